From an optimization exercise on the open Yosys and OpenROAD flow, aimed at small area, a short achievable clock period and few clock cycles per item; shortcuts taken in it are not production practice.
Where RTL was checked, it was by simulation tests only, not by an equivalence proof against the original.
Runs are listed by start time; runs that overlapped did not see each other's results, and the first one shown may already differ from the original design.
Some runs may be left out. An edit can pass the tests and still lose a function that they never use.
Only the layout flow was run in runs 2 to 4, 6, 10, 14, 17 to 21 and 29; the RTL was not checked for function there.

**design/flow/run.sh**
```bash
#!/bin/bash
# synth_recipe.tcl (not shown) runs the flow's synth.tcl, then flattens the netlist and writes it again
# the make line also repeats each setting of config.mk as NAME=value (left out here)
make -C /OpenROAD-flow-scripts/flow DESIGN_CONFIG=/design/flow/config.mk WORK_HOME=/design/flow/orfs CLKGATE_MAP_FILE= SYNTH_SCRIPT=/design/flow/synth_recipe.tcl finish
```
**design/flow/config.mk**
```make
export PLATFORM = sky130hd
export DESIGN_NAME = damask_ga
export DESIGN_NICKNAME = damask_ga
export VERILOG_FILES = /design/flow/design.v
export SDC_FILE = /design/flow/constraint.sdc
export NUM_CORES = 4
export LEC_CHECK = 0
export CAP_MARGIN = 20
export CORE_MARGIN = 2
export CORE_UTILIZATION = 40
export CTS_CLUSTER_DIAMETER = 60
export CTS_CLUSTER_SIZE = 12
export SLEW_MARGIN = 20
```
**design/flow/constraint.sdc**
```tcl
create_clock -name core_clock -period 12.0 [get_ports {clk}]
set_input_delay 2.4000 -clock core_clock [delete_from_list [all_inputs] [get_ports {clk}]]
set_output_delay 2.4000 -clock core_clock [all_outputs]
set_load 0.01 [all_outputs]
```
**design/flow/design.v**
```verilog
module damask_ga (
    input  wire        clk,
    input  wire        rst,         
    input  wire        start,       
    input  wire [47:0] acc,         
    input  wire [7:0]  dks,         
    input  wire [3:0]  cls,         
    input  wire [15:0] age_gmax,    
    input  wire        age_en,      
    output reg         dec_rd,      
    output reg  [3:0]  dec_cls,     
    output reg  [5:0]  dec_idx,     
    input  wire [15:0] dec_data,    
    output reg         done,        
    output reg  [15:0] ga,          
    output reg         age_cap      
);
    localparam [3:0] S_IDLE = 4'd0,
                     S_A    = 4'd1,
                     S_E    = 4'd2,
                     S_RD1  = 4'd3,
                     S_W0   = 4'd4,
                     S_W1   = 4'd5,
                     S_DIV  = 4'd6,
                     S_PREP = 4'd7,
                     S_OUT  = 4'd8;
    reg [3:0]  state;
    reg [47:0] a;
    reg [6:0]  j;           
    reg [15:0] f;           
    reg        mode;        
    reg [15:0] d0;          
    reg [15:0] v;           
    reg [29:0] rem;         
    reg [18:0] quo;         
    reg [4:0]  bitn;        
    wire [55:0] a_prod = acc * dks + 56'd64;
    wire [48:0] a_shr  = a_prod[55:7];
    wire [47:0] a_sat  = a_shr[48] ? 48'hFFFF_FFFF_FFFF : a_shr[47:0];
    reg [5:0] lz;
    integer k;
    always @(*) begin
        lz = 6'd0;
        for (k = 0; k < 48; k = k + 1)
            if (a[k])
                lz = k[5:0];
    end
    wire [47:0] a_sh  = a >> (lz - 6'd16);
    wire [23:0] x_val = {({1'b0, lz} - 7'd26), 18'd0} + {6'd0, a_sh[15:0], 2'b00};
    wire signed [16:0] dd0   = $signed({1'b0, dec_data}) - 17'sd32768;
    wire signed [44:0] lin_p = dd0 * $signed({1'b0, a[26:0]});
    wire signed [44:0] lin_s = lin_p >>> 26;
    wire signed [44:0] lin_v = lin_s + 45'sd32768;
    wire [33:0] ip = d0 * (17'd65536 - {1'b0, f}) + dec_data * f + 34'd32768;
    wire [35:0] v_sh  = {20'd0, v} << bitn;
    wire [35:0] trial = {6'd0, rem} - v_sh;
    wire        fits  = ({6'd0, rem} >= v_sh);
    wire [31:0] gmax_v = age_gmax * v;
    always @(posedge clk) begin
        if (rst) begin
            state   <= S_IDLE;
            done    <= 1'b0;
            dec_rd  <= 1'b0;
            dec_cls <= 4'd0;
            dec_idx <= 6'd0;
        end else begin
            done   <= 1'b0;
            dec_rd <= 1'b0;
            case (state)
                S_IDLE: begin
                    if (start)
                        state <= S_A;
                end
                S_A: begin
                    a     <= a_sat;
                    state <= S_E;
                end
                S_E: begin
                    mode    <= (a >= 48'h400_0000);
                    j       <= x_val[22:16];
                    f       <= x_val[15:0];
                    dec_rd  <= 1'b1;
                    dec_cls <= cls;
                    if (a < 48'h400_0000)
                        dec_idx <= 6'd0;
                    else if (x_val[22:16] >= 7'd63)
                        dec_idx <= 6'd63;
                    else
                        dec_idx <= x_val[21:16];
                    state   <= S_RD1;
                end
                S_RD1: begin
                    dec_rd  <= 1'b1;
                    dec_idx <= (j >= 7'd63) ? 6'd63 : j[5:0] + 6'd1;
                    state   <= S_W0;
                end
                S_W0: begin
                    d0 <= dec_data;
                    if (!mode) begin
                        v     <= lin_v[15:0];
                        state <= S_W1;
                    end else if (j >= 7'd63) begin
                        v     <= dec_data;
                        state <= S_W1;
                    end else
                        state <= S_W1;
                end
                S_W1: begin
                    if (mode && j < 7'd63)
                        v <= ip[31:16];
                    state <= S_PREP;
                end
                S_PREP: begin
                    rem   <= 30'h2000_0000 + {15'd0, v[15:1]};
                    quo   <= 19'd0;
                    bitn  <= 5'd18;
                    state <= S_DIV;
                end
                S_DIV: begin
                    if (fits) begin
                        rem       <= trial[29:0];
                        quo[bitn] <= 1'b1;
                    end
                    if (bitn == 5'd0)
                        state <= S_OUT;
                    else
                        bitn <= bitn - 5'd1;
                end
                S_OUT: begin
                    if (!age_en) begin
                        ga      <= 16'd16384;
                        age_cap <= 1'b0;
                    end else if (quo >= {3'd0, age_gmax}) begin
                        ga      <= age_gmax;
                        age_cap <= (gmax_v < 32'h2000_0000);
                    end else begin
                        ga      <= quo[15:0];
                        age_cap <= 1'b0;
                    end
                    done  <= 1'b1;
                    state <= S_IDLE;
                end
                default: state <= S_IDLE;
            endcase
        end
    end
endmodule
```
==> results.toml, run 1 <==
[run_status]
run_status = "complete, no violations"

[synthesis]
synth_xor_area_frac = 0.01784
yosysWarningCount = 1
async_flop_share = 0
synthesis.area_um2 = 61380
yosys.area_share.simple = 0.1720
synth_cells = 6774
number_of_synthesized_flops_with_an_enable_pin = 173
postSynthRegisterBits = 189
synth-seq-area-share = 0.08986
post_synth_mux_area_share = 0.02697
synth_comb_area_leader = "adder cells"
area_fraction_in_compound_gates_after_synthesis = 0.05612
yosys.area_share.adder = 0.5272
synth_flop_cell = "edfxtp_1"
post_syn_area_per_cell_um2 = 9.060
syn_nets = 8712
yosys.cell_types.count = 80

[critical_path]
crit_slowest_cell = "edfxtp_1"
crit_path_frequent_cell = "fa_1"
setup.worst_path.end_class = "register"
timing.setup.critical_path_class = "register to register"
critical_path.startpoint_type = "register"
crit_arrival_ps = 10730
worst_path_largest_cell_delay_ps = 740
cp.required_ps = 12270
worstPathMaxFanout = 17

[sta]
slew_headroom = 0.1849
setup_violations = 0
layout_worst_path_cycle_share = 0.8717
fin_worst_skew_ps = 26.56
finalSetupTns_ps = 0
max_slew.worst_pin.slew_ps = 1223
max_freq_ghz = 0.09560
rsz0062_at_grt = "false"
report.final.hold_viol_count = 0
report.final.slew_viol_count = 0
finalCriticalPeriod_ps = 10460

[detailed_routing]
route.detailed.wl_per_inst_um = 18.81
totalWireLength_mm = 164.0
routed_via_density = 5.139
drt_first_pass_iters = 8
first_iter_violations = 2942
detailroute.via_count = 44800
drc_errors = 0
detail-route-antenna-nets = 0

[clocking]
tritoncts = "done"
hold_buffers = 0
cts-buffers-inserted = 17
worst_setup_hold_path_clk_slew_ps = 90
maximum_clock_path_buffer_count = 2
clock_sinks = 189
cts_setup_buffers = 0
number_of_h_tree_branching_levels = 4
clockRootBuffer = "clkbuf_16"
cts_resized = 0
worstSkewPairLatency_ps = 540

[floorplan]
chipHeight_um = 395.7
floorplan.io_pins = 125
core-area_um2 = 152100
die_area_um2 = 156600
fp.dieW_um = 395.7
effective_utilization_at_floorplan = 0.4036
num_rows = 143

[grt]
grt_first_pass_wirelength_mm = 270.3
grt_overflow = 0
global_route.usage.met2 = 0.3541
grtUsageMet1 = 0.3092
groute.usage.overall = 0.2173
grt_most_used_layer = "met2"
maximum_number_of_pins_on_one_net_before_global_route_repair = 68
gr_layer_usage_met3 = 0.02717
vias_in_the_first_global_route = 48190
antenna_found_initial = 10

[placement]
routabilityCongestion = 0.9067
number_of_port_buffers = 124
dp_hpwl_mm = 126.8

[finish]
layout.filler_cells = 15040
postLayoutCoreUtil = 0.4286
layout-drive-gt1-share = 0.03455
finalNetCount = 8610
layout_commonest_cell = "inv_1"
area.growth.synth_to_final_pct = 6.193
final_cell_mix = "inv_1 (1428), fa_1 (1240), nand2_1 (1002)"

[min_path]
hold_path.class = "register to register"

[job]
max_cap_violations = 0
path summary, 6_finish.rpt:
path / start / to / slack [ps] / depth (start not counted)
hold reg to reg: dec_cls[3] / dec_cls[3] / 470 / 2
setup reg to reg: f[3] / v[14] / 1540 / 31
setup / recovery: f[3] / v[14] / 1540 / 31
hold / removal: dec_cls[3] / dec_cls[3] / 470 / 2
synth_stat cells (22+ instances only):
| cell | instances | share of area |
|---|---|---|
| inv_1 | 1428 | 0.087 |
| fa_1 | 1240 | 0.40 |
| nand2_1 | 1003 | 0.061 |
| and2_1 | 670 | 0.068 |
| ha_1 | 602 | 0.12 |
| clkbuf_1 | 308 | 0.019 |
| edfxtp_1 | 173 | 0.085 |
| nor2_1 | 151 | 0.0092 |
| a21oi_1 | 150 | 0.012 |
| mux2i_1 | 135 | 0.022 |
| o21ai_0 | 100 | 0.0082 |
| xnor2_1 | 71 | 0.010 |
| nand2b_1 | 56 | 0.0057 |
| xor2_1 | 54 | 0.0077 |
| a21o_1 | 50 | 0.0061 |
| nor3_1 | 50 | 0.0041 |
| nand3_1 | 47 | 0.0038 |
| nor2b_1 | 44 | 0.0045 |
| and3_1 | 31 | 0.0032 |
| a31oi_1 | 28 | 0.0029 |
| or2_2 | 26 | 0.0027 |
| o21a_1 | 24 | 0.0029 |
| o21bai_1 | 22 | 0.0027 |
through the flow:
stage                     instances  worst slack [ps]  hold WS (ps)  instance area [um^2]
after floorplan                6774              2647         480.5                 61380
after global placement         8682              1352         444.9                 64540
after detailed placement       8682              1254         454.6                 64540
after CTS                      8714              1539         466.6                 65160
after global routing           8718             917.7         492.9                 65180
final                          8718              1540         465.0                 65180
final cells by class:
cell class,instances,area [um^2],area share
antenna,3,7.507,0.0001152
clock inverter,15,190.2,0.002918
tap,2030,2540,0.03897
clock buffer,17,425.4,0.006527
inverter,1432,5375,0.08247
timing repair buffer,227,1932,0.02964
multi-input combinational,4805,49190,0.7547
sequential,189,5515,0.08462
layer usage:
metal / vias up / part of all wire
li1: 20400 / -
met1: 22910 / 0.46
met2: 1305 / 0.47
met3: 185 / 0.058
met4: 6 / 0.019
met5: - / 0.00021
critical path: cells and delay by family, from the launching register on:
| family | cells | cell delay [ps] |
|---|---|---|
| AO/OA/AOI/OAI | 7 | 1720 |
| XOR/XNOR | 1 | 600 |
| adder cells (fa/ha/maj) | 10 | 4630 |
| buffers and inverters | 5 | 750 |
| flip-flops | 1 | 740 |
| multiplexers | 1 | 120 |
| AND/OR/NAND/NOR | 7 | 1650 |
registers in the layout, summed over array words and instances (netlist names), 5 cells and up:
name / count
a: 48
rem: 30
quo: 19
d0: 16
ga: 16
v: 16
f: 14
j: 7
dec_idx: 6
bitn: 5
cell families (layout without fill, tap and decap cells):
family / count (synthesis) / count (layout)
AO/OA/AOI/OAI: 525 / 525
XOR/XNOR: 125 / 125
adder cells (fa/ha/maj): 1842 / 1842
buffers and inverters: 1780 / 1691
flip-flops: 189 / 189
multiplexers: 155 / 155
other: 0 / 3
AND/OR/NAND/NOR: 2158 / 2158
Testbench counts, summed over its fixed seeds: cycles 432,000, lamps 16,000.
Power of run 1 is left out: the tool's default activity adds up to more than one toggle a clock period on the data nets, which glitch-free logic cannot reach.
==> inputs of run 2 (changes only) <==
==> design/flow/design.v (replaced) <==
module damask_ga (
    input  wire        clk,
    input  wire        rst,         
    input  wire        start,       
    input  wire [47:0] acc,         
    input  wire [7:0]  dks,         
    input  wire [3:0]  cls,         
    input  wire [15:0] age_gmax,    
    input  wire        age_en,      
    output reg         dec_rd,      
    output reg  [3:0]  dec_cls,     
    output reg  [5:0]  dec_idx,     
    input  wire [15:0] dec_data,    
    output reg         done,        
    output reg  [15:0] ga,          
    output reg         age_cap      
);
    localparam [2:0] S_IDLE = 3'd0,
                     S_STR  = 3'd1,    
                     S_INT  = 3'd2,    
                     S_FAR  = 3'd3,    
                     S_DIV  = 3'd4,    
                     S_CAP  = 3'd5;    
    reg [2:0]  st;
    reg [5:0]  t;        
    reg [5:0]  s;        
    reg        abit;     
    reg [7:0]  R;        
    reg [16:0] W;        
    reg [16:0] L;        
    reg [15:0] rem;      
    reg        eq;       
    wire [47:0] accg = acc & {48{|dks}};
    reg  [5:0]  pe;
    integer k;
    always @(*) begin
        pe = 6'd0;
        for (k = 0; k < 48; k = k + 1)
            if (accg[k])
                pe = k[5:0];
    end
    wire far_early = (|acc[47:42] & dks[7])
                   | (|acc[47:43] & |dks[7:6])
                   | (|acc[47:44] & |dks[7:5])
                   | (|acc[47:45] & |dks[7:4])
                   | (|acc[47:46] & |dks[7:3])
                   | ( acc[47]    & |dks[7:2]);
    wire [8:0] sumR = {1'b0, R} + (abit ? {1'b0, dks} : 9'd0);
    wire       o    = sumR[0];
    wire       stop = (t >= s + 6'd2) && (R == 8'd0);    
    wire [3:0] tj   = t[3:0] - 4'd3;                      
    wire [5:0] j    = {tj, W[15:14]};
    wire in_str  = (st == S_STR);
    wire in_int  = (st == S_INT);
    wire in_far  = (st == S_FAR);
    wire in_div  = (st == S_DIV);
    wire in_cap  = (st == S_CAP);
    wire in_idle = (st == S_IDLE);
    wire at35     = (t == 6'd35);
    wire lin_now  = in_str & at35 & stop & ~W[16];
    wire str_far  = in_str & ((t == 6'd51) | (stop & (t == 6'd50) & (&W[15:14])));
    wire str_int  = in_str & ~lin_now & ~str_far & stop & (t >= 6'd35);
    wire lin_step = in_str & (t <= 6'd34);
    wire a_bit    = W[16] & (t >= 6'd9);
    wire int_init = in_int & (t == 6'd20);
    wire far_load = in_far & (t == 6'd34);
    wire ld_const = in_idle | int_init | far_load;
    wire [16:0] kconst = in_idle ? 17'd32768 : int_init ? 17'd8192 : 17'd0;
    wire [16:0] opA = ld_const ? kconst : L;
    wire [16:0] opB = lin_step ? (a_bit ? {1'b0, dec_data} : 17'd32768)
                    : ((in_int | far_load) ? {1'b0, dec_data} : 17'd0);
    wire [17:0] sumL = {1'b0, opA} + {1'b0, opB};
    wire        shL  = lin_step | (in_int & ~int_init);
    wire [16:0] Lnext = shL ? sumL[17:1] : sumL[16:0];
    wire        div_on = in_div | lin_now;
    wire [16:0] x      = {rem, ga[15] & ~in_cap};
    wire [17:0] dif    = {1'b0, x} - {1'b0, L} - {17'd0, in_cap};
    wire        fits   = ~dif[17];
    wire [3:0]  gidx   = 4'd2 - t[3:0];                   
    wire        gbit   = age_gmax[gidx];
    wire        sat    = at35 & (L <= 17'd8192);
    wire        gt     = eq & fits & ~gbit;
    wire        last   = (t == 6'd50);
    wire        eqlast = eq & (fits == gbit);
    always @(posedge clk) begin
        done    <= 1'b0;
        dec_rd  <= ~rst;
        dec_cls <= cls;
        abit    <= (t < 6'd48) ? acc[t] : 1'b0;
        R       <= in_str ? sumR[8:1] : 8'd64;
        W       <= (in_str & stop & (t >= 6'd35)) ? W : {o, W[16:1]};
        L       <= Lnext;
        rem     <= 16'd8192;
        eq      <= 1'b1;
        if (lin_step | in_int | in_far)
            if (t == 6'd34)
                ga <= {1'b0, Lnext[15:1]};
        if (rst) begin
            st      <= S_IDLE;
            t       <= 6'd0;
            dec_idx <= 6'd0;
        end else begin
            case (st)
                S_IDLE: begin
                    s       <= pe;
                    dec_idx <= 6'd0;
                    t       <= 6'd0;
                    if (start) begin
                        if (!age_en) begin
                            ga      <= 16'd16384;
                            age_cap <= 1'b0;
                            done    <= 1'b1;
                        end else if (far_early) begin
                            dec_idx <= 6'd63;
                            t       <= 6'd33;
                            st      <= S_FAR;
                        end else begin
                            t       <= 6'd1;
                            st      <= S_STR;
                        end
                    end
                end
                S_STR: begin
                    t <= t + 6'd1;
                    dec_idx <= 6'd0;
                    if (str_far) begin
                        dec_idx <= 6'd63;
                        t       <= 6'd33;
                        st      <= S_FAR;
                    end else if (str_int) begin
                        dec_idx <= j;
                        s       <= j;
                        t       <= 6'd19;
                        st      <= S_INT;
                    end else if (lin_now) begin
                        st      <= S_DIV;
                    end
                end
                S_INT: begin
                    t       <= t + 6'd1;
                    dec_idx <= s + {5'd0, W[0]};
                    if (t == 6'd34)
                        st <= S_DIV;
                end
                S_FAR: begin
                    t <= t + 6'd1;
                    if (t == 6'd34)
                        st <= S_DIV;
                end
                S_CAP: begin
                    ga      <= age_gmax;
                    age_cap <= fits;
                    done    <= 1'b1;
                    t       <= 6'd0;
                    st      <= S_IDLE;
                end
                default: ;
            endcase
            if (div_on) begin
                t   <= t + 6'd1;
                rem <= fits ? dif[15:0] : x[15:0];
                ga  <= {ga[14:0], fits};
                eq  <= eqlast;
                if (sat | gt) begin
                    ga      <= age_gmax;
                    age_cap <= 1'b1;
                    done    <= 1'b1;
                    t       <= 6'd0;
                    st      <= S_IDLE;
                end else if (last) begin
                    if (eqlast) begin
                        st <= S_CAP;
                    end else begin
                        age_cap <= 1'b0;
                        done    <= 1'b1;
                        t       <= 6'd0;
                        st      <= S_IDLE;
                    end
                end
            end
        end
    end
endmodule
==> run 2 against run 1 <==
  * Synthesized area shrank 86%
  * Still clean on timing, DRC and antenna
  * Sequential cell count shrank 85
  * Die area is 86% lower
  * Highest routed layer is now met4
  * Critical path type is now input port to register
  * Fmax up 98%
==> results.toml, run 2 <==
[detailed_routing]
first_iter_violations = 503
detailroute.via_count = 7853
totalWireLength_mm = 23.87
detail-route-antenna-nets = 0
drt_first_pass_iters = 5
drc_errors = 0
route.detailed.wl_per_inst_um = 17.15
routed_via_density = 5.642

[critical_path]
cp.required_ps = 12260
crit_arrival_ps = 5550
critical_path.startpoint_type = "input port"
setup.worst_path.end_class = "register"
timing.setup.critical_path_class = "input port to register"
worstPathMaxFanout = 4
reg2regPathDepth = 18

[grt]
groute.usage.overall = 0.2175
antenna_found_initial = 0
vias_in_the_first_global_route = 7434
grt_overflow = 0
grt_first_pass_wirelength_mm = 38.57
maximum_number_of_pins_on_one_net_before_global_route_repair = 32

[sta]
layout_worst_path_cycle_share = 0.4411
max_slew.worst_pin.slew_ps = 942.4
slew_headroom = 0.3717
finalSetupTns_ps = 0
report.final.hold_viol_count = 0
finalCriticalPeriod_ps = 5294
rsz0062_at_grt = "false"
max_freq_ghz = 0.1889
report.final.slew_viol_count = 0
fin_worst_skew_ps = 10.82
setup_violations = 0

[floorplan]
chipHeight_um = 149.8
floorplan.io_pins = 125
fp.dieW_um = 149.8
core-area_um2 = 20960
num_rows = 53
die_area_um2 = 22430
effective_utilization_at_floorplan = 0.4056

[min_path]
timing.hold.worst_path_depth = 0
hold_path.class = "register to register"

[clocking]
hold_buffers = 0
maximum_clock_path_buffer_count = 2
tritoncts = "done"
clockRootBuffer = "clkbuf_16"
cts_resized = 0
worst_setup_hold_path_clk_slew_ps = 80
worstSkewPairLatency_ps = 370
clock_sinks = 104
cts-buffers-inserted = 9
cts_setup_buffers = 0
number_of_h_tree_branching_levels = 3

[synthesis]
number_of_synthesized_flops_with_an_enable_pin = 24
yosysWarningCount = 1
post-synth-top-area-fraction = 0.1884
synthTopCellsByArea = "dfxtp_1 (19%), ha_1 (10%), edfxtp_1 (8.5%), nor2_1 (5.1%), a21oi_1 (4.5%)"
postSynthRegisterBits = 104
yosys.cell_types.count = 99
synth_cells = 1009
async_flop_share = 0
synth.largest_area_cell = "dfxtp_1"
synthMostInstantiatedCell = "nor2_1"
synth_flop_cell = "dfxtp_1"
synthTopCellsByCount = "nor2_1 (116), dfxtp_1 (80), inv_1 (80)"
post_syn_area_per_cell_um2 = 8.424
syn_nets = 1179
synthesis.area_um2 = 8499
synth-seq-area-share = 0.2732

[run_status]
run_status = "complete, no violations"

[placement]
post_dp_cell_area_um2 = 9946
dp_cells = 1376
routabilityCongestion = 0.9095
number_of_port_buffers = 124
dp_hpwl_mm = 18.61

[job]
max_cap_violations = 0

[finish]
layout.filler_cells = 2053
final_cell_count_no_fill = 1392
largest_registers = "L: 17 flops, W: 17 flops"
layout-drive-gt1-share = 0.06267
finalNetCount = 1282
postLayoutCoreUtil = 0.4913
final_cell_mix = "clkdlybuf4s50_1 (124), nor2_1 (116), dfxtp_1 (80), inv_1 (80), a21oi_1 (76)"
layout_commonest_cell = "clkdlybuf4s50_1"
antenna_cells = 0
area.growth.synth_to_final_pct = 21.12
fin_area_um2 = 10290
-- run 2: metrics by stage --
step           setup WS (ps)  hold slack (ps)
6_report                6706            423.6
5_1_grt                 6516            429.5
4_1_cts                 6743            425.7
3_5_place_dp            6350            406.3
3_3_place_gp            6368            402.9
2_1_floorplan           7071            400.3
-- run 2: cell families (layout without fill, tap and decap cells) --
| group | Yosys count | after routing | synth area share |
|---|---|---|---|
| compound gates | 273 | 273 | 0.2229 |
| xor+xnor | 43 | 43 | 0.04519 |
| fa+ha+maj | 74 | 74 | 0.1125 |
| buf+inv | 122 | 230 | 0.06197 |
| flops | 104 | 104 | 0.2732 |
| mux | 33 | 33 | 0.07272 |
| simple gates | 360 | 360 | 0.2115 |
-- run 2: worst max-delay path, cell delays in order --
cell and delay, ps:
clkdlybuf4s50_1 390, and2_1 140, ha_1 220, fa_1 420, a211oi_1 330, o21bai_1 160
a41oi_1 400, o21ai_1 220, a21o_1 250, a21oi_1 190, o22ai_1 90, a221o_1 350
-- run 2: path summary, 6_finish.rpt --
path	start	slack [ps]	endpoint
min	W[9]	420	W[8]
max reg2reg	t[1]	6910	L[16]
min reg2reg	W[9]	420	W[8]
max	dec_data[0]	6710	L[16]
-- run 2: final cells by class --
class                      count  area [um^2]  area share
clock inverter                 7        123.9     0.01203
sequential                   104         2322      0.2256
multi-input combinational    783         5670      0.5508
inverter                      82        307.8     0.02990
timing repair buffer         132         1301      0.1264
clock buffer                   9        225.2     0.02188
tap                          275        344.1     0.03342
-- run 2: metal layers --
metal	up-vias	global-route usage	part of all wire
li1	3889	-	-
met1	3690	0.3222	0.49
met2	253	0.3300	0.43
met3	21	0.03293	0.071
met4	0	0.05613	0.014
met5	-	0	0
Power of run 2 is not shown: the default activity estimate is doubtful for this run.
==> inputs of run 3 (changes only) <==
==> design/flow/design.v (replaced) <==
module damask_ga (
    input  wire        clk,
    input  wire        rst,         
    input  wire        start,       
    input  wire [47:0] acc,         
    input  wire [7:0]  dks,         
    input  wire [3:0]  cls,         
    input  wire [15:0] age_gmax,    
    input  wire        age_en,      
    output reg         dec_rd,      
    output reg  [3:0]  dec_cls,     
    output reg  [5:0]  dec_idx,     
    input  wire [15:0] dec_data,    
    output reg         done,        
    output reg  [15:0] ga,          
    output reg         age_cap      
);
    localparam [2:0] S_IDLE = 3'd0,
                     S_STR  = 3'd1,    
                     S_INT  = 3'd2,    
                     S_FAR  = 3'd3,    
                     S_DIV  = 3'd4,    
                     S_CAP  = 3'd5;    
    reg [2:0]  st;
    reg [4:0]  c;        
    reg [1:0]  pa;       
    reg        pz;       
    reg [7:0]  dk;       
    reg [7:0]  R;        
    reg [17:0] W;        
    reg        odd;      
    reg [16:0] L;        
    reg [15:0] X;        
    reg [15:0] dd;       
    reg        eq;       
    wire in_idle = (st == S_IDLE);
    wire in_str  = (st == S_STR);
    wire in_int  = (st == S_INT);
    wire in_far  = (st == S_FAR);
    wire in_div  = (st == S_DIV);
    wire in_cap  = (st == S_CAP);
    wire [55:0] accx = {7'd0, acc, 1'b0};               
    wire [6:0]  nzb;                                     
    genvar gi;
    generate for (gi = 0; gi < 7; gi = gi + 1) begin : NZ
        assign nzb[gi] = |accx[8*gi +: 8];
    end endgenerate
    wire [2:0]  cb   = c[4:2];
    wire [7:0]  B    = (cb < 3'd7) ? accx[8*cb +: 8] : 8'd0;
    wire [7:0]  Bs   = B >> {c[1:0], 1'b0};
    wire [6:0]  nzab = nzb >> cb;                        
    wire        abv  = |nzab[6:1];
    wire        pz_n = ~(|Bs | abv) | ~(|dks);
    wire far_early = (|acc[47:42] & dks[7])
                   | (|acc[47:43] & |dks[7:6])
                   | (|acc[47:44] & |dks[7:5])
                   | (|acc[47:45] & |dks[7:4])
                   | (|acc[47:46] & |dks[7:3])
                   | ( acc[47]    & |dks[7:2]);
    wire [9:0] sumR = {2'b0, R} + (pa[0] ? {2'b0, dk} : 10'd0)
                                + (pa[1] ? {1'b0, dk, 1'b0} : 10'd0);
    wire       stop = pz & (R == 8'd0);        
    wire       odd_n = W[17];
    wire [1:0] m2   = odd_n ? W[16:15] : W[15:14];
    wire [2:0] cj   = c[2:0] - 3'd3;             
    wire [5:0] j    = {cj, odd_n, m2};
    wire lin_now  = in_str & (c == 5'd18) & stop;
    wire str_late = in_str & (c >= 5'd19);
    wire str_far  = str_late & (stop ? (j == 6'd63) : (c == 5'd26));
    wire str_int  = str_late & stop & (j != 6'd63);
    wire lin_step = in_str & (c >= 5'd6) & (c <= 5'd18);
    wire int_step = in_int & (c >= 5'd4);
    wire [1:0] fb = lin_step ? W[17:16] : (odd ? W[2:1] : W[1:0]);
    wire [15:0] s0 = fb[0] ? dd : X;
    wire [15:0] s1 = fb[1] ? dd : X;
    wire [18:0] sumL = {2'b0, L} + {3'b0, s0} + {2'b0, s1, 1'b0};
    wire [16:0] Lstep = sumL[18:2];
    wire        l_end = lin_now | (in_int & (c == 5'd10));
    wire [16:0] Lnext = (lin_step | int_step) ? Lstep
                      : in_idle ? 17'd32768
                      : (in_int & (c == 5'd3)) ? {1'b0, dd} + 17'd8192
                      : in_far ? {1'b0, dd}
                      : L;
    wire [16:0] V    = L;
    wire [16:0] x1   = {X, ga[15] & ~in_cap};
    wire [17:0] d1   = {1'b0, x1} - {1'b0, V} - {17'd0, in_cap};
    wire        q1   = ~d1[17];
    wire [15:0] r1   = q1 ? d1[15:0] : x1[15:0];
    wire [16:0] x2   = {r1, ga[14]};
    wire [17:0] d2   = {1'b0, x2} - {1'b0, V};
    wire        q2   = ~d2[17];
    wire [15:0] r2   = q2 ? d2[15:0] : x2[15:0];
    wire [7:0]  godd = {age_gmax[15], age_gmax[13], age_gmax[11], age_gmax[9],
                        age_gmax[7],  age_gmax[5],  age_gmax[3],  age_gmax[1]};
    wire [7:0]  gevn = {age_gmax[14], age_gmax[12], age_gmax[10], age_gmax[8],
                        age_gmax[6],  age_gmax[4],  age_gmax[2],  age_gmax[0]};
    wire        g1   = godd[3'd7 - c[2:0]];
    wire        g2   = gevn[3'd7 - c[2:0]];
    wire        sat  = (c == 5'd0) & (V <= 17'd8192);
    wire        eq1  = eq & (q1 == g1);
    wire        gt   = (eq & q1 & ~g1) | (eq1 & q2 & ~g2);
    wire        eq2  = eq1 & (q2 == g2);
    wire        last = (c[2:0] == 3'd7);
    always @(posedge clk) begin
        done    <= 1'b0;
        dec_rd  <= ~rst;
        dec_cls <= cls;
        dd      <= dec_data;
        dk      <= dks;
        pa      <= {B[{c[1:0], 1'b1}], B[{c[1:0], 1'b0}]};
        pz      <= pz_n;
        R       <= in_str ? sumR[9:2] : 8'd128;
        L       <= Lnext;
        eq      <= 1'b1;
        if (l_end)
            ga <= {1'b0, Lnext[15:1]};
        if ((in_str & ~(str_late & stop)) | int_step)
            W <= {sumR[1:0], W[17:2]};
        if (in_idle)
            X <= 16'd32768;
        else if ((in_str & (c == 5'd18)) | in_far | (in_int & (c == 5'd10)))
            X <= 16'd8192;
        else if (in_int & (c == 5'd3))
            X <= dd;
        if (rst) begin
            st      <= S_IDLE;
            c       <= 5'd0;
            dec_idx <= 6'd0;
        end else begin
            c <= c + 5'd1;
            case (st)
                S_IDLE: begin
                    dec_idx <= 6'd0;
                    c       <= 5'd0;
                    if (start) begin
                        if (!age_en) begin
                            ga      <= 16'd16384;
                            age_cap <= 1'b0;
                            done    <= 1'b1;
                        end else if (far_early) begin
                            dec_idx <= 6'd63;
                            c       <= 5'd1;
                            st      <= S_FAR;
                        end else begin
                            c       <= 5'd1;
                            st      <= S_STR;
                        end
                    end
                end
                S_STR: begin
                    dec_idx <= 6'd0;
                    if (str_far) begin
                        dec_idx <= 6'd63;
                        c       <= 5'd1;
                        st      <= S_FAR;
                    end else if (str_int) begin
                        dec_idx <= j;
                        odd     <= odd_n;
                        c       <= 5'd1;
                        st      <= S_INT;
                    end else if (lin_now) begin
                        c       <= 5'd0;
                        st      <= S_DIV;
                    end
                end
                S_INT: begin
                    if (c == 5'd1)
                        dec_idx <= dec_idx + 6'd1;
                    if (c == 5'd10) begin
                        c  <= 5'd0;
                        st <= S_DIV;
                    end
                end
                S_FAR: begin
                    if (c == 5'd3) begin
                        ga <= {1'b0, dd[15:1]};
                        c  <= 5'd0;
                        st <= S_DIV;
                    end
                end
                S_DIV: begin
                    X  <= r2;
                    ga <= {ga[13:0], q1, q2};
                    eq <= eq2;
                    if (sat | gt) begin
                        ga      <= age_gmax;
                        age_cap <= 1'b1;
                        done    <= 1'b1;
                        c       <= 5'd0;
                        st      <= S_IDLE;
                    end else if (last) begin
                        if (eq2) begin
                            st <= S_CAP;
                        end else begin
                            age_cap <= 1'b0;
                            done    <= 1'b1;
                            c       <= 5'd0;
                            st      <= S_IDLE;
                        end
                    end
                end
                S_CAP: begin
                    ga      <= age_gmax;
                    age_cap <= q1;
                    done    <= 1'b1;
                    c       <= 5'd0;
                    st      <= S_IDLE;
                end
                default: st <= S_IDLE;
            endcase
        end
    end
endmodule
==> run 3 against run 2 <==
  * Via count grew 20%
  * Critical path type is now register to register
  * Still clean on timing, DRC and antenna
  * Setup slack lost 1600 ps
  * Synthesized cell count grew 19%
  * Die area grew 20%
==> results.toml, run 3 <==
[run_status]
run_status = "complete, no violations"

[clocking]
cts-buffers-inserted = 17
worst_setup_hold_path_clk_slew_ps = 60
number_of_h_tree_branching_levels = 4
tritoncts = "done"
cts_resized = 0
clockRootBuffer = "clkbuf_16"
worstSkewPairLatency_ps = 430
hold_buffers = 0
maximum_clock_path_buffer_count = 2
clock_sinks = 125
cts_setup_buffers = 0

[sta]
max_freq_ghz = 0.1450
rsz0062_at_grt = "false"
report.final.hold_viol_count = 0
finalSetupTns_ps = 0
fin_worst_skew_ps = 12.09
report.final.slew_viol_count = 0
max_slew.worst_pin.slew_ps = 1154
finalCriticalPeriod_ps = 6899
layout_worst_path_cycle_share = 0.5749
slew_headroom = 0.2275
setup_violations = 0

[critical_path]
setup.worst_path.end_class = "register"
cp.required_ps = 12350
crit_arrival_ps = 7250
reg2regPathDepth = 25
worstPathMaxFanout = 26
timing.setup.critical_path_class = "register to register"
critical_path.startpoint_type = "register"

[min_path]
hold_path.class = "register to register"
timing.hold.worst_path_depth = 0

[finish]
registers.top_by_ff_count = "W"
final_cell_mix = "inv_1 (135), clkdlybuf4s50_1 (124), dfxtp_1 (103)"
largest_register_ff_count = 18
layout_commonest_cell = "inv_1"
area.growth.synth_to_final_pct = 20.54
largest_registers = "W: 18 flops, L: 17 flops"
antenna_cells = 0
finalNetCount = 1503
layout-drive-gt1-share = 0.06174

[detailed_routing]
totalWireLength_mm = 31.55
drc_errors = 0
detailroute.via_count = 9385
route.detailed.wl_per_inst_um = 19.21
routed_via_density = 5.716
first_iter_violations = 814
detail-route-antenna-nets = 0
drt_first_pass_iters = 6

[synthesis]
postSynthRegisterBits = 125
synth_cells = 1198
post_syn_area_per_cell_um2 = 8.563
synthTopCellsByArea = "dfxtp_1 (20%), ha_1 (9.9%), mux2i_1 (7.7%), edfxtp_1 (6.4%), fa_1 (5.3%)"
number_of_synthesized_flops_with_an_enable_pin = 22
synth_flop_cell = "dfxtp_1"
yosys.cell_types.count = 87
synth-seq-area-share = 0.2654
yosysWarningCount = 1
synthMostInstantiatedCell = "inv_1"
async_flop_share = 0
synth.largest_area_cell = "dfxtp_1"
synthTopCellsByCount = "inv_1 (135), dfxtp_1 (103), nor2_1 (102)"
post-synth-top-area-fraction = 0.2010
syn_nets = 1402
synthesis.area_um2 = 10260

[grt]
grt_first_pass_wirelength_mm = 49.52
vias_in_the_first_global_route = 8976
groute.usage.overall = 0.2389
grt_overflow = 0
maximum_number_of_pins_on_one_net_before_global_route_repair = 30
antenna_found_initial = 0

[floorplan]
die_area_um2 = 26940
floorplan.io_pins = 125
fp.dieW_um = 164.1
num_rows = 58
chipHeight_um = 164.1
core-area_um2 = 25180
effective_utilization_at_floorplan = 0.4074

[placement]
number_of_port_buffers = 124
dp_hpwl_mm = 24.85
routabilityCongestion = 0.9708

[job]
max_cap_violations = 0
run 3: cell count changes after synthesis, sizes merged, moves of 9 or more:
cell,change
o22ai,+27
buf,+9
o21ai,+17
nor2,-12
mux2i,+70
ha,+11
dfxtp,+23
a21oi,+10
inv,+55
fa,+23
a21o,+10
and2,-35
run 3: worst paths after layout:
kind              startpoint    end  slack (ps)
setup reg to reg       st[2]   c[0]        5100
hold / removal         W[13]  W[11]         420
hold reg to reg        W[13]  W[11]         420
setup / recovery       st[2]   c[0]        5100
run 3: metal layers:
| metal | GRT usage | share of wire | routed length, um | vias to the layer above |
|---|---|---|---|---|
| li1 | - | - | - | 4521 |
| met1 | 0.3580 | 0.48 | 15000 | 4438 |
| met2 | 0.3459 | 0.43 | 13470 | 380 |
| met3 | 0.04217 | 0.077 | 2429 | 46 |
| met4 | 0.07257 | 0.021 | 648 | 0 |
| met5 | 0 | 0 | 0 | - |
run 3: cells by family after synthesis:
family	after synthesis	synth area share
multiplexers	97	0.1111
buffers and inverters	186	0.07062
adder cells (fa/ha/maj)	108	0.1515
AND/OR/NAND/NOR	308	0.1490
flip-flops	125	0.2654
XOR/XNOR	52	0.04440
AO/OA/AOI/OAI	322	0.2080
run 3: metrics by stage:
stage	std cells	setup WS [ps]	cell area (um^2)	util	hold slack [ps]
after floorplan	1198	6258	10260	-	400.3
after global placement	1609	5383	11760	0.4668	402.4
after detailed placement	1609	5160	11760	0.4668	404.5
after CTS	1641	5148	12350	0.4904	418.1
after global routing	1642	4649	12370	0.4911	424.4
final	1642	5101	12370	0.4911	419.5
run 3: worst max-delay path, cell delays in order (launching register included):
cell	delay (ps)
dfxtp_1	550
and3b_1	280
inv_1	150
and2_1	210
fa_1	500
inv_1	50
ha_1	190
o21a_1	200
o21ai_1	230
a21oi_1	160
o21ai_1	180
mux2i_1	340
nor2_1	150
buf_4	250
o21ai_0	270
ha_1	330
a21o_1	210
a31oi_1	170
o21ai_1	100
or4_1	420
a21oi_2	270
o21ai_2	160
a211oi_4	770
a21boi_2	370
o41ai_1	120
a21oi_1	160
run 3: final cells by class:
cell class                 instances  area, um^2
clock buffer                      21       460.4
clock inverter                    11       132.6
fill                            2417       12820
inverter                         137       514.2
multi-input combinational        887        6822
sequential                       125        2723
tap                              330       412.9
timing repair buffer             131        1301
Power of run 3 is left out: the tool's default activity adds up to more than one toggle a clock period on the data nets, which glitch-free logic cannot reach.
==> inputs of run 4 (changes only) <==
--- a/design/flow/config.mk
+++ b/design/flow/config.mk
@@ -5,6 +5,7 @@
 export SDC_FILE = /design/flow/constraint.sdc
 export NUM_CORES = 4
 export LEC_CHECK = 0
+export ABC_CLOCK_PERIOD_IN_PS = 3500
 export CAP_MARGIN = 20
 export CORE_MARGIN = 2
 export CORE_UTILIZATION = 40
==> run 4 against run 3 <==
  * Critical path depth did not move
  * Design area unchanged
  * Die area did not move
  * First-iteration DRC count did not move
  * Synthesized area stayed put
  * Cell count stayed put
  * Routed wire length unchanged
  * Count of clock-buffer cells in the layout did not move
  * Critical path type unchanged
==> results.toml, run 4 <==
[grt]
gr_layer_usage_met3 = 0.04217
vias_in_the_first_global_route = 8976
grt_most_used_layer = "met1"
global_route.usage.met2 = 0.3459
grt_first_pass_wirelength_mm = 49.52
groute.usage.overall = 0.2389
antenna_found_initial = 0
grtUsageMet1 = 0.3580
maximum_number_of_pins_on_one_net_before_global_route_repair = 30
grt_overflow = 0

[synthesis]
area_fraction_in_compound_gates_after_synthesis = 0.2080
postSynthRegisterBits = 125
synth_xor_area_frac = 0.04440
yosys.area_share.adder = 0.1515
number_of_synthesized_flops_with_an_enable_pin = 22
async_flop_share = 0
post_syn_area_per_cell_um2 = 8.563
yosys.cell_types.count = 87
synth.largest_area_cell = "dfxtp_1"
syn_nets = 1402
yosysWarningCount = 1
synth-seq-area-share = 0.2654
synthMostInstantiatedCell = "inv_1"
synth_cells = 1198
synth_comb_area_leader = "compound AO/OA/AOI/OAI gates"
synthTopCellsByArea = "dfxtp_1 (20%), ha_1 (9.9%), mux2i_1 (7.7%), edfxtp_1 (6.4%), fa_1 (5.3%)"
post_synth_mux_area_share = 0.1111
synthesis.area_um2 = 10260
synthTopCellsByCount = "inv_1 (135), dfxtp_1 (103), nor2_1 (102)"
yosys.area_share.simple = 0.1490
synth_flop_cell = "dfxtp_1"
post-synth-top-area-fraction = 0.2010

[floorplan]
fp.dieW_um = 164.1
die_area_um2 = 26940
floorplan.io_pins = 125
effective_utilization_at_floorplan = 0.4074
core-area_um2 = 25180
chipHeight_um = 164.1
num_rows = 58

[detailed_routing]
routed_via_density = 5.716
totalWireLength_mm = 31.55
first_iter_violations = 814
route.detailed.wl_per_inst_um = 19.21
drc_errors = 0
detail-route-antenna-nets = 0
detailroute.via_count = 9385
drt_first_pass_iters = 6

[critical_path]
cp.required_ps = 12350
setup.worst_path.end_class = "register"
reg2regPathDepth = 25
critical_path.startpoint_type = "register"
crit_arrival_ps = 7250
timing.setup.critical_path_class = "register to register"
worstPathMaxFanout = 26
r2r_end = "c[0]"
regToRegSetupSlack_ps = 5100
reg2reg_from = "st[2]"

[finish]
final_cell_mix = "inv_1 (135), clkdlybuf4s50_1 (124), dfxtp_1 (103)"
registers.top_by_ff_count = "W"
area.growth.synth_to_final_pct = 20.54
largest_registers = "W: 18 flops, L: 17 flops"
finalNetCount = 1503
layout-drive-gt1-share = 0.06174
largest_register_ff_count = 18
layout_commonest_cell = "inv_1"
antenna_cells = 0

[placement]
number_of_port_buffers = 124
dp_hpwl_mm = 24.85
routabilityCongestion = 0.9708

[sta]
max_freq_ghz = 0.1450
report.final.hold_viol_count = 0
finalSetupTns_ps = 0
setup_violations = 0
fin_worst_skew_ps = 12.09
rsz0062_at_grt = "false"
slew_headroom = 0.2275
report.final.slew_viol_count = 0
max_slew.worst_pin.slew_ps = 1154
layout_worst_path_cycle_share = 0.5749
finalCriticalPeriod_ps = 6899

[clocking]
tritoncts = "done"
worst_setup_hold_path_clk_slew_ps = 60
worstSkewPairLatency_ps = 430
clock_sinks = 125
cts_resized = 0
cts-buffers-inserted = 17
clockRootBuffer = "clkbuf_16"
maximum_clock_path_buffer_count = 2
number_of_h_tree_branching_levels = 4
cts_setup_buffers = 0
hold_buffers = 0

[run_status]
run_status = "complete, no violations"

[job]
max_cap_violations = 0

[min_path]
whs_endpoint = "W[11]"
min-delay-start = "W[13]"
hold_path.class = "register to register"
timing.hold.worst_path_depth = 0
## run 4: cell counts after synthesis
Identical to the previous run, type by type.
## run 4: final cells by class
class,count,area [um^2]
Sequential cell,125,2723
Tap cell,330,412.9
Clock inverter,11,132.6
Fill cell,2417,12820
Clock buffer,21,460.4
Multi-Input combinational cell,887,6822
Timing Repair Buffer,131,1301
Inverter,137,514.2
## run 4: per-stage QoR
step | worst slack (ps) | instance area (um^2) | instances | hold slack (ps) | util
3_5_place_dp | 5160 | 11760 | 1609 | 404.5 | 0.4668
6_report | 5101 | 12370 | 1642 | 419.5 | 0.4911
4_1_cts | 5148 | 12350 | 1641 | 418.1 | 0.4904
3_3_place_gp | 5383 | 11760 | 1609 | 402.4 | 0.4668
5_1_grt | 4649 | 12370 | 1642 | 424.4 | 0.4911
2_1_floorplan | 6258 | 10260 | 1198 | 400.3 | -
## run 4: cells by family (layout without fill, tap and decap cells)
kind of cell,Yosys count,after routing
simple gates,308,308
mux,97,97
xor+xnor,52,52
fa+ha+maj,108,108
buf+inv,186,300
flops,125,125
compound gates,322,322
## run 4: worst max-delay path, cell delays in order (launching register included)
cell,delay [ps]
dfxtp_1,550
and3b_1,280
inv_1,150
and2_1,210
fa_1,500
inv_1,50
ha_1,190
o21a_1,200
o21ai_1,230
a21oi_1,160
o21ai_1,180
mux2i_1,340
nor2_1,150
buf_4,250
o21ai_0,270
ha_1,330
a21o_1,210
a31oi_1,170
o21ai_1,100
or4_1,420
a21oi_2,270
o21ai_2,160
a211oi_4,770
a21boi_2,370
o41ai_1,120
a21oi_1,160
## run 4: how the worst max path moves through the flow
stage               to  slack, ps  startpoint
3_5_place_dp   age_cap       5160       st[2]
3_3_place_gp     ga[0]       5380       st[2]
4_1_cts        age_cap       5150       st[2]
2_1_floorplan  age_cap       6260       st[2]
6_report          c[0]       5100       st[2]
5_1_grt           c[0]       4650       st[2]
## run 4: routing by layer
layer  part of all wire  up-vias
li1                   -     4521
met1               0.48     4438
met2               0.43      380
met3              0.077       46
met4              0.021        0
met5                  0        -
Power of run 4 is left out for the same reason.
==> inputs of run 5 (changes only) <==
--- a/design/flow/design.v
+++ b/design/flow/design.v
@@ -33,6 +33,7 @@
     reg [15:0] X;        
     reg [15:0] dd;       
     reg        eq;       
+    reg        stop_d;   
     wire in_idle = (st == S_IDLE);
     wire in_str  = (st == S_STR);
     wire in_int  = (st == S_INT);
@@ -76,14 +77,21 @@
     wire [18:0] sumL = {2'b0, L} + {3'b0, s0} + {2'b0, s1, 1'b0};
     wire [16:0] Lstep = sumL[18:2];
     wire        l_end = lin_now | (in_int & (c == 5'd10));
-    wire [16:0] Lnext = (lin_step | int_step) ? Lstep
+    wire        tail  = in_str & stop_d & (c <= 5'd14);
+    wire        tl16  = (c <= 5'd10);
+    wire signed [15:0] u = {~L[15], L[14:0]};
+    wire signed [15:0] u8 = u >>> 8;
+    wire [16:0] Ltail = tl16 ? {1'b0, L[15], {15{~L[15]}}}
+                             : {1'b0, ~u8[15], u8[14:0]};
+    wire [16:0] Lnext = tail ? Ltail
+                      : (lin_step | int_step) ? Lstep
                       : in_idle ? 17'd32768
                       : (in_int & (c == 5'd3)) ? {1'b0, dd} + 17'd8192
-                      : in_far ? {1'b0, dd}
+                      : (in_far & (c == 5'd2)) ? {1'b0, dec_data}
                       : L;
     wire [16:0] V    = L;
-    wire [16:0] x1   = {X, ga[15] & ~in_cap};
-    wire [17:0] d1   = {1'b0, x1} - {1'b0, V} - {17'd0, in_cap};
+    wire [16:0] x1   = {X, ga[15]};
+    wire [17:0] d1   = {1'b0, x1} - {1'b0, V};
     wire        q1   = ~d1[17];
     wire [15:0] r1   = q1 ? d1[15:0] : x1[15:0];
     wire [16:0] x2   = {r1, ga[14]};
@@ -112,6 +120,7 @@
         R       <= in_str ? sumR[9:2] : 8'd128;
         L       <= Lnext;
         eq      <= 1'b1;
+        stop_d  <= stop & in_str;
         if (l_end)
             ga <= {1'b0, Lnext[15:1]};
         if ((in_str & ~(str_late & stop)) | int_step)
@@ -149,6 +158,8 @@
                 end
                 S_STR: begin
                     dec_idx <= 6'd0;
+                    if (tail)
+                        c <= c + (tl16 ? 5'd8 : 5'd4);
                     if (str_far) begin
                         dec_idx <= 6'd63;
                         c       <= 5'd1;
@@ -172,8 +183,8 @@
                     end
                 end
                 S_FAR: begin
-                    if (c == 5'd3) begin
-                        ga <= {1'b0, dd[15:1]};
+                    if (c == 5'd2) begin
+                        ga <= {1'b0, dec_data[15:1]};
                         c  <= 5'd0;
                         st <= S_DIV;
                     end
@@ -201,7 +212,7 @@
                 end
                 S_CAP: begin
                     ga      <= age_gmax;
-                    age_cap <= q1;
+                    age_cap <= ({X, 1'b0} > V);
                     done    <= 1'b1;
                     c       <= 5'd0;
                     st      <= S_IDLE;
--- a/design/flow/config.mk
+++ b/design/flow/config.mk
@@ -5,7 +5,6 @@
 export SDC_FILE = /design/flow/constraint.sdc
 export NUM_CORES = 4
 export LEC_CHECK = 0
-export ABC_CLOCK_PERIOD_IN_PS = 3500
 export CAP_MARGIN = 20
 export CORE_MARGIN = 2
 export CORE_UTILIZATION = 40
==> run 5 against run 4 <==
  * Still clean
  * Design area increased by 1.7%
  * Non-clock buffer count up 8
  * First-iteration DRC count increased by 15%
  * Setup slack gained 280 ps
  * Fmax increased by 4.2%
  * Clock skew decreased by 3.6 ps
  * Hold slack lost 5.4 ps
  * Utilization shrank 0.44 points
  * Via count grew 2.7%
  * Synthesized cell count rose by 0.25%
  * Routed wire length increased by 5.5%
  * Critical endpoint is now ga[12]
  * Largest cell class unchanged
  * Highest routed layer unchanged
==> results.toml, run 5 <==
[clocking]
maximum_clock_path_buffer_count = 2
worst_setup_hold_path_clk_slew_ps = 60
worstSkewPairLatency_ps = 430
number_of_h_tree_branching_levels = 4
cts_setup_buffers = 0
clockRootBuffer = "clkbuf_16"
cts_resized = 0
clock_sinks = 126
tritoncts = "done"
hold_buffers = 0
cts-buffers-inserted = 17

[synthesis]
post-synth-top-area-fraction = 0.2000
synthTopCellsByArea = "dfxtp_1 (20%), ha_1 (8.1%), mux2i_1 (6.8%), edfxtp_1 (6.3%), fa_1 (5.2%)"
synth-seq-area-share = 0.2635
postSynthRegisterBits = 126
yosys.cell_types.count = 98
yosysWarningCount = 1
post_syn_area_per_cell_um2 = 8.666
synthTopCellsByCount = "nand2_1 (107), dfxtp_1 (104), inv_1 (91), nor2_1 (91), a21oi_1 (78)"
synthMostInstantiatedCell = "nand2_1"
synthesis.area_um2 = 10410
synth_cells = 1201
synth.largest_area_cell = "dfxtp_1"
async_flop_share = 0
synth_flop_cell = "dfxtp_1"
syn_nets = 1391
number_of_synthesized_flops_with_an_enable_pin = 22

[critical_path]
setup.worst_path.end_class = "register"
crit_slowest_cell = "dfxtp_1"
worstPathMaxFanout = 19
cp.required_ps = 12370
critical_path.startpoint_type = "register"
timing.setup.critical_path_class = "register to register"
worst_path_largest_cell_delay_ps = 860
reg2regPathDepth = 20
crit_arrival_ps = 6990
path_cells = "inv_1 > ha_1 > nor4_4 > nor2_4 > a221o_1 > nand2_1 > mux2_2 > fa_1 > nand3_1 > fa_1 > nor2b_1 > o31ai_1 > a221oi_1 > o31ai_1 > nor2b_1 > o21ai_0 > mux2_2 > o221ai_1 > a22oi_1 > nand2_1"

[detailed_routing]
detail-route-antenna-nets = 0
drc_errors = 0
routed_via_density = 5.822
first_iter_violations = 933
detailroute.via_count = 9635
drt_first_pass_iters = 7
totalWireLength_mm = 33.30
route.detailed.wl_per_inst_um = 20.12

[sta]
finalHoldWorstSlack_ps = 414.1
fin_worst_skew_ps = 8.526
setup_violations = 0
report.final.slew_viol_count = 0
finalCriticalPeriod_ps = 6622
max_freq_ghz = 0.1510
finalSetupTns_ps = 0
report.final.hold_viol_count = 0
layout_worst_path_cycle_share = 0.5519
slew_headroom = 0.3130
max_slew.worst_pin.slew_ps = 1028
rsz0062_at_grt = "false"

[job]
max_cap_violations = 0

[finish]
layout.filler_cells = 2538
registers.top_by_ff_count = "W"
layout_commonest_cell = "clkdlybuf4s50_1"
sequential_cell_area_um2 = 2744
multi_input_area_um2 = 7046
final_cell_mix = "clkdlybuf4s50_1 (124), nand2_1 (107), dfxtp_1 (103)"
fin_area_um2 = 12570
largest_register_ff_count = 18
layout-drive-gt1-share = 0.08485
antenna_cells = 0
area.growth.synth_to_final_pct = 20.82
finalNetCount = 1497
largest_registers = "W: 18 flops, L: 17 flops"

[floorplan]
chipHeight_um = 165.3
die_area_um2 = 27330
core-area_um2 = 25840
floorplan.io_pins = 125
num_rows = 59
effective_utilization_at_floorplan = 0.4028
fp.dieW_um = 165.3

[grt]
groute.usage.overall = 0.2494
grt_overflow = 0
maximum_number_of_pins_on_one_net_before_global_route_repair = 37
vias_in_the_first_global_route = 9345
antenna_found_initial = 0
grt_first_pass_wirelength_mm = 52.22

[placement]
post_dp_cell_area_um2 = 11910
dp_hpwl_mm = 26.08
number_of_port_buffers = 124
routabilityCongestion = 0.9280

[run_status]
run_status = "complete, no violations"

[min_path]
timing.hold.worst_path_depth = 0
hold_path.class = "register to register"
-- run 5: cell types whose count changed in the layout (fill, tap and decap cells not counted), sizes merged, moves of 8 or more --
cell,delta
nor2,-12
nand2,+40
a31oi,+10
o21ai,+16
buf,+8
ha,-14
a211oi,+8
nor4,-9
a21oi,-9
inv,-48
o22ai,-22
mux2i,-9
mux2,+10
and2,-8
-- run 5: per-layer routing --
metal	part of all wire	GRT usage	routed length, um
met1	0.48	0.3610	15990
met2	0.43	0.3754	14340
met3	0.065	0.04446	2177
met4	0.024	0.08072	788
met5	0	0	0
-- run 5: cell type report --
| cell class | instances | share of cell area |
|---|---|---|
| Multi-Input combinational cell | 930 | 0.5603 |
| Sequential cell | 126 | 0.2182 |
| Tap cell | 335 | 0.03333 |
| Timing Repair Buffer | 139 | 0.1077 |
| Clock inverter | 11 | 0.01692 |
| Inverter | 93 | 0.02776 |
| Clock buffer | 21 | 0.03582 |
-- run 5: critical path, delay by kind of cell, from the launching register on --
family,cells,cell delay [ps]
adders and majority gates,3,1070
muxes,2,820
DFF,1,860
and+or+nand+nor,7,1310
buffers and inverters,1,330
AOI/OAI and AO/OA,7,2180
-- run 5: final timing paths --
kind | from | endpoint | slack, ps
worst max-delay path | c[0] | ga[12] | 5380
worst min-delay path | W[12] | W[10] | 410
worst max register to register | c[0] | ga[12] | 5380
worst min register to register | W[12] | W[10] | 410
-- run 5: through the flow --
stage	worst slack, ps	instances	util
floorplan	6700	1201	-
detailed placement	5502	1623	0.4610
CTS	5455	1655	0.4867
global route	4945	1655	0.4867
finish	5378	1655	0.4867
global placement	5726	1623	0.4610
-- run 5: cell families after synthesis --
kind of cell             count (synthesis)  synth area share
AO/OA/AOI/OAI                          349            0.2313
flip-flops                             126            0.2635
AND/OR/NAND/NOR                        341            0.1610
adder cells (fa/ha/maj)                 94            0.1325
multiplexers                            98            0.1112
XOR/XNOR                                48           0.04039
buffers and inverters                  145           0.06011
Testbench counts for the RTL of run 5, summed over its fixed seeds: cycles 405,173, lamps 16,000.
Power of run 5 is not shown: the default activity estimate is doubtful for this run.
==> inputs of run 6 (changes only) <==
--- a/design/flow/design.v
+++ b/design/flow/design.v
@@ -94,21 +94,11 @@
     wire [17:0] d1   = {1'b0, x1} - {1'b0, V};
     wire        q1   = ~d1[17];
     wire [15:0] r1   = q1 ? d1[15:0] : x1[15:0];
-    wire [16:0] x2   = {r1, ga[14]};
-    wire [17:0] d2   = {1'b0, x2} - {1'b0, V};
-    wire        q2   = ~d2[17];
-    wire [15:0] r2   = q2 ? d2[15:0] : x2[15:0];
-    wire [7:0]  godd = {age_gmax[15], age_gmax[13], age_gmax[11], age_gmax[9],
-                        age_gmax[7],  age_gmax[5],  age_gmax[3],  age_gmax[1]};
-    wire [7:0]  gevn = {age_gmax[14], age_gmax[12], age_gmax[10], age_gmax[8],
-                        age_gmax[6],  age_gmax[4],  age_gmax[2],  age_gmax[0]};
-    wire        g1   = godd[3'd7 - c[2:0]];
-    wire        g2   = gevn[3'd7 - c[2:0]];
+    wire        g1   = age_gmax[4'd15 - c[3:0]];
     wire        sat  = (c == 5'd0) & (V <= 17'd8192);
-    wire        eq1  = eq & (q1 == g1);
-    wire        gt   = (eq & q1 & ~g1) | (eq1 & q2 & ~g2);
-    wire        eq2  = eq1 & (q2 == g2);
-    wire        last = (c[2:0] == 3'd7);
+    wire        gt   = eq & q1 & ~g1;
+    wire        eq2  = eq & (q1 == g1);
+    wire        last = (c[3:0] == 4'd15);
     always @(posedge clk) begin
         done    <= 1'b0;
         dec_rd  <= ~rst;
@@ -190,8 +180,8 @@
                     end
                 end
                 S_DIV: begin
-                    X  <= r2;
-                    ga <= {ga[13:0], q1, q2};
+                    X  <= r1;
+                    ga <= {ga[14:0], q1};
                     eq <= eq2;
                     if (sat | gt) begin
                         ga      <= age_gmax;
==> run 6 against run 5 <==
  * Hold slack better by 4.0 ps
  * Clock skew is 6.1 ps higher
  * Cell count fell by 11%
  * Synthesized area decreased by 11%
  * Critical path depth up 1
  * Via count fell by 8.9%
  * Fmax is 3.9% lower
  * Synthesized cell count fell by 10%
  * Routed wire length decreased by 8.0%
  * Setup slack worse by 270 ps
  * Utilization is 1.1 points higher
==> results.toml, run 6 <==
[run_status]
run_status = "complete, no violations"

[detailed_routing]
drc_errors = 0
detail-route-antenna-nets = 0
first_iter_violations = 958
route.detailed.wl_per_inst_um = 20.72
routed_via_density = 5.932
totalWireLength_mm = 30.65
drt_first_pass_iters = 5
detailroute.via_count = 8773

[sta]
setup_violations = 0
report.final.slew_viol_count = 0
max_slew.worst_pin.slew_ps = 1029
report.final.hold_viol_count = 0
max_freq_ghz = 0.1452
finalHoldWorstSlack_ps = 418.1
slew_headroom = 0.3130
finalSetupTns_ps = 0
layout_worst_path_cycle_share = 0.5740
fin_worst_skew_ps = 14.58
finalCriticalPeriod_ps = 6888
rsz0062_at_grt = "false"

[finish]
antenna_cells = 0
registers.top_by_ff_count = "W"
layout-drive-gt1-share = 0.06030
sequential_cell_area_um2 = 2743
largest_registers = "W: 18 flops, L: 17 flops"
area.growth.synth_to_final_pct = 22.02
finalNetCount = 1352
fin_area_um2 = 11270
final_cell_mix = "clkdlybuf4s50_1 (124), dfxtp_1 (104), nand2_1 (101)"
layout.filler_cells = 2154
largest_register_ff_count = 18
layout_commonest_cell = "clkdlybuf4s50_1"
multi_input_area_um2 = 5929

[synthesis]
synth_flop_cell = "dfxtp_1"
number_of_synthesized_flops_with_an_enable_pin = 22
synth.largest_area_cell = "dfxtp_1"
synthTopCellsByCount = "dfxtp_1 (104), nand2_1 (101), inv_1 (95)"
post_syn_area_per_cell_um2 = 8.549
yosys.cell_types.count = 68
synthMostInstantiatedCell = "dfxtp_1"
synth_cells = 1080
yosysWarningCount = 1
syn_nets = 1251
async_flop_share = 0
synthTopCellsByArea = "dfxtp_1 (23%), mux2i_1 (7.3%), edfxtp_1 (7.2%), ha_1 (6.6%), fa_1 (5.6%)"
postSynthRegisterBits = 126
post-synth-top-area-fraction = 0.2255
synth-seq-area-share = 0.2971
synthesis.area_um2 = 9233

[job]
max_cap_violations = 0

[clocking]
hold_buffers = 0
cts_resized = 0
worst_setup_hold_path_clk_slew_ps = 60
clock_sinks = 126
worstSkewPairLatency_ps = 440
maximum_clock_path_buffer_count = 2
tritoncts = "done"
cts_setup_buffers = 0
number_of_h_tree_branching_levels = 4
cts-buffers-inserted = 17
clockRootBuffer = "clkbuf_16"

[critical_path]
critical_path.startpoint_type = "register"
cp.required_ps = 12330
timing.setup.critical_path_class = "register to register"
setup.worst_path.end_class = "register"
crit_arrival_ps = 7220
worstPathMaxFanout = 22

[grt]
maximum_number_of_pins_on_one_net_before_global_route_repair = 35
grt_overflow = 0
groute.usage.overall = 0.2568
antenna_found_initial = 0
grt_first_pass_wirelength_mm = 48.03
vias_in_the_first_global_route = 8516

[placement]
number_of_port_buffers = 124
routabilityCongestion = 0.9075
post_dp_cell_area_um2 = 10710
dp_hpwl_mm = 24.12

[floorplan]
fp.dieW_um = 155.9
num_rows = 55
floorplan.io_pins = 125
effective_utilization_at_floorplan = 0.4078
chipHeight_um = 155.9
core-area_um2 = 22640
die_area_um2 = 24310

[min_path]
hold_path.class = "register to register"
run 6: cell types whose count changed after synthesis, sizes merged, moves of 9 or more:
cell	delta
a21oi	-11
clkbuf	+16
o21ai	-14
buf	-16
mux2	-11
a22o	-9
ha	-18
a222oi	+10
nor2	-15
xnor2	-14
o22ai	+11
run 6: per-stage QoR:
step | util | std cells | worst slack [ps]
2_1_floorplan | - | 1080 | 6570
3_3_place_gp | 0.4722 | 1446 | 5255
3_5_place_dp | 0.4728 | 1447 | 5070
4_1_cts | 0.4973 | 1479 | 5053
5_1_grt | 0.4976 | 1479 | 4545
6_report | 0.4976 | 1479 | 5112
run 6: worst paths after layout:
| path | start | end | slack, ps | cells past startpoint |
|---|---|---|---|---|
| worst max-delay path | c[1] | ga[14] | 5110 | 21 |
| worst max register to register | c[1] | ga[14] | 5110 | 21 |
| worst min register to register | W[7] | W[5] | 420 | 0 |
| worst min-delay path | W[7] | W[5] | 420 | 0 |
run 6: final cells by class:
cell class / instances / share of cell area
Tap cell: 285 / 0.03165
Timing Repair Buffer: 134 / 0.1175
Clock buffer: 17 / 0.03776
Inverter: 96 / 0.03199
Multi-Input combinational cell: 806 / 0.5263
Sequential cell: 126 / 0.2434
Clock inverter: 15 / 0.01133
run 6: logic make-up after synthesis:
| family | count (synthesis) | synth area share |
|---|---|---|
| AND/OR/NAND/NOR | 306 | 0.1552 |
| flip-flops | 126 | 0.2971 |
| adder cells (fa/ha/maj) | 75 | 0.1228 |
| multiplexers | 84 | 0.1092 |
| XOR/XNOR | 34 | 0.03225 |
| buffers and inverters | 148 | 0.06288 |
| AO/OA/AOI/OAI | 307 | 0.2206 |
run 6: critical path, cell delays in order, from the launching register on:
cell and delay (ps):
dfxtp_1 830, ha_1 360, o21ai_0 120, a221oi_2 640
nor2_1 190, a21oi_4 570, mux2_2 420, fa_1 530
nand2_1 80, or3_1 370, a21oi_1 190, nor2_1 100
fa_1 410, nor2b_1 110, o21ai_0 100, a21boi_0 440
a211oi_1 180, o31ai_1 390, a31oi_1 170, xnor2_1 240
nor3_1 90, o32ai_1 240
run 6: layer usage:
metal	GRT usage	routed length, um
met5	0	0
met4	0.06772	637
met3	0.06194	2418
met2	0.3778	13100
met1	0.3757	14490
Power of run 6 is not shown: the default activity estimate is doubtful for this run.
==> inputs of run 7 (changes only) <==
==> design/flow/design.v (replaced) <==
module damask_ga (
    input  wire        clk,
    input  wire        rst,         
    input  wire        start,       
    input  wire [47:0] acc,         
    input  wire [7:0]  dks,         
    input  wire [3:0]  cls,         
    input  wire [15:0] age_gmax,    
    input  wire        age_en,      
    output reg         dec_rd,      
    output reg  [3:0]  dec_cls,     
    output reg  [5:0]  dec_idx,     
    input  wire [15:0] dec_data,    
    output reg         done,        
    output reg  [15:0] ga,          
    output reg         age_cap      
);
    localparam I_IDLE = 0, I_STR = 1, I_INT = 2, I_FAR = 3, I_DIV = 4, I_CAP = 5;
    reg [5:0]  st;
    reg [4:0]  c;        
    reg [1:0]  pa;       
    reg        pz;       
    reg [7:0]  dk;       
    reg [7:0]  R;        
    reg [17:0] W;        
    reg        odd;      
    reg [16:0] L;        
    reg [15:0] X;        
    reg [15:0] dd;       
    reg        eq;       
    reg        stop_d;   
    reg f_lin, f_int, f_c14, f_c10, f_c18, f_late, f_c26;
    reg f_int1, f_int3, f_int10, f_far2, f_div0, f_last, g;
    wire in_idle = st[I_IDLE];
    wire in_str  = st[I_STR];
    wire in_int  = st[I_INT];
    wire in_far  = st[I_FAR];
    wire in_div  = st[I_DIV];
    wire in_cap  = st[I_CAP];
    wire [4:0]  ci   = in_idle ? 5'd0 : c;
    wire [55:0] accx = {7'd0, acc, 1'b0};               
    wire [6:0]  nzb;                                     
    genvar gi;
    generate for (gi = 0; gi < 7; gi = gi + 1) begin : NZ
        assign nzb[gi] = |accx[8*gi +: 8];
    end endgenerate
    wire [2:0]  cb   = ci[4:2];
    wire [7:0]  B    = (cb < 3'd7) ? accx[8*cb +: 8] : 8'd0;
    wire [7:0]  Bs   = B >> {ci[1:0], 1'b0};
    wire [6:0]  nzab = nzb >> cb;                        
    wire        abv  = |nzab[6:1];
    wire        pz_n = ~(|Bs | abv) | ~(|dks);
    wire far_early = (|acc[47:42] & dks[7])
                   | (|acc[47:43] & |dks[7:6])
                   | (|acc[47:44] & |dks[7:5])
                   | (|acc[47:45] & |dks[7:4])
                   | (|acc[47:46] & |dks[7:3])
                   | ( acc[47]    & |dks[7:2]);
    wire [9:0] sumR = {2'b0, R} + (pa[0] ? {2'b0, dk} : 10'd0)
                                + (pa[1] ? {1'b0, dk, 1'b0} : 10'd0);
    wire       stop  = pz & (R == 8'd0);       
    wire       odd_n = W[17];
    wire [1:0] m2    = odd_n ? W[16:15] : W[15:14];
    wire [2:0] cj    = c[2:0] - 3'd3;            
    wire [5:0] j     = {cj, odd_n, m2};
    wire lin_now  = in_str & f_c18 & stop;
    wire str_late = in_str & f_late;
    wire str_far  = str_late & (stop ? (j == 6'd63) : f_c26);
    wire str_int  = str_late & stop & (j != 6'd63);
    wire tail     = in_str & f_c14 & stop_d;
    wire [1:0] fb = f_lin ? W[17:16] : (odd ? W[2:1] : W[1:0]);
    wire [15:0] s0 = fb[0] ? dd : X;
    wire [15:0] s1 = fb[1] ? dd : X;
    wire [18:0] sumL = {2'b0, L} + {3'b0, s0} + {2'b0, s1, 1'b0};
    wire [16:0] Lstep = sumL[18:2];
    wire signed [15:0] u  = {~L[15], L[14:0]};
    wire signed [15:0] u8 = u >>> 8;
    wire [16:0] Ltail = f_c10 ? {1'b0, L[15], {15{~L[15]}}}
                              : {1'b0, ~u8[15], u8[14:0]};
    wire [16:0] Lload = in_idle ? 17'd32768
                      : f_int3  ? {1'b0, dd} + 17'd8192
                      : f_far2  ? {1'b0, dec_data}
                      : L;
    wire [16:0] Lnext = tail ? Ltail : (f_lin | f_int) ? Lstep : Lload;
    wire        l_end = lin_now | f_int10 | f_far2;
    wire [16:0] V    = L;
    wire [16:0] x1   = {X, ga[15]};
    wire [17:0] d1   = {1'b0, x1} - {1'b0, V};
    wire        q1   = ~d1[17];
    wire [15:0] r1   = q1 ? d1[15:0] : x1[15:0];
    wire        sat  = f_div0 & (V <= 17'd8192);
    wire        gt   = eq & q1 & ~g;
    wire        eq2  = eq & (q1 == g);
    wire        xit  = in_div & (sat | gt);
    reg [5:0] st_n;
    reg [4:0] c_n;
    always @(*) begin
        st_n = st;
        c_n  = c + 5'd1;
        if (rst) begin
            st_n = 6'd1 << I_IDLE;
            c_n  = 5'd0;
        end else begin
            if (in_idle) begin
                c_n = 5'd1;
                if (start & age_en)
                    st_n = far_early ? (6'd1 << I_FAR) : (6'd1 << I_STR);
            end
            if (in_str) begin
                if (str_far)      begin st_n = 6'd1 << I_FAR; c_n = 5'd1; end
                else if (str_int) begin st_n = 6'd1 << I_INT; c_n = 5'd1; end
                else if (lin_now) begin st_n = 6'd1 << I_DIV; c_n = 5'd0; end
                else if (tail)    c_n = c + (f_c10 ? 5'd8 : 5'd4);
            end
            if (in_int & f_int10) begin st_n = 6'd1 << I_DIV; c_n = 5'd0; end
            if (in_far & f_far2)  begin st_n = 6'd1 << I_DIV; c_n = 5'd0; end
            if (in_div & (xit | (f_last & ~eq2))) st_n = 6'd1 << I_IDLE;
            if (in_div & f_last & eq2 & ~xit)      st_n = 6'd1 << I_CAP;
            if (in_cap)                            st_n = 6'd1 << I_IDLE;
        end
    end
    wire n_str = ~rst & ((in_idle & start & age_en & ~far_early)
               | (in_str & ~str_far & ~str_int & ~lin_now));
    wire n_int = ~rst & ((in_str & str_int) | (in_int & ~f_int10));
    wire n_far = ~rst & ((in_idle & start & age_en & far_early)
               | (in_str & str_far) | (in_far & ~f_far2));
    wire n_div = ~rst & ((in_str & lin_now) | (in_int & f_int10)
               | (in_far & f_far2) | (in_div & ~f_last));
    always @(posedge clk) begin
        st <= st_n;
        c  <= c_n;
        f_lin   <= n_str & (c_n >= 5'd6) & (c_n <= 5'd18);
        f_int   <= n_int & (c_n >= 5'd4);
        f_c14   <= n_str & (c_n <= 5'd14);
        f_c10   <= (c_n <= 5'd10);
        f_c18   <= n_str & (c_n == 5'd18);
        f_late  <= n_str & (c_n >= 5'd19);
        f_c26   <= (c_n == 5'd26);
        f_int1  <= n_int & (c_n == 5'd1);
        f_int3  <= n_int & (c_n == 5'd3);
        f_int10 <= n_int & (c_n == 5'd10);
        f_far2  <= n_far & (c_n == 5'd2);
        f_div0  <= n_div & (c_n == 5'd0);
        f_last  <= n_div & (c_n == 5'd15);
        g       <= age_gmax[4'd15 - c_n[3:0]];
        done    <= 1'b0;
        dec_rd  <= ~rst;
        dec_cls <= cls;
        dd      <= dec_data;
        dk      <= dks;
        pa      <= {B[{ci[1:0], 1'b1}], B[{ci[1:0], 1'b0}]};
        pz      <= pz_n;
        R       <= in_str ? sumR[9:2] : 8'd128;
        L       <= Lnext;
        stop_d  <= stop & in_str;
        eq      <= in_div ? eq2 : 1'b1;
        if ((in_str & ~(str_late & stop)) | f_int)
            W <= {sumR[1:0], W[17:2]};
        if (in_str & str_int)
            odd <= odd_n;
        if (in_idle)
            X <= 16'd32768;
        else if (in_div)
            X <= r1;
        else if (f_c18 | in_far | f_int10)
            X <= 16'd8192;
        else if (f_int3)
            X <= dd;
        if (in_div)
            ga <= (gt | sat) ? age_gmax : {ga[14:0], q1};
        else if (in_cap)
            ga <= age_gmax;
        else if (l_end)
            ga <= {1'b0, Lnext[15:1]};
        else
            ga <= 16'd16384;
        if (in_div & (sat | gt))
            age_cap <= 1'b1;
        else if (in_cap)
            age_cap <= ({X, 1'b0} > V);
        else
            age_cap <= 1'b0;
        if (in_idle)
            dec_idx <= (start & far_early) ? 6'd63 : 6'd0;
        else if (in_str)
            dec_idx <= str_far ? 6'd63 : str_int ? j : 6'd0;
        else if (f_int1)
            dec_idx <= dec_idx + 6'd1;
        if (rst)
            done <= 1'b0;
        else
            done <= (in_idle & start & ~age_en) | xit
                  | (in_div & f_last & ~eq2) | in_cap;
    end
endmodule
--- a/design/flow/config.mk
+++ b/design/flow/config.mk
@@ -7,7 +7,8 @@
 export LEC_CHECK = 0
 export CAP_MARGIN = 20
 export CORE_MARGIN = 2
-export CORE_UTILIZATION = 40
+export CORE_UTILIZATION = 65
 export CTS_CLUSTER_DIAMETER = 60
 export CTS_CLUSTER_SIZE = 12
+export PLACE_DENSITY = 0.85
 export SLEW_MARGIN = 20
==> run 7 against run 6 <==
  * Critical path type unchanged
  * Design area is 5.5% higher
  * Fmax is 46% higher
  * Clock skew is 3.9 ps lower
  * Hold slack worse by 1.2 ps
==> results.toml, run 7 <==
[clocking]
tritoncts = "done"
maximum_clock_path_buffer_count = 2
worst_setup_hold_path_clk_slew_ps = 70
clockRootBuffer = "clkbuf_16"
cts_setup_buffers = 0
cts_resized = 0
worstSkewPairLatency_ps = 440
cts-buffers-inserted = 17
hold_buffers = 0
number_of_h_tree_branching_levels = 4
clock_sinks = 143

[grt]
antenna_found_initial = 0
maximum_number_of_pins_on_one_net_before_global_route_repair = 43
groute.usage.overall = 0.3666
vias_in_the_first_global_route = 9123
grt_first_pass_wirelength_mm = 47.27
grt_overflow = 0

[synthesis]
synthTopCellsByArea = "dfxtp_1 (23%), edfxtp_1 (8.1%), mux2i_1 (6.5%), ha_1 (5.7%), fa_1 (5.2%)"
synthTopCellsByCount = "dfxtp_1 (116), nand2_1 (109), inv_1 (101)"
yosysWarningCount = 1
synth-seq-area-share = 0.3123
syn_nets = 1349
synth_cells = 1181
synthesis.area_um2 = 10030
synth.largest_area_cell = "dfxtp_1"
async_flop_share = 0
post_synth_mux_area_share = 0.08618
yosys.cell_types.count = 84
number_of_synthesized_flops_with_an_enable_pin = 27
synth_flop_cell = "dfxtp_1"
yosys.area_share.adder = 0.1093
post-synth-top-area-fraction = 0.2315
yosys.area_share.simple = 0.1795
synth_xor_area_frac = 0.03318
synthMostInstantiatedCell = "dfxtp_1"
synth_comb_area_leader = "compound AO/OA/AOI/OAI gates"
area_fraction_in_compound_gates_after_synthesis = 0.2148
postSynthRegisterBits = 143
post_syn_area_per_cell_um2 = 8.495

[finish]
antenna_cells = 0
area.growth.synth_to_final_pct = 18.48
layout_commonest_cell = "clkdlybuf4s50_1"
largest_registers = "W: 18 flops, L: 17 flops"
final_cell_count_no_fill = 1480
finalNetCount = 1447
fin_area_um2 = 11890
final_cell_mix = "clkdlybuf4s50_1 (124), dfxtp_1 (116), nand2_1 (109)"
largest_register_ff_count = 18
registers.top_by_ff_count = "W"
layout-drive-gt1-share = 0.06115

[floorplan]
chipHeight_um = 128.2
floorplan.io_pins = 125
core-area_um2 = 15150
fp.dieW_um = 128.2
effective_utilization_at_floorplan = 0.6624
num_rows = 45
die_area_um2 = 16440

[detailed_routing]
drc_errors = 0
first_iter_violations = 1038
totalWireLength_mm = 29.49
detailroute.via_count = 9754
detail-route-antenna-nets = 0
route.detailed.wl_per_inst_um = 19.93
routed_via_density = 6.591
drt_first_pass_iters = 7

[sta]
layout_worst_path_cycle_share = 0.3941
max_slew.worst_pin.slew_ps = 1025
finalCriticalPeriod_ps = 4730
max_freq_ghz = 0.2114
fin_worst_skew_ps = 10.69
finalHoldWorstSlack_ps = 416.9
setup_violations = 0
report.final.slew_viol_count = 0
report.final.hold_viol_count = 0
slew_headroom = 0.3138
rsz0062_at_grt = "false"
finalSetupTns_ps = 0

[critical_path]
timing.setup.critical_path_class = "register to register"
setup.worst_path.end_class = "register"
crit_arrival_ps = 5070
cp.required_ps = 12340
critical_path.startpoint_type = "register"
worstPathMaxFanout = 15

[placement]
post_dp_cell_area_um2 = 11310
dp_hpwl_mm = 22.48
routabilityCongestion = 0.9761
dp_cells = 1447
number_of_port_buffers = 124

[run_status]
run_status = "complete, no violations"

[min_path]
hold_path.class = "register to register"

[job]
max_cap_violations = 0
-- run 7: changes by cell type after synthesis, moves of 9 or more --
| cell | delta |
|---|---|
| a222oi_1 | -9 |
| o22ai_1 | -12 |
| mux4_2 | -12 |
| nor2_1 | +10 |
| dfxtp_1 | +12 |
| nor3_1 | +16 |
-- run 7: final cells by class --
cell class              count  area [um^2]
repair buffers            133         1313
fillers                  1093         3259
multi-input cells         881         6261
clock inverters            14        118.9
well taps                 188        235.2
inverters                 103        386.6
flip-flops and latches    143         3133
clock buffers              18        439.2
-- run 7: layer usage --
layer | vias to the layer above | routed length, um | global-route usage
li1 | 4509 | - | -
met1 | 4575 | 12220 | 0.5156
met2 | 595 | 13470 | 0.5754
met3 | 75 | 2962 | 0.05259
met4 | 0 | 836 | 0.1370
met5 | - | 0 | 0
-- run 7: cells by family (layout without fill, tap and decap cells) --
logic type / Yosys count / count (layout)
fa+ha+maj: 72 / 72
flops: 143 / 143
buf+inv: 157 / 268
mux: 83 / 83
compound gates: 320 / 320
xor+xnor: 38 / 38
simple gates: 368 / 368
-- run 7: critical path, cell delays in order, from the launching register on --
cell      delay (ps)
dfxtp_1          550
nor2b_1          230
a21o_1           630
mux2_2           430
fa_1             510
nand2_1           70
a21oi_1          170
inv_1            100
fa_1             380
nor2b_1          210
o31a_1           230
o211ai_1         160
a21boi_0         280
nor2b_1          130
mux2i_1          160
nand3_1          160
a222oi_1         240
-- run 7: final timing paths --
check | from | end | slack (ps) | cells after the start
hold / removal | W[8] | W[6] | 420 | 0
setup / recovery | f_lin | ga[14] | 7270 | 16
setup reg to reg | f_lin | ga[14] | 7270 | 16
hold reg to reg | W[8] | W[6] | 420 | 0
-- run 7: per-stage QoR --
| step | util | setup slack, ps |
|---|---|---|
| final | 0.7848 | 7270 |
| after global routing | 0.7848 | 6944 |
| after CTS | 0.7839 | 7352 |
| after detailed placement | 0.7470 | 7251 |
| after global placement | 0.7470 | 7304 |
| after floorplan | - | 7759 |
Testbench counts for the RTL of run 7, summed over its fixed seeds: cycles 503,262, lamps 16,000.
Power of run 7 is not shown: the default activity estimate is doubtful for this run.
==> inputs of run 8 (changes only) <==
==> design/flow/flow/run.sh (new file) <==
#!/bin/bash
# Standard layout, with the timing repair steps asked for more setup slack
# than the design's period needs (the clock and constraints are unchanged).
set -euo pipefail
export SETUP_SLACK_MARGIN=${MARGIN:-8}
bash standard.sh > standard.log 2>&1
==> design/flow/standard.sh (new file) <==
#!/bin/bash
# synth_recipe.tcl (not shown) runs the flow's synth.tcl, then flattens the netlist and writes it again
# the make line also repeats each setting of config.mk as NAME=value (left out here)
make -C /OpenROAD-flow-scripts/flow DESIGN_CONFIG=/design/flow/config.mk WORK_HOME=/design/flow/orfs CLKGATE_MAP_FILE= SYNTH_SCRIPT=/design/flow/synth_recipe.tcl "${@:-finish}"
--- a/design/flow/config.mk
+++ b/design/flow/config.mk
@@ -7,8 +7,7 @@
 export LEC_CHECK = 0
 export CAP_MARGIN = 20
 export CORE_MARGIN = 2
-export CORE_UTILIZATION = 65
+export CORE_UTILIZATION = 40
 export CTS_CLUSTER_DIAMETER = 60
 export CTS_CLUSTER_SIZE = 12
-export PLACE_DENSITY = 0.85
 export SLEW_MARGIN = 20
removed: design/flow/run.sh
==> run 8 against run 7 <==
  * First-iteration DRC count up 0.67%
  * Register-to-register slack better by 820 ps
  * Synthesized cell count unchanged
  * Hold slack better by 3.0 ps
  * Global-route usage down 13 points
  * Cell count up 9.9%
  * Sequential share of layout area down 1.2 points
  * Critical path type is now input port to register
  * Sequential cell count unchanged
  * Critical endpoint is now pz
  * Non-clock buffer count up 11
==> results.toml, run 8 <==
[synthesis]
synth_cells = 1181
post_syn_area_per_cell_um2 = 8.495
synthesis.area_um2 = 10030
synth-seq-area-share = 0.3123
synth_flop_cell = "dfxtp_1"
yosys.cell_types.count = 84
synth.largest_area_cell = "dfxtp_1"
synthTopCellsByCount = "dfxtp_1 (116), nand2_1 (109), inv_1 (101)"
post-synth-top-area-fraction = 0.2315
number_of_synthesized_flops_with_an_enable_pin = 27
async_flop_share = 0
synthMostInstantiatedCell = "dfxtp_1"
yosysWarningCount = 1
postSynthRegisterBits = 143
syn_nets = 1349
synthTopCellsByArea = "dfxtp_1 (23%), edfxtp_1 (8.1%), mux2i_1 (6.5%), ha_1 (5.7%), fa_1 (5.2%)"

[sta]
max_slew.worst_pin.slew_ps = 878.1
max_freq_ghz = 0.2525
setup_violations = 0
slew_headroom = 0.4138
layout_worst_path_cycle_share = 0.3301
rsz0062_at_grt = "true"
finalSetupTns_ps = 0
fin_worst_skew_ps = 16.17
finalCriticalPeriod_ps = 3961
report.final.slew_viol_count = 0
report.final.hold_viol_count = 0
finalHoldWorstSlack_ps = 420.0

[grt]
grt_most_used_layer = "met2"
groute.usage.overall = 0.2403
antenna_found_initial = 0
grt_overflow = 0
grtUsageMet1 = 0.3213
grt_first_pass_wirelength_mm = 49.57
global_route.usage.met2 = 0.3868
gr_layer_usage_met3 = 0.04558
maximum_number_of_pins_on_one_net_before_global_route_repair = 34
vias_in_the_first_global_route = 9049

[min_path]
hold_path.class = "register to register"
min-delay-start = "W[12]"
timing.hold.worst_path_depth = 0
whs_endpoint = "W[10]"

[placement]
number_of_port_buffers = 124
dp_hpwl_mm = 24.21
routabilityCongestion = 0.9541

[critical_path]
reg2regPathDepth = 15
path_cells = "clkdlybuf4s50_1 > a221o_1 > a22oi_2 > nor2_2 > or3_1 > a222oi_1 > a32o_1"
setup.worst_path.end_class = "register"
cp.required_ps = 12380
reg2reg_from = "odd"
worstPathMaxFanout = 3
crit_arrival_ps = 4340
regToRegSetupSlack_ps = 8090
crit_slowest_cell = "clkdlybuf4s50_1"
worst_path_largest_cell_delay_ps = 440
timing.setup.critical_path_class = "input port to register"
r2r_end = "ga[14]"
critical_path.startpoint_type = "input port"

[detailed_routing]
drt_first_pass_iters = 5
drc_errors = 0
route.detailed.wl_per_inst_um = 19.58
totalWireLength_mm = 31.85
detail-route-antenna-nets = 0
detailroute.via_count = 9485
routed_via_density = 5.830
first_iter_violations = 1045

[finish]
largest_registers = "W: 18 flops, L: 17 flops"
layout.filler_cells = 2356
sequential_cell_area_um2 = 3134
layout_commonest_cell = "clkdlybuf4s50_1"
antenna_cells = 0
area.growth.synth_to_final_pct = 24.38
multi_input_area_um2 = 6529
final_cell_mix = "clkdlybuf4s50_1 (116), dfxtp_1 (115), nand2_1 (108)"
finalNetCount = 1458
registers.top_by_ff_count = "W"
layout-drive-gt1-share = 0.1067
largest_register_ff_count = 18

[clocking]
number_of_h_tree_branching_levels = 4
maximum_clock_path_buffer_count = 2
cts-buffers-inserted = 17
hold_buffers = 0
clockRootBuffer = "clkbuf_16"
clock_sinks = 143
worstSkewPairLatency_ps = 440
tritoncts = "done"
worst_setup_hold_path_clk_slew_ps = 70

[floorplan]
effective_utilization_at_floorplan = 0.4101
num_rows = 57
chipHeight_um = 162.4
core-area_um2 = 24460
die_area_um2 = 26360
floorplan.io_pins = 125
fp.dieW_um = 162.4

[job]
max_cap_violations = 0

[run_status]
run_status = "complete, no violations"
run 8: cell counts after synthesis:
No cell type changed its count.
run 8: area by class of cell:
cell class	instances	area share
clock inverters	15	0.01464
clock buffers	17	0.03409
repair buffers	144	0.1134
multi-input cells	881	0.5232
inverters	103	0.03098
well taps	324	0.03249
flip-flops and latches	143	0.2512
run 8: critical path, delay by kind of cell:
family | cells | cell delay [ps]
compound gates | 4 | 1090
buf+inv | 1 | 440
simple gates | 2 | 410
run 8: repair_timing:
item | 4_1_cts | 5_1_grt
endpoints found under the setup margin | 43 | 36
resized for setup | 24 | 54
setup buffers | 5 | 4
pin swaps | 12 | 33
gates cloned | 0 | 0
run 8: worst max path at each step:
stage                        from  slack (ps)     end  cells after the start
after floorplan            dks[7]        8010  f_late                      7
after global placement     dks[7]        7260  f_late                      8
after detailed placement   dks[7]        7220   f_lin                      8
after CTS                     odd        7980  ga[13]                     15
after global routing          odd        7850   ga[8]                     16
final                     acc[21]        8040      pz                      7
run 8: metrics by stage:
step | util | instance area, um^2 | setup slack, ps | cells
2_1_floorplan | - | 10040 | 8011 | 1181
3_3_place_gp | 0.4704 | 11510 | 7257 | 1586
3_5_place_dp | 0.4704 | 11510 | 7218 | 1586
4_1_cts | 0.4997 | 12220 | 7982 | 1623
5_1_grt | 0.5101 | 12480 | 7851 | 1627
6_report | 0.5101 | 12480 | 8039 | 1627
run 8: metal layers:
metal | share of wire | vias up
met3 | 0.067 | 65
met1 | 0.44 | 4516
met5 | 0 | -
li1 | - | 4518
met4 | 0.029 | 0
met2 | 0.46 | 386
run 8: kinds of logic after synthesis:
| group | after synthesis | synth area share |
|---|---|---|
| flops | 143 | 0.3123 |
| simple gates | 368 | 0.1795 |
| fa+ha+maj | 72 | 0.1093 |
| buf+inv | 157 | 0.06485 |
| mux | 83 | 0.08618 |
| xor+xnor | 38 | 0.03318 |
| compound gates | 320 | 0.2148 |
Power of run 8 is not shown: the default activity estimate is doubtful for this run.
==> inputs of run 9 (changes only) <==
==> design/flow/design.v: back to that of run 5 <==
==> design/flow/flow/run.sh (replaced) <==
#!/bin/bash
# Standard layout, with the timing repair steps asked for more setup slack
# than the design's period needs (the clock and constraints are unchanged).
set -euo pipefail
export SETUP_SLACK_MARGIN=${MARGIN:-8.3}
bash standard.sh > standard.log 2>&1
--- a/design/flow/config.mk
+++ b/design/flow/config.mk
@@ -7,7 +7,8 @@
 export LEC_CHECK = 0
 export CAP_MARGIN = 20
 export CORE_MARGIN = 2
-export CORE_UTILIZATION = 40
+export CORE_UTILIZATION = 65
 export CTS_CLUSTER_DIAMETER = 60
 export CTS_CLUSTER_SIZE = 12
+export PLACE_DENSITY = 0.85
 export SLEW_MARGIN = 20
==> run 9 against run 8 <==
  * The run now fails in global routing (5_1_grt)
  * Synthesized cell count grew 1.7%
  * Synthesized area up 3.7%
==> results.toml, run 9 <==
[synthesis]
synthTopCellsByArea = "dfxtp_1 (20%), ha_1 (8.1%), mux2i_1 (6.8%), edfxtp_1 (6.3%), fa_1 (5.2%)"
post-synth-top-area-fraction = 0.2000
yosys.cell_types.count = 98
post_syn_area_per_cell_um2 = 8.666
synthesis.area_um2 = 10410
syn_nets = 1391
synthMostInstantiatedCell = "nand2_1"
synthTopCellsByCount = "nand2_1 (107), dfxtp_1 (104), inv_1 (91), nor2_1 (91), a21oi_1 (78)"
yosysWarningCount = 1
number_of_synthesized_flops_with_an_enable_pin = 22
synth_cells = 1201
postSynthRegisterBits = 126
synth_flop_cell = "dfxtp_1"
synth-seq-area-share = 0.2635
synth.largest_area_cell = "dfxtp_1"
async_flop_share = 0

[floorplan]
floorplan.io_pins = 125
num_rows = 46
effective_utilization_at_floorplan = 0.6599
chipHeight_um = 130.5
fp.dieW_um = 130.5

[clocking]
clock_sinks = 126
hold_buffers = 0
clockRootBuffer = "clkbuf_16"
number_of_h_tree_branching_levels = 4
maximum_clock_path_buffer_count = 2
cts-buffers-inserted = 17

[run_status]
run_status = "did not finish"
run.stop_error = "[ERROR GRT-0232] Routing congestion too high. Check the congestion heatmap in the GUI."
stop_stage = "global routing (5_1_grt)"

[grt]
grt_overflow = 2
maximum_number_of_pins_on_one_net_before_global_route_repair = 35
groute.usage.overall = 0.7906

[placement]
dp_hpwl_mm = 25.70
number_of_port_buffers = 124
routabilityCongestion = 0.9736

[sta]
timing.grt.repair.worst_endpoint = "ga[11]$_DFF_P_/D"
timing.repair.worst_endpoint_type = "register data pin"
## run 9: how the worst max path moves through the flow
stage,to,cells past startpoint
after CTS,ga[7],18
after detailed placement,L[15],18
after global placement,ga[12],18
after floorplan,ga[14],20
## run 9: timing repair
action | CTS
gates cloned | 5
resized for setup | 296
endpoints found under the setup margin | 92
pin swaps | 84
setup buffers | 88
## run 9: cell families after synthesis
| logic type | share of synthesized area |
|---|---|
| AO/OA/AOI/OAI | 0.2313 |
| AND/OR/NAND/NOR | 0.1610 |
| buffers and inverters | 0.06011 |
| flip-flops | 0.2635 |
| multiplexers | 0.1112 |
| adder cells (fa/ha/maj) | 0.1325 |
| XOR/XNOR | 0.04039 |
## run 9: stage by stage
step / util / cell area [um^2] / setup slack, ps / instances
after floorplan: - / 10910 / 7531 / 1201
after global placement: 0.7702 / 12150 / 6702 / 1497
after detailed placement: 0.7702 / 12150 / 6566 / 1497
after CTS: 0.8869 / 13990 / 7437 / 1622
## run 9: layer usage
metal  GRT usage  overflow
met5      0.4000         0
met4      0.7403         1
met3      0.6844         0
met2      0.9157         1
met1      0.8074         0
Testbench counts for the RTL of run 9, summed over its fixed seeds: cycles 405,173, lamps 16,000.
==> inputs of run 10 (changes only) <==
==> design/flow/design.v (replaced) <==
module damask_ga (
    input  wire        clk,
    input  wire        rst,         
    input  wire        start,       
    input  wire [47:0] acc,         
    input  wire [7:0]  dks,         
    input  wire [3:0]  cls,         
    input  wire [15:0] age_gmax,    
    input  wire        age_en,      
    output reg         dec_rd,      
    output reg  [3:0]  dec_cls,     
    output reg  [5:0]  dec_idx,     
    input  wire [15:0] dec_data,    
    output reg         done,        
    output reg  [15:0] ga,          
    output reg         age_cap      
);
    localparam I_IDLE = 0, I_STR = 1, I_INT = 2, I_FAR = 3, I_DIV = 4, I_CAP = 5;
    reg [5:0]  st;
    reg [4:0]  c;        
    reg [1:0]  pa;       
    reg        pz;       
    reg [7:0]  dk;       
    reg [7:0]  R;        
    reg [17:0] W;        
    reg        odd;      
    reg [16:0] L;        
    reg [17:0] X;        
    reg [15:0] dd;       
    reg        eq;       
    reg        stop_d;   
    reg f_lin, f_int, f_c14, f_c10, f_c18, f_late, f_c26;
    reg f_int1, f_int3, f_int10, f_far2, f_div0, f_last, g, g2;
    wire in_idle = st[I_IDLE];
    wire in_str  = st[I_STR];
    wire in_int  = st[I_INT];
    wire in_far  = st[I_FAR];
    wire in_div  = st[I_DIV];
    wire in_cap  = st[I_CAP];
    wire [4:0]  ci   = in_idle ? 5'd0 : c;
    wire [55:0] accx = {7'd0, acc, 1'b0};               
    wire [6:0]  nzb;                                     
    genvar gi;
    generate for (gi = 0; gi < 7; gi = gi + 1) begin : NZ
        assign nzb[gi] = |accx[8*gi +: 8];
    end endgenerate
    wire [2:0]  cb   = ci[4:2];
    wire [7:0]  B    = (cb < 3'd7) ? accx[8*cb +: 8] : 8'd0;
    wire [7:0]  Bs   = B >> {ci[1:0], 1'b0};
    wire [6:0]  nzab = nzb >> cb;                        
    wire        abv  = |nzab[6:1];
    wire        pz_n = ~(|Bs | abv) | ~(|dks);
    wire far_early = (|acc[47:42] & dks[7])
                   | (|acc[47:43] & |dks[7:6])
                   | (|acc[47:44] & |dks[7:5])
                   | (|acc[47:45] & |dks[7:4])
                   | (|acc[47:46] & |dks[7:3])
                   | ( acc[47]    & |dks[7:2]);
    wire [9:0] sumR = {2'b0, R} + (pa[0] ? {2'b0, dk} : 10'd0)
                                + (pa[1] ? {1'b0, dk, 1'b0} : 10'd0);
    wire       stop  = pz & (R == 8'd0);       
    wire       odd_n = W[17];
    wire [1:0] m2    = odd_n ? W[16:15] : W[15:14];
    wire [2:0] cj    = c[2:0] - 3'd3;            
    wire [5:0] j     = {cj, odd_n, m2};
    wire lin_now  = in_str & f_c18 & stop;
    wire str_late = in_str & f_late;
    wire str_far  = str_late & (stop ? (j == 6'd63) : f_c26);
    wire str_int  = str_late & stop & (j != 6'd63);
    wire tail     = in_str & f_c14 & stop_d;
    wire [1:0] fb = f_lin ? W[17:16] : (odd ? W[2:1] : W[1:0]);
    wire [15:0] s0 = fb[0] ? dd : X[15:0];
    wire [15:0] s1 = fb[1] ? dd : X[15:0];
    wire [18:0] sumL = {2'b0, L} + {3'b0, s0} + {2'b0, s1, 1'b0};
    wire [16:0] Lstep = sumL[18:2];
    wire signed [15:0] u  = {~L[15], L[14:0]};
    wire signed [15:0] u8 = u >>> 8;
    wire [16:0] Ltail = f_c10 ? {1'b0, L[15], {15{~L[15]}}}
                              : {1'b0, ~u8[15], u8[14:0]};
    wire [16:0] Lload = in_idle ? 17'd32768
                      : f_int3  ? {1'b0, dd} + 17'd8192
                      : f_far2  ? {1'b0, dec_data}
                      : L;
    wire [16:0] Lnext = tail ? Ltail : (f_lin | f_int) ? Lstep : Lload;
    wire        l_end = lin_now | f_int10 | f_far2;
    wire [17:0] V    = {1'b0, L};
    wire [17:0] t1   = {X[16:0], ga[15]} + (X[17] ? V : ~V) + {17'd0, ~X[17]};
    wire        q1   = ~t1[17];
    wire [17:0] t2   = {t1[16:0], ga[14]} + (t1[17] ? V : ~V) + {17'd0, ~t1[17]};
    wire        q2   = ~t2[17];
    wire        sat  = f_div0 & (L <= 17'd8192);
    wire        eq1  = eq & (q1 == g);
    wire        gt   = (eq & q1 & ~g) | (eq1 & q2 & ~g2);
    wire        eq2  = eq1 & (q2 == g2);
    wire        xit  = in_div & (sat | gt);
    wire [17:0] tc   = {X[16:0], 1'b0} + (X[17] ? V : ~V) + {17'd0, ~X[17]};
    wire        capq = ~tc[17] & (|tc);
    reg [5:0] st_n;
    reg [4:0] c_n;
    always @(*) begin
        st_n = st;
        c_n  = c + 5'd1;
        if (rst) begin
            st_n = 6'd1 << I_IDLE;
            c_n  = 5'd0;
        end else begin
            if (in_idle) begin
                c_n = 5'd1;
                if (start & age_en)
                    st_n = far_early ? (6'd1 << I_FAR) : (6'd1 << I_STR);
            end
            if (in_str) begin
                if (str_far)      begin st_n = 6'd1 << I_FAR; c_n = 5'd1; end
                else if (str_int) begin st_n = 6'd1 << I_INT; c_n = 5'd1; end
                else if (lin_now) begin st_n = 6'd1 << I_DIV; c_n = 5'd0; end
                else if (tail)    c_n = c + (f_c10 ? 5'd8 : 5'd4);
            end
            if (in_int & f_int10) begin st_n = 6'd1 << I_DIV; c_n = 5'd0; end
            if (in_far & f_far2)  begin st_n = 6'd1 << I_DIV; c_n = 5'd0; end
            if (in_div & (xit | (f_last & ~eq2))) st_n = 6'd1 << I_IDLE;
            if (in_div & f_last & eq2 & ~xit)      st_n = 6'd1 << I_CAP;
            if (in_cap)                            st_n = 6'd1 << I_IDLE;
        end
    end
    wire n_str = ~rst & ((in_idle & start & age_en & ~far_early)
               | (in_str & ~str_far & ~str_int & ~lin_now));
    wire n_int = ~rst & ((in_str & str_int) | (in_int & ~f_int10));
    wire n_far = ~rst & ((in_idle & start & age_en & far_early)
               | (in_str & str_far) | (in_far & ~f_far2));
    wire n_div = ~rst & ((in_str & lin_now) | (in_int & f_int10)
               | (in_far & f_far2) | (in_div & ~f_last));
    always @(posedge clk) begin
        st <= st_n;
        c  <= c_n;
        f_lin   <= n_str & (c_n >= 5'd6) & (c_n <= 5'd18);
        f_int   <= n_int & (c_n >= 5'd4);
        f_c14   <= n_str & (c_n <= 5'd14);
        f_c10   <= (c_n <= 5'd10);
        f_c18   <= n_str & (c_n == 5'd18);
        f_late  <= n_str & (c_n >= 5'd19);
        f_c26   <= (c_n == 5'd26);
        f_int1  <= n_int & (c_n == 5'd1);
        f_int3  <= n_int & (c_n == 5'd3);
        f_int10 <= n_int & (c_n == 5'd10);
        f_far2  <= n_far & (c_n == 5'd2);
        f_div0  <= n_div & (c_n == 5'd0);
        f_last  <= n_div & (c_n == 5'd7);
        g       <= age_gmax[{3'd7 - c_n[2:0], 1'b1}];
        g2      <= age_gmax[{3'd7 - c_n[2:0], 1'b0}];
        done    <= 1'b0;
        dec_rd  <= ~rst;
        dec_cls <= cls;
        dd      <= dec_data;
        dk      <= dks;
        pa      <= {B[{ci[1:0], 1'b1}], B[{ci[1:0], 1'b0}]};
        pz      <= pz_n;
        R       <= in_str ? sumR[9:2] : 8'd128;
        L       <= Lnext;
        stop_d  <= stop & in_str;
        eq      <= in_div ? eq2 : 1'b1;
        if ((in_str & ~(str_late & stop)) | f_int)
            W <= {sumR[1:0], W[17:2]};
        if (in_str & str_int)
            odd <= odd_n;
        if (in_idle)
            X <= 18'd32768;
        else if (in_div)
            X <= t2;
        else if (f_c18 | in_far | f_int10)
            X <= 18'd8192;
        else if (f_int3)
            X <= {2'b0, dd};
        if (in_div)
            ga <= (gt | sat) ? age_gmax : {ga[13:0], q1, q2};
        else if (in_cap)
            ga <= age_gmax;
        else if (l_end)
            ga <= {1'b0, Lnext[15:1]};
        else
            ga <= 16'd16384;
        if (in_div & (sat | gt))
            age_cap <= 1'b1;
        else if (in_cap)
            age_cap <= capq;
        else
            age_cap <= 1'b0;
        if (in_idle)
            dec_idx <= (start & far_early) ? 6'd63 : 6'd0;
        else if (in_str)
            dec_idx <= str_far ? 6'd63 : str_int ? j : 6'd0;
        else if (f_int1)
            dec_idx <= dec_idx + 6'd1;
        if (rst)
            done <= 1'b0;
        else
            done <= (in_idle & start & ~age_en) | xit
                  | (in_div & f_last & ~eq2) | in_cap;
    end
endmodule
--- a/design/flow/config.mk
+++ b/design/flow/config.mk
@@ -7,8 +7,7 @@
 export LEC_CHECK = 0
 export CAP_MARGIN = 20
 export CORE_MARGIN = 2
-export CORE_UTILIZATION = 65
+export CORE_UTILIZATION = 50
 export CTS_CLUSTER_DIAMETER = 60
 export CTS_CLUSTER_SIZE = 12
-export PLACE_DENSITY = 0.85
 export SLEW_MARGIN = 20
==> run 10 against run 9 <==
  * The run now finishes clean
  * Synthesized area grew 13%
  * Synthesized cell count grew 18%
==> results.toml, run 10 <==
[critical_path]
critical_path.startpoint_type = "register"
crit_arrival_ps = 5220
regToRegSetupSlack_ps = 7090
r2r_end = "done"
worstPathMaxFanout = 6
setup.worst_path.end_class = "register"
crit_slowest_cell = "dfxtp_4"
timing.setup.critical_path_class = "register to register"
cp.required_ps = 12310
worst_path_largest_cell_delay_ps = 400
critical_path_buffers_and_inverters = 4
reg2regPathDepth = 22
timing.critical_path.max_delay_family = "compound AO/OA/AOI/OAI gates"
reg2reg_from = "X[17]"
path_cells = "buf_16 > xnor2_4 > ha_4 > nand4_4 > a2111oi_4 > buf_4 > a211oi_4 > o2bb2ai_4 > nor2_4 > buf_12 > xnor2_2 > ha_1 > a21o_1 > a21oi_2 > o21bai_2 > a221o_1 > a221oi_2 > o21ai_4 > mux2_4 > buf_8 > o41ai_4 > a21oi_1"

[detailed_routing]
routed_via_density = 6.066
route.detailed.wl_per_inst_um = 21.85
first_iter_violations = 1006
met2WireLength_mm = 21.58
totalWireLength_mm = 41.96
drc_errors = 0
detail-route-antenna-nets = 0
detailroute.via_count = 11650
met3_wirelength_mm = 2.283
drt-met1-wl_mm = 16.67
highest_layer = "met4"
drt_first_pass_iters = 7

[run_status]
run_status = "complete, no violations"

[placement]
number_of_port_buffers = 124
pre_cts_ws_ps = 6315
routabilityCongestion = 0.9327
dp_hpwl_mm = 30.90

[sta]
finalCriticalPeriod_ps = 4910
setup_ws_ps = 7090
rsz0062_at_grt = "true"
slew_headroom = 0.2018
fin_worst_skew_ps = 14.14
report.final.slew_viol_count = 0
report.final.hold_viol_count = 0
max_slew.worst_pin.slew_ps = 1195
finalSetupTns_ps = 0
layout_worst_path_cycle_share = 0.4091
max_freq_ghz = 0.2037
setup_violations = 0

[grt]
vias_in_the_first_global_route = 11180
groute.usage.overall = 0.3289
grt_overflow = 0
grt_first_pass_wirelength_mm = 62.03
antenna_found_initial = 0
maximum_number_of_pins_on_one_net_before_global_route_repair = 43

[clocking]
number_of_h_tree_branching_levels = 4
worst_setup_hold_path_clk_slew_ps = 70
clock_sinks = 146
worstSkewPairLatency_ps = 440
tritoncts = "done"
cts-buffers-inserted = 17
maximum_clock_path_buffer_count = 2
clockRootBuffer = "clkbuf_16"

[synthesis]
synthMostInstantiatedCell = "nand2_1"
synth_flop_cell = "dfxtp_1"
number_of_synthesized_flops_with_an_enable_pin = 27
synthesis.area_um2 = 11800
synth_cells = 1414
yosys.cell_types.count = 95
synth.largest_area_cell = "dfxtp_1"
async_flop_share = 0
synthTopCellsByArea = "dfxtp_1 (20%), edfxtp_1 (6.9%), ha_1 (6.7%), mux2i_1 (6.1%), xnor2_1 (5.0%)"
post-synth-top-area-fraction = 0.2019
yosys.area_share.simple = 0.1793
synth_comb_area_leader = "compound AO/OA/AOI/OAI gates"
synth_xor_area_frac = 0.07645
synthTopCellsByCount = "nand2_1 (134), dfxtp_1 (119), inv_1 (111)"
postSynthRegisterBits = 146
synth-seq-area-share = 0.2706
post_syn_area_per_cell_um2 = 8.345
syn_nets = 1601
area_fraction_in_compound_gates_after_synthesis = 0.2279
yosys.area_share.adder = 0.1143
yosysWarningCount = 1
post_synth_mux_area_share = 0.07019

[floorplan]
effective_utilization_at_floorplan = 0.5057
fp.dieW_um = 157.6
floorplan.io_pins = 125
chipHeight_um = 157.6
die_area_um2 = 24850
num_rows = 56
core-area_um2 = 23330

[finish]
layout_commonest_cell = "nand2_1"
layout.filler_cells = 1866
area.growth.synth_to_final_pct = 35.94
largest_registers = "W: 18 flops, X: 18 flops, L: 17 flops"
finalNetCount = 1775
sequential_cell_area_um2 = 3214
antenna_cells = 0
postLayoutCoreUtil = 0.6875
layout-drive-gt1-share = 0.2349
multi_input_area_um2 = 9359
final_cell_mix = "nand2_1 (126), dfxtp_1 (108), inv_1 (107)"

[min_path]
min-delay-start = "W[6]"
whs_endpoint = "W[4]"
timing.hold.worst_path_depth = 0
hold_path.class = "register to register"

[job]
max_cap_violations = 0
-- run 10: cell count changes after synthesis, moves of 10 or more --
cell      previous run  this run
mux2_2              13         3
and2_1               4        17
inv_1               91       111
clkbuf_1            20        46
xnor2_1             33        68
nand2_1            107       134
nor4_1               8        18
xor2_1              15        28
a21oi_1             78        98
dfxtp_1            104       119
mux4_2              12         2
-- run 10: layout make-up --
class	instances	share of cell area
flip-flops and latches	146	0.2004
inverters	111	0.02597
multi-input cells	1091	0.5834
repair buffers	221	0.1299
clock inverters	15	0.008970
well taps	319	0.02488
clock buffers	17	0.02652
-- run 10: worst max path at each step --
stage	start	end	slack, ps	cells past startpoint
after floorplan	X[17]	st[3]	6910	22
after global routing	X[17]	done	6970	22
after CTS	X[17]	st[3]	7190	20
final	X[17]	done	7090	22
after global placement	X[17]	ga[13]	6410	19
after detailed placement	X[17]	ga[13]	6320	19
-- run 10: per-layer routing --
metal	vias to the layer above	track usage
met2	456	0.5961
met5	-	0
met1	5640	0.3920
met4	0	0.1152
met3	100	0.05365
li1	5450	-
-- run 10: timing repair --
item / in CTS / in global routing
pin swaps: 110 / 78
gates cloned: 4 / 0
setup buffers: 66 / 23
gates resized for setup: 254 / 115
setup endpoints to repair: 105 / 77
hold buffers: 0 / 0
-- run 10: worst register-to-register path, delay by kind of cell, from the launching register on --
family | cells | cell delay [ps]
AO/OA/AOI/OAI | 11 | 2270
XOR/XNOR | 2 | 280
adder cells (fa/ha/maj) | 2 | 610
buffers and inverters | 4 | 680
flip-flops | 1 | 400
multiplexers | 1 | 350
AND/OR/NAND/NOR | 2 | 210
-- run 10: through the flow --
stage               instances  hold slack, ps  cell area [um^2]
floorplan                1414           400.3             12000
global placement         1795           404.6             13340
detailed placement       1795           407.2             13340
CTS                      1897           426.2             15370
global route             1920           437.2             16040
finish                   1920           423.2             16040
-- run 10: logic make-up after synthesis --
family	after synthesis
mux	79
fa+ha+maj	91
compound gates	392
xor+xnor	99
buf+inv	179
simple gates	428
flops	146
Power of run 10 is not shown: the default activity estimate is doubtful for this run.
==> inputs of run 11 (changes only) <==
--- a/design/flow/design.v
+++ b/design/flow/design.v
@@ -25,31 +25,33 @@
     reg [17:0] W;        
     reg        odd;      
     reg [16:0] L;        
-    reg [17:0] X;        
+    reg [15:0] X;        
     reg [15:0] dd;       
     reg        eq;       
     reg        stop_d;   
-    reg f_lin, f_int, f_c14, f_c10, f_c18, f_late, f_c26;
-    reg f_int1, f_int3, f_int10, f_far2, f_div0, f_last, g, g2;
+    reg [7:0]  Bsel;     
+    reg [6:0]  nzr;      
+    reg [1:0]  fbr;      
+    reg f_lin, f_int, f_c16, f_c14, f_c10, f_c18, f_late, f_c26;
+    reg f_int1, f_int3, f_int10, f_far2, f_div0, f_last, g;
     wire in_idle = st[I_IDLE];
     wire in_str  = st[I_STR];
     wire in_int  = st[I_INT];
     wire in_far  = st[I_FAR];
     wire in_div  = st[I_DIV];
     wire in_cap  = st[I_CAP];
-    wire [4:0]  ci   = in_idle ? 5'd0 : c;
     wire [55:0] accx = {7'd0, acc, 1'b0};               
     wire [6:0]  nzb;                                     
     genvar gi;
     generate for (gi = 0; gi < 7; gi = gi + 1) begin : NZ
         assign nzb[gi] = |accx[8*gi +: 8];
     end endgenerate
-    wire [2:0]  cb   = ci[4:2];
-    wire [7:0]  B    = (cb < 3'd7) ? accx[8*cb +: 8] : 8'd0;
-    wire [7:0]  Bs   = B >> {ci[1:0], 1'b0};
-    wire [6:0]  nzab = nzb >> cb;                        
+    wire [7:0]  Bs   = Bsel >> {c[1:0], 1'b0};
+    wire [6:0]  nzab = nzr >> c[4:2];                    
     wire        abv  = |nzab[6:1];
-    wire        pz_n = ~(|Bs | abv) | ~(|dks);
+    wire        pz_n = in_idle ? ~(|acc & |dks)
+                               : (~(|Bs | abv) | (dk == 8'd0));
+    wire [1:0]  pa_n = in_idle ? {acc[0], 1'b0} : Bs[1:0];
     wire far_early = (|acc[47:42] & dks[7])
                    | (|acc[47:43] & |dks[7:6])
                    | (|acc[47:44] & |dks[7:5])
@@ -67,34 +69,33 @@
     wire str_late = in_str & f_late;
     wire str_far  = str_late & (stop ? (j == 6'd63) : f_c26);
     wire str_int  = str_late & stop & (j != 6'd63);
-    wire tail     = in_str & f_c14 & stop_d;
-    wire [1:0] fb = f_lin ? W[17:16] : (odd ? W[2:1] : W[1:0]);
-    wire [15:0] s0 = fb[0] ? dd : X[15:0];
-    wire [15:0] s1 = fb[1] ? dd : X[15:0];
+    wire tail     = in_str & f_c16 & stop_d;
+    wire odd_n2   = in_str ? odd_n : odd;
+    wire [1:0] fb = fbr;
+    wire [15:0] s0 = fb[0] ? dd : X;
+    wire [15:0] s1 = fb[1] ? dd : X;
     wire [18:0] sumL = {2'b0, L} + {3'b0, s0} + {2'b0, s1, 1'b0};
     wire [16:0] Lstep = sumL[18:2];
     wire signed [15:0] u  = {~L[15], L[14:0]};
     wire signed [15:0] u8 = u >>> 8;
+    wire signed [15:0] u4 = u >>> 4;
     wire [16:0] Ltail = f_c10 ? {1'b0, L[15], {15{~L[15]}}}
-                              : {1'b0, ~u8[15], u8[14:0]};
+                      : f_c14 ? {1'b0, ~u8[15], u8[14:0]}
+                              : {1'b0, ~u4[15], u4[14:0]};
     wire [16:0] Lload = in_idle ? 17'd32768
                       : f_int3  ? {1'b0, dd} + 17'd8192
                       : f_far2  ? {1'b0, dec_data}
                       : L;
     wire [16:0] Lnext = tail ? Ltail : (f_lin | f_int) ? Lstep : Lload;
-    wire        l_end = lin_now | f_int10 | f_far2;
-    wire [17:0] V    = {1'b0, L};
-    wire [17:0] t1   = {X[16:0], ga[15]} + (X[17] ? V : ~V) + {17'd0, ~X[17]};
-    wire        q1   = ~t1[17];
-    wire [17:0] t2   = {t1[16:0], ga[14]} + (t1[17] ? V : ~V) + {17'd0, ~t1[17]};
-    wire        q2   = ~t2[17];
-    wire        sat  = f_div0 & (L <= 17'd8192);
-    wire        eq1  = eq & (q1 == g);
-    wire        gt   = (eq & q1 & ~g) | (eq1 & q2 & ~g2);
-    wire        eq2  = eq1 & (q2 == g2);
+    wire [16:0] V    = L;
+    wire [16:0] x1   = {X, ga[15]};
+    wire [17:0] d1   = {1'b0, x1} - {1'b0, V};
+    wire        q1   = ~d1[17];
+    wire [15:0] r1   = q1 ? d1[15:0] : x1[15:0];
+    wire        sat  = f_div0 & (V <= 17'd8192);
+    wire        gt   = eq & q1 & ~g;
+    wire        eq2  = eq & (q1 == g);
     wire        xit  = in_div & (sat | gt);
-    wire [17:0] tc   = {X[16:0], 1'b0} + (X[17] ? V : ~V) + {17'd0, ~X[17]};
-    wire        capq = ~tc[17] & (|tc);
     reg [5:0] st_n;
     reg [4:0] c_n;
     always @(*) begin
@@ -113,7 +114,7 @@
                 if (str_far)      begin st_n = 6'd1 << I_FAR; c_n = 5'd1; end
                 else if (str_int) begin st_n = 6'd1 << I_INT; c_n = 5'd1; end
                 else if (lin_now) begin st_n = 6'd1 << I_DIV; c_n = 5'd0; end
-                else if (tail)    c_n = c + (f_c10 ? 5'd8 : 5'd4);
+                else if (tail)    c_n = c + (f_c10 ? 5'd8 : f_c14 ? 5'd4 : 5'd2);
             end
             if (in_int & f_int10) begin st_n = 6'd1 << I_DIV; c_n = 5'd0; end
             if (in_far & f_far2)  begin st_n = 6'd1 << I_DIV; c_n = 5'd0; end
@@ -134,7 +135,8 @@
         c  <= c_n;
         f_lin   <= n_str & (c_n >= 5'd6) & (c_n <= 5'd18);
         f_int   <= n_int & (c_n >= 5'd4);
-        f_c14   <= n_str & (c_n <= 5'd14);
+        f_c16   <= n_str & (c_n <= 5'd16);
+        f_c14   <= (c_n <= 5'd14);
         f_c10   <= (c_n <= 5'd10);
         f_c18   <= n_str & (c_n == 5'd18);
         f_late  <= n_str & (c_n >= 5'd19);
@@ -144,16 +146,23 @@
         f_int10 <= n_int & (c_n == 5'd10);
         f_far2  <= n_far & (c_n == 5'd2);
         f_div0  <= n_div & (c_n == 5'd0);
-        f_last  <= n_div & (c_n == 5'd7);
-        g       <= age_gmax[{3'd7 - c_n[2:0], 1'b1}];
-        g2      <= age_gmax[{3'd7 - c_n[2:0], 1'b0}];
+        f_last  <= n_div & (c_n == 5'd15);
+        g       <= age_gmax[4'd15 - c_n[3:0]];
         done    <= 1'b0;
         dec_rd  <= ~rst;
         dec_cls <= cls;
         dd      <= dec_data;
         dk      <= dks;
-        pa      <= {B[{ci[1:0], 1'b1}], B[{ci[1:0], 1'b0}]};
+        pa      <= pa_n;
         pz      <= pz_n;
+        Bsel    <= (c_n[4:2] < 3'd7) ? accx[8*c_n[4:2] +: 8] : 8'd0;
+        nzr     <= nzb;
+        if (n_int & (c_n == 5'd4))
+            fbr <= odd_n2 ? W[2:1] : W[1:0];
+        else if (n_int)
+            fbr <= odd_n2 ? W[4:3] : W[3:2];
+        else
+            fbr <= sumR[1:0];
         R       <= in_str ? sumR[9:2] : 8'd128;
         L       <= Lnext;
         stop_d  <= stop & in_str;
@@ -163,25 +172,24 @@
         if (in_str & str_int)
             odd <= odd_n;
         if (in_idle)
-            X <= 18'd32768;
+            X <= 16'd32768;
         else if (in_div)
-            X <= t2;
+            X <= r1;
         else if (f_c18 | in_far | f_int10)
-            X <= 18'd8192;
+            X <= 16'd8192;
         else if (f_int3)
-            X <= {2'b0, dd};
+            X <= dd;
         if (in_div)
-            ga <= (gt | sat) ? age_gmax : {ga[13:0], q1, q2};
+            ga <= (gt | sat) ? age_gmax
+                : f_div0 ? {L[15:1], q1} : {ga[14:0], q1};
         else if (in_cap)
             ga <= age_gmax;
-        else if (l_end)
-            ga <= {1'b0, Lnext[15:1]};
         else
             ga <= 16'd16384;
         if (in_div & (sat | gt))
             age_cap <= 1'b1;
         else if (in_cap)
-            age_cap <= capq;
+            age_cap <= ({X, 1'b0} > V);
         else
             age_cap <= 1'b0;
         if (in_idle)
==> design/flow/flow/run.sh (replaced) <==
#!/bin/bash
# Standard layout with two changes to how it is made (the clock and the
# constraints are unchanged):
#  - the timing repair steps aim for more setup slack than the period needs;
#  - the port buffers are plain buffers instead of the delay cells that
#    buffer_ports picks by default.
set -euo pipefail
export SETUP_SLACK_MARGIN=${MARGIN:-8.5}
export BUFFER_PORTS_ARGS="-buffer_cell sky130_fd_sc_hd__buf_2"
bash standard.sh > standard.log 2>&1
==> run 11 against run 10 <==
  * Highest routed layer is now met5
  * Global-route usage is 4.9 points lower
  * Cell count decreased by 19%
  * Setup slack improved by 1200 ps
==> results.toml, run 11 <==
[run_status]
run_status = "complete, no violations"

[finish]
layout.filler_cells = 1733
fin_area_um2 = 12410
layout_commonest_cell = "buf_2"
final_cell_mix = "buf_2 (119), dfxtp_1 (113), nor2_1 (91)"
largest_registers = "W: 18 flops, L: 17 flops"
largest_register_ff_count = 18
finalNetCount = 1433
registers.top_by_ff_count = "W"
antenna_cells = 0
layout-drive-gt1-share = 0.2563
area.growth.synth_to_final_pct = 20.66

[synthesis]
synth.largest_area_cell = "dfxtp_1"
synth_cells = 1130
synthMostInstantiatedCell = "dfxtp_1"
async_flop_share = 0
number_of_synthesized_flops_with_an_enable_pin = 42
synth_flop_cell = "dfxtp_1"
synthesis.area_um2 = 10290
synthTopCellsByArea = "dfxtp_1 (23%), edfxtp_1 (12%), ha_1 (5.8%), fa_1 (5.1%), mux2_2 (4.9%)"
yosys.cell_types.count = 80
synth-seq-area-share = 0.3522
post-synth-top-area-fraction = 0.2296
postSynthRegisterBits = 160
post_syn_area_per_cell_um2 = 9.105
syn_nets = 1300
synthTopCellsByCount = "dfxtp_1 (118), nor2_1 (94), nand2_1 (82)"
yosysWarningCount = 1

[floorplan]
num_rows = 52
chipHeight_um = 147.4
core-area_um2 = 20230
die_area_um2 = 21740
effective_utilization_at_floorplan = 0.5085
fp.dieW_um = 147.4
floorplan.io_pins = 125

[sta]
rsz0062_at_grt = "true"
fin_worst_skew_ps = 16.84
finalCriticalPeriod_ps = 3670
max_slew.worst_pin.slew_ps = 1078
slew_headroom = 0.2804
report.final.slew_viol_count = 0
setup_ws_ps = 8330
finalSetupTns_ps = 0
layout_worst_path_cycle_share = 0.3058
setup_violations = 0
report.final.hold_viol_count = 0
max_freq_ghz = 0.2725

[placement]
dp_hpwl_mm = 22.16
post_dp_cell_area_um2 = 11180
pre_cts_ws_ps = 7592
routabilityCongestion = 0.8545
number_of_port_buffers = 124

[detailed_routing]
detail-route-antenna-nets = 0
drc_errors = 0
drt_first_pass_iters = 8
totalWireLength_mm = 30.02
detailroute.via_count = 9204
first_iter_violations = 802
route.detailed.wl_per_inst_um = 19.42
routed_via_density = 5.953

[clocking]
tritoncts = "done"
clockRootBuffer = "clkbuf_16"
maximum_clock_path_buffer_count = 2
worst_setup_hold_path_clk_slew_ps = 70
cts-buffers-inserted = 17
worstSkewPairLatency_ps = 440
clock_sinks = 160
number_of_h_tree_branching_levels = 4

[critical_path]
crit_arrival_ps = 3860
worst_path_largest_cell_delay_ps = 470
timing.setup.critical_path_class = "register to register"
worstPathMaxFanout = 8
cp.required_ps = 12190
crit_slowest_cell = "fa_1"
setup.worst_path.end_class = "register"
path_cells = "buf_4 > buf_4 > mux2_2 > fa_1 > ha_1 > nor2b_1 > a41o_1 > o41a_1 > buf_4 > a21oi_2 > nor4b_2 > o31a_1"
crit_path_frequent_cell = "buf_4"
critical_path.startpoint_type = "register"

[min_path]
hold_path.class = "register to register"

[grt]
grt_overflow = 0
antenna_found_initial = 2
groute.usage.overall = 0.2803
grt_first_pass_wirelength_mm = 47.79
vias_in_the_first_global_route = 8828
maximum_number_of_pins_on_one_net_before_global_route_repair = 33

[job]
max_cap_violations = 0
-- run 11: cell types whose count changed after synthesis, moves of 15 or more --
cell | before | now
a21oi_1 | 98 | 79
a221oi_1 | 9 | 27
edfxtp_1 | 27 | 42
ha_1 | 63 | 48
inv_1 | 111 | 65
mux2_2 | 3 | 45
mux2i_1 | 72 | 48
nand2_1 | 134 | 82
xnor2_1 | 68 | 23
-- run 11: stage by stage --
stage / utilization / cells / hold WS, ps
after floorplan: - / 1130 / 400.3
after global placement: 0.5526 / 1479 / 402.1
after detailed placement: 0.5526 / 1479 / 407.9
after CTS: 0.5972 / 1531 / 425.6
after global routing: 0.6135 / 1546 / 436.7
final: 0.6135 / 1546 / 422.0
-- run 11: worst max-delay path, delay by kind of cell (launching register included) --
| family | cells | cell delay [ps] |
|---|---|---|
| AOI/OAI and AO/OA | 4 | 1090 |
| buffers and inverters | 3 | 510 |
| adders and majority gates | 2 | 840 |
| muxes | 1 | 360 |
| DFF | 1 | 420 |
| and+or+nand+nor | 2 | 210 |
-- run 11: kinds of logic after synthesis --
logic type,share of synthesized area
xor+xnor,0.03150
buf+inv,0.04718
fa+ha+maj,0.1090
mux,0.1091
simple gates,0.1634
compound gates,0.1876
flops,0.3522
-- run 11: routing by layer --
layer | track usage | routed length [um] | up-vias
met2 | 0.4131 | 12600 | 358
met3 | 0.06451 | 2442 | 40
met4 | 0.05769 | 433 | 2
met1 | 0.4215 | 14530 | 4361
met5 | 0 | 13 | -
li1 | - | - | 4443
-- run 11: layout make-up --
type / instances / area [um^2] / area share
multi-input combinational: 850 / 6588 / 0.5306
sequential: 160 / 3637 / 0.2930
timing repair buffer: 167 / 1049 / 0.08446
clock buffer: 20 / 436.7 / 0.03517
tap: 270 / 337.8 / 0.02721
inverter: 67 / 264.0 / 0.02127
clock inverter: 12 / 102.6 / 0.008264
-- run 11: worst paths after layout --
| path | startpoint | end | slack, ps | depth (start not counted) |
|---|---|---|---|---|
| worst max-delay path | fbr[0] | L[13] | 8330 | 12 |
| worst min-delay path | W[8] | W[6] | 420 | 0 |
| worst max register to register | fbr[0] | L[13] | 8330 | 12 |
| worst min register to register | W[8] | W[6] | 420 | 0 |
-- run 11: what timing repair did --
item | CTS | global route
pin swaps | 34 | 34
hold buffers | 0 | 0
cloned | 0 | 2
setup buffers | 20 | 13
resized for setup | 46 | 49
setup endpoints to repair | 62 | 61
Testbench counts for the RTL of run 11, summed over its fixed seeds: cycles 499,723, lamps 16,000.
Power of run 11 is not shown: the default activity estimate is doubtful for this run.
==> inputs of run 12 (changes only) <==
==> design/flow/design.v: back to that of run 7 <==
--- a/design/flow/flow/run.sh
+++ b/design/flow/flow/run.sh
@@ -5,6 +5,6 @@
 #  - the port buffers are plain buffers instead of the delay cells that
 #    buffer_ports picks by default.
 set -euo pipefail
-export SETUP_SLACK_MARGIN=${MARGIN:-8.5}
+export SETUP_SLACK_MARGIN=${MARGIN:-8.3}
 export BUFFER_PORTS_ARGS="-buffer_cell sky130_fd_sc_hd__buf_2"
 bash standard.sh > standard.log 2>&1
==> run 12 against run 11 <==
  * Still clean
  * Via count increased by 3.2%
  * Count of clock-buffer cells in the layout decreased by 2
  * Cell count increased by 1.8%
  * Register-to-register slack got worse by 130 ps
  * Global-route usage increased by 2.1 points
  * Critical path depth decreased by 4
  * First-iteration DRC count increased by 5.9%
  * Design area decreased by 3.4%
  * Clock skew decreased by 5.3 ps
  * Hold slack got worse by 1.8 ps
  * Routed wire length increased by 6.6%
  * Die area decreased by 2.4%
==> results.toml, run 12 <==
[run_status]
run_status = "complete, no violations"

[finish]
sequential_cell_area_um2 = 3134
multi_input_area_um2 = 6681
postLayoutCoreUtil = 0.6121
layout-drive-gt1-share = 0.2231
finalNetCount = 1464
final_cell_count_no_fill = 1574
layout.filler_cells = 1780
largest_register_ff_count = 18
registers.top_by_ff_count = "W"
antenna_cells = 0
layout_commonest_cell = "buf_2"
largest_registers = "W: 18 flops, L: 17 flops"
final_cell_mix = "buf_2 (122), dfxtp_1 (115), nand2_1 (108)"
area.growth.synth_to_final_pct = 19.53

[detailed_routing]
totalWireLength_mm = 32.00
detail-route-antenna-nets = 0
detailroute.via_count = 9502
drt_first_pass_iters = 6
routed_via_density = 6.037
drc_errors = 0
route.detailed.wl_per_inst_um = 20.33
first_iter_violations = 849

[clocking]
tritoncts = "done"
hold_buffers = 0
cts-buffers-inserted = 17
worst_setup_hold_path_clk_slew_ps = 60
clock_sinks = 143
clockRootBuffer = "clkbuf_16"
worstSkewPairLatency_ps = 440
number_of_h_tree_branching_levels = 4
maximum_clock_path_buffer_count = 2

[sta]
report.final.hold_viol_count = 0
layout_worst_path_cycle_share = 0.3178
rsz0062_at_grt = "true"
report.final.slew_viol_count = 0
setup_ws_ps = 8187
slew_headroom = 0.2779
fin_worst_skew_ps = 11.54
max_freq_ghz = 0.2623
finalCriticalPeriod_ps = 3813
finalSetupTns_ps = 0
max_slew.worst_pin.slew_ps = 1083
setup_violations = 0

[synthesis]
number_of_synthesized_flops_with_an_enable_pin = 27
syn_nets = 1349
async_flop_share = 0
yosys.cell_types.count = 84
synth-seq-area-share = 0.3123
synthesis.area_um2 = 10030
yosysWarningCount = 1
synthTopCellsByArea = "dfxtp_1 (23%), edfxtp_1 (8.1%), mux2i_1 (6.5%), ha_1 (5.7%), fa_1 (5.2%)"
synthTopCellsByCount = "dfxtp_1 (116), nand2_1 (109), inv_1 (101)"
post_syn_area_per_cell_um2 = 8.495
synth_cells = 1181
synthMostInstantiatedCell = "dfxtp_1"
post-synth-top-area-fraction = 0.2315
postSynthRegisterBits = 143
synth_flop_cell = "dfxtp_1"
synth.largest_area_cell = "dfxtp_1"

[critical_path]
crit_arrival_ps = 4190
reg2regPathDepth = 15
worstPathMaxFanout = 3
critical_path.startpoint_type = "input port"
setup.worst_path.end_class = "register"
r2r_end = "ga[2]"
cp.required_ps = 12380
reg2reg_from = "odd"
timing.setup.critical_path_class = "input port to register"
regToRegSetupSlack_ps = 8200

[min_path]
timing.hold.worst_path_depth = 0
whs_endpoint = "W[8]"
min-delay-start = "W[10]"
hold_path.class = "register to register"

[placement]
dp_cells = 1526
pre_cts_ws_ps = 7489
dp_hpwl_mm = 24.17
routabilityCongestion = 0.9377
number_of_port_buffers = 124

[floorplan]
floorplan.io_pins = 125
effective_utilization_at_floorplan = 0.5121
core-area_um2 = 19590
chipHeight_um = 145.7
die_area_um2 = 21210
fp.dieW_um = 145.7
num_rows = 51

[job]
max_cap_violations = 0

[grt]
maximum_number_of_pins_on_one_net_before_global_route_repair = 39
groute.usage.overall = 0.3010
antenna_found_initial = 0
grt_first_pass_wirelength_mm = 50.39
grt_overflow = 0
vias_in_the_first_global_route = 9034
run 12: changes by cell type in the layout (fill, tap and decap cells not counted), moves of 11 or more:
| cell | delta |
|---|---|
| a22oi_1 | +13 |
| a211oi_1 | -12 |
| mux2_2 | -29 |
| nor3_1 | +13 |
| nand2_1 | +30 |
| inv_1 | +35 |
| o211ai_1 | +11 |
| edfxtp_1 | -15 |
| a221oi_1 | -15 |
| buf_4 | -14 |
run 12: layout make-up:
type	instances	share of cell area
Inverter	103	0.03224
Clock buffer	18	0.03662
Timing Repair Buffer	150	0.07106
Sequential cell	143	0.2614
Multi-Input combinational cell	881	0.5572
Clock inverter	14	0.01388
Tap cell	265	0.02765
run 12: logic make-up after synthesis:
| logic type | count (synthesis) | synth area share |
|---|---|---|
| AOI/OAI and AO/OA | 320 | 0.2148 |
| buffers and inverters | 157 | 0.06485 |
| muxes | 83 | 0.08618 |
| adders and majority gates | 72 | 0.1093 |
| and+or+nand+nor | 368 | 0.1795 |
| xor gates and xnor gates | 38 | 0.03318 |
| DFF | 143 | 0.3123 |
run 12: timing repair:
item                       in CTS  in global routing
setup endpoints to repair      44                 43
pin swaps                      21                 43
hold endpoints to repair        0                  0
setup buffers                  12                  4
gates resized for setup        41                 51
cloned                          0                  0
run 12: through the flow:
step	hold WS, ps	area [um^2]
after floorplan	400.3	10060
after global placement	401.2	10820
after detailed placement	405.7	10820
after CTS	421.6	11710
after global routing	427.9	11990
final	420.3	11990
run 12: worst max-delay path, cell delays in order:
cell and delay, ps:
buf_2 110, mux2_2 260, a221o_1 310, a22oi_2 140, nor2_2 80, or3_1 300, a222oi_1 370, a32o_1 210
run 12: metal layers:
layer / global-route usage / share of wire / vias to the layer above
li1: - / - / 4529
met1: 0.4434 / 0.47 / 4534
met2: 0.4618 / 0.45 / 399
met3: 0.05329 / 0.075 / 40
met4: 0.06667 / 0.014 / 0
met5: 0 / 0 / -
run 12: worst max path at each step:
stage	from	endpoint	slack, ps	depth (start not counted)
6_report	acc[29]	pz	8190	8
2_1_floorplan	acc[29]	pz	8040	7
4_1_cts	acc[29]	pz	8210	8
3_3_place_gp	odd	ga[8]	7590	16
5_1_grt	odd	ga[14]	7990	16
3_5_place_dp	f_lin	ga[8]	7490	16
Testbench counts for the RTL of run 12, summed over its fixed seeds: cycles 503,262, lamps 16,000.
Power of run 12 is not shown: the default activity estimate is doubtful for this run.
==> inputs of run 13 (changes only) <==
==> design/flow/design.v: back to that of run 11 <==
--- a/design/flow/flow/run.sh
+++ b/design/flow/flow/run.sh
@@ -5,6 +5,6 @@
 #  - the port buffers are plain buffers instead of the delay cells that
 #    buffer_ports picks by default.
 set -euo pipefail
-export SETUP_SLACK_MARGIN=${MARGIN:-8.3}
-export BUFFER_PORTS_ARGS="-buffer_cell sky130_fd_sc_hd__buf_2"
+export SETUP_SLACK_MARGIN=${MARGIN:-8.4}
+export BUFFER_PORTS_ARGS="-buffer_cell sky130_fd_sc_hd__buf_1"
 bash standard.sh > standard.log 2>&1
==> run 13 against run 12 <==
  * Sequential share of layout area rose by 3.6 points
  * Synthesized cell count fell by 4.3%
  * Global-route usage fell by 1.5 points
  * Utilization fell by 0.81 points
  * Critical path depth rose by 3
  * Die area rose by 2.5%
  * Non-clock buffer count rose by 21
  * Highest routed layer unchanged
  * Critical endpoint is now L[12]
  * Fmax rose by 2.4%
  * Critical path type is now register to register
  * Cell count fell by 1.5%
==> results.toml, run 13 <==
[clocking]
tritoncts = "done"
worst_setup_hold_path_clk_slew_ps = 70
clockRootBuffer = "clkbuf_16"
clock_sinks = 160
maximum_clock_path_buffer_count = 2
worstSkewPairLatency_ps = 430
number_of_h_tree_branching_levels = 4
cts-buffers-inserted = 17
hold_buffers = 0

[critical_path]
critical_path.startpoint_type = "register"
regToRegSetupSlack_ps = 8280
worstPathMaxFanout = 7
reg2reg_from = "fbr[1]"
r2r_end = "L[12]"
crit_arrival_ps = 3920
cp.required_ps = 12190
crit_start = "fbr[1]"
setup.worst_path.end_class = "register"
timing.setup.critical_path_class = "register to register"
worst_setup_path_endpoint = "L[12]"
reg2regPathDepth = 11

[grt]
groute.usage.overall = 0.2861
maximum_number_of_pins_on_one_net_before_global_route_repair = 43
grt_overflow = 0
grt_first_pass_wirelength_mm = 48.73
vias_in_the_first_global_route = 8889
antenna_found_initial = 0

[detailed_routing]
drc_errors = 0
first_iter_violations = 660
route.detailed.wl_per_inst_um = 19.78
drt_first_pass_iters = 5
detail-route-antenna-nets = 0
routed_via_density = 5.987
totalWireLength_mm = 30.68
detailroute.via_count = 9286

[placement]
dp_hpwl_mm = 22.16
pre_cts_ws_ps = 7212
routabilityCongestion = 0.8884
post_dp_cell_area_um2 = 10980
number_of_port_buffers = 124

[floorplan]
die_area_um2 = 21740
core-area_um2 = 20230
floorplan.io_pins = 125
chipHeight_um = 147.4
fp.dieW_um = 147.4
effective_utilization_at_floorplan = 0.5085
num_rows = 52

[sta]
layout_worst_path_cycle_share = 0.3103
max_slew.worst_pin.slew_ps = 1027
report.final.hold_viol_count = 0
rsz0062_at_grt = "true"
setup_ws_ps = 8276
fin_worst_skew_ps = 9.751
finalCriticalPeriod_ps = 3724
report.final.slew_viol_count = 0
max_freq_ghz = 0.2685
finalSetupTns_ps = 0
finalHoldWorstSlack_ps = 427.8
setup_violations = 0
slew_headroom = 0.3087

[run_status]
run_status = "complete, no violations"

[synthesis]
synth_flop_cell = "dfxtp_1"
number_of_synthesized_flops_with_an_enable_pin = 42
synthMostInstantiatedCell = "dfxtp_1"
synth_cells = 1130
synthTopCellsByArea = "dfxtp_1 (23%), edfxtp_1 (12%), ha_1 (5.8%), fa_1 (5.1%), mux2_2 (4.9%)"
syn_nets = 1300
synth-seq-area-share = 0.3522
postSynthRegisterBits = 160
post-synth-top-area-fraction = 0.2296
yosys.cell_types.count = 80
yosysWarningCount = 1
synth.largest_area_cell = "dfxtp_1"
async_flop_share = 0
post_syn_area_per_cell_um2 = 9.105
synthTopCellsByCount = "dfxtp_1 (118), nor2_1 (94), nand2_1 (82)"
synthesis.area_um2 = 10290

[finish]
layout_commonest_cell = "buf_1"
layout-drive-gt1-share = 0.1514
final_cell_mix = "buf_1 (120), dfxtp_1 (114), nor2_1 (90)"
finalNetCount = 1438
antenna_cells = 0
largest_registers = "W: 18 flops, L: 17 flops"
largest_register_ff_count = 18
area.growth.synth_to_final_pct = 18.79
registers.top_by_ff_count = "W"
fin_area_um2 = 12220

[job]
max_cap_violations = 0

[min_path]
hold_path.class = "register to register"
[run 13: changes by cell type in the layout (fill, tap and decap cells not counted), sizes merged, moves of 17 or more]
cell,before,now
mux2,17,53
inv,111,76
mux2i,65,48
nand2,110,83
buf,150,170
[run 13: layer usage]
layer / global-route usage / wire length [um]
met3: 0.06235 / 2458
met1: 0.4325 / 14860
met5: 0 / 0
met4: 0.06731 / 368
met2: 0.4178 / 13000
[run 13: worst max-delay path, stage by stage, from the launching register on]
cell and delay, ps:
dfxtp_4 420, mux2_4 320, fa_1 510, ha_1 300, and4_1 210, a221o_1 400, a211o_1 340, o211ai_1 340
nand2b_1 140, a21oi_2 180, xnor2_1 90, a31o_1 230
[run 13: through the flow]
step           std cells    util
2_1_floorplan       1130       -
3_3_place_gp        1477  0.5426
3_5_place_dp        1477  0.5426
4_1_cts             1541  0.5937
5_1_grt             1551  0.6040
6_report            1551  0.6040
[run 13: area by class of cell]
cell class / instances / area, um^2
fillers: 1782 / 8013
multi-input cells: 851 / 6490
flip-flops and latches: 160 / 3636
repair buffers: 171 / 900.9
clock buffers: 17 / 425.4
well taps: 270 / 337.8
inverters: 67 / 264.0
clock inverters: 15 / 167.7
[run 13: kinds of logic (layout without fill, tap and decap cells)]
| logic type | after synthesis | count (layout) | synth area share |
|---|---|---|---|
| AND/OR/NAND/NOR | 338 | 339 | 0.1634 |
| AO/OA/AOI/OAI | 297 | 298 | 0.1876 |
| flip-flops | 160 | 160 | 0.3522 |
| buffers and inverters | 121 | 270 | 0.04718 |
| multiplexers | 103 | 103 | 0.1091 |
| adder cells (fa/ha/maj) | 74 | 74 | 0.1090 |
| XOR/XNOR | 37 | 37 | 0.03150 |
[run 13: how the worst min path moves through the flow]
stage           from     to  slack (ps)  cells past startpoint
2_1_floorplan  W[12]  W[10]         400                      0
3_3_place_gp    W[9]   W[7]         400                      0
3_5_place_dp    W[9]   W[7]         410                      0
4_1_cts        W[12]  W[10]         430                      0
5_1_grt         W[7]   W[5]         440                      0
6_report       W[12]  W[10]         430                      0
[run 13: repair_timing]
action                     in CTS  in global routing
resized for setup              42                 38
pin swaps                      22                 32
setup endpoints to repair      50                 52
hold endpoints to repair        0                  0
gates cloned                    2                  0
setup buffers                  30                 10
Testbench counts for the RTL of run 13, summed over its fixed seeds: cycles 499,723, lamps 16,000.
Power of run 13 is not shown: the default activity estimate is doubtful for this run.
==> inputs of run 14 (changes only) <==
--- a/design/flow/design.v
+++ b/design/flow/design.v
@@ -32,8 +32,9 @@
     reg [7:0]  Bsel;     
     reg [6:0]  nzr;      
     reg [1:0]  fbr;      
+    reg [17:0] T3;       
     reg f_lin, f_int, f_c16, f_c14, f_c10, f_c18, f_late, f_c26;
-    reg f_int1, f_int3, f_int10, f_far2, f_div0, f_last, g;
+    reg f_int1, f_int3, f_int10, f_far2, f_div0, f_last, g, g2;
     wire in_idle = st[I_IDLE];
     wire in_str  = st[I_STR];
     wire in_int  = st[I_INT];
@@ -88,13 +89,20 @@
                       : L;
     wire [16:0] Lnext = tail ? Ltail : (f_lin | f_int) ? Lstep : Lload;
     wire [16:0] V    = L;
-    wire [16:0] x1   = {X, ga[15]};
-    wire [17:0] d1   = {1'b0, x1} - {1'b0, V};
-    wire        q1   = ~d1[17];
-    wire [15:0] r1   = q1 ? d1[15:0] : x1[15:0];
+    wire [17:0] y    = {X, ga[15], ga[14]};
+    wire [18:0] e1   = {1'b0, y} - {2'b0, V};
+    wire [18:0] e2   = {1'b0, y} - {1'b0, V, 1'b0};
+    wire [18:0] e3   = {1'b0, y} - {1'b0, T3};
+    wire        k3   = ~e3[18];
+    wire        k2   = ~e2[18];
+    wire        k1   = ~e1[18];
+    wire        q1   = k2;                           
+    wire        q2   = k3 | (~k2 & k1);              
+    wire [15:0] r1   = k3 ? e3[15:0] : k2 ? e2[15:0] : k1 ? e1[15:0] : y[15:0];
     wire        sat  = f_div0 & (V <= 17'd8192);
-    wire        gt   = eq & q1 & ~g;
-    wire        eq2  = eq & (q1 == g);
+    wire        eq1  = eq & (q1 == g);
+    wire        gt   = ~f_div0 & ((eq & q1 & ~g) | (eq1 & q2 & ~g2));
+    wire        eq2  = eq1 & (q2 == g2);
     wire        xit  = in_div & (sat | gt);
     reg [5:0] st_n;
     reg [4:0] c_n;
@@ -146,8 +154,10 @@
         f_int10 <= n_int & (c_n == 5'd10);
         f_far2  <= n_far & (c_n == 5'd2);
         f_div0  <= n_div & (c_n == 5'd0);
-        f_last  <= n_div & (c_n == 5'd15);
-        g       <= age_gmax[4'd15 - c_n[3:0]];
+        f_last  <= n_div & (c_n == 5'd8);
+        g       <= age_gmax[{3'd0 - c_n[2:0], 1'b1}];      
+        g2      <= age_gmax[{3'd0 - c_n[2:0], 1'b0}];
+        T3      <= {1'b0, L} + {L, 1'b0};
         done    <= 1'b0;
         dec_rd  <= ~rst;
         dec_cls <= cls;
@@ -166,14 +176,14 @@
         R       <= in_str ? sumR[9:2] : 8'd128;
         L       <= Lnext;
         stop_d  <= stop & in_str;
-        eq      <= in_div ? eq2 : 1'b1;
+        eq      <= (in_div & ~f_div0) ? eq2 : 1'b1;
         if ((in_str & ~(str_late & stop)) | f_int)
             W <= {sumR[1:0], W[17:2]};
         if (in_str & str_int)
             odd <= odd_n;
         if (in_idle)
             X <= 16'd32768;
-        else if (in_div)
+        else if (in_div & ~f_div0)
             X <= r1;
         else if (f_c18 | in_far | f_int10)
             X <= 16'd8192;
@@ -181,7 +191,7 @@
             X <= dd;
         if (in_div)
             ga <= (gt | sat) ? age_gmax
-                : f_div0 ? {L[15:1], q1} : {ga[14:0], q1};
+                : f_div0 ? {1'b0, L[15:1]} : {ga[13:0], q1, q2};
         else if (in_cap)
             ga <= age_gmax;
         else
--- a/design/flow/flow/run.sh
+++ b/design/flow/flow/run.sh
@@ -5,6 +5,6 @@
 #  - the port buffers are plain buffers instead of the delay cells that
 #    buffer_ports picks by default.
 set -euo pipefail
-export SETUP_SLACK_MARGIN=${MARGIN:-8.4}
-export BUFFER_PORTS_ARGS="-buffer_cell sky130_fd_sc_hd__buf_1"
+export SETUP_SLACK_MARGIN=${MARGIN:-8.5}
+export BUFFER_PORTS_ARGS="-buffer_cell sky130_fd_sc_hd__buf_2"
 bash standard.sh > standard.log 2>&1
--- a/design/flow/config.mk
+++ b/design/flow/config.mk
@@ -5,6 +5,7 @@
 export SDC_FILE = /design/flow/constraint.sdc
 export NUM_CORES = 4
 export LEC_CHECK = 0
+export ABC_AREA = 1
 export CAP_MARGIN = 20
 export CORE_MARGIN = 2
 export CORE_UTILIZATION = 50
==> run 14 against run 13 <==
  * Synthesized area up 38%
  * Non-clock buffer count is 16 lower
  * Hold slack got worse by 7.0 ps
  * Still clean
  * Highest routed layer unchanged
  * Largest cell class unchanged
==> results.toml, run 14 <==
[critical_path]
cp.required_ps = 12350
reg2reg_from = "st[0]"
crit_path_frequent_cell = "nand2_1"
crit_slowest_cell = "ha_4"
reg2regPathDepth = 15
timing.setup.critical_path_class = "input port to register"
regToRegSetupSlack_ps = 8640
path_cells = "buf_2 > nor2_4 > buf_4 > nand3_4 > ha_4 > or2_0 > nand2_1 > inv_1 > nand2_1 > nand2_1"
worstPathMaxFanout = 7
setup.worst_path.end_class = "register"
worst_path_largest_cell_delay_ps = 230
r2r_end = "g"
crit_arrival_ps = 3830
critical_path.startpoint_type = "input port"

[detailed_routing]
first_iter_violations = 1365
drc_errors = 0
route.detailed.wl_per_inst_um = 18.36
routed_via_density = 5.655
drt_first_pass_iters = 6
detail-route-antenna-nets = 0
detailroute.via_count = 14500
totalWireLength_mm = 47.05

[min_path]
whs_endpoint = "W[6]"
hold_path.class = "register to register"
min-delay-start = "W[8]"
timing.hold.worst_path_depth = 0

[placement]
routabilityCongestion = 0.9528
dp_hpwl_mm = 36.14
number_of_port_buffers = 124

[floorplan]
fp.dieW_um = 172.8
die_area_um2 = 29860
num_rows = 61
effective_utilization_at_floorplan = 0.5100
core-area_um2 = 27930
chipHeight_um = 172.8
floorplan.io_pins = 125

[synthesis]
postSynthRegisterBits = 179
yosys.cell_types.count = 59
synthMostInstantiatedCell = "nand2_1"
synth.largest_area_cell = "dfxtp_1"
synthTopCellsByCount = "nand2_1 (525), inv_1 (255), o21ai_0 (180)"
synth_flop_cell = "dfxtp_1"
synthesis.area_um2 = 14250
syn_nets = 2285
synth_cells = 2047
async_flop_share = 0
number_of_synthesized_flops_with_an_enable_pin = 42
post-synth-top-area-fraction = 0.1925
synthTopCellsByArea = "dfxtp_1 (19%), nand2_1 (14%), ha_1 (9.9%), edfxtp_1 (8.9%), inv_1 (6.7%)"
post_syn_area_per_cell_um2 = 6.960
yosysWarningCount = 1
synth-seq-area-share = 0.2810

[sta]
report.final.hold_viol_count = 0
slew_headroom = 0.3893
layout_worst_path_cycle_share = 0.2896
fin_worst_skew_ps = 23.30
setup_violations = 0
max_freq_ghz = 0.2878
rsz0062_at_grt = "true"
max_slew.worst_pin.slew_ps = 913.5
finalSetupTns_ps = 0
finalCriticalPeriod_ps = 3475
report.final.slew_viol_count = 0

[grt]
groute.usage.overall = 0.3092
maximum_number_of_pins_on_one_net_before_global_route_repair = 34
global_route.usage.met2 = 0.4705
grt_overflow = 0
grtUsageMet1 = 0.4482
gr_layer_usage_met3 = 0.05563
grt_most_used_layer = "met2"
antenna_found_initial = 0
grt_first_pass_wirelength_mm = 72.92
vias_in_the_first_global_route = 13460

[finish]
largest_registers = "T3: 18 flops, W: 18 flops, L: 17 flops"
area.growth.synth_to_final_pct = 12.94
antenna_cells = 0
layout-drive-gt1-share = 0.1309
final_cell_mix = "nand2_1 (523), inv_1 (249), o21ai_0 (176)"
finalNetCount = 2410
layout_commonest_cell = "nand2_1"

[clocking]
maximum_clock_path_buffer_count = 2
worst_setup_hold_path_clk_slew_ps = 70
clock_sinks = 179
tritoncts = "done"
worstSkewPairLatency_ps = 460
clockRootBuffer = "clkbuf_16"
number_of_h_tree_branching_levels = 4
cts-buffers-inserted = 17

[run_status]
run_status = "complete, no violations"

[job]
max_cap_violations = 0
[run 14: cell types whose count changed after synthesis, moves of 19 or more]
cell / change
o21ai_0: +108
a211oi_1: -21
mux2i_1: -43
mux2_2: -45
nand3_1: +101
a21oi_1: +82
dfxtp_1: +19
ha_1: +65
a221oi_1: -20
inv_1: +190
nor2_1: +31
nand2_1: +443
[run 14: how the worst max path moves through the flow]
| stage | startpoint | to | slack (ps) | cells after the start |
|---|---|---|---|---|
| after floorplan | rst | g | 8420 | 10 |
| after global placement | rst | fbr[1] | 7440 | 7 |
| after detailed placement | rst | fbr[0] | 7330 | 7 |
| after CTS | fbr[0] | L[9] | 8450 | 13 |
| after global routing | st[0] | g | 8430 | 15 |
| final | rst | g | 8520 | 10 |
[run 14: cells by family after synthesis]
| logic type | Yosys count | share of synthesized area |
|---|---|---|
| AO/OA/AOI/OAI | 447 | 0.1721 |
| XOR/XNOR | 51 | 0.03188 |
| adder cells (fa/ha/maj) | 142 | 0.1400 |
| buffers and inverters | 325 | 0.09389 |
| flip-flops | 179 | 0.2810 |
| multiplexers | 5 | 0.003513 |
| AND/OR/NAND/NOR | 898 | 0.2775 |
[run 14: layout make-up]
class / count / area, um^2
Clock inverter: 12 / 138.9
Sequential cell: 179 / 4013
Timing Repair Buffer: 155 / 875.8
Fill cell: 2801 / 11850
Timing Repair inverter: 1 / 8.758
Multi-Input combinational cell: 1545 / 9065
Clock buffer: 20 / 457.9
Inverter: 273 / 1057
Tap cell: 378 / 473.0
[run 14: repair_timing]
| action | 4_1_cts | 5_1_grt |
|---|---|---|
| hold buffers | 0 | 0 |
| setup endpoints to repair | 69 | 58 |
| pin swaps | 1 | 8 |
| setup buffers | 6 | 18 |
| cloned | 0 | 3 |
| gates resized for setup | 16 | 17 |
[run 14: layer usage]
metal	up-vias	wire length, um
met2	596	19970
li1	7077	-
met5	-	0
met1	6761	22210
met4	0	1056
met3	61	3813
[run 14: metrics by stage]
step	std cells	setup WS (ps)	cell area, um^2	hold WS (ps)	utilization
floorplan	2047	8422	14320	400.3	-
global placement	2504	7444	15150	403.8	0.5424
detailed placement	2504	7334	15150	407.2	0.5424
global route	2563	8433	16090	437.1	0.5760
finish	2563	8525	16090	420.8	0.5760
CTS	2542	8447	15850	423.3	0.5672
[run 14: critical path: cells and delay by family]
family | cells | cell delay [ps]
simple gates | 6 | 760
fa+ha+maj | 1 | 230
buf+inv | 3 | 420
Power of run 14 is not shown: the default activity estimate is doubtful for this run.
==> inputs of run 15 (changes only) <==
==> design/flow/design.v: back to that of run 11 <==
==> run 15 against run 14 <==
  * Still clean on timing, DRC and antenna
  * Synthesized cell count fell by 27%
  * Via count fell by 27%
  * Sequential share of layout area rose by 4.7 points
  * Critical path type is now register to primary output
==> results.toml, run 15 <==
[critical_path]
cp.required_ps = 9600
worstPathMaxFanout = 4
timing.setup.critical_path_class = "register to primary output"
critical_path.startpoint_type = "register"
crit_slowest_cell = "edfxtp_1"
reg2reg_from = "fbr[0]"
crit_start = "dec_idx[0]"
critical_path_buffers_and_inverters = 1
setup.worst_path.end_class = "primary output"
worst_path_largest_cell_delay_ps = 450
crit_arrival_ps = 1060
timing.critical_path.max_delay_family = "flip-flops"
path_cells = "buf_2"

[grt]
grt_first_pass_wirelength_mm = 52.06
maximum_number_of_pins_on_one_net_before_global_route_repair = 33
vias_in_the_first_global_route = 9802
grt_overflow = 0
groute.usage.overall = 0.3002
antenna_found_initial = 0

[synthesis]
post_syn_area_per_cell_um2 = 7.093
post_synth_mux_area_share = 0.004735
post-synth-top-area-fraction = 0.2235
yosys.area_share.adder = 0.1061
synth_xor_area_frac = 0.008287
synth_cells = 1490
async_flop_share = 0
synthesis.area_um2 = 10570
syn_nets = 1660
yosys.cell_types.count = 51
synth-seq-area-share = 0.3428
synth.largest_area_cell = "dfxtp_1"
yosysWarningCount = 1
area_fraction_in_compound_gates_after_synthesis = 0.1758
postSynthRegisterBits = 160
number_of_synthesized_flops_with_an_enable_pin = 42
synthTopCellsByArea = "dfxtp_1 (22%), nand2_1 (15%), edfxtp_1 (12%), o21ai_0 (7.3%), inv_1 (5.9%)"
yosys.area_share.simple = 0.2806
synthMostInstantiatedCell = "nand2_1"
synth_comb_area_leader = "simple AND/OR/NAND/NOR gates"
synth_flop_cell = "dfxtp_1"
synthTopCellsByCount = "nand2_1 (429), inv_1 (165), o21ai_0 (155)"

[detailed_routing]
drt_first_pass_iters = 5
route.detailed.wl_per_inst_um = 17.29
drc_errors = 0
detail-route-antenna-nets = 0
detailroute.via_count = 10600
totalWireLength_mm = 32.84
routed_via_density = 5.580
first_iter_violations = 730

[finish]
layout-drive-gt1-share = 0.1453
layout.filler_cells = 2058
multi_input_area_um2 = 6212
largest_registers = "W: 18 flops, L: 17 flops"
sequential_cell_area_um2 = 3633
finalNetCount = 1781
final_cell_mix = "nand2_1 (428), inv_1 (163), o21ai_0 (151)"
largest_register_ff_count = 18
layout_commonest_cell = "nand2_1"
antenna_cells = 0
registers.top_by_ff_count = "W"
fin_area_um2 = 12240
area.growth.synth_to_final_pct = 15.80

[sta]
finalHoldWorstSlack_ps = 416.0
layout_worst_path_cycle_share = 0.2885
report.final.hold_viol_count = 0
finalCriticalPeriod_ps = 3462
setup_ws_ps = 8538
fin_worst_skew_ps = 12.64
rsz0062_at_grt = "true"
finalSetupTns_ps = 0
max_slew.worst_pin.slew_ps = 1109
max_freq_ghz = 0.2888
slew_headroom = 0.2583
setup_violations = 0
report.final.slew_viol_count = 0

[clocking]
clock_sinks = 160
number_of_h_tree_branching_levels = 4
clockRootBuffer = "clkbuf_16"
maximum_clock_path_buffer_count = 2
worst_setup_hold_path_clk_slew_ps = 70
worstSkewPairLatency_ps = 440
cts-buffers-inserted = 17
tritoncts = "done"

[placement]
routabilityCongestion = 0.8941
post_dp_cell_area_um2 = 11410
pre_cts_ws_ps = 7515
dp_hpwl_mm = 24.87
number_of_port_buffers = 124

[floorplan]
die_area_um2 = 22320
num_rows = 53
floorplan.io_pins = 125
fp.dieW_um = 149.4
core-area_um2 = 20890
effective_utilization_at_floorplan = 0.5060
chipHeight_um = 149.4

[min_path]
hold_path.class = "register to register"
min-delay-start = "W[6]"

[job]
max_cap_violations = 0

[run_status]
run_status = "complete, no violations"
[run 15: cell count changes in the layout (fill, tap and decap cells not counted), sizes merged, moves of 4 or more]
cell	delta
o21ai	-47
nand2	-111
xnor2	-10
clkbuf	-4
inv	-93
o211ai	+8
xor2	-31
ha	-65
a21oi	-67
buf	-4
nand3	-61
nor2	-39
dfxtp	-19
[run 15: final timing paths]
path                 to  slack [ps]  cells after the start
min reg2reg        W[4]         420                      0
max reg2reg        L[6]        8680                     11
max          dec_idx[0]        8540                      1
min                W[4]         420                      0
[run 15: cell type report]
| cell class | count | share of cell area |
|---|---|---|
| inverter | 176 | 0.05398 |
| timing repair buffer | 150 | 0.06870 |
| tap | 275 | 0.02811 |
| sequential | 160 | 0.2969 |
| multi-input combinational | 1106 | 0.5076 |
| clock buffer | 17 | 0.03476 |
| clock inverter | 15 | 0.01002 |
[run 15: per-stage QoR]
step / utilization / cells
CTS: 0.5770 / 1884
floorplan: - / 1490
global placement: 0.5460 / 1846
global route: 0.5859 / 1899
finish: 0.5859 / 1899
detailed placement: 0.5460 / 1846
[run 15: repair_timing]
action,CTS,global route
setup endpoints to repair,39,24
hold buffers,0,0
setup buffers,6,15
pin swaps,2,12
gates resized for setup,12,19
[run 15: cell families (layout without fill, tap and decap cells)]
kind of cell / after synthesis / after routing
simple gates: 684 / 684
flops: 160 / 160
xor+xnor: 10 / 10
fa+ha+maj: 74 / 74
compound gates: 333 / 333
mux: 5 / 5
buf+inv: 224 / 358
[run 15: per-layer routing]
layer / up-vias / part of all wire / track usage
li1: 5247 / - / -
met1: 4903 / 0.48 / 0.4461
met2: 399 / 0.42 / 0.4447
met3: 47 / 0.077 / 0.05321
met4: 0 / 0.018 / 0.08810
met5: - / 0 / 0
Testbench counts for the RTL of run 15, summed over its fixed seeds: cycles 499,723, lamps 16,000.
Power of run 15 is not shown: the default activity estimate is doubtful for this run.
==> inputs of run 16 (changes only) <==
--- a/design/flow/config.mk
+++ b/design/flow/config.mk
@@ -8,7 +8,7 @@
 export ABC_AREA = 1
 export CAP_MARGIN = 20
 export CORE_MARGIN = 2
-export CORE_UTILIZATION = 50
+export CORE_UTILIZATION = 40
 export CTS_CLUSTER_DIAMETER = 60
 export CTS_CLUSTER_SIZE = 12
 export SLEW_MARGIN = 20
==> run 16 against run 15 <==
  * Still clean on timing, DRC and antenna
  * Register-to-register slack got worse by 80 ps
  * Count of clock-buffer cells in the layout did not move
  * Clock skew down 3.0 ps
  * Via count is 0.13% higher
  * Die area up 24%
  * Cell count up 3.3%
  * Fmax is 0.53% lower
  * Sequential share of layout area down 0.56 points
  * Design area rose by 1.8%
  * Routed wire length up 1.7%
==> results.toml, run 16 <==
[placement]
number_of_port_buffers = 124
dp_hpwl_mm = 25.33
routabilityCongestion = 0.9267

[floorplan]
effective_utilization_at_floorplan = 0.4067
fp.dieW_um = 166.6
num_rows = 59
chipHeight_um = 166.6
core-area_um2 = 25980
die_area_um2 = 27740
floorplan.io_pins = 125

[detailed_routing]
totalWireLength_mm = 33.41
drc_errors = 0
first_iter_violations = 837
detail-route-antenna-nets = 0
drt_first_pass_iters = 5
routed_via_density = 5.408
detailroute.via_count = 10610
route.detailed.wl_per_inst_um = 17.03

[sta]
slew_headroom = 0.2607
max_slew.worst_pin.slew_ps = 1105
report.final.slew_viol_count = 0
rsz0062_at_grt = "true"
max_freq_ghz = 0.2873
fin_worst_skew_ps = 9.597
layout_worst_path_cycle_share = 0.2901
report.final.hold_viol_count = 0
setup_violations = 0
finalCriticalPeriod_ps = 3481
finalSetupTns_ps = 0

[clocking]
maximum_clock_path_buffer_count = 2
hold_buffers = 0
cts-buffers-inserted = 17
number_of_h_tree_branching_levels = 4
clock_sinks = 160
worst_setup_hold_path_clk_slew_ps = 70
worstSkewPairLatency_ps = 440
tritoncts = "done"
clockRootBuffer = "clkbuf_16"

[critical_path]
worst_path_largest_cell_delay_ps = 180
crit_arrival_ps = 3840
timing.critical_path.max_delay_family = "simple AND/OR/NAND/NOR gates"
critical_path_buffers_and_inverters = 2
cp.required_ps = 12360
critical_path.startpoint_type = "input port"
timing.setup.critical_path_class = "input port to register"
setup.worst_path.end_class = "register"
worstPathMaxFanout = 3
crit_path_frequent_cell = "nand2_1"
path_cells = "buf_2 > nor2_1 > nand2_1 > nor3_2 > nand2_1 > a21oi_2 > o2111ai_4 > nor2_2 > o21ai_2 > inv_1 > nand2_1 > a21oi_1"
crit_slowest_cell = "o2111ai_4"

[run_status]
run_status = "complete, no violations"

[synthesis]
yosysWarningCount = 1
synthMostInstantiatedCell = "nand2_1"
synth.largest_area_cell = "dfxtp_1"
post-synth-top-area-fraction = 0.2235
synth_cells = 1490
synthesis.area_um2 = 10570
synthTopCellsByArea = "dfxtp_1 (22%), nand2_1 (15%), edfxtp_1 (12%), o21ai_0 (7.3%), inv_1 (5.9%)"
synthTopCellsByCount = "nand2_1 (429), inv_1 (165), o21ai_0 (155)"
number_of_synthesized_flops_with_an_enable_pin = 42
postSynthRegisterBits = 160
yosys.cell_types.count = 51
synth-seq-area-share = 0.3428
async_flop_share = 0
synth_flop_cell = "dfxtp_1"
post_syn_area_per_cell_um2 = 7.093
syn_nets = 1660

[finish]
antenna_cells = 0
layout_commonest_cell = "nand2_1"
largest_registers = "W: 18 flops, L: 17 flops"
finalNetCount = 1784
final_cell_mix = "nand2_1 (425), inv_1 (160), o21ai_0 (147)"
layout.filler_cells = 2657
registers.top_by_ff_count = "W"
area.growth.synth_to_final_pct = 17.94
layout-drive-gt1-share = 0.1530
largest_register_ff_count = 18

[job]
max_cap_violations = 0

[grt]
vias_in_the_first_global_route = 10070
maximum_number_of_pins_on_one_net_before_global_route_repair = 33
antenna_found_initial = 0
groute.usage.overall = 0.2377
grt_overflow = 0
grt_first_pass_wirelength_mm = 53.07

[min_path]
hold_path.class = "register to register"
-- run 16: repair_timing --
item / CTS / global route
cloned: 2 / 0
pin swaps: 4 / 12
resized for setup: 17 / 29
endpoints found under the setup margin: 32 / 41
setup buffers: 5 / 14
hold endpoints to repair: 0 / 0
-- run 16: metrics by stage --
stage / area, um^2 / hold WS (ps) / util / std cells / setup slack [ps]
after floorplan: 10610 / 400.3 / - / 1490 / 8470
after global placement: 11500 / 402.2 / 0.4427 / 1909 / 7637
after detailed placement: 11500 / 405.1 / 0.4427 / 1909 / 7600
after CTS: 12260 / 425.8 / 0.4718 / 1948 / 8513
after global routing: 12460 / 434.3 / 0.4797 / 1962 / 8361
final: 12460 / 424.0 / 0.4797 / 1962 / 8519
-- run 16: area by class of cell --
cell class	instances	area, um^2	area share
clock inverters	15	145.1	0.01164
inverters	176	664.4	0.05330
flip-flops and latches	160	3631	0.2913
well taps	335	419.2	0.03363
repair buffers	153	938.4	0.07529
multi-input cells	1106	6241	0.5007
clock buffers	17	425.4	0.03413
-- run 16: metal layers --
metal	routed length, um	GRT usage	vias to the layer above
li1	-	-	5244
met1	15170	0.3218	4896
met2	15370	0.3902	415
met3	2107	0.03921	55
met4	761	0.07309	0
met5	0	0	-
-- run 16: cells by family after synthesis --
kind of cell	share of synthesized area
and+or+nand+nor	0.2806
muxes	0.004736
AOI/OAI and AO/OA	0.1758
xor gates and xnor gates	0.008288
buffers and inverters	0.08169
adders and majority gates	0.1061
DFF	0.3428
-- run 16: worst register-to-register path: stages, from the launching register on --
cell,delay [ps]
dfxtp_4,360
buf_12,150
nand2_1,70
o21ai_1,70
fa_1,500
inv_2,50
nor4_4,300
inv_2,90
fa_2,360
inv_2,70
a21oi_2,40
nor2_1,100
nor2_1,70
o21a_2,250
o21ai_4,220
nand3_2,100
nand2_1,70
nand2_1,50
nand3_1,60
nand2_1,60
nand2_1,50
nand2_1,60
-- run 16: final timing paths --
kind | from | to | slack, ps | cells after the start
worst max-delay path | acc[46] | f_lin | 8520 | 12
worst min-delay path | W[7] | W[5] | 420 | 0
worst max register to register | fbr[1] | L[9] | 8600 | 21
worst min register to register | W[7] | W[5] | 420 | 0
Power of run 16 is not shown: the default activity estimate is doubtful for this run.
==> inputs of run 17 (changes only) <==
--- a/design/flow/design.v
+++ b/design/flow/design.v
@@ -32,7 +32,7 @@
     reg [7:0]  Bsel;     
     reg [6:0]  nzr;      
     reg [1:0]  fbr;      
-    reg f_lin, f_int, f_c16, f_c14, f_c10, f_c18, f_late, f_c26;
+    reg f_lin, f_int, f_c17, f_c15, f_c11, f_end, f_c18, f_late, f_c26;
     reg f_int1, f_int3, f_int10, f_far2, f_div0, f_last, g;
     wire in_idle = st[I_IDLE];
     wire in_str  = st[I_STR];
@@ -68,8 +68,17 @@
     wire lin_now  = in_str & f_c18 & stop;
     wire str_late = in_str & f_late;
     wire str_far  = str_late & (stop ? (j == 6'd63) : f_c26);
-    wire str_int  = str_late & stop & (j != 6'd63);
-    wire tail     = in_str & f_c16 & stop_d;
+    wire       stop_nx = pz_n & (sumR[9:2] == 8'd0);
+    wire       odd_x   = sumR[1];
+    wire [1:0] m2_x    = odd_x ? {sumR[0], W[17]} : W[17:16];
+    wire [5:0] j_x     = {c[2:0] - 3'd2, odd_x, m2_x};   
+    wire pre_int  = in_str & (f_c18 | f_late) & ~stop & stop_nx & (j_x != 6'd63);
+    wire str_int0 = str_late & stop & (j != 6'd63);
+    wire str_int  = str_int0 | pre_int;
+    wire [5:0] j_e   = pre_int ? j_x : j;
+    wire       odd_e = pre_int ? odd_x : odd_n;
+    wire tail     = in_str & f_c17 & stop_d;
+    wire lin_end  = lin_now | (tail & f_end);
     wire odd_n2   = in_str ? odd_n : odd;
     wire [1:0] fb = fbr;
     wire [15:0] s0 = fb[0] ? dd : X;
@@ -79,8 +88,8 @@
     wire signed [15:0] u  = {~L[15], L[14:0]};
     wire signed [15:0] u8 = u >>> 8;
     wire signed [15:0] u4 = u >>> 4;
-    wire [16:0] Ltail = f_c10 ? {1'b0, L[15], {15{~L[15]}}}
-                      : f_c14 ? {1'b0, ~u8[15], u8[14:0]}
+    wire [16:0] Ltail = f_c11 ? {1'b0, L[15], {15{~L[15]}}}
+                      : f_c15 ? {1'b0, ~u8[15], u8[14:0]}
                               : {1'b0, ~u4[15], u4[14:0]};
     wire [16:0] Lload = in_idle ? 17'd32768
                       : f_int3  ? {1'b0, dd} + 17'd8192
@@ -113,8 +122,8 @@
             if (in_str) begin
                 if (str_far)      begin st_n = 6'd1 << I_FAR; c_n = 5'd1; end
                 else if (str_int) begin st_n = 6'd1 << I_INT; c_n = 5'd1; end
-                else if (lin_now) begin st_n = 6'd1 << I_DIV; c_n = 5'd0; end
-                else if (tail)    c_n = c + (f_c10 ? 5'd8 : f_c14 ? 5'd4 : 5'd2);
+                else if (lin_end) begin st_n = 6'd1 << I_DIV; c_n = 5'd0; end
+                else if (tail)    c_n = c + (f_c11 ? 5'd8 : f_c15 ? 5'd4 : 5'd2);
             end
             if (in_int & f_int10) begin st_n = 6'd1 << I_DIV; c_n = 5'd0; end
             if (in_far & f_far2)  begin st_n = 6'd1 << I_DIV; c_n = 5'd0; end
@@ -124,20 +133,21 @@
         end
     end
     wire n_str = ~rst & ((in_idle & start & age_en & ~far_early)
-               | (in_str & ~str_far & ~str_int & ~lin_now));
+               | (in_str & ~str_far & ~str_int & ~lin_end));
     wire n_int = ~rst & ((in_str & str_int) | (in_int & ~f_int10));
     wire n_far = ~rst & ((in_idle & start & age_en & far_early)
                | (in_str & str_far) | (in_far & ~f_far2));
-    wire n_div = ~rst & ((in_str & lin_now) | (in_int & f_int10)
+    wire n_div = ~rst & ((in_str & lin_end) | (in_int & f_int10)
                | (in_far & f_far2) | (in_div & ~f_last));
     always @(posedge clk) begin
         st <= st_n;
         c  <= c_n;
         f_lin   <= n_str & (c_n >= 5'd6) & (c_n <= 5'd18);
         f_int   <= n_int & (c_n >= 5'd4);
-        f_c16   <= n_str & (c_n <= 5'd16);
-        f_c14   <= (c_n <= 5'd14);
-        f_c10   <= (c_n <= 5'd10);
+        f_c17   <= n_str & (c_n <= 5'd17);
+        f_c15   <= (c_n <= 5'd15);
+        f_c11   <= (c_n <= 5'd11);
+        f_end   <= (c_n == 5'd11) | (c_n == 5'd15) | (c_n == 5'd17);
         f_c18   <= n_str & (c_n == 5'd18);
         f_late  <= n_str & (c_n >= 5'd19);
         f_c26   <= (c_n == 5'd26);
@@ -170,12 +180,12 @@
         if ((in_str & ~(str_late & stop)) | f_int)
             W <= {sumR[1:0], W[17:2]};
         if (in_str & str_int)
-            odd <= odd_n;
+            odd <= odd_e;
         if (in_idle)
             X <= 16'd32768;
         else if (in_div)
             X <= r1;
-        else if (f_c18 | in_far | f_int10)
+        else if (f_c18 | (tail & f_end) | in_far | f_int10)
             X <= 16'd8192;
         else if (f_int3)
             X <= dd;
@@ -195,7 +205,7 @@
         if (in_idle)
             dec_idx <= (start & far_early) ? 6'd63 : 6'd0;
         else if (in_str)
-            dec_idx <= str_far ? 6'd63 : str_int ? j : 6'd0;
+            dec_idx <= str_far ? 6'd63 : str_int ? j_e : 6'd0;
         else if (f_int1)
             dec_idx <= dec_idx + 6'd1;
         if (rst)
--- a/design/flow/config.mk
+++ b/design/flow/config.mk
@@ -8,7 +8,7 @@
 export ABC_AREA = 1
 export CAP_MARGIN = 20
 export CORE_MARGIN = 2
-export CORE_UTILIZATION = 40
+export CORE_UTILIZATION = 50
 export CTS_CLUSTER_DIAMETER = 60
 export CTS_CLUSTER_SIZE = 12
 export SLEW_MARGIN = 20
==> run 17 against run 16 <==
  * Highest routed layer unchanged
  * Still clean on timing, DRC and antenna
  * Sequential cell count rose by 1
  * Largest cell class unchanged
  * Critical path type unchanged
  * Utilization grew 17 points
  * Sequential share of layout area decreased by 2.6 points
==> results.toml, run 17 <==
[run_status]
run_status = "complete, no violations"

[critical_path]
timing.setup.critical_path_class = "input port to register"
crit_slowest_cell = "o211ai_1"
crit_arrival_ps = 4190
path_cells = "buf_6 > inv_2 > nand2_4 > nor3_4 > nand2_1 > nor2_2 > a21oi_2 > nor2_4 > buf_4 > buf_4 > nand2_2 > o211ai_1 > nand3_1 > nand2_1 > nand2_1"
reg2reg_from = "pa[0]"
worstPathMaxFanout = 4
crit_path_frequent_cell = "nand2_1"
critical_path.startpoint_type = "input port"
reg2regPathDepth = 23
critical_path_buffers_and_inverters = 4
worst_path_largest_cell_delay_ps = 290
timing.critical_path.max_delay_family = "simple AND/OR/NAND/NOR gates"
regToRegSetupSlack_ps = 8260
r2r_end = "Bsel[2]"
cp.required_ps = 12200
setup.worst_path.end_class = "register"

[clocking]
clock_sinks = 161
tritoncts = "done"
hold_buffers = 0
worst_setup_hold_path_clk_slew_ps = 80
cts-buffers-inserted = 17
maximum_clock_path_buffer_count = 2
clockRootBuffer = "clkbuf_16"
worstSkewPairLatency_ps = 450
number_of_h_tree_branching_levels = 4

[grt]
groute.usage.overall = 0.3156
antenna_found_initial = 0
vias_in_the_first_global_route = 10190
grt_first_pass_wirelength_mm = 55.69
maximum_number_of_pins_on_one_net_before_global_route_repair = 35
grt_overflow = 0

[synthesis]
syn_nets = 1680
post_syn_area_per_cell_um2 = 7.204
synthesis.area_um2 = 10860
synth-seq-area-share = 0.3354
synth.largest_area_cell = "dfxtp_1"
synthMostInstantiatedCell = "nand2_1"
number_of_synthesized_flops_with_an_enable_pin = 42
yosys.cell_types.count = 59
yosysWarningCount = 1
synthTopCellsByCount = "nand2_1 (427), o21ai_0 (155), inv_1 (154)"
post-synth-top-area-fraction = 0.2193
async_flop_share = 0
postSynthRegisterBits = 161
synth_flop_cell = "dfxtp_1"
synth_cells = 1508
synthTopCellsByArea = "dfxtp_1 (22%), nand2_1 (15%), edfxtp_1 (12%), o21ai_0 (7.1%), ha_1 (5.8%)"

[floorplan]
core-area_um2 = 21150
chipHeight_um = 151.4
floorplan.io_pins = 125
effective_utilization_at_floorplan = 0.5136
num_rows = 53
die_area_um2 = 22920
fp.dieW_um = 151.4

[detailed_routing]
totalWireLength_mm = 36.47
first_iter_violations = 1027
drt_first_pass_iters = 5
detail-route-antenna-nets = 0
route.detailed.wl_per_inst_um = 18.62
routed_via_density = 5.722
drc_errors = 0
detailroute.via_count = 11200

[min_path]
timing.hold.worst_path_depth = 0
hold_path.class = "register to register"
min-delay-start = "W[9]"
whs_endpoint = "W[7]"

[sta]
finalSetupTns_ps = 0
fin_worst_skew_ps = 11.93
report.final.slew_viol_count = 0
rsz0062_at_grt = "true"
report.final.hold_viol_count = 0
layout_worst_path_cycle_share = 0.3328
slew_headroom = 0.3048
finalCriticalPeriod_ps = 3994
max_freq_ghz = 0.2504
setup_violations = 0
max_slew.worst_pin.slew_ps = 1039

[finish]
layout-drive-gt1-share = 0.2169
sequential_cell_area_um2 = 3650
final_cell_mix = "nand2_1 (406), inv_1 (150), o21ai_0 (140)"
area.growth.synth_to_final_pct = 26.52
multi_input_area_um2 = 6829
largest_register_ff_count = 18
layout_commonest_cell = "nand2_1"
largest_registers = "W: 18 flops, L: 17 flops"
antenna_cells = 0
layout.filler_cells = 1828
finalNetCount = 1842
registers.top_by_ff_count = "W"

[placement]
number_of_port_buffers = 124
dp_hpwl_mm = 25.76
routabilityCongestion = 0.9175

[job]
max_cap_violations = 0
-- run 17: cell count changes in the layout (fill, tap and decap cells not counted), moves of 11 or more --
cell      delta
o211ai_1    -15
buf_8       +13
nor2_1      -14
buf_2       -46
nor2_4      +14
nor4_1      -11
a31o_2      +14
nand2_2     +13
buf_6       +48
buf_4       +19
a221oi_1    +11
nand2_1     -19
-- run 17: layout make-up --
type,instances,area share
inverters,166,0.04815
clock buffers,17,0.03095
repair inverters,3,0.001820
repair buffers,188,0.1165
clock inverters,15,0.01520
multi-input cells,1133,0.4968
well taps,275,0.02503
flip-flops and latches,161,0.2655
-- run 17: cells by family after synthesis --
kind of cell | share of synthesized area
flops | 0.3354
buf+inv | 0.08039
simple gates | 0.2725
fa+ha+maj | 0.1055
mux | 0.002764
compound gates | 0.1874
xor+xnor | 0.01612
-- run 17: stage by stage --
| stage | area [um^2] | util | instances | setup WS [ps] | hold slack [ps] |
|---|---|---|---|---|---|
| detailed placement | 11710 | 0.5534 | 1866 | 7120 | 408.2 |
| global route | 13750 | 0.6498 | 1958 | 7931 | 432.4 |
| floorplan | 10910 | - | 1508 | 7995 | 400.3 |
| global placement | 11710 | 0.5534 | 1866 | 7149 | 402.3 |
| CTS | 13290 | 0.6284 | 1940 | 8113 | 423.9 |
| finish | 13750 | 0.6498 | 1958 | 8006 | 422.6 |
-- run 17: worst max-delay path by stage --
stage          startpoint    endpoint  slack (ps)  depth (start not counted)
2_1_floorplan     acc[46]           g        7990                         18
3_3_place_gp      acc[33]     Bsel[6]        7150                         18
3_5_place_dp      acc[34]     Bsel[6]        7120                         18
4_1_cts            acc[4]     Bsel[2]        8110                         18
5_1_grt           acc[39]     Bsel[2]        7930                         18
6_report          acc[33]  dec_idx[4]        8010                         15
-- run 17: worst reg2reg max path: stages, from the launching register on --
cell     delay, ps
dfxtp_2        440
nand2_1         90
inv_1           70
fa_1           420
ha_1           240
fa_1           420
nand3_1        110
nand2_1        100
nand2_1        100
nand2_1         50
nand2_1         50
nand2_1        110
nand2_1        130
nor2_4          70
nand2_8         80
nand2_8         80
inv_12          90
nand4_4        230
buf_6          270
nor2_4         230
nand2_1        110
nand3_2         90
nand2_2         60
nand2_1         50
-- run 17: layer usage --
| layer | routed length [um] | part of all wire | GRT usage | up-vias |
|---|---|---|---|---|
| met5 | 0 | 0 | 0 | - |
| met3 | 3159 | 0.087 | 0.04307 | 58 |
| met4 | 672 | 0.018 | 0.08037 | 0 |
| met2 | 15230 | 0.42 | 0.4529 | 533 |
| met1 | 17410 | 0.48 | 0.4931 | 5210 |
| li1 | - | - | - | 5403 |
-- run 17: repair_timing --
item,CTS,global route
setup endpoints to repair,77,89
setup buffers,34,17
gates cloned,8,1
pin swaps,46,51
resized for setup,130,82
Power of run 17 is not shown: the default activity estimate is doubtful for this run.
==> inputs of run 18 (changes only) <==
--- a/design/flow/config.mk
+++ b/design/flow/config.mk
@@ -8,7 +8,7 @@
 export ABC_AREA = 1
 export CAP_MARGIN = 20
 export CORE_MARGIN = 2
-export CORE_UTILIZATION = 50
+export CORE_UTILIZATION = 55
 export CTS_CLUSTER_DIAMETER = 60
 export CTS_CLUSTER_SIZE = 12
 export SLEW_MARGIN = 20
==> run 18 against run 17 <==
  * Synthesized cell count is the same
  * Critical path depth is 3 higher
  * Sequential cell count is the same
  * Setup slack about the same
  * Design area decreased by 0.57%
  * Global-route usage increased by 2.0 points
  * First-iteration DRC count up 0.19%
  * Non-clock buffer count grew 7
==> results.toml, run 18 <==
[run_status]
run_status = "complete, no violations"

[synthesis]
synth-seq-area-share = 0.3354
synth_cells = 1508
postSynthRegisterBits = 161
post-synth-top-area-fraction = 0.2193
synth.largest_area_cell = "dfxtp_1"
synth_flop_cell = "dfxtp_1"
synthMostInstantiatedCell = "nand2_1"
yosys.cell_types.count = 59
number_of_synthesized_flops_with_an_enable_pin = 42
synthesis.area_um2 = 10860
post_syn_area_per_cell_um2 = 7.204
yosysWarningCount = 1
synthTopCellsByArea = "dfxtp_1 (22%), nand2_1 (15%), edfxtp_1 (12%), o21ai_0 (7.1%), ha_1 (5.8%)"
async_flop_share = 0
synthTopCellsByCount = "nand2_1 (427), o21ai_0 (155), inv_1 (154)"
syn_nets = 1680

[finish]
layout-drive-gt1-share = 0.2219
antenna_cells = 0
final_cell_mix = "nand2_1 (406), inv_1 (149), o21ai_0 (141)"
largest_registers = "W: 18 flops, L: 17 flops"
largest_register_ff_count = 18
area.growth.synth_to_final_pct = 25.80
registers.top_by_ff_count = "W"
layout_commonest_cell = "nand2_1"
finalNetCount = 1849

[critical_path]
path_cells = "buf_6 > inv_4 > nand2_4 > nor3_4 > nand2_1 > nor2_2 > a21oi_4 > nor2_4 > nand2_8 > nand2_8 > inv_12 > nand4_4 > inv_8 > nor2_4 > nand2_1 > nand3_1 > nand2_1 > nand2_1"
reg2regPathDepth = 23
critical_path_buffers_and_inverters = 4
worst_setup_path_endpoint = "Bsel[1]"
worstPathMaxFanout = 6
r2r_end = "fbr[0]"
crit_path_frequent_cell = "nand2_1"
reg2reg_from = "pa[0]"
timing.setup.critical_path_class = "input port to register"
regToRegSetupSlack_ps = 8270
worst-path-stages = 18
crit_arrival_ps = 4370
timing.critical_path.max_delay_family = "simple AND/OR/NAND/NOR gates"
critical_path.startpoint_type = "input port"
crit_start = "acc[33]"
crit_slowest_cell = "nor2_4"
setup.worst_path.end_class = "register"
worst_path_largest_cell_delay_ps = 250
cp.required_ps = 12380

[detailed_routing]
detail-route-antenna-nets = 0
first_iter_violations = 1029
drt_first_pass_iters = 5
detailroute.via_count = 11400
drc_errors = 0
route.detailed.wl_per_inst_um = 18.50
totalWireLength_mm = 36.16
routed_via_density = 5.833

[placement]
dp_hpwl_mm = 25.14
routabilityCongestion = 0.9398
number_of_port_buffers = 124

[floorplan]
chipHeight_um = 144.5
fp.dieW_um = 144.5
die_area_um2 = 20890
num_rows = 51
core-area_um2 = 19400
floorplan.io_pins = 125
effective_utilization_at_floorplan = 0.5600

[sta]
report.final.slew_viol_count = 0
finalSetupTns_ps = 0
fin_worst_skew_ps = 17.12
slew_headroom = 0.3020
rsz0062_at_grt = "true"
max_freq_ghz = 0.2504
finalCriticalPeriod_ps = 3994
layout_worst_path_cycle_share = 0.3328
max_slew.worst_pin.slew_ps = 1041
report.final.hold_viol_count = 0
setup_violations = 0

[grt]
grt_overflow = 0
vias_in_the_first_global_route = 10290
maximum_number_of_pins_on_one_net_before_global_route_repair = 35
grt_first_pass_wirelength_mm = 54.37
antenna_found_initial = 1
groute.usage.overall = 0.3358

[job]
max_cap_violations = 0

[min_path]
min-delay-start = "W[12]"
hold_path.class = "register to register"

[clocking]
maximum_clock_path_buffer_count = 2
worstSkewPairLatency_ps = 440
cts-buffers-inserted = 17
clock_sinks = 161
clockRootBuffer = "clkbuf_16"
tritoncts = "done"
worst_setup_hold_path_clk_slew_ps = 70
number_of_h_tree_branching_levels = 4
[run 18: layout make-up]
type | count | area (um^2)
flip-flops and latches | 161 | 3651
repair inverters | 2 | 13.76
repair buffers | 195 | 1572
well taps | 265 | 331.6
inverters | 166 | 671.9
clock buffers | 17 | 425.4
multi-input cells | 1134 | 6842
clock inverters | 15 | 160.2
fillers | 1680 | 5732
[run 18: per-layer routing]
| metal | track usage | vias to the layer above | routed length (um) |
|---|---|---|---|
| met3 | 0.07053 | 62 | 3741 |
| met5 | 0 | - | 0 |
| met4 | 0.1027 | 0 | 829 |
| li1 | - | 5436 | - |
| met2 | 0.4869 | 621 | 15590 |
| met1 | 0.4994 | 5285 | 16000 |
[run 18: how the worst min path moves through the flow]
stage	end	slack, ps	cells after the start
4_1_cts	W[10]	420	0
5_1_grt	W[7]	430	0
3_5_place_dp	W[10]	400	0
3_3_place_gp	W[10]	400	0
6_report	W[10]	420	0
2_1_floorplan	W[10]	400	0
[run 18: through the flow]
step	hold slack (ps)	setup WS, ps	area [um^2]	util	instances
final	417.4	8006	13670	0.7045	1955
after global routing	429.5	7894	13670	0.7045	1955
after floorplan	400.3	7995	10910	-	1508
after detailed placement	404.5	7176	11690	0.6024	1855
after global placement	401.5	7174	11690	0.6024	1855
after CTS	416.4	8104	12860	0.6627	1917
[run 18: cell families (layout without fill, tap and decap cells)]
| logic type | Yosys count | after routing | synth area share |
|---|---|---|---|
| DFF | 161 | 161 | 0.3354 |
| xor gates and xnor gates | 20 | 20 | 0.01612 |
| AOI/OAI and AO/OA | 354 | 354 | 0.1874 |
| buffers and inverters | 217 | 395 | 0.08039 |
| and+or+nand+nor | 677 | 681 | 0.2725 |
| muxes | 3 | 3 | 0.002764 |
| adders and majority gates | 76 | 76 | 0.1055 |
[run 18: repair_timing]
item                       4_1_cts  5_1_grt
hold buffers                     0        0
setup endpoints to repair       79       71
cloned                           4        5
setup buffers                   26       33
gates resized for setup         79      122
pin swaps                       33       33
Power of run 18 is not shown: the default activity estimate is doubtful for this run.
==> inputs of run 19 (changes only) <==
--- a/design/flow/design.v
+++ b/design/flow/design.v
@@ -49,8 +49,8 @@
     wire [7:0]  Bs   = Bsel >> {c[1:0], 1'b0};
     wire [6:0]  nzab = nzr >> c[4:2];                    
     wire        abv  = |nzab[6:1];
-    wire        pz_n = in_idle ? ~(|acc & |dks)
-                               : (~(|Bs | abv) | (dk == 8'd0));
+    wire        pz_r = ~(|Bs | abv) | (dk == 8'd0);       
+    wire        pz_n = in_idle ? ~(|acc & |dks) : pz_r;
     wire [1:0]  pa_n = in_idle ? {acc[0], 1'b0} : Bs[1:0];
     wire far_early = (|acc[47:42] & dks[7])
                    | (|acc[47:43] & |dks[7:6])
@@ -68,7 +68,7 @@
     wire lin_now  = in_str & f_c18 & stop;
     wire str_late = in_str & f_late;
     wire str_far  = str_late & (stop ? (j == 6'd63) : f_c26);
-    wire       stop_nx = pz_n & (sumR[9:2] == 8'd0);
+    wire       stop_nx = pz_r & (sumR[9:2] == 8'd0);
     wire       odd_x   = sumR[1];
     wire [1:0] m2_x    = odd_x ? {sumR[0], W[17]} : W[17:16];
     wire [5:0] j_x     = {c[2:0] - 3'd2, odd_x, m2_x};   
--- a/design/flow/config.mk
+++ b/design/flow/config.mk
@@ -8,7 +8,7 @@
 export ABC_AREA = 1
 export CAP_MARGIN = 20
 export CORE_MARGIN = 2
-export CORE_UTILIZATION = 55
+export CORE_UTILIZATION = 50
 export CTS_CLUSTER_DIAMETER = 60
 export CTS_CLUSTER_SIZE = 12
 export SLEW_MARGIN = 20
==> run 19 against run 18 <==
  * Register-to-register slack improved by 310 ps
  * Die area increased by 8.4%
  * Non-clock buffer count decreased by 14
  * Design area decreased by 3.9%
  * Sequential share of layout area increased by 1.1 points
  * Cell count decreased by 0.72%
  * Synthesized area decreased by 1.3%
  * Count of clock-buffer cells in the layout increased by 4
  * Setup slack improved by 460 ps
  * Routed wire length decreased by 3.2%
==> results.toml, run 19 <==
[critical_path]
crit_start = "acc[46]"
cp.required_ps = 12380
r2r_end = "Bsel[1]"
reg2regPathDepth = 21
crit_slowest_cell = "a22oi_1"
worstPathMaxFanout = 4
critical_path.startpoint_type = "input port"
crit_arrival_ps = 3920
worst_path_largest_cell_delay_ps = 260
timing.setup.critical_path_class = "input port to register"
setup.worst_path.end_class = "register"
regToRegSetupSlack_ps = 8580
reg2reg_from = "pa[1]"
path_cells = "buf_2 > nor2_1 > nand3_1 > a22oi_1 > o2111ai_4 > o21ai_2 > nand2_2 > nand3b_1 > inv_1"

[sta]
rsz0062_at_grt = "true"
slew_headroom = 0.3813
finalCriticalPeriod_ps = 3534
layout_worst_path_cycle_share = 0.2945
max_slew.worst_pin.slew_ps = 924.7
report.final.slew_viol_count = 0
report.final.hold_viol_count = 0
finalSetupTns_ps = 0
setup_violations = 0
max_freq_ghz = 0.2830
fin_worst_skew_ps = 12.05

[synthesis]
synthTopCellsByCount = "nand2_1 (449), inv_1 (161), o21ai_0 (146)"
synth.largest_area_cell = "dfxtp_1"
synthMostInstantiatedCell = "nand2_1"
synth-seq-area-share = 0.3397
yosys.cell_types.count = 53
async_flop_share = 0
syn_nets = 1672
post-synth-top-area-fraction = 0.2221
synth_flop_cell = "dfxtp_1"
synthTopCellsByArea = "dfxtp_1 (22%), nand2_1 (16%), edfxtp_1 (12%), o21ai_0 (6.8%), ha_1 (5.8%)"
postSynthRegisterBits = 161
synth_cells = 1500
synthesis.area_um2 = 10730
post_syn_area_per_cell_um2 = 7.150
number_of_synthesized_flops_with_an_enable_pin = 42
yosysWarningCount = 1

[grt]
grt_first_pass_wirelength_mm = 53.42
grt_overflow = 0
maximum_number_of_pins_on_one_net_before_global_route_repair = 36
antenna_found_initial = 0
vias_in_the_first_global_route = 10120
groute.usage.overall = 0.3046

[finish]
fin_area_um2 = 13130
finalNetCount = 1825
largest_registers = "W: 18 flops, L: 17 flops"
largest_register_ff_count = 18
layout-drive-gt1-share = 0.1951
registers.top_by_ff_count = "W"
area.growth.synth_to_final_pct = 22.41
antenna_cells = 0
layout_commonest_cell = "nand2_1"
final_cell_mix = "nand2_1 (418), inv_1 (154), o21ai_0 (134)"

[floorplan]
num_rows = 53
core-area_um2 = 21020
fp.dieW_um = 150.5
effective_utilization_at_floorplan = 0.5102
die_area_um2 = 22640
chipHeight_um = 150.5
floorplan.io_pins = 125

[run_status]
run_status = "complete, no violations"

[job]
max_cap_violations = 0

[detailed_routing]
drt_first_pass_iters = 5
detailroute.via_count = 10910
first_iter_violations = 852
detail-route-antenna-nets = 0
totalWireLength_mm = 35.01
drc_errors = 0
routed_via_density = 5.619
route.detailed.wl_per_inst_um = 18.04

[clocking]
worstSkewPairLatency_ps = 440
cts-buffers-inserted = 17
tritoncts = "done"
maximum_clock_path_buffer_count = 2
worst_setup_hold_path_clk_slew_ps = 70
clock_sinks = 161
number_of_h_tree_branching_levels = 4
clockRootBuffer = "clkbuf_16"

[min_path]
whs_endpoint = "W[9]"
hold_path.class = "register to register"
min-delay-start = "W[11]"
timing.hold.worst_path_depth = 0

[placement]
routabilityCongestion = 0.9215
number_of_port_buffers = 124
dp_hpwl_mm = 25.68
post_dp_cell_area_um2 = 11570
[run 19: how the worst max path moves through the flow]
stage,cells past startpoint,slack [ps],end
2_1_floorplan,10,8450,f_lin
3_3_place_gp,9,7550,f_lin
3_5_place_dp,9,7520,f_lin
4_1_cts,11,8460,f_lin
5_1_grt,9,8400,f_lin
6_report,9,8470,f_lin
[run 19: through the flow]
stage / instances / hold slack (ps) / util / setup slack (ps)
2_1_floorplan: 1500 / 400.3 / - / 8452
3_3_place_gp: 1856 / 402.2 / 0.5502 / 7553
3_5_place_dp: 1856 / 405.4 / 0.5502 / 7523
4_1_cts: 1906 / 419.0 / 0.5937 / 8459
5_1_grt: 1941 / 424.4 / 0.6245 / 8400
6_report: 1941 / 416.0 / 0.6245 / 8466
[run 19: cell families after synthesis]
logic type      synth area share
buf+inv                  0.07874
mux                     0.005600
fa+ha+maj                 0.1069
compound gates            0.1675
xor+xnor                 0.02042
simple gates              0.2811
flops                     0.3397
[run 19: what timing repair did]
action | 4_1_cts | 5_1_grt
setup buffers | 14 | 31
gates resized for setup | 41 | 99
pin swaps | 14 | 50
gates cloned | 4 | 3
endpoints found under the hold margin | 0 | 0
setup endpoints to repair | 77 | 69
hold buffers | 0 | 0
[run 19: cell type report]
cell class,instances,area [um^2]
Clock buffer,21,440.4
Clock inverter,11,155.1
Fill cell,1995,7893
Inverter,166,651.9
Multi-Input combinational cell,1124,6670
Sequential cell,161,3656
Tap cell,275,344.1
Timing Repair Buffer,181,1195
Timing Repair inverter,2,16.27
[run 19: metal layers]
| metal | vias to the layer above | global-route usage | share of wire |
|---|---|---|---|
| met5 | - | 0 | 0 |
| met4 | 0 | 0.09057 | 0.024 |
| met3 | 58 | 0.05636 | 0.076 |
| met2 | 447 | 0.5070 | 0.47 |
| met1 | 5059 | 0.4031 | 0.43 |
| li1 | 5342 | - | - |
[run 19: worst max-delay path, delay by kind of cell]
| family | cells | cell delay (ps) |
|---|---|---|
| AO/OA/AOI/OAI | 3 | 700 |
| buffers and inverters | 2 | 170 |
| AND/OR/NAND/NOR | 4 | 630 |
Power of run 19 is not shown: the default activity estimate is doubtful for this run.
==> inputs of run 20 (changes only) <==
--- a/design/flow/design.v
+++ b/design/flow/design.v
@@ -32,7 +32,7 @@
     reg [7:0]  Bsel;     
     reg [6:0]  nzr;      
     reg [1:0]  fbr;      
-    reg f_lin, f_int, f_c17, f_c15, f_c11, f_end, f_c18, f_late, f_c26;
+    reg f_lin, f_int, f_c16, f_c14, f_c10, f_c18, f_late, f_c26;
     reg f_int1, f_int3, f_int10, f_far2, f_div0, f_last, g;
     wire in_idle = st[I_IDLE];
     wire in_str  = st[I_STR];
@@ -49,8 +49,8 @@
     wire [7:0]  Bs   = Bsel >> {c[1:0], 1'b0};
     wire [6:0]  nzab = nzr >> c[4:2];                    
     wire        abv  = |nzab[6:1];
-    wire        pz_r = ~(|Bs | abv) | (dk == 8'd0);       
-    wire        pz_n = in_idle ? ~(|acc & |dks) : pz_r;
+    wire        pz_n = in_idle ? ~(|acc & |dks)
+                               : (~(|Bs | abv) | (dk == 8'd0));
     wire [1:0]  pa_n = in_idle ? {acc[0], 1'b0} : Bs[1:0];
     wire far_early = (|acc[47:42] & dks[7])
                    | (|acc[47:43] & |dks[7:6])
@@ -68,17 +68,8 @@
     wire lin_now  = in_str & f_c18 & stop;
     wire str_late = in_str & f_late;
     wire str_far  = str_late & (stop ? (j == 6'd63) : f_c26);
-    wire       stop_nx = pz_r & (sumR[9:2] == 8'd0);
-    wire       odd_x   = sumR[1];
-    wire [1:0] m2_x    = odd_x ? {sumR[0], W[17]} : W[17:16];
-    wire [5:0] j_x     = {c[2:0] - 3'd2, odd_x, m2_x};   
-    wire pre_int  = in_str & (f_c18 | f_late) & ~stop & stop_nx & (j_x != 6'd63);
-    wire str_int0 = str_late & stop & (j != 6'd63);
-    wire str_int  = str_int0 | pre_int;
-    wire [5:0] j_e   = pre_int ? j_x : j;
-    wire       odd_e = pre_int ? odd_x : odd_n;
-    wire tail     = in_str & f_c17 & stop_d;
-    wire lin_end  = lin_now | (tail & f_end);
+    wire str_int  = str_late & stop & (j != 6'd63);
+    wire tail     = in_str & f_c16 & stop_d;
     wire odd_n2   = in_str ? odd_n : odd;
     wire [1:0] fb = fbr;
     wire [15:0] s0 = fb[0] ? dd : X;
@@ -88,8 +79,8 @@
     wire signed [15:0] u  = {~L[15], L[14:0]};
     wire signed [15:0] u8 = u >>> 8;
     wire signed [15:0] u4 = u >>> 4;
-    wire [16:0] Ltail = f_c11 ? {1'b0, L[15], {15{~L[15]}}}
-                      : f_c15 ? {1'b0, ~u8[15], u8[14:0]}
+    wire [16:0] Ltail = f_c10 ? {1'b0, L[15], {15{~L[15]}}}
+                      : f_c14 ? {1'b0, ~u8[15], u8[14:0]}
                               : {1'b0, ~u4[15], u4[14:0]};
     wire [16:0] Lload = in_idle ? 17'd32768
                       : f_int3  ? {1'b0, dd} + 17'd8192
@@ -122,8 +113,8 @@
             if (in_str) begin
                 if (str_far)      begin st_n = 6'd1 << I_FAR; c_n = 5'd1; end
                 else if (str_int) begin st_n = 6'd1 << I_INT; c_n = 5'd1; end
-                else if (lin_end) begin st_n = 6'd1 << I_DIV; c_n = 5'd0; end
-                else if (tail)    c_n = c + (f_c11 ? 5'd8 : f_c15 ? 5'd4 : 5'd2);
+                else if (lin_now) begin st_n = 6'd1 << I_DIV; c_n = 5'd0; end
+                else if (tail)    c_n = c + (f_c10 ? 5'd8 : f_c14 ? 5'd4 : 5'd2);
             end
             if (in_int & f_int10) begin st_n = 6'd1 << I_DIV; c_n = 5'd0; end
             if (in_far & f_far2)  begin st_n = 6'd1 << I_DIV; c_n = 5'd0; end
@@ -132,22 +123,20 @@
             if (in_cap)                            st_n = 6'd1 << I_IDLE;
         end
     end
-    wire n_str = ~rst & ((in_idle & start & age_en & ~far_early)
-               | (in_str & ~str_far & ~str_int & ~lin_end));
+    wire n_str = ~rst & ((in_idle & start & age_en)
+               | (in_str & ~str_far & ~str_int & ~lin_now));
     wire n_int = ~rst & ((in_str & str_int) | (in_int & ~f_int10));
-    wire n_far = ~rst & ((in_idle & start & age_en & far_early)
-               | (in_str & str_far) | (in_far & ~f_far2));
-    wire n_div = ~rst & ((in_str & lin_end) | (in_int & f_int10)
+    wire n_far = ~rst & ((in_str & str_far) | (in_far & ~f_far2));
+    wire n_div = ~rst & ((in_str & lin_now) | (in_int & f_int10)
                | (in_far & f_far2) | (in_div & ~f_last));
     always @(posedge clk) begin
         st <= st_n;
         c  <= c_n;
         f_lin   <= n_str & (c_n >= 5'd6) & (c_n <= 5'd18);
         f_int   <= n_int & (c_n >= 5'd4);
-        f_c17   <= n_str & (c_n <= 5'd17);
-        f_c15   <= (c_n <= 5'd15);
-        f_c11   <= (c_n <= 5'd11);
-        f_end   <= (c_n == 5'd11) | (c_n == 5'd15) | (c_n == 5'd17);
+        f_c16   <= n_str & (c_n <= 5'd16);
+        f_c14   <= (c_n <= 5'd14);
+        f_c10   <= (c_n <= 5'd10);
         f_c18   <= n_str & (c_n == 5'd18);
         f_late  <= n_str & (c_n >= 5'd19);
         f_c26   <= (c_n == 5'd26);
@@ -180,12 +169,12 @@
         if ((in_str & ~(str_late & stop)) | f_int)
             W <= {sumR[1:0], W[17:2]};
         if (in_str & str_int)
-            odd <= odd_e;
+            odd <= odd_n;
         if (in_idle)
             X <= 16'd32768;
         else if (in_div)
             X <= r1;
-        else if (f_c18 | (tail & f_end) | in_far | f_int10)
+        else if (f_c18 | in_far | f_int10)
             X <= 16'd8192;
         else if (f_int3)
             X <= dd;
@@ -205,7 +194,7 @@
         if (in_idle)
             dec_idx <= (start & far_early) ? 6'd63 : 6'd0;
         else if (in_str)
-            dec_idx <= str_far ? 6'd63 : str_int ? j_e : 6'd0;
+            dec_idx <= str_far ? 6'd63 : str_int ? j : 6'd0;
         else if (f_int1)
             dec_idx <= dec_idx + 6'd1;
         if (rst)
==> run 20 against run 19 <==
  * Design area down 5.6%
  * Hold slack improved by 8.5 ps
  * Routed wire length decreased by 2.7%
  * Register-to-register slack gained 70 ps
  * First-iteration DRC count fell by 26%
  * Synthesized area is essentially flat
  * Largest cell class unchanged
==> results.toml, run 20 <==
[run_status]
run_status = "complete, no violations"

[floorplan]
die_area_um2 = 22620
floorplan.io_pins = 125
effective_utilization_at_floorplan = 0.5097
num_rows = 53
chipHeight_um = 150.4
core-area_um2 = 21020
fp.dieW_um = 150.4

[synthesis]
async_flop_share = 0
synth-seq-area-share = 0.3382
postSynthRegisterBits = 160
synthTopCellsByCount = "nand2_1 (444), inv_1 (165), o21ai_0 (161)"
synth.largest_area_cell = "dfxtp_1"
number_of_synthesized_flops_with_an_enable_pin = 42
synthesis.area_um2 = 10720
synthMostInstantiatedCell = "nand2_1"
synth_flop_cell = "dfxtp_1"
post-synth-top-area-fraction = 0.2205
synth_cells = 1519
synthTopCellsByArea = "dfxtp_1 (22%), nand2_1 (16%), edfxtp_1 (12%), o21ai_0 (7.5%), inv_1 (5.8%)"
syn_nets = 1689
post_syn_area_per_cell_um2 = 7.054
yosys.cell_types.count = 57
yosysWarningCount = 1

[min_path]
whs_endpoint = "W[7]"
timing.hold.worst_path_depth = 0
hold_path.class = "register to register"
min-delay-start = "W[9]"

[clocking]
worstSkewPairLatency_ps = 450
hold_buffers = 0
worst_setup_hold_path_clk_slew_ps = 80
cts-buffers-inserted = 17
number_of_h_tree_branching_levels = 4
clockRootBuffer = "clkbuf_16"
maximum_clock_path_buffer_count = 2
clock_sinks = 160
tritoncts = "done"

[finish]
registers.top_by_ff_count = "W"
largest_registers = "W: 18 flops, L: 17 flops"
final_cell_mix = "nand2_1 (444), inv_1 (163), o21ai_0 (154)"
layout-drive-gt1-share = 0.1450
largest_register_ff_count = 18
antenna_cells = 0
area.growth.synth_to_final_pct = 15.62
layout_commonest_cell = "nand2_1"
finalNetCount = 1805

[sta]
layout_worst_path_cycle_share = 0.2894
max_slew.worst_pin.slew_ps = 1025
finalSetupTns_ps = 0
setup_violations = 0
report.final.slew_viol_count = 0
slew_headroom = 0.3141
report.final.hold_viol_count = 0
rsz0062_at_grt = "true"
finalCriticalPeriod_ps = 3473
fin_worst_skew_ps = 16.56
max_freq_ghz = 0.2880

[critical_path]
timing.critical_path.max_delay_family = "flip-flops"
critical_path.startpoint_type = "register"
worstPathMaxFanout = 3
crit_slowest_cell = "edfxtp_1"
r2r_end = "L[11]"
reg2regPathDepth = 19
path_cells = "buf_2"
setup.worst_path.end_class = "primary output"
worst_path_largest_cell_delay_ps = 460
regToRegSetupSlack_ps = 8650
crit_arrival_ps = 1070
critical_path_buffers_and_inverters = 1
reg2reg_from = "fbr[1]"
cp.required_ps = 9600
timing.setup.critical_path_class = "register to primary output"

[detailed_routing]
drc_errors = 0
drt_first_pass_iters = 6
detailroute.via_count = 10580
routed_via_density = 5.500
totalWireLength_mm = 34.06
first_iter_violations = 628
detail-route-antenna-nets = 0
route.detailed.wl_per_inst_um = 17.71

[grt]
grt_first_pass_wirelength_mm = 52.58
antenna_found_initial = 0
vias_in_the_first_global_route = 10170
grt_overflow = 0
maximum_number_of_pins_on_one_net_before_global_route_repair = 33
groute.usage.overall = 0.3019

[placement]
dp_hpwl_mm = 25.79
routabilityCongestion = 0.9091
number_of_port_buffers = 124

[job]
max_cap_violations = 0
## run 20: cell types whose count changed in the layout (fill, tap and decap cells not counted), sizes merged, moves of 6 or more
cell	before	now
clkinv	4	10
nand3	99	80
inv	166	179
o21ai	152	182
nor2	90	117
a221oi	18	8
xor2	17	4
o211ai	25	9
nand4	19	11
a21oi	83	102
buf	178	143
nor3	9	15
## run 20: worst max path at each step
| stage | startpoint | end | slack [ps] | cells after the start |
|---|---|---|---|---|
| 3_5_place_dp | fbr[0] | L[11] | 7670 | 17 |
| 5_1_grt | fbr[1] | L[11] | 8450 | 19 |
| 6_report | dec_idx[4] | dec_idx[4] | 8530 | 1 |
| 3_3_place_gp | fbr[0] | L[11] | 7830 | 17 |
| 2_1_floorplan | dks[7] | dec_idx[1] | 8460 | 6 |
| 4_1_cts | rst | Bsel[7] | 8410 | 9 |
## run 20: per-layer routing
metal / routed length, um / global-route usage / up-vias
met3: 1737 / 0.05424 / 94
met1: 13610 / 0.3480 / 4850
li1: - / - / 5284
met2: 17270 / 0.5368 / 348
met5: 0 / 0 / -
met4: 1436 / 0.1481 / 0
## run 20: cell families (layout without fill, tap and decap cells)
logic type,Yosys count,count (layout),share of synthesized area
muxes,3,3,0.002803
buffers and inverters,224,351,0.08524
AOI/OAI and AO/OA,350,350,0.1803
and+or+nand+nor,698,700,0.2807
xor gates and xnor gates,10,10,0.008173
DFF,160,160,0.3382
adders and majority gates,74,74,0.1046
## run 20: timing repair
item	CTS	global route
setup buffers	2	13
pin swaps	2	8
resized for setup	13	13
setup endpoints to repair	28	43
cloned	2	1
## run 20: cell type report
cell class,count,area [um^2]
fill,2049,8632
multi-input combinational,1137,6314
sequential,160,3628
timing repair buffer,144,837.1
inverter,175,673.1
clock buffer,17,425.4
tap,275,344.1
clock inverter,15,167.7
## run 20: through the flow
| step | util | setup WS [ps] | instances | hold slack (ps) | instance area [um^2] |
|---|---|---|---|---|---|
| after CTS | 0.5806 | 8412 | 1909 | 426.8 | 12200 |
| final | 0.5894 | 8527 | 1923 | 424.5 | 12390 |
| after floorplan | - | 8457 | 1519 | 400.3 | 10740 |
| after global placement | 0.5466 | 7831 | 1873 | 400.2 | 11490 |
| after global routing | 0.5894 | 8447 | 1923 | 429.2 | 12390 |
| after detailed placement | 0.5466 | 7669 | 1873 | 406.1 | 11490 |
Power of run 20 is not shown: the default activity estimate is doubtful for this run.
==> inputs of run 21 (changes only) <==
--- a/design/flow/design.v
+++ b/design/flow/design.v
@@ -32,7 +32,7 @@
     reg [7:0]  Bsel;     
     reg [6:0]  nzr;      
     reg [1:0]  fbr;      
-    reg f_lin, f_int, f_c16, f_c14, f_c10, f_c18, f_late, f_c26;
+    reg f_lin, f_int, f_c17, f_c15, f_c11, f_end, f_c18, f_late, f_c26;
     reg f_int1, f_int3, f_int10, f_far2, f_div0, f_last, g;
     wire in_idle = st[I_IDLE];
     wire in_str  = st[I_STR];
@@ -49,8 +49,8 @@
     wire [7:0]  Bs   = Bsel >> {c[1:0], 1'b0};
     wire [6:0]  nzab = nzr >> c[4:2];                    
     wire        abv  = |nzab[6:1];
-    wire        pz_n = in_idle ? ~(|acc & |dks)
-                               : (~(|Bs | abv) | (dk == 8'd0));
+    wire        pz_r = ~(|Bs | abv) | (dk == 8'd0);       
+    wire        pz_n = in_idle ? ~(|acc & |dks) : pz_r;
     wire [1:0]  pa_n = in_idle ? {acc[0], 1'b0} : Bs[1:0];
     wire far_early = (|acc[47:42] & dks[7])
                    | (|acc[47:43] & |dks[7:6])
@@ -68,8 +68,17 @@
     wire lin_now  = in_str & f_c18 & stop;
     wire str_late = in_str & f_late;
     wire str_far  = str_late & (stop ? (j == 6'd63) : f_c26);
-    wire str_int  = str_late & stop & (j != 6'd63);
-    wire tail     = in_str & f_c16 & stop_d;
+    wire       stop_nx = pz_r & (sumR[9:2] == 8'd0);
+    wire       odd_x   = sumR[1];
+    wire [1:0] m2_x    = odd_x ? {sumR[0], W[17]} : W[17:16];
+    wire [5:0] j_x     = {c[2:0] - 3'd2, odd_x, m2_x};   
+    wire pre_int  = in_str & (f_c18 | f_late) & ~stop & stop_nx & (j_x != 6'd63);
+    wire str_int0 = str_late & stop & (j != 6'd63);
+    wire str_int  = str_int0 | pre_int;
+    wire [5:0] j_e   = pre_int ? j_x : j;
+    wire       odd_e = pre_int ? odd_x : odd_n;
+    wire tail     = in_str & f_c17 & stop_d;
+    wire lin_end  = lin_now | (tail & f_end);
     wire odd_n2   = in_str ? odd_n : odd;
     wire [1:0] fb = fbr;
     wire [15:0] s0 = fb[0] ? dd : X;
@@ -79,8 +88,8 @@
     wire signed [15:0] u  = {~L[15], L[14:0]};
     wire signed [15:0] u8 = u >>> 8;
     wire signed [15:0] u4 = u >>> 4;
-    wire [16:0] Ltail = f_c10 ? {1'b0, L[15], {15{~L[15]}}}
-                      : f_c14 ? {1'b0, ~u8[15], u8[14:0]}
+    wire [16:0] Ltail = f_c11 ? {1'b0, L[15], {15{~L[15]}}}
+                      : f_c15 ? {1'b0, ~u8[15], u8[14:0]}
                               : {1'b0, ~u4[15], u4[14:0]};
     wire [16:0] Lload = in_idle ? 17'd32768
                       : f_int3  ? {1'b0, dd} + 17'd8192
@@ -113,8 +122,8 @@
             if (in_str) begin
                 if (str_far)      begin st_n = 6'd1 << I_FAR; c_n = 5'd1; end
                 else if (str_int) begin st_n = 6'd1 << I_INT; c_n = 5'd1; end
-                else if (lin_now) begin st_n = 6'd1 << I_DIV; c_n = 5'd0; end
-                else if (tail)    c_n = c + (f_c10 ? 5'd8 : f_c14 ? 5'd4 : 5'd2);
+                else if (lin_end) begin st_n = 6'd1 << I_DIV; c_n = 5'd0; end
+                else if (tail)    c_n = c + (f_c11 ? 5'd8 : f_c15 ? 5'd4 : 5'd2);
             end
             if (in_int & f_int10) begin st_n = 6'd1 << I_DIV; c_n = 5'd0; end
             if (in_far & f_far2)  begin st_n = 6'd1 << I_DIV; c_n = 5'd0; end
@@ -124,19 +133,20 @@
         end
     end
     wire n_str = ~rst & ((in_idle & start & age_en)
-               | (in_str & ~str_far & ~str_int & ~lin_now));
+               | (in_str & ~str_far & ~str_int & ~lin_end));
     wire n_int = ~rst & ((in_str & str_int) | (in_int & ~f_int10));
     wire n_far = ~rst & ((in_str & str_far) | (in_far & ~f_far2));
-    wire n_div = ~rst & ((in_str & lin_now) | (in_int & f_int10)
+    wire n_div = ~rst & ((in_str & lin_end) | (in_int & f_int10)
                | (in_far & f_far2) | (in_div & ~f_last));
     always @(posedge clk) begin
         st <= st_n;
         c  <= c_n;
         f_lin   <= n_str & (c_n >= 5'd6) & (c_n <= 5'd18);
         f_int   <= n_int & (c_n >= 5'd4);
-        f_c16   <= n_str & (c_n <= 5'd16);
-        f_c14   <= (c_n <= 5'd14);
-        f_c10   <= (c_n <= 5'd10);
+        f_c17   <= n_str & (c_n <= 5'd17);
+        f_c15   <= (c_n <= 5'd15);
+        f_c11   <= (c_n <= 5'd11);
+        f_end   <= (c_n == 5'd11) | (c_n == 5'd15) | (c_n == 5'd17);
         f_c18   <= n_str & (c_n == 5'd18);
         f_late  <= n_str & (c_n >= 5'd19);
         f_c26   <= (c_n == 5'd26);
@@ -169,12 +179,12 @@
         if ((in_str & ~(str_late & stop)) | f_int)
             W <= {sumR[1:0], W[17:2]};
         if (in_str & str_int)
-            odd <= odd_n;
+            odd <= odd_e;
         if (in_idle)
             X <= 16'd32768;
         else if (in_div)
             X <= r1;
-        else if (f_c18 | in_far | f_int10)
+        else if (f_c18 | (tail & f_end) | in_far | f_int10)
             X <= 16'd8192;
         else if (f_int3)
             X <= dd;
@@ -194,7 +204,7 @@
         if (in_idle)
             dec_idx <= (start & far_early) ? 6'd63 : 6'd0;
         else if (in_str)
-            dec_idx <= str_far ? 6'd63 : str_int ? j : 6'd0;
+            dec_idx <= str_far ? 6'd63 : str_int ? j_e : 6'd0;
         else if (f_int1)
             dec_idx <= dec_idx + 6'd1;
         if (rst)
==> run 21 against run 20 <==
  * Critical path type is now input port to register
  * Global-route usage down 1.1 points
  * Via count up 4.6%
  * Hold slack worse by 3.4 ps
  * Still clean
  * Die area up 3.0%
  * Non-clock buffer count up 31
  * Highest routed layer unchanged
  * Sequential share of layout area down 1.8 points
==> results.toml, run 21 <==
[run_status]
run_status = "complete, no violations"

[placement]
dp_cells = 1906
number_of_port_buffers = 124
routabilityCongestion = 0.9030
dp_hpwl_mm = 25.78

[min_path]
hold_path.class = "register to register"
whs_endpoint = "W[7]"
min-delay-start = "W[9]"
timing.hold.worst_path_depth = 0

[synthesis]
postSynthRegisterBits = 161
async_flop_share = 0
yosys.cell_types.count = 58
number_of_synthesized_flops_with_an_enable_pin = 42
syn_nets = 1725
synth_xor_area_frac = 0.01666
post-synth-top-area-fraction = 0.2157
synthMostInstantiatedCell = "nand2_1"
synthTopCellsByCount = "nand2_1 (438), inv_1 (169), o21ai_0 (154)"
synth.largest_area_cell = "dfxtp_1"
synthTopCellsByArea = "dfxtp_1 (22%), nand2_1 (15%), edfxtp_1 (11%), o21ai_0 (7.0%), inv_1 (5.7%)"
post_synth_mux_area_share = 0.004532
synth_comb_area_leader = "simple AND/OR/NAND/NOR gates"
synth-seq-area-share = 0.3299
synth_cells = 1553
area_fraction_in_compound_gates_after_synthesis = 0.1794
synth_flop_cell = "dfxtp_1"
post_syn_area_per_cell_um2 = 7.111
yosys.area_share.simple = 0.2804
yosys.area_share.adder = 0.1038
synthesis.area_um2 = 11040
yosysWarningCount = 1

[floorplan]
chipHeight_um = 152.6
floorplan.io_pins = 125
die_area_um2 = 23290
fp.dieW_um = 152.6
core-area_um2 = 21760
num_rows = 54
effective_utilization_at_floorplan = 0.5076

[finish]
finalNetCount = 1868
antenna_cells = 0
largest_registers = "W: 18 flops, L: 17 flops"
final_cell_count_no_fill = 1989
layout.filler_cells = 2097
layout-drive-gt1-share = 0.2066
layout_commonest_cell = "nand2_1"
largest_register_ff_count = 18
area.growth.synth_to_final_pct = 20.51
final_cell_mix = "nand2_1 (415), inv_1 (160), o21ai_0 (141)"
registers.top_by_ff_count = "W"

[critical_path]
reg2regPathDepth = 21
r2r_end = "fbr[0]"
reg2reg_from = "pa[0]"
worstPathMaxFanout = 6
cp.required_ps = 12180
crit_arrival_ps = 3830
timing.setup.critical_path_class = "input port to register"
setup.worst_path.end_class = "register"
regToRegSetupSlack_ps = 8610
critical_path.startpoint_type = "input port"

[sta]
report.final.slew_viol_count = 0
rsz0062_at_grt = "true"
slew_headroom = 0.2992
finalSetupTns_ps = 0
layout_worst_path_cycle_share = 0.3036
finalHoldWorstSlack_ps = 421.1
max_freq_ghz = 0.2745
report.final.hold_viol_count = 0
max_slew.worst_pin.slew_ps = 1050
finalCriticalPeriod_ps = 3644
setup_violations = 0
fin_worst_skew_ps = 11.80

[detailed_routing]
detailroute.via_count = 11060
route.detailed.wl_per_inst_um = 17.64
totalWireLength_mm = 35.09
drt_first_pass_iters = 7
first_iter_violations = 820
met3_wirelength_mm = 1.789
met2WireLength_mm = 18.17
detail-route-antenna-nets = 0
routed_via_density = 5.561
drt-met1-wl_mm = 13.95
highest_layer = "met4"
drc_errors = 0

[clocking]
cts-buffers-inserted = 17
worstSkewPairLatency_ps = 440
tritoncts = "done"
clock_sinks = 161
maximum_clock_path_buffer_count = 2
clockRootBuffer = "clkbuf_16"
number_of_h_tree_branching_levels = 4
hold_buffers = 0
worst_setup_hold_path_clk_slew_ps = 70

[grt]
groute.usage.overall = 0.2911
grt_first_pass_wirelength_mm = 54.30
grt_overflow = 0
vias_in_the_first_global_route = 10660
maximum_number_of_pins_on_one_net_before_global_route_repair = 35
antenna_found_initial = 0

[job]
max_cap_violations = 0
-- run 21: changes by cell type in the layout (fill, tap and decap cells not counted), sizes merged, moves of 11 or more --
| cell | previous run | this run |
|---|---|---|
| a221oi | 8 | 19 |
| a31o | 2 | 14 |
| buf | 143 | 173 |
| nand3 | 80 | 98 |
| nor2 | 117 | 102 |
| o21ai | 182 | 164 |
-- run 21: critical path, cell delays in order --
cell and delay [ps]:
buf_6 100, nor3_4 180, inv_2 50, or2_4 240, nor2_4 80, inv_2 40, or2_4 230, a211oi_4 260
or2_4 190, o21ai_1 60
-- run 21: final cells by class --
type / instances / area, um^2 / area share
Multi-Input combinational cell: 1166 / 6880 / 0.5170
Timing Repair Buffer: 175 / 1135 / 0.08528
Tap cell: 280 / 350.3 / 0.02633
Sequential cell: 161 / 3661 / 0.2751
Clock buffer: 17 / 425.4 / 0.03197
Inverter: 175 / 660.6 / 0.04964
Clock inverter: 15 / 195.2 / 0.01467
-- run 21: logic make-up (layout without fill, tap and decap cells) --
kind of cell	Yosys count	after routing
and+or+nand+nor	711	717
xor gates and xnor gates	21	21
buffers and inverters	232	382
adders and majority gates	76	76
DFF	161	161
muxes	5	5
AOI/OAI and AO/OA	347	347
-- run 21: worst max path at each step --
| stage | start | end | slack, ps |
|---|---|---|---|
| CTS | dks[5] | dec_idx[1] | 8390 |
| floorplan | dks[7] | dec_idx[1] | 8010 |
| global route | dks[5] | dec_idx[1] | 8280 |
| global placement | rst | f_div0 | 7810 |
| detailed placement | rst | f_div0 | 7760 |
| finish | dks[5] | dec_idx[1] | 8360 |
-- run 21: per-layer routing --
metal  GRT usage  vias to the layer above
met5           0                        -
met3     0.04096                       72
li1            -                     5500
met4      0.1129                        0
met2      0.5326                      349
met1      0.3441                     5139
-- run 21: through the flow --
| step | utilization | cell area (um^2) | setup WS [ps] |
|---|---|---|---|
| after CTS | 0.5896 | 12830 | 8393 |
| after detailed placement | 0.5430 | 11810 | 7758 |
| after global routing | 0.6117 | 13310 | 8284 |
| after floorplan | - | 11100 | 8012 |
| after global placement | 0.5430 | 11810 | 7805 |
| final | 0.6117 | 13310 | 8356 |
-- run 21: timing repair --
item / in CTS / in global routing
setup buffers: 20 / 21
resized for setup: 38 / 80
pin swaps: 14 / 34
endpoints found under the setup margin: 65 / 75
gates cloned: 4 / 5
Power of run 21 is not shown: the default activity estimate is doubtful for this run.
==> inputs of run 22 (changes only) <==
==> design/flow/design.v: back to that of run 11 <==
--- a/design/flow/config.mk
+++ b/design/flow/config.mk
@@ -8,7 +8,7 @@
 export ABC_AREA = 1
 export CAP_MARGIN = 20
 export CORE_MARGIN = 2
-export CORE_UTILIZATION = 50
+export CORE_UTILIZATION = 45
 export CTS_CLUSTER_DIAMETER = 60
 export CTS_CLUSTER_SIZE = 12
 export SLEW_MARGIN = 20
==> run 22 against run 21 <==
  * Critical endpoint is now dec_idx[4]
  * Largest cell class unchanged
  * Still clean on timing, DRC and antenna
  * First-iteration DRC count rose by 19%
  * Setup slack improved by 160 ps
  * Sequential cell count fell by 1
  * Die area rose by 6.2%
==> results.toml, run 22 <==
[run_status]
run_status = "complete, no violations"

[finish]
registers.top_by_ff_count = "W"
antenna_cells = 0
final_cell_mix = "nand2_1 (427), inv_1 (160), o21ai_0 (148)"
layout-drive-gt1-share = 0.1505
fin_area_um2 = 12410
layout_commonest_cell = "nand2_1"
largest_register_ff_count = 18
largest_registers = "W: 18 flops, L: 17 flops"
area.growth.synth_to_final_pct = 17.38
finalNetCount = 1785

[clocking]
worstSkewPairLatency_ps = 440
clockRootBuffer = "clkbuf_16"
tritoncts = "done"
maximum_clock_path_buffer_count = 2
hold_buffers = 0
clock_sinks = 160
worst_setup_hold_path_clk_slew_ps = 70
cts-buffers-inserted = 17
number_of_h_tree_branching_levels = 4

[placement]
post_dp_cell_area_um2 = 11480
routabilityCongestion = 0.9416
number_of_port_buffers = 124
dp_hpwl_mm = 25.61

[detailed_routing]
drt_first_pass_iters = 5
first_iter_violations = 977
detail-route-antenna-nets = 0
totalWireLength_mm = 33.44
routed_via_density = 5.508
route.detailed.wl_per_inst_um = 17.17
drc_errors = 0
detailroute.via_count = 10720

[synthesis]
synthTopCellsByArea = "dfxtp_1 (22%), nand2_1 (15%), edfxtp_1 (12%), o21ai_0 (7.3%), inv_1 (5.9%)"
area_fraction_in_compound_gates_after_synthesis = 0.1758
yosys.area_share.adder = 0.1061
syn_nets = 1660
post-synth-top-area-fraction = 0.2235
number_of_synthesized_flops_with_an_enable_pin = 42
yosys.area_share.simple = 0.2806
synthTopCellsByCount = "nand2_1 (429), inv_1 (165), o21ai_0 (155)"
yosys.cell_types.count = 51
synth-seq-area-share = 0.3428
async_flop_share = 0
synth_flop_cell = "dfxtp_1"
synth_xor_area_frac = 0.008287
synth_cells = 1490
yosysWarningCount = 1
synth.largest_area_cell = "dfxtp_1"
post_synth_mux_area_share = 0.004735
synth_comb_area_leader = "simple AND/OR/NAND/NOR gates"
synthMostInstantiatedCell = "nand2_1"
post_syn_area_per_cell_um2 = 7.093
synthesis.area_um2 = 10570
postSynthRegisterBits = 160

[sta]
finalCriticalPeriod_ps = 3480
max_slew.worst_pin.slew_ps = 1069
rsz0062_at_grt = "true"
report.final.hold_viol_count = 0
setup_violations = 0
max_freq_ghz = 0.2873
fin_worst_skew_ps = 17.91
finalSetupTns_ps = 0
report.final.slew_viol_count = 0
slew_headroom = 0.2851
layout_worst_path_cycle_share = 0.2900

[floorplan]
core-area_um2 = 23260
chipHeight_um = 157.3
effective_utilization_at_floorplan = 0.4543
num_rows = 56
die_area_um2 = 24730
floorplan.io_pins = 125
fp.dieW_um = 157.3

[grt]
vias_in_the_first_global_route = 9688
grt_overflow = 0
global_route.usage.met2 = 0.4103
maximum_number_of_pins_on_one_net_before_global_route_repair = 33
grt_most_used_layer = "met2"
grtUsageMet1 = 0.3959
groute.usage.overall = 0.2704
gr_layer_usage_met3 = 0.04295
grt_first_pass_wirelength_mm = 51.81
antenna_found_initial = 0

[job]
max_cap_violations = 0

[critical_path]
critical_path.startpoint_type = "input port"
timing.setup.critical_path_class = "input port to register"
cp.required_ps = 12180
crit_arrival_ps = 3660
setup.worst_path.end_class = "register"
worstPathMaxFanout = 6

[min_path]
hold_path.class = "register to register"
## run 22: changes by cell type in the layout (fill, tap and decap cells not counted), moves of 10 or more
cell and change:
o21ai_1 -10, nand4_1 +12, nand3_1 -10, nand2_2 -23, a31o_2 -14, o211ai_1 +14
nand2_1 +12, xor2_1 -11, nand2_4 -10, buf_4 -13, a221oi_1 -11
## run 22: repair_timing
action,in CTS,in global routing
gates resized for setup,12,31
endpoints found under the setup margin,36,42
cloned,0,1
setup buffers,5,17
pin swaps,2,12
## run 22: kinds of logic (layout without fill, tap and decap cells)
logic type | count (synthesis) | after routing
buffers and inverters | 224 | 362
adder cells (fa/ha/maj) | 74 | 74
AND/OR/NAND/NOR | 684 | 684
AO/OA/AOI/OAI | 333 | 333
XOR/XNOR | 10 | 10
flip-flops | 160 | 160
multiplexers | 5 | 5
## run 22: worst paths after layout
kind	start	to	slack [ps]	cells past startpoint
worst max-delay path	acc[45]	dec_idx[4]	8520	10
worst min-delay path	W[13]	W[11]	420	0
worst max register to register	fbr[1]	L[13]	8740	19
worst min register to register	W[13]	W[11]	420	0
## run 22: worst max-delay path: stages
cell and delay (ps):
buf_8 100, nor2_4 100, nand2_2 70, nor3_2 160, nand2_1 100, a21oi_2 180, o2111ai_4 190, buf_6 180
nand3_4 100, o21ai_0 90
## run 22: through the flow
stage                     hold WS [ps]    util  setup WS, ps  std cells
after detailed placement         406.6  0.4933          7521       1892
after CTS                        414.4  0.5228          8516       1929
after global routing             429.0  0.5333          8458       1947
after global placement           402.9  0.4933          7630       1892
final                            415.5  0.5333          8520       1947
after floorplan                  400.3       -          8470       1490
## run 22: metal layers
layer,up-vias,wire [um]
met2,458,14510
met5,-,0
li1,5255,-
met1,4968,15760
met4,0,635
met3,43,2534
## run 22: layout make-up
| class | instances | area [um^2] |
|---|---|---|
| clock buffer | 18 | 429.2 |
| sequential | 160 | 3631 |
| tap | 319 | 399.1 |
| fill | 2366 | 10860 |
| timing repair buffer | 153 | 858.3 |
| timing repair inverter | 1 | 7.507 |
| clock inverter | 14 | 165.2 |
| multi-input combinational | 1106 | 6251 |
| inverter | 176 | 664.4 |
Testbench counts for the RTL of run 22, summed over its fixed seeds: cycles 499,723, lamps 16,000.
Power of run 22 is not shown: the default activity estimate is doubtful for this run.
==> inputs of run 23 (changes only) <==
--- a/design/flow/config.mk
+++ b/design/flow/config.mk
@@ -8,7 +8,8 @@
 export ABC_AREA = 1
 export CAP_MARGIN = 20
 export CORE_MARGIN = 2
-export CORE_UTILIZATION = 45
+export CORE_UTILIZATION = 50
 export CTS_CLUSTER_DIAMETER = 60
 export CTS_CLUSTER_SIZE = 12
 export SLEW_MARGIN = 20
+export TNS_END_PERCENT = 5
==> run 23 against run 22 <==
  * Still clean
  * Synthesized area did not move
  * Non-clock buffer count fell by 4
  * Synthesized cell count did not move
  * First-iteration DRC count fell by 16%
  * Largest cell class unchanged
==> results.toml, run 23 <==
[run_status]
run_status = "complete, no violations"

[grt]
antenna_found_initial = 0
vias_in_the_first_global_route = 10010
grt_first_pass_wirelength_mm = 52.22
grt_overflow = 0
maximum_number_of_pins_on_one_net_before_global_route_repair = 33
groute.usage.overall = 0.2989

[floorplan]
die_area_um2 = 22320
effective_utilization_at_floorplan = 0.5060
fp.dieW_um = 149.4
core-area_um2 = 20890
chipHeight_um = 149.4
floorplan.io_pins = 125
num_rows = 53

[critical_path]
crit_path_frequent_cell = "nand2_1"
worst_path_largest_cell_delay_ps = 230
worstPathMaxFanout = 9
timing.critical_path.max_delay_family = "simple AND/OR/NAND/NOR gates"
path_cells = "buf_2 > nor2_4 > buf_4 > nand4_4 > nand2_4 > clkinvlp_4 > nand2_1 > nand4_1 > nand2_1 > nand2_1"
setup.worst_path.end_class = "register"
crit_arrival_ps = 3820
reg2regPathDepth = 20
cp.required_ps = 12330
crit_slowest_cell = "nand4_4"
r2r_end = "L[9]"
crit_start = "rst"
timing.setup.critical_path_class = "input port to register"
regToRegSetupSlack_ps = 8590
worst-path-stages = 10
critical_path.startpoint_type = "input port"
worst_setup_path_endpoint = "Bsel[6]"
reg2reg_from = "fbr[0]"
critical_path_buffers_and_inverters = 3

[sta]
max_slew.worst_pin.slew_ps = 941.4
finalSetupTns_ps = 0
layout_worst_path_cycle_share = 0.2907
report.final.slew_viol_count = 0
rsz0062_at_grt = "true"
slew_headroom = 0.3685
max_freq_ghz = 0.2866
setup_violations = 0
report.final.hold_viol_count = 0
fin_worst_skew_ps = 12.42
finalCriticalPeriod_ps = 3489

[clocking]
hold_buffers = 0
cts-buffers-inserted = 17
maximum_clock_path_buffer_count = 2
tritoncts = "done"
number_of_h_tree_branching_levels = 4
worstSkewPairLatency_ps = 440
clock_sinks = 160
worst_setup_hold_path_clk_slew_ps = 70
clockRootBuffer = "clkbuf_16"

[synthesis]
number_of_synthesized_flops_with_an_enable_pin = 42
yosys.cell_types.count = 51
synthesis.area_um2 = 10570
yosysWarningCount = 1
post-synth-top-area-fraction = 0.2235
synthMostInstantiatedCell = "nand2_1"
synth.largest_area_cell = "dfxtp_1"
postSynthRegisterBits = 160
synth_flop_cell = "dfxtp_1"
syn_nets = 1660
synthTopCellsByCount = "nand2_1 (429), inv_1 (165), o21ai_0 (155)"
synth_cells = 1490
post_syn_area_per_cell_um2 = 7.093
synth-seq-area-share = 0.3428
synthTopCellsByArea = "dfxtp_1 (22%), nand2_1 (15%), edfxtp_1 (12%), o21ai_0 (7.3%), inv_1 (5.9%)"
async_flop_share = 0

[detailed_routing]
detail-route-antenna-nets = 0
first_iter_violations = 824
drc_errors = 0
route.detailed.wl_per_inst_um = 17.35
routed_via_density = 5.628
detailroute.via_count = 10690
totalWireLength_mm = 32.95
drt_first_pass_iters = 5

[placement]
number_of_port_buffers = 124
dp_hpwl_mm = 24.96
routabilityCongestion = 0.9348

[finish]
registers.top_by_ff_count = "W"
final_cell_mix = "nand2_1 (427), inv_1 (161), o21ai_0 (152)"
area.growth.synth_to_final_pct = 16.23
sequential_cell_area_um2 = 3631
finalNetCount = 1781
layout-drive-gt1-share = 0.1466
antenna_cells = 0
multi_input_area_um2 = 6212
layout_commonest_cell = "nand2_1"
largest_registers = "W: 18 flops, L: 17 flops"
largest_register_ff_count = 18
layout.filler_cells = 2022

[min_path]
hold_path.class = "register to register"

[job]
max_cap_violations = 0
==> run 23: cell counts after synthesis <==
No cell type changed its count.
==> run 23: cells by family (layout without fill, tap and decap cells) <==
kind of cell,after synthesis,count (layout),share of synthesized area
compound gates,333,333,0.1758
xor+xnor,10,10,0.008288
fa+ha+maj,74,74,0.1061
buf+inv,224,358,0.08169
flops,160,160,0.3428
mux,5,5,0.004736
simple gates,684,684,0.2806
==> run 23: repair_timing <==
item / 4_1_cts / 5_1_grt
cloned: 0 / 1
pin swaps: 2 / 5
endpoints found under the setup margin: 39 / 38
gates resized for setup: 8 / 22
setup buffers: 7 / 11
==> run 23: final cells by class <==
type	count	share of cell area
Clock buffer	17	0.03463
Multi-Input combinational cell	1106	0.5057
Timing Repair Buffer	149	0.06610
Tap cell	275	0.02801
Clock inverter	15	0.01528
Inverter	176	0.05408
Sequential cell	160	0.2956
Timing Repair inverter	1	0.0006111
==> run 23: routing by layer <==
metal,vias up,global-route usage,share of wire
met5,-,0,0
met4,0,0.08952,0.020
met3,43,0.05199,0.080
met2,445,0.4443,0.42
met1,4953,0.4429,0.48
li1,5247,-,-
==> run 23: worst min-delay path by stage <==
stage | from | end | cells past startpoint
after global routing | W[11] | W[9] | 0
after global placement | W[9] | W[7] | 0
after floorplan | W[12] | W[10] | 0
after CTS | W[9] | W[7] | 0
after detailed placement | W[6] | W[4] | 0
final | W[10] | W[8] | 0
==> run 23: stage by stage <==
step	util	hold slack (ps)	setup slack, ps	instance area [um^2]	cells
after floorplan	-	400.3	8458	10600	1490
after global placement	0.5460	403.3	7654	11400	1847
after detailed placement	0.5460	405.6	7518	11400	1847
after CTS	0.5793	426.6	8443	12100	1886
after global routing	0.5881	434.2	8397	12280	1899
final	0.5881	426.0	8511	12280	1899
Power of run 23 is not shown: the default activity estimate is doubtful for this run.
==> inputs of run 24 (changes only) <==
--- a/design/flow/config.mk
+++ b/design/flow/config.mk
@@ -11,5 +11,5 @@
 export CORE_UTILIZATION = 50
 export CTS_CLUSTER_DIAMETER = 60
 export CTS_CLUSTER_SIZE = 12
+export GPL_TIMING_DRIVEN = 1
 export SLEW_MARGIN = 20
-export TNS_END_PERCENT = 5
==> run 24 against run 23 <==
  * Global-route usage increased by 0.13 points
  * Hold slack got worse by 9.9 ps
  * Fmax increased by 0.76%
  * Sequential cell count unchanged
  * Critical path depth decreased by 9
  * Non-clock buffer count increased by 1
  * Highest routed layer unchanged
==> results.toml, run 24 <==
[critical_path]
path_cells = "buf_2"
regToRegSetupSlack_ps = 8680
worstPathMaxFanout = 4
critical_path_buffers_and_inverters = 1
setup.worst_path.end_class = "primary output"
timing.critical_path.max_delay_family = "flip-flops"
critical_path.startpoint_type = "register"
timing.setup.critical_path_class = "register to primary output"
worst_path_largest_cell_delay_ps = 450
cp.required_ps = 9600
crit_slowest_cell = "edfxtp_1"
crit_arrival_ps = 1060

[floorplan]
die_area_um2 = 22320
floorplan.io_pins = 125
core-area_um2 = 20890
fp.dieW_um = 149.4
effective_utilization_at_floorplan = 0.5060
num_rows = 53
chipHeight_um = 149.4

[sta]
report.final.slew_viol_count = 0
slew_headroom = 0.2583
max_freq_ghz = 0.2888
layout_worst_path_cycle_share = 0.2885
rsz0062_at_grt = "true"
max_slew.worst_pin.slew_ps = 1109
finalCriticalPeriod_ps = 3462
finalSetupTns_ps = 0
fin_worst_skew_ps = 12.64
report.final.hold_viol_count = 0
setup_violations = 0

[clocking]
maximum_clock_path_buffer_count = 2
cts-buffers-inserted = 17
worstSkewPairLatency_ps = 440
tritoncts = "done"
clockRootBuffer = "clkbuf_16"
hold_buffers = 0
clock_sinks = 160
number_of_h_tree_branching_levels = 4
worst_setup_hold_path_clk_slew_ps = 70

[synthesis]
number_of_synthesized_flops_with_an_enable_pin = 42
yosysWarningCount = 1
postSynthRegisterBits = 160
synthMostInstantiatedCell = "nand2_1"
synth_cells = 1490
synth-seq-area-share = 0.3428
yosys.cell_types.count = 51
synthesis.area_um2 = 10570
synthTopCellsByArea = "dfxtp_1 (22%), nand2_1 (15%), edfxtp_1 (12%), o21ai_0 (7.3%), inv_1 (5.9%)"
syn_nets = 1660
async_flop_share = 0
synth.largest_area_cell = "dfxtp_1"
post-synth-top-area-fraction = 0.2235
synthTopCellsByCount = "nand2_1 (429), inv_1 (165), o21ai_0 (155)"
post_syn_area_per_cell_um2 = 7.093
synth_flop_cell = "dfxtp_1"

[run_status]
run_status = "complete, no violations"

[finish]
area.growth.synth_to_final_pct = 15.80
finalNetCount = 1781
registers.top_by_ff_count = "W"
final_cell_mix = "nand2_1 (428), inv_1 (163), o21ai_0 (151)"
fin_area_um2 = 12240
largest_register_ff_count = 18
largest_registers = "W: 18 flops, L: 17 flops"
layout-drive-gt1-share = 0.1453
layout_commonest_cell = "nand2_1"
antenna_cells = 0

[placement]
routabilityCongestion = 0.8941
post_dp_cell_area_um2 = 11410
number_of_port_buffers = 124
dp_hpwl_mm = 24.87

[grt]
maximum_number_of_pins_on_one_net_before_global_route_repair = 33
vias_in_the_first_global_route = 9802
antenna_found_initial = 0
groute.usage.overall = 0.3002
grt_overflow = 0
grt_first_pass_wirelength_mm = 52.06

[job]
max_cap_violations = 0

[detailed_routing]
route.detailed.wl_per_inst_um = 17.29
detail-route-antenna-nets = 0
detailroute.via_count = 10600
drt_first_pass_iters = 5
first_iter_violations = 730
routed_via_density = 5.580
totalWireLength_mm = 32.84
drc_errors = 0

[min_path]
hold_path.class = "register to register"
run 24: layer usage:
metal | vias to the layer above | track usage | share of wire
met5 | - | 0 | 0
li1 | 5247 | - | -
met3 | 47 | 0.05321 | 0.077
met1 | 4903 | 0.4461 | 0.48
met2 | 399 | 0.4447 | 0.42
met4 | 0 | 0.08810 | 0.018
run 24: final cells by class:
cell class / count / area, um^2
fill: 2058 / 8650
multi-input combinational: 1106 / 6212
sequential: 160 / 3633
timing repair buffer: 150 / 840.8
inverter: 176 / 660.6
clock buffer: 17 / 425.4
tap: 275 / 344.1
clock inverter: 15 / 122.6
run 24: final timing paths:
check        startpoint  depth (start not counted)          to
max reg2reg      fbr[0]                         11        L[6]
min                W[6]                          0        W[4]
max          dec_idx[0]                          1  dec_idx[0]
min reg2reg        W[6]                          0        W[4]
run 24: metrics by stage:
| step | hold WS, ps | utilization | setup slack [ps] | instances |
|---|---|---|---|---|
| CTS | 419.4 | 0.5770 | 8515 | 1884 |
| global placement | 404.0 | 0.5460 | 7562 | 1846 |
| finish | 416.0 | 0.5859 | 8538 | 1899 |
| detailed placement | 404.5 | 0.5460 | 7515 | 1846 |
| global route | 427.8 | 0.5859 | 8432 | 1899 |
| floorplan | 400.3 | - | 8470 | 1490 |
run 24: cells by family (layout without fill, tap and decap cells):
| kind of cell | Yosys count | in the layout | synth area share |
|---|---|---|---|
| and+or+nand+nor | 684 | 684 | 0.2806 |
| buffers and inverters | 224 | 358 | 0.08169 |
| DFF | 160 | 160 | 0.3428 |
| xor gates and xnor gates | 10 | 10 | 0.008288 |
| AOI/OAI and AO/OA | 333 | 333 | 0.1758 |
| adders and majority gates | 74 | 74 | 0.1061 |
| muxes | 5 | 5 | 0.004736 |
run 24: worst reg2reg max path: stages (launching register included):
cell and delay [ps]:
dfxtp_4 380, buf_4 180, o21ai_0 250, fa_1 460, ha_1 380, a21o_1 210, a31oi_1 140, nand2_1 240
nand2_1 130, nand2_1 110, o21ai_0 440, a31oi_1 130
run 24: repair_timing:
item                                    4_1_cts  5_1_grt
endpoints found under the setup margin       39       24
setup buffers                                 6       15
resized for setup                            12       19
gates cloned                                  0        0
pin swaps                                     2       12
Power of run 24 is not shown: the default activity estimate is doubtful for this run.
==> inputs of run 25 (changes only) <==
--- a/design/flow/flow/run.sh
+++ b/design/flow/flow/run.sh
@@ -5,6 +5,6 @@
 #  - the port buffers are plain buffers instead of the delay cells that
 #    buffer_ports picks by default.
 set -euo pipefail
-export SETUP_SLACK_MARGIN=${MARGIN:-8.5}
+export SETUP_SLACK_MARGIN=${MARGIN:-8.3}
 export BUFFER_PORTS_ARGS="-buffer_cell sky130_fd_sc_hd__buf_2"
 bash standard.sh > standard.log 2>&1
--- a/design/flow/config.mk
+++ b/design/flow/config.mk
@@ -11,5 +11,4 @@
 export CORE_UTILIZATION = 50
 export CTS_CLUSTER_DIAMETER = 60
 export CTS_CLUSTER_SIZE = 12
-export GPL_TIMING_DRIVEN = 1
 export SLEW_MARGIN = 20
==> run 25 against run 24 <==
  * Still clean on timing, DRC and antenna
  * Register-to-register slack got worse by 120 ps
  * Sequential share of layout area rose by 0.15 points
  * Global-route usage hardly changed
  * Utilization down 0.34 points
==> results.toml, run 25 <==
[run_status]
run_status = "complete, no violations"

[clocking]
cts-buffers-inserted = 17
worstSkewPairLatency_ps = 430
tritoncts = "done"
clockRootBuffer = "clkbuf_16"
worst_setup_hold_path_clk_slew_ps = 70
number_of_h_tree_branching_levels = 4
hold_buffers = 0
maximum_clock_path_buffer_count = 2
clock_sinks = 160

[critical_path]
cp.required_ps = 12150
crit_arrival_ps = 3770
path_cells = "buf_2 > nor2_2 > nand2_1 > or2_2 > nor2_4 > o2111ai_4 > nand3_1 > o21ai_0"
crit_slowest_cell = "or2_2"
timing.setup.critical_path_class = "input port to register"
timing.critical_path.max_delay_family = "simple AND/OR/NAND/NOR gates"
critical_path.startpoint_type = "input port"
setup.worst_path.end_class = "register"
worst_path_largest_cell_delay_ps = 320
worstPathMaxFanout = 6
critical_path_buffers_and_inverters = 1

[min_path]
hold_path.class = "register to register"

[synthesis]
synth_flop_cell = "dfxtp_1"
synth.largest_area_cell = "dfxtp_1"
synthTopCellsByArea = "dfxtp_1 (22%), nand2_1 (15%), edfxtp_1 (12%), o21ai_0 (7.3%), inv_1 (5.9%)"
postSynthRegisterBits = 160
synth_cells = 1490
synthTopCellsByCount = "nand2_1 (429), inv_1 (165), o21ai_0 (155)"
synthMostInstantiatedCell = "nand2_1"
post-synth-top-area-fraction = 0.2235
synth-seq-area-share = 0.3428
yosysWarningCount = 1
syn_nets = 1660
post_syn_area_per_cell_um2 = 7.093
synthesis.area_um2 = 10570
number_of_synthesized_flops_with_an_enable_pin = 42
async_flop_share = 0
yosys.cell_types.count = 51

[detailed_routing]
detail-route-antenna-nets = 0
totalWireLength_mm = 33.15
drt_first_pass_iters = 5
drc_errors = 0
route.detailed.wl_per_inst_um = 17.55
routed_via_density = 5.635
first_iter_violations = 868
detailroute.via_count = 10650

[floorplan]
chipHeight_um = 149.4
die_area_um2 = 22320
floorplan.io_pins = 125
effective_utilization_at_floorplan = 0.5060
fp.dieW_um = 149.4
core-area_um2 = 20890
num_rows = 53

[grt]
grt_overflow = 0
antenna_found_initial = 0
maximum_number_of_pins_on_one_net_before_global_route_repair = 33
groute.usage.overall = 0.3002
vias_in_the_first_global_route = 9750
grt_first_pass_wirelength_mm = 52.34

[sta]
report.final.slew_viol_count = 0
fin_worst_skew_ps = 14.08
slew_headroom = 0.3026
finalCriticalPeriod_ps = 3620
layout_worst_path_cycle_share = 0.3016
max_slew.worst_pin.slew_ps = 1042
max_freq_ghz = 0.2763
report.final.hold_viol_count = 0
setup_violations = 0
rsz0062_at_grt = "false"
finalSetupTns_ps = 0

[placement]
routabilityCongestion = 0.9321
number_of_port_buffers = 124
dp_hpwl_mm = 25.12

[finish]
layout_commonest_cell = "nand2_1"
antenna_cells = 0
largest_register_ff_count = 18
largest_registers = "W: 18 flops, L: 17 flops"
area.growth.synth_to_final_pct = 15.13
final_cell_mix = "nand2_1 (429), inv_1 (165), o21ai_0 (153)"
registers.top_by_ff_count = "W"
layout-drive-gt1-share = 0.1332
finalNetCount = 1771

[job]
max_cap_violations = 0
==> run 25: what timing repair did <==
action	CTS	global route
setup buffers	2	9
resized for setup	10	10
pin swaps	1	2
endpoints found under the setup margin	35	25
==> run 25: worst paths after layout <==
kind	from	end	slack (ps)	cells after the start
setup / recovery	dks[7]	dec_idx[1]	8380	8
setup reg to reg	fbr[1]	L[13]	8560	19
hold / removal	W[11]	W[9]	420	0
hold reg to reg	W[11]	W[9]	420	0
==> run 25: layout make-up <==
class	count	area, um^2
Clock buffer	18	450.4
Clock inverter	14	160.2
Fill cell	2020	8721
Inverter	176	660.6
Multi-Input combinational cell	1106	6161
Sequential cell	160	3631
Tap cell	275	344.1
Timing Repair Buffer	140	760.7
==> run 25: kinds of logic after synthesis <==
family	share of synthesized area
and+or+nand+nor	0.2806
AOI/OAI and AO/OA	0.1758
buffers and inverters	0.08169
DFF	0.3428
adders and majority gates	0.1061
xor gates and xnor gates	0.008288
muxes	0.004736
==> run 25: per-stage QoR <==
stage / utilization / cell area [um^2] / setup WS [ps] / hold WS [ps] / cells
after floorplan: - / 10570 / 8330 / 400.3 / 1490
after global placement: 0.5442 / 11370 / 7411 / 403.6 / 1846
after detailed placement: 0.5442 / 11370 / 7402 / 406.3 / 1846
after CTS: 0.5759 / 12030 / 8308 / 421.1 / 1880
after global routing: 0.5825 / 12170 / 8277 / 425.6 / 1889
final: 0.5825 / 12170 / 8380 / 420.8 / 1889
==> run 25: layer usage <==
layer | up-vias | part of all wire | wire length [um] | global-route usage
met1 | 4933 | 0.48 | 15840 | 0.4557
li1 | 5219 | - | - | -
met5 | - | 0 | 0 | 0
met3 | 32 | 0.081 | 2693 | 0.04954
met2 | 461 | 0.43 | 14170 | 0.4438
met4 | 0 | 0.014 | 448 | 0.07143
Power of run 25 is not shown: the default activity estimate is doubtful for this run.
==> inputs of run 26 (changes only) <==
--- a/design/flow/flow/run.sh
+++ b/design/flow/flow/run.sh
@@ -5,6 +5,6 @@
 #  - the port buffers are plain buffers instead of the delay cells that
 #    buffer_ports picks by default.
 set -euo pipefail
-export SETUP_SLACK_MARGIN=${MARGIN:-8.3}
+export SETUP_SLACK_MARGIN=${MARGIN:-8.55}
 export BUFFER_PORTS_ARGS="-buffer_cell sky130_fd_sc_hd__buf_2"
 bash standard.sh > standard.log 2>&1
==> run 26 against run 25 <==
  * Count of clock-buffer cells in the layout fell by 1
  * Still clean
  * Highest routed layer unchanged
  * Cell count rose by 0.58%
  * Hold slack got worse by 2.9 ps
  * Largest cell class unchanged
  * Design area rose by 1.0%
==> results.toml, run 26 <==
[job]
max_cap_violations = 0

[critical_path]
cp.required_ps = 9600
worstPathMaxFanout = 4
critical_path_buffers_and_inverters = 1
crit_slowest_cell = "edfxtp_1"
worst_path_largest_cell_delay_ps = 440
path_cells = "buf_2"
critical_path.startpoint_type = "register"
crit_arrival_ps = 1040
timing.critical_path.max_delay_family = "flip-flops"
timing.setup.critical_path_class = "register to primary output"
setup.worst_path.end_class = "primary output"

[sta]
slew_headroom = 0.3054
finalCriticalPeriod_ps = 3444
max_slew.worst_pin.slew_ps = 1038
setup_violations = 0
rsz0062_at_grt = "true"
finalSetupTns_ps = 0
report.final.slew_viol_count = 0
fin_worst_skew_ps = 12.15
report.final.hold_viol_count = 0
layout_worst_path_cycle_share = 0.2870
max_freq_ghz = 0.2903

[grt]
groute.usage.overall = 0.3004
global_route.usage.met2 = 0.4484
vias_in_the_first_global_route = 9973
grt_overflow = 0
antenna_found_initial = 0
grt_first_pass_wirelength_mm = 52.45
maximum_number_of_pins_on_one_net_before_global_route_repair = 33
gr_layer_usage_met3 = 0.04862
grtUsageMet1 = 0.4564
grt_most_used_layer = "met1"

[synthesis]
post-synth-top-area-fraction = 0.2235
post_syn_area_per_cell_um2 = 7.093
postSynthRegisterBits = 160
yosysWarningCount = 1
number_of_synthesized_flops_with_an_enable_pin = 42
async_flop_share = 0
synthTopCellsByCount = "nand2_1 (429), inv_1 (165), o21ai_0 (155)"
synth_cells = 1490
yosys.cell_types.count = 51
synth_flop_cell = "dfxtp_1"
synth.largest_area_cell = "dfxtp_1"
syn_nets = 1660
synthTopCellsByArea = "dfxtp_1 (22%), nand2_1 (15%), edfxtp_1 (12%), o21ai_0 (7.3%), inv_1 (5.9%)"
synthesis.area_um2 = 10570
synthMostInstantiatedCell = "nand2_1"
synth-seq-area-share = 0.3428

[finish]
fin_area_um2 = 12290
area.growth.synth_to_final_pct = 16.29
layout-drive-gt1-share = 0.1502
antenna_cells = 0
layout.filler_cells = 2047
final_cell_mix = "nand2_1 (426), inv_1 (161), o21ai_0 (151)"
postLayoutCoreUtil = 0.5884
layout_commonest_cell = "nand2_1"
registers.top_by_ff_count = "W"
largest_registers = "W: 18 flops, L: 17 flops"
finalNetCount = 1782
largest_register_ff_count = 18

[detailed_routing]
drc_errors = 0
detailroute.via_count = 10720
drt_first_pass_iters = 6
detail-route-antenna-nets = 0
totalWireLength_mm = 33.16
first_iter_violations = 794
route.detailed.wl_per_inst_um = 17.45
routed_via_density = 5.644

[clocking]
worstSkewPairLatency_ps = 440
maximum_clock_path_buffer_count = 2
worst_setup_hold_path_clk_slew_ps = 80
tritoncts = "done"
clock_sinks = 160
cts-buffers-inserted = 17
clockRootBuffer = "clkbuf_16"
number_of_h_tree_branching_levels = 4
hold_buffers = 0

[floorplan]
floorplan.io_pins = 125
die_area_um2 = 22320
effective_utilization_at_floorplan = 0.5060
chipHeight_um = 149.4
core-area_um2 = 20890
num_rows = 53
fp.dieW_um = 149.4

[placement]
dp_hpwl_mm = 25.17
number_of_port_buffers = 124
post_dp_cell_area_um2 = 11420
routabilityCongestion = 0.9216

[run_status]
run_status = "complete, no violations"

[min_path]
hold_path.class = "register to register"
==> run 26: cell counts after synthesis <==
Identical to the previous run, type by type.
==> run 26: final timing paths <==
path | startpoint | end | slack, ps | cells past startpoint
worst max-delay path | dec_idx[2] | dec_idx[2] | 8560 | 1
worst min-delay path | W[6] | W[4] | 420 | 0
worst max register to register | fbr[0] | L[6] | 8640 | 11
worst min register to register | W[6] | W[4] | 420 | 0
==> run 26: layout make-up <==
| class | instances | area (um^2) | area share |
|---|---|---|---|
| Timing Repair Buffer | 150 | 819.5 | 0.06668 |
| Multi-Input combinational cell | 1106 | 6243 | 0.5080 |
| Sequential cell | 160 | 3632 | 0.2955 |
| Clock inverter | 15 | 150.1 | 0.01222 |
| Clock buffer | 17 | 425.4 | 0.03461 |
| Tap cell | 275 | 344.1 | 0.02800 |
| Timing Repair inverter | 1 | 7.507 | 0.0006108 |
| Inverter | 176 | 668.1 | 0.05436 |
==> run 26: metrics by stage <==
step                setup slack (ps)  cells  hold slack [ps]
finish                          8556   1900            417.9
global route                    8483   1900            429.4
global placement                7757   1847            403.5
CTS                             8542   1888            419.8
detailed placement              7694   1847            406.8
floorplan                       8470   1490            400.3
==> run 26: kinds of logic (layout without fill, tap and decap cells) <==
family	Yosys count	after routing	synth area share
adder cells (fa/ha/maj)	74	74	0.1061
flip-flops	160	160	0.3428
XOR/XNOR	10	10	0.008288
buffers and inverters	224	359	0.08169
multiplexers	5	5	0.004736
AND/OR/NAND/NOR	684	684	0.2806
AO/OA/AOI/OAI	333	333	0.1758
==> run 26: routing by layer <==
metal / wire [um] / vias to the layer above
met5: 0 / -
met4: 447 / 0
met3: 2944 / 35
met2: 13890 / 499
met1: 15880 / 4944
li1: - / 5245
==> run 26: timing repair <==
action,in CTS,in global routing
setup buffers,9,11
endpoints found under the setup margin,43,36
gates resized for setup,13,22
cloned,0,1
endpoints found under the hold margin,0,0
pin swaps,6,12
Power of run 26 is not shown: the default activity estimate is doubtful for this run.
==> inputs of run 27 (changes only) <==
==> design/flow/run.sh (new file) <==
#!/bin/bash
# synth_recipe.tcl (not shown) runs the flow's synth.tcl, then flattens the netlist and writes it again
# the make line also repeats each setting of config.mk as NAME=value (left out here)
make -C /OpenROAD-flow-scripts/flow DESIGN_CONFIG=/design/flow/config.mk WORK_HOME=/design/flow/orfs CLKGATE_MAP_FILE= SYNTH_SCRIPT=/design/flow/synth_recipe.tcl finish
--- a/design/flow/config.mk
+++ b/design/flow/config.mk
@@ -11,4 +11,5 @@
 export CORE_UTILIZATION = 50
 export CTS_CLUSTER_DIAMETER = 60
 export CTS_CLUSTER_SIZE = 12
+export SETUP_SLACK_MARGIN = 5
 export SLEW_MARGIN = 20
removed: design/flow/flow/run.sh
removed: design/flow/standard.sh
==> run 27 against run 26 <==
  * Global-route usage down 0.21 points
  * Register-to-register slack worse by 1300 ps
  * Count of clock-buffer cells in the layout unchanged
  * Highest routed layer unchanged
  * Critical path depth up 18
==> results.toml, run 27 <==
[detailed_routing]
route.detailed.wl_per_inst_um = 17.39
met2WireLength_mm = 13.94
drt-met1-wl_mm = 15.37
highest_layer = "met4"
routed_via_density = 5.607
detailroute.via_count = 10530
met3_wirelength_mm = 2.916
totalWireLength_mm = 32.66
drc_errors = 0
drt_first_pass_iters = 5
detail-route-antenna-nets = 0
first_iter_violations = 806

[synthesis]
async_flop_share = 0
postSynthRegisterBits = 160
synth_cells = 1490
post-synth-top-area-fraction = 0.2235
synth-seq-area-share = 0.3428
synthTopCellsByCount = "nand2_1 (429), inv_1 (165), o21ai_0 (155)"
synthTopCellsByArea = "dfxtp_1 (22%), nand2_1 (15%), edfxtp_1 (12%), o21ai_0 (7.3%), inv_1 (5.9%)"
synthesis.area_um2 = 10570
yosysWarningCount = 1
yosys.cell_types.count = 51
post_syn_area_per_cell_um2 = 7.093
synthMostInstantiatedCell = "nand2_1"
syn_nets = 1660
synth.largest_area_cell = "dfxtp_1"
number_of_synthesized_flops_with_an_enable_pin = 42
synth_flop_cell = "dfxtp_1"

[floorplan]
core-area_um2 = 20890
effective_utilization_at_floorplan = 0.5060
floorplan.io_pins = 125
chipHeight_um = 149.4
die_area_um2 = 22320
num_rows = 53
fp.dieW_um = 149.4

[clocking]
worst_setup_hold_path_clk_slew_ps = 80
cts-buffers-inserted = 17
number_of_h_tree_branching_levels = 4
worstSkewPairLatency_ps = 450
cts_resized = 0
clock_sinks = 160
clockRootBuffer = "clkbuf_16"
maximum_clock_path_buffer_count = 2
hold_buffers = 0
cts_setup_buffers = 0
tritoncts = "done"

[critical_path]
path_cells = "o21ai_0 > fa_1 > inv_1 > nor4_1 > inv_1 > fa_1 > inv_1 > a21oi_1 > nor2_1 > nor2_1 > o21a_1 > o21ai_0 > nand3_1 > nand2_1 > nand2_1 > nand3_1 > nand2_1 > nand2_1 > nand2_1"
worst_path_largest_cell_delay_ps = 940
crit_path_frequent_cell = "nand2_1"
crit_arrival_ps = 4820
worstPathMaxFanout = 32
cp.required_ps = 12200
reg2reg_from = "fbr[0]"
crit_start = "fbr[0]"
critical_path.startpoint_type = "register"
critical_path_buffers_and_inverters = 3
crit_slowest_cell = "dfxtp_1"
setup.worst_path.end_class = "register"
timing.setup.critical_path_class = "register to register"
timing.critical_path.max_delay_family = "simple AND/OR/NAND/NOR gates"

[sta]
rsz0062_at_grt = "false"
max_freq_ghz = 0.2162
max_slew.worst_pin.slew_ps = 1038
report.final.slew_viol_count = 0
finalSetupTns_ps = 0
slew_headroom = 0.3057
layout_worst_path_cycle_share = 0.3854
setup_violations = 0
finalCriticalPeriod_ps = 4625
report.final.hold_viol_count = 0
fin_worst_skew_ps = 15.46

[min_path]
hold_path.class = "register to register"
min-delay-start = "W[12]"

[grt]
grt_first_pass_wirelength_mm = 52.19
maximum_number_of_pins_on_one_net_before_global_route_repair = 33
groute.usage.overall = 0.2983
antenna_found_initial = 0
grt_overflow = 0
vias_in_the_first_global_route = 9873

[finish]
finalNetCount = 1760
multi_input_area_um2 = 6082
sequential_cell_area_um2 = 3623
largest_registers = "W: 18 flops, L: 17 flops"
layout_commonest_cell = "nand2_1"
antenna_cells = 0
layout.filler_cells = 1999
area.growth.synth_to_final_pct = 18.98
largest_register_ff_count = 18
final_cell_mix = "nand2_1 (429), inv_1 (165), o21ai_0 (155)"
layout-drive-gt1-share = 0.04492
registers.top_by_ff_count = "W"

[placement]
number_of_port_buffers = 124
dp_hpwl_mm = 25.33
routabilityCongestion = 0.9848

[job]
max_cap_violations = 0

[run_status]
run_status = "complete, no violations"
[run 27: metrics by stage]
stage	cell area [um^2]	util	hold WS [ps]	std cells	setup slack (ps)
after floorplan	10570	-	400.3	1490	8330
after detailed placement	11990	0.5739	407.4	1846	7023
after global routing	12570	0.6020	434.1	1878	7031
after CTS	12570	0.6020	426.3	1878	7445
final	12570	0.6020	425.3	1878	7375
after global placement	11990	0.5739	403.9	1846	7112
[run 27: layout make-up]
class	instances	area share
multi-input combinational	1106	0.4837
sequential	160	0.2882
clock buffer	17	0.03383
inverter	176	0.05254
timing repair buffer	129	0.1017
tap	275	0.02736
clock inverter	15	0.01274
[run 27: worst paths after layout]
path,end,cells past startpoint,slack [ps]
setup / recovery,L[9],19,7370
setup reg to reg,L[9],19,7370
hold / removal,W[10],0,430
hold reg to reg,W[10],0,430
[run 27: worst register-to-register path: stages (launching register included)]
cell and delay, ps:
dfxtp_1 940, o21ai_0 280, fa_1 550, inv_1 40, nor4_1 420, inv_1 140
fa_1 370, inv_1 90, a21oi_1 60, nor2_1 100, nor2_1 70, o21a_1 210
o21ai_0 550, nand3_1 200, nand2_1 100, nand2_1 50, nand3_1 60, nand2_1 50
nand2_1 50, nand2_1 60
[run 27: kinds of logic after synthesis]
logic type / share of synthesized area
simple gates: 0.2806
compound gates: 0.1758
buf+inv: 0.08169
flops: 0.3428
fa+ha+maj: 0.1061
xor+xnor: 0.008288
mux: 0.004736
[run 27: layer usage]
metal | vias to the layer above | GRT usage
li1 | 5195 | -
met1 | 4815 | 0.4359
met2 | 474 | 0.4502
met5 | - | 0
met4 | 0 | 0.07000
met3 | 46 | 0.06422
Power of run 27 is not shown: the default activity estimate is doubtful for this run.
==> inputs of run 28 (changes only) <==
--- a/design/flow/config.mk
+++ b/design/flow/config.mk
@@ -5,7 +5,6 @@
 export SDC_FILE = /design/flow/constraint.sdc
 export NUM_CORES = 4
 export LEC_CHECK = 0
-export ABC_AREA = 1
 export CAP_MARGIN = 20
 export CORE_MARGIN = 2
 export CORE_UTILIZATION = 50
==> run 28 against run 27 <==
  * Design area decreased by 2.1%
  * Setup slack better by 46 ps
  * Still clean on timing, DRC and antenna
  * Cell count fell by 19%
  * First-iteration DRC count decreased by 2.0%
  * Clock skew decreased by 5.0 ps
  * Critical path type is now input port to register
  * Highest routed layer unchanged
==> results.toml, run 28 <==
[grt]
maximum_number_of_pins_on_one_net_before_global_route_repair = 38
grt_overflow = 0
vias_in_the_first_global_route = 8796
grt_first_pass_wirelength_mm = 47.62
antenna_found_initial = 1
groute.usage.overall = 0.2783

[floorplan]
core-area_um2 = 20230
floorplan.io_pins = 125
effective_utilization_at_floorplan = 0.5085
die_area_um2 = 21740
num_rows = 52
chipHeight_um = 147.4
fp.dieW_um = 147.4

[sta]
report.final.hold_viol_count = 0
max_slew.worst_pin.slew_ps = 1014
fin_worst_skew_ps = 10.44
setup_violations = 0
finalSetupTns_ps = 0
report.final.slew_viol_count = 0
finalCriticalPeriod_ps = 4579
max_freq_ghz = 0.2184
slew_headroom = 0.3222
layout_worst_path_cycle_share = 0.3816
rsz0062_at_grt = "false"

[job]
max_cap_violations = 0

[clocking]
worstSkewPairLatency_ps = 440
maximum_clock_path_buffer_count = 2
number_of_h_tree_branching_levels = 4
cts_resized = 0
cts-buffers-inserted = 17
clock_sinks = 160
hold_buffers = 0
cts_setup_buffers = 0
clockRootBuffer = "clkbuf_16"
tritoncts = "done"
worst_setup_hold_path_clk_slew_ps = 70

[synthesis]
synth.largest_area_cell = "dfxtp_1"
syn_nets = 1300
synth-seq-area-share = 0.3522
async_flop_share = 0
postSynthRegisterBits = 160
post-synth-top-area-fraction = 0.2296
synth_cells = 1130
post_syn_area_per_cell_um2 = 9.105
synthMostInstantiatedCell = "dfxtp_1"
yosysWarningCount = 1
synthesis.area_um2 = 10290
synthTopCellsByCount = "dfxtp_1 (118), nor2_1 (94), nand2_1 (82)"
yosys.cell_types.count = 80
synthTopCellsByArea = "dfxtp_1 (23%), edfxtp_1 (12%), ha_1 (5.8%), fa_1 (5.1%), mux2_2 (4.9%)"
number_of_synthesized_flops_with_an_enable_pin = 42
synth_flop_cell = "dfxtp_1"

[critical_path]
regToRegSetupSlack_ps = 7480
crit_slowest_cell = "nor2_1"
setup.worst_path.end_class = "register"
reg2reg_from = "fbr[0]"
worst_path_largest_cell_delay_ps = 770
cp.required_ps = 12320
worstPathMaxFanout = 17
critical_path.startpoint_type = "input port"
crit_path_frequent_cell = "nor2_1"
r2r_end = "L[15]"
timing.setup.critical_path_class = "input port to register"
reg2regPathDepth = 12
crit_arrival_ps = 4890
path_cells = "clkdlybuf4s50_1 > nor2_1 > nand2_1 > a221oi_1 > nor2_1"

[run_status]
run_status = "complete, no violations"

[finish]
postLayoutCoreUtil = 0.6084
layout_commonest_cell = "clkdlybuf4s50_1"
layout.filler_cells = 1760
registers.top_by_ff_count = "W"
largest_registers = "W: 18 flops, L: 17 flops"
largest_register_ff_count = 18
finalNetCount = 1399
layout-drive-gt1-share = 0.08535
final_cell_mix = "clkdlybuf4s50_1 (124), dfxtp_1 (118), nor2_1 (94)"
area.growth.synth_to_final_pct = 19.65

[detailed_routing]
detailroute.via_count = 9032
detail-route-antenna-nets = 0
route.detailed.wl_per_inst_um = 19.57
drc_errors = 0
routed_via_density = 5.970
first_iter_violations = 790
totalWireLength_mm = 29.60
drt_first_pass_iters = 5

[min_path]
min-delay-start = "W[12]"
hold_path.class = "register to register"
timing.hold.worst_path_depth = 0
whs_endpoint = "W[10]"

[placement]
number_of_port_buffers = 124
routabilityCongestion = 0.9254
dp_hpwl_mm = 22.42
-- run 28: cell types whose count changed in the layout (fill, tap and decap cells not counted), sizes merged, moves of 22 or more --
cell	change
nand2	-348
inv	-108
o21ai	-79
mux2	+53
nand3	-52
mux2i	+43
a211oi	+22
-- run 28: cell type report --
class	instances	area, um^2	area share
clock buffers	17	425.4	0.03456
inverters	67	251.5	0.02043
well taps	270	337.8	0.02744
flip-flops and latches	160	3623	0.2943
repair buffers	134	1316	0.1069
multi-input cells	849	6186	0.5025
diodes	1	2.502	0.0002033
clock inverters	15	167.7	0.01362
-- run 28: how the worst max path moves through the flow --
stage,startpoint,to,slack [ps],cells after the start
2_1_floorplan,rst,fbr[0],8030,7
3_3_place_gp,rst,g,7200,7
3_5_place_dp,rst,g,7050,7
4_1_cts,rst,g,7490,7
5_1_grt,rst,g,7180,7
6_report,rst,Bsel[4],7420,5
-- run 28: metrics by stage --
stage | setup slack [ps] | cells | hold slack, ps | area [um^2]
floorplan | 8030 | 1130 | 400.3 | 10290
global placement | 7198 | 1480 | 401.1 | 11720
detailed placement | 7048 | 1480 | 404.5 | 11720
CTS | 7489 | 1512 | 414.3 | 12310
global route | 7176 | 1512 | 431.1 | 12310
finish | 7421 | 1513 | 413.3 | 12310
-- run 28: kinds of logic after synthesis --
kind of cell,synth area share
simple gates,0.1634
xor+xnor,0.03150
flops,0.3522
mux,0.1091
fa+ha+maj,0.1090
buf+inv,0.04718
compound gates,0.1876
-- run 28: routing by layer --
metal / vias up / track usage / routed length, um
met5: - / 0 / 0
met4: 0 / 0.06250 / 427
met3: 33 / 0.06327 / 2451
met2: 371 / 0.3965 / 12240
met1: 4257 / 0.4286 / 14490
li1: 4371 / - / -
-- run 28: worst max-delay path, delay by kind of cell --
family	cells	cell delay, ps
and+or+nand+nor	3	1440
AOI/OAI and AO/OA	1	500
buffers and inverters	1	550
Power of run 28 is not shown: the default activity estimate is doubtful for this run.
==> inputs of run 29 (changes only) <==
--- a/design/flow/design.v
+++ b/design/flow/design.v
@@ -32,8 +32,16 @@
     reg [7:0]  Bsel;     
     reg [6:0]  nzr;      
     reg [1:0]  fbr;      
-    reg f_lin, f_int, f_c16, f_c14, f_c10, f_c18, f_late, f_c26;
-    reg f_int1, f_int3, f_int10, f_far2, f_div0, f_last, g;
+    reg f_lin, f_int, f_c18, f_late;
+    reg f_div0, f_last, g;
+    wire f_c16  = (c <= 5'd16);
+    wire f_c14  = (c <= 5'd14);
+    wire f_c10  = (c <= 5'd10);
+    wire f_c26  = (c == 5'd26);
+    wire f_int1 = st[2] & (c == 5'd1);
+    wire f_int3 = st[2] & (c == 5'd3);
+    wire f_int10 = st[2] & (c == 5'd10);
+    wire f_far2 = st[3] & (c == 5'd2);
     wire in_idle = st[I_IDLE];
     wire in_str  = st[I_STR];
     wire in_int  = st[I_INT];
@@ -135,16 +143,8 @@
         c  <= c_n;
         f_lin   <= n_str & (c_n >= 5'd6) & (c_n <= 5'd18);
         f_int   <= n_int & (c_n >= 5'd4);
-        f_c16   <= n_str & (c_n <= 5'd16);
-        f_c14   <= (c_n <= 5'd14);
-        f_c10   <= (c_n <= 5'd10);
         f_c18   <= n_str & (c_n == 5'd18);
         f_late  <= n_str & (c_n >= 5'd19);
-        f_c26   <= (c_n == 5'd26);
-        f_int1  <= n_int & (c_n == 5'd1);
-        f_int3  <= n_int & (c_n == 5'd3);
-        f_int10 <= n_int & (c_n == 5'd10);
-        f_far2  <= n_far & (c_n == 5'd2);
         f_div0  <= n_div & (c_n == 5'd0);
         f_last  <= n_div & (c_n == 5'd15);
         g       <= age_gmax[4'd15 - c_n[3:0]];
==> design/flow/flow/run.sh (new file) <==
#!/bin/bash
# Standard layout with two changes to how it is made (the clock and the
# constraints are unchanged):
#  - the timing repair steps aim for more setup slack than the period needs;
#  - the port buffers are plain buffers instead of the delay cells that
#    buffer_ports picks by default.
set -euo pipefail
export SETUP_SLACK_MARGIN=${MARGIN:-8.5}
export BUFFER_PORTS_ARGS="-buffer_cell sky130_fd_sc_hd__buf_2"
bash standard.sh > standard.log 2>&1
==> design/flow/standard.sh (new file) <==
#!/bin/bash
# synth_recipe.tcl (not shown) runs the flow's synth.tcl, then flattens the netlist and writes it again
# the make line also repeats each setting of config.mk as NAME=value (left out here)
make -C /OpenROAD-flow-scripts/flow DESIGN_CONFIG=/design/flow/config.mk WORK_HOME=/design/flow/orfs CLKGATE_MAP_FILE= SYNTH_SCRIPT=/design/flow/synth_recipe.tcl "${@:-finish}"
--- a/design/flow/config.mk
+++ b/design/flow/config.mk
@@ -5,10 +5,10 @@
 export SDC_FILE = /design/flow/constraint.sdc
 export NUM_CORES = 4
 export LEC_CHECK = 0
+export ABC_AREA = 1
 export CAP_MARGIN = 20
 export CORE_MARGIN = 2
 export CORE_UTILIZATION = 50
 export CTS_CLUSTER_DIAMETER = 60
 export CTS_CLUSTER_SIZE = 12
-export SETUP_SLACK_MARGIN = 5
 export SLEW_MARGIN = 20
removed: design/flow/run.sh
==> run 29 against run 28 <==
  * Still clean on timing, DRC and antenna
  * Count of clock-buffer cells in the layout grew 3
  * Design area shrank 0.24%
  * Via count grew 16%
  * Routed wire length grew 9.5%
  * Largest cell class unchanged
  * Critical endpoint is now dec_idx[2]
==> results.toml, run 29 <==
[run_status]
run_status = "complete, no violations"

[placement]
dp_hpwl_mm = 25.42
routabilityCongestion = 0.9083
number_of_port_buffers = 124

[grt]
groute.usage.overall = 0.2880
gr_layer_usage_met3 = 0.03909
maximum_number_of_pins_on_one_net_before_global_route_repair = 33
grt_most_used_layer = "met2"
grt_first_pass_wirelength_mm = 50.28
antenna_found_initial = 0
grtUsageMet1 = 0.3519
vias_in_the_first_global_route = 9800
grt_overflow = 0
global_route.usage.met2 = 0.5118

[finish]
layout-drive-gt1-share = 0.1460
layout_commonest_cell = "nand2_1"
largest_register_ff_count = 18
antenna_cells = 0
registers.top_by_ff_count = "W"
finalNetCount = 1817
final_cell_mix = "nand2_1 (407), inv_1 (180), o21ai_0 (159)"
area.growth.synth_to_final_pct = 14.57
largest_registers = "W: 18 flops, L: 17 flops"

[clocking]
clockRootBuffer = "clkbuf_16"
cts-buffers-inserted = 17
maximum_clock_path_buffer_count = 2
clock_sinks = 152
hold_buffers = 0
tritoncts = "done"
worstSkewPairLatency_ps = 440
number_of_h_tree_branching_levels = 4
worst_setup_hold_path_clk_slew_ps = 70

[synthesis]
yosys.cell_types.count = 56
synthMostInstantiatedCell = "nand2_1"
synthesis.area_um2 = 10720
synthTopCellsByCount = "nand2_1 (415), inv_1 (182), o21ai_0 (168)"
postSynthRegisterBits = 152
async_flop_share = 0
post_syn_area_per_cell_um2 = 6.979
synth_flop_cell = "dfxtp_1"
synth-seq-area-share = 0.3231
synthTopCellsByArea = "dfxtp_1 (21%), nand2_1 (15%), edfxtp_1 (12%), o21ai_0 (7.8%), inv_1 (6.4%)"
number_of_synthesized_flops_with_an_enable_pin = 42
post-synth-top-area-fraction = 0.2054
synth.largest_area_cell = "dfxtp_1"
synth_cells = 1536
yosysWarningCount = 1
syn_nets = 1709

[sta]
setup_violations = 0
layout_worst_path_cycle_share = 0.2889
max_freq_ghz = 0.2885
finalSetupTns_ps = 0
max_slew.worst_pin.slew_ps = 926.1
report.final.hold_viol_count = 0
fin_worst_skew_ps = 18.84
report.final.slew_viol_count = 0
rsz0062_at_grt = "true"
finalCriticalPeriod_ps = 3467
slew_headroom = 0.3818

[critical_path]
worst_path_largest_cell_delay_ps = 450
crit_arrival_ps = 1070
path_cells = "buf_2"
critical_path.startpoint_type = "register"
crit_slowest_cell = "edfxtp_1"
r2r_end = "L[2]"
timing.setup.critical_path_class = "register to primary output"
cp.required_ps = 9600
setup.worst_path.end_class = "primary output"
reg2regPathDepth = 8
critical_path_buffers_and_inverters = 1
worstPathMaxFanout = 4
worst-path-stages = 1
timing.critical_path.max_delay_family = "flip-flops"
reg2reg_from = "f_int"
regToRegSetupSlack_ps = 8630

[floorplan]
num_rows = 53
floorplan.io_pins = 125
effective_utilization_at_floorplan = 0.5099
fp.dieW_um = 150.4
die_area_um2 = 22620
chipHeight_um = 150.4
core-area_um2 = 21020

[detailed_routing]
drt_first_pass_iters = 5
drc_errors = 0
detailroute.via_count = 10490
first_iter_violations = 646
detail-route-antenna-nets = 0
route.detailed.wl_per_inst_um = 16.78
totalWireLength_mm = 32.42
routed_via_density = 5.427

[job]
max_cap_violations = 0

[min_path]
timing.hold.worst_path_depth = 0
whs_endpoint = "W[9]"
min-delay-start = "W[11]"
hold_path.class = "register to register"
## run 29: cell count changes in the layout (fill, tap and decap cells not counted), sizes merged, moves of 12 or more
cell,change
a211oi,-23
buf,+126
nor2b,-12
mux2i,-48
clkdlybuf4s50,-124
mux2,-53
a221oi,-24
o21ai,+112
nand3,+67
inv,+124
nor2,+33
nand2,+340
xnor2,-14
## run 29: cell type report
class	instances	area (um^2)
clock buffers	20	436.7
clock inverters	12	162.7
well taps	275	344.1
repair buffers	136	745.7
inverters	198	757.0
multi-input cells	1139	6365
flip-flops and latches	152	3470
fillers	2083	8741
## run 29: per-layer routing
metal / wire [um] / up-vias
li1: - / 5308
met1: 13800 / 4838
met2: 16340 / 280
met3: 1352 / 59
met4: 928 / 0
met5: 0 / -
## run 29: worst max path at each step
stage / slack, ps / startpoint / to
6_report: 8530 / dec_idx[2] / dec_idx[2]
5_1_grt: 8430 / fbr[1] / L[9]
4_1_cts: 8520 / dec_idx[2] / dec_idx[2]
3_5_place_dp: 8060 / dks[7] / f_lin
3_3_place_gp: 8090 / dks[7] / f_lin
2_1_floorplan: 8370 / dks[7] / dec_idx[5]
## run 29: what timing repair did
item	CTS	global route
endpoints found under the setup margin	61	65
gates resized for setup	6	32
pin swaps	0	5
setup buffers	1	7
cloned	0	0
## run 29: cells by family after synthesis
family | after synthesis | synth area share
simple gates | 714 | 0.2942
compound gates | 333 | 0.1701
fa+ha+maj | 77 | 0.1081
buf+inv | 245 | 0.09233
flops | 152 | 0.3231
xor+xnor | 15 | 0.01226
## run 29: metrics by stage
step | setup WS (ps) | area, um^2 | util | cells | hold slack [ps]
final | 8533 | 12280 | 0.5842 | 1932 | 420.3
after global routing | 8426 | 12280 | 0.5842 | 1932 | 431.5
after CTS | 8515 | 12120 | 0.5765 | 1925 | 421.8
after detailed placement | 8060 | 11490 | 0.5468 | 1892 | 409.3
after global placement | 8089 | 11490 | 0.5468 | 1892 | 401.6
after floorplan | 8374 | 10740 | - | 1536 | 400.3
Power of run 29 is not shown: the default activity estimate is doubtful for this run.

## re-timing with driven ports
How much do the figures lean on ideal ports? The routed layouts below were timed once more, with nothing changed but the port constraints.
Step 1 (the two cells are an assumption about what drives the block):
set clk [get_ports {clk}]
set_driving_cell -lib_cell sky130_fd_sc_hd__clkbuf_16 $clk
set_driving_cell -lib_cell sky130_fd_sc_hd__buf_2 [delete_from_list [all_inputs] $clk]
Step 2 moves the port delays by t, midway between the first and last clock arrival at a register: inputs arrive t later, outputs are due t later. That takes back most of the time a late clock gives input paths.
Slacks: ideal ports / drivers / drivers and shift; pairs: ideal ports / drivers.
run	t (ns)	setup WS [ns]	worst data-port slew with drivers (ns)
run 1	0.593	1.540 / 1.540 / 1.274	0.20
run 2	0.403	6.706 / 6.727 / 6.323	0.05
run 3	0.469	5.101 / 5.101 / 5.101	0.06
run 4	0.469	5.101 / 5.101 / 5.101	0.06
run 5	0.469	5.378 / 5.378 / 5.378	0.05
run 6	0.479	5.112 / 5.112 / 5.112	0.06
run 7	0.480	7.270 / 7.270 / 7.139	0.06
run 8	0.480	8.039 / 8.057 / 7.577	0.05
run 10	0.481	7.090 / 7.090 / 7.090	0.07
run 11	0.479	8.330 / 8.330 / 7.867	0.07
run 12	0.484	8.187 / 8.200 / 7.733	0.05
run 13	0.481	8.276 / 8.276 / 7.984	0.05
run 14	0.509	8.525 / 8.475 / 8.053	0.05
run 15	0.484	8.538 / 8.487 / 8.064	0.06
run 16	0.481	8.519 / 8.489 / 8.065	0.04
run 17	0.489	8.006 / 8.020 / 7.531	0.06
run 18	0.484	8.006 / 8.020 / 7.536	0.06
run 19	0.468	8.466 / 8.486 / 8.018	0.06
run 20	0.486	8.527 / 8.481 / 8.113	0.05
run 21	0.486	8.356 / 8.377 / 7.891	0.04
run 22	0.482	8.520 / 8.500 / 8.045	0.06
run 23	0.485	8.511 / 8.487 / 8.037	0.05
run 24	0.484	8.538 / 8.487 / 8.064	0.06
run 25	0.479	8.380 / 8.412 / 7.933	0.05
run 26	0.480	8.556 / 8.507 / 8.122	0.06
run 27	0.485	7.375 / 7.375 / 6.935	0.05
run 28	0.478	7.421 / 7.430 / 6.951	0.05
run 29	0.485	8.533 / 8.480 / 8.106	0.06
After both steps setup and hold are still met in every run listed.
